This is an optimization exercise on Yosys and OpenROAD, whose aim is small area, a short achievable clock period and few clock cycles per item, not a production implementation. Where RTL was checked, it was by simulation tests only, not by an equivalence proof against the original. The runs stand in the order in which they began. Some may have run side by side, so a run need not build on the results above it, and the first need not be the original design. Some runs may be left out. An edit can pass the tests and still lose a function that they never use. The RTL of runs 3 to 6, 12, 17, 20 and 21 was laid out without a check of its function. Power figures rest on the tool's default switching activity, not on a simulated workload.

==> flow/design.v <==
module rhalo_narrow (
    input  wire        clk,
    input  wire        rst,
    input  wire        in_valid,
    output wire        in_ready,
    input  wire [31:0] in_data,
    input  wire [3:0]  cfg_src,
    input  wire [3:0]  cfg_dst,
    input  wire [1:0]  cfg_rnd,
    input  wire [7:0]  cfg_es,
    input  wire [31:0] cfg_seed,
    input  wire [63:0] cfg_index,
    output wire        out_valid,
    input  wire        out_ready,
    output wire [15:0] out_t,
    output wire [24:0] out_r,
    output wire        out_esat,
    output wire        out_last,
    output wire [4:0]  out_k,
    output wire [7:0]  out_et,
    output wire        out_esc,
    output wire        out_sat,
    output wire        out_err
);
    localparam [1:0] S_LOAD = 2'd0,
                     S_PREP = 2'd1,
                     S_EMIT = 2'd2;
    localparam [1:0] FMT_SI8  = 2'd1,
                     FMT_SI16 = 2'd2,
                     FMT_SI32 = 2'd3;
    function [5:0] needed_width;
        input [31:0] x;
        integer i;
        begin
            needed_width = 6'd1;
            for (i = 0; i < 31; i = i + 1)
                if (x[i] ^ x[31])
                    needed_width = i[5:0] + 6'd2;
        end
    endfunction
    function [31:0] lfsr_step32;
        input [31:0] s;
        integer i;
        reg [31:0] v;
        begin
            v = s;
            for (i = 0; i < 32; i = i + 1)
                v = {v[30:0], v[31] ^ v[21] ^ v[1] ^ v[0]};
            lfsr_step32 = v;
        end
    endfunction
    function [31:0] sext_elem;
        input [1:0]  fmt;
        input [31:0] d;
        begin
            case (fmt)
                FMT_SI8:  sext_elem = {{24{d[7]}}, d[7:0]};
                FMT_SI16: sext_elem = {{16{d[15]}}, d[15:0]};
                default:  sext_elem = d;
            endcase
        end
    endfunction
    reg [1:0]  state;
    reg [4:0]  cnt;
    reg [31:0] elem [0:31];
    reg [5:0]  bmax;
    reg [1:0]  src_q;
    reg [1:0]  dst_q;
    reg        rnd_q;
    reg        err_q;
    reg [7:0]  es_q;
    reg [31:0] seed_q;
    reg [63:0] index_q;
    reg [4:0]  k_q;
    reg [7:0]  et_q;
    reg        esc_q;
    reg [31:0] lfsr_q;
    reg        sat_acc;
    assign in_ready  = (state == S_LOAD);
    assign out_valid = (state == S_EMIT);
    wire in_fire  = in_valid && in_ready;
    wire out_fire = out_valid && out_ready;
    wire [1:0]  src_now = (cnt == 5'd0) ? cfg_src[1:0] : src_q;
    wire [31:0] q_in    = sext_elem(src_now, in_data);
    wire [5:0]  nw_in   = needed_width(q_in);
    wire cfg_bad = (cfg_src == 4'd0) || (cfg_src > 4'd3) ||
                   (cfg_dst == 4'd0) || (cfg_dst > 4'd3) ||
                   (cfg_dst >= cfg_src) || (cfg_rnd > 2'd1);
    always @(posedge clk) begin
        if (in_fire) begin
            elem[cnt] <= q_in;
            if (cnt == 5'd0) begin
                src_q   <= cfg_src[1:0];
                dst_q   <= cfg_dst[1:0];
                rnd_q   <= cfg_rnd[0];
                err_q   <= cfg_bad;
                es_q    <= cfg_es;
                seed_q  <= cfg_seed;
                index_q <= cfg_index;
                bmax    <= nw_in;
            end else if (nw_in > bmax) begin
                bmax    <= nw_in;
            end
        end
    end
    wire [5:0]  wt      = (dst_q == FMT_SI8) ? 6'd8 : 6'd16;
    wire [5:0]  k_need  = (bmax > wt) ? (bmax - wt) : 6'd0;
    wire signed [9:0] es_s    = {{2{es_q[7]}}, es_q};
    wire signed [9:0] es_plus = es_s + $signed({4'd0, k_need});
    wire        esc_now = (es_plus > 10'sd127);
    wire [7:0]  k_esc   = 8'd127 - es_q;
    wire [4:0]  k_now   = esc_now ? k_esc[4:0] : k_need[4:0];
    wire [31:0] hash    = index_q[31:0] * 32'h9E37_79B1;
    wire [31:0] s0_raw  = seed_q ^ hash ^ index_q[63:32];
    wire [31:0] s0      = (s0_raw == 32'd0) ? 32'd1 : s0_raw;
    wire [31:0] lfsr_next = lfsr_step32(lfsr_q);
    wire signed [31:0] q    = elem[cnt];
    wire signed [31:0] v    = q >>> k_q;
    wire        [31:0] mask = (32'd1 << k_q) - 32'd1;
    wire        [31:0] f    = q & mask;
    wire        [31:0] half = (32'd1 << k_q) >> 1;
    wire        [31:0] u    = lfsr_next & mask;
    wire up_rne  = (f > half) || ((f == half) && v[0]);
    wire up_stoc = (u < f);
    wire up      = (k_q != 5'd0) && (rnd_q ? up_stoc : up_rne);
    wire signed [32:0] vr = {v[31], v} + {32'd0, up};
    wire signed [32:0] hi = (dst_q == FMT_SI8) ? 33'sd127  : 33'sd32767;
    wire signed [32:0] lo = (dst_q == FMT_SI8) ? -33'sd128 : -33'sd32768;
    wire esat_now = (vr > hi) || (vr < lo);
    wire signed [32:0] t_sat = (vr > hi) ? hi : (vr < lo) ? lo : vr;
    wire signed [33:0] r_full = {{2{q[31]}}, q} - ({t_sat[32], t_sat} <<< k_q);
    assign out_t    = err_q ? 16'd0 : t_sat[15:0];
    assign out_r    = (err_q || esc_q) ? 25'd0 : r_full[24:0];
    assign out_esat = err_q ? 1'b0 : esat_now;
    assign out_last = (cnt == 5'd31);
    assign out_k    = err_q ? 5'd0 : k_q;
    assign out_et   = err_q ? 8'd0 : et_q;
    assign out_esc  = err_q ? 1'b0 : esc_q;
    assign out_sat  = err_q ? 1'b0 : (sat_acc | esat_now);
    assign out_err  = err_q;
    always @(posedge clk) begin
        if (rst) begin
            state   <= S_LOAD;
            cnt     <= 5'd0;
            sat_acc <= 1'b0;
        end else begin
            case (state)
                S_LOAD: begin
                    if (in_fire) begin
                        cnt <= cnt + 5'd1;
                        if (cnt == 5'd31)
                            state <= S_PREP;
                    end
                end
                S_PREP: begin
                    k_q     <= k_now;
                    et_q    <= es_q + {3'd0, k_now};
                    esc_q   <= esc_now;
                    lfsr_q  <= s0;
                    sat_acc <= 1'b0;
                    state   <= S_EMIT;
                end
                S_EMIT: begin
                    if (out_fire) begin
                        cnt     <= cnt + 5'd1;
                        lfsr_q  <= lfsr_next;
                        sat_acc <= sat_acc | esat_now;
                        if (cnt == 5'd31)
                            state <= S_LOAD;
                    end
                end
                default: state <= S_LOAD;
            endcase
        end
    end
endmodule
==> flow/run.sh <==
#!/bin/bash
# synth_recipe.tcl (not shown) runs the flow's synth.tcl, then flattens the netlist and writes it again
# the make line also repeats each setting of config.mk as NAME=value (left out here)
make -C /OpenROAD-flow-scripts/flow DESIGN_CONFIG=/design/flow/config.mk WORK_HOME=/design/flow/orfs CLKGATE_MAP_FILE= SYNTH_SCRIPT=/design/flow/synth_recipe.tcl finish
==> flow/config.mk <==
export PLATFORM = sky130hd
export DESIGN_NAME = rhalo_narrow
export DESIGN_NICKNAME = rhalo_narrow
export VERILOG_FILES = /design/flow/design.v
export SDC_FILE = /design/flow/constraint.sdc
export NUM_CORES = 4
export LEC_CHECK = 0
export CAP_MARGIN = 20
export CORE_MARGIN = 2
export CORE_UTILIZATION = 40
export SLEW_MARGIN = 20
==> flow/constraint.sdc <==
create_clock -name core_clock -period 19.0 [get_ports {clk}]
set_input_delay 3.8000 -clock core_clock [delete_from_list [all_inputs] [get_ports {clk}]]
set_output_delay 3.8000 -clock core_clock [all_outputs]
set_load 0.01 [all_outputs]
==> out/metrics.yaml, run 1 <==
crit_path_end_kind: "output port"
crit_type: "flip-flop to output port"
routedWlPerCell_microns: 26.70
dr.pass1.iters: 7
post-route-period-util: 0.9627
initialDrtViolationCount: 4831
hold_class: "flip-flop to flip-flop"
powerDensity_nw_per_um2: 202.3
maxSlewViolCount: 0
htreeDepth: 4
hold_depth: 2
final_cell_mix: "edfxtp_1, mux2i_1, inv_1, ha_1, nand2_1"
antenna_found_initial: 16
crit_path_frequent_cell: "a21oi_1"
coreArea_sq_um: 164400
max_stage_delay_ps: 430
io-pin-count: 211
fmax_ghz: 0.05467
finalSetupTns_ps: 0
setup.worst_path.end: "out_r[24]"
setup_viol_count_final: 0
synth-simple-area-share: 0.07194
drc: 0
clkTransAtPathRegs_ps: 60
min-delay-start: "state[1]"
overflow: 0
die_h_microns: 410.1
ff2ff_path_depth: 53
layout-drive-gt1-share: 0.1192
layout_commonest_cell: "edfxtp_1"
finalHoldViolCount: 0
yosys.cell_types.count: 119
maxCapViolCount: 0
rsz0062_at_grt: "true"
fin_ws_ps: 709.3
clock_latency_ps: 780
grt_pass1_vias: 42480
die_area_sq_um: 168200
synth_comb_area_leader: "adder cells"
syn_area_sq_um: 65970
cp.arrival_ps: 14490
status: "complete, no violations"
power_leakage_nw: 26.88
yosys_register_bits: 1199
dp_hpwl_microns: 132400
yosysWarnings: 1
num-fill-cells: 14620
vias_per_cell: 5.716
synth_nets: 5565
r2r_slack_ps: 9180
ant_nets: 0
critPathLaunchType: "flip-flop"
clkSinkCount: 1199
synth_mux_area_frac: 0.09162
grt_max_degree: 90
cts_buffers: 130
rr_endpoint: "sat_acc"
synthArstFlopShare: 0
critPathMaxFanout: 4
max_slew_margin: 0.2295
cpMaxStageDelayCell: "or4_4"
routed_wl_microns: 200400
seqCellArea_sq_um: 35880
fp.dieW_microns: 410.1
grt_pass1_wl_microns: 290800
vias: 42920
multi_input_area_sq_um: 27740
pre_cts_slack_ps: 194.6
cts_tree: "built"
num_rows: 149
nets: 5894
postLayoutCoreUtil: 0.4603
seq_area_frac_synth: 0.5438
synth.avg_cell_area_sq_um: 13.51
start_util: 0.4012
yosys.area_share.adder: 0.1248
synth-xor-area-share: 0.03878
peakVddDrop_v: 0.0007165
synth-edff-count: 1186
port_buffers: 210
areaGrowthSynthToFinish_pct: 14.73
synth_compound_area_frac: 0.08663
synth_cells: 4882
startpoint: "lfsr_q[19]"
worst-slew-pin-transition_ps: 1155
fin_skew_ps: 42.59
clockBufferDepth: 3
crit_required_ps: 15200
gp_congestion: 0.9535
worstReg2RegStart: "lfsr_q[19]"
track_usage: 0.2352
ys.flop_type: "edfxtp_1"
ctsRootBufferMaster: "clkbuf_16"
fin_crit_ps: 18290
[repair_timing]
item / in CTS / in global routing
cloned: 0 / 0
pin swaps: 18 / 17
endpoints found under the setup margin: 2 / 8
hold endpoints to repair: 0 / 0
hold buffers: 0 / 0
resized for setup: 12 / 16
setup buffers: 17 / 9
[Yosys cell counts (53+ instances only)]
| library cell | n | share of area |
|---|---|---|
| nand2_1 | 245 | 0.014 |
| nor2_1 | 241 | 0.014 |
| xnor2_1 | 195 | 0.026 |
| edfxtp_1 | 1186 | 0.54 |
| nand4_1 | 53 | 0.0050 |
| a22oi_1 | 175 | 0.020 |
| inv_1 | 375 | 0.021 |
| nor3_1 | 59 | 0.0045 |
| xor2_1 | 57 | 0.0076 |
| ha_1 | 325 | 0.062 |
| a21oi_1 | 169 | 0.013 |
| mux4_2 | 82 | 0.028 |
| o21ai_0 | 116 | 0.0088 |
| nand3_1 | 138 | 0.010 |
| fa_1 | 208 | 0.063 |
| mux2i_1 | 394 | 0.060 |
| clkbuf_1 | 117 | 0.0067 |
[worst min-delay path by stage]
stage               endpoint
finish              state[1]
global route        state[1]
CTS                 state[1]
detailed placement  state[1]
global placement    state[1]
floorplan           state[1]
[critical path: cells and delay by family, from the launching register on]
kind / cells / cell delay (ps)
xor+xnor: 17 / 3550
fa+ha+maj: 6 / 1610
compound gates: 25 / 4350
flops: 1 / 420
buf+inv: 8 / 1030
simple gates: 13 / 2260
mux: 2 / 520
[per-stage QoR]
step	hold WS, ps	total power (W)	cells	instance area [sq um]
2_1_floorplan	487.1	0.01013	4882	65970
3_3_place_gp	511.9	0.01285	7242	71180
3_5_place_dp	521.9	0.01295	7242	71180
4_1_cts	535.1	0.01543	7491	75530
5_1_grt	589.5	0.01648	7504	75680
6_report	546.1	0.01531	7508	75690
[cell type report]
| cell class | instances | area share |
|---|---|---|
| flip-flops and latches | 1199 | 0.4741 |
| multi-input cells | 3084 | 0.3666 |
| repair buffers | 418 | 0.04948 |
| clock buffers | 161 | 0.04508 |
| well taps | 2189 | 0.03619 |
| inverters | 378 | 0.01875 |
| clock inverters | 71 | 0.009588 |
| diodes | 8 | 0.0002645 |
[state kept, by name, summed over array words and instances (netlist names), named ones only]
name / count
k_q: 5
es_q: 8
seed_q: 32
et_q: 8
rnd_q: 1
bmax: 6
err_q: 1
elem: 1024
dst_q: 2
esc_q: 1
cnt: 5
lfsr_q: 32
state: 2
sat_acc: 1
index_q: 64
src_q: 2
[power by group]
part / switching (W) / total (W) / internal [W]
Sequential: 0.0000464 / 0.00349 / 0.00344
Combinational: 0.00558 / 0.00936 / 0.00378
Clock: 0.00109 / 0.00246 / 0.00137
[layer usage]
layer / global-route usage / part of all wire
met4: 0.07708 / 0.032
met1: 0.3239 / 0.42
met2: 0.3842 / 0.48
met3: 0.03218 / 0.070
met5: 0 / 0.00013
[logic make-up after synthesis]
group	after synthesis
AO/OA/AOI/OAI	826
XOR/XNOR	269
adder cells (fa/ha/maj)	533
buffers and inverters	599
flip-flops	1199
multiplexers	493
other	2
AND/OR/NAND/NOR	961
Testbench counts, summed over its fixed seeds: cycles 133,120, items 2,048.
==> run 2: changes to the inputs <==
==> flow/design.v (replaced) <==
module rhalo_narrow (
    input  wire        clk,
    input  wire        rst,
    input  wire        in_valid,
    output wire        in_ready,
    input  wire [31:0] in_data,
    input  wire [3:0]  cfg_src,
    input  wire [3:0]  cfg_dst,
    input  wire [1:0]  cfg_rnd,
    input  wire [7:0]  cfg_es,
    input  wire [31:0] cfg_seed,
    input  wire [63:0] cfg_index,
    output wire        out_valid,
    input  wire        out_ready,
    output wire [15:0] out_t,
    output wire [24:0] out_r,
    output wire        out_esat,
    output wire        out_last,
    output wire [4:0]  out_k,
    output wire [7:0]  out_et,
    output wire        out_esc,
    output wire        out_sat,
    output wire        out_err
);
    localparam integer NS = 34;              
    localparam [31:0]  HC = 32'h9E37_79B1;   
    function [31:0] lfsr_step32;
        input [31:0] s;
        integer i;
        reg [31:0] v;
        begin
            v = s;
            for (i = 0; i < 32; i = i + 1)
                v = {v[30:0], v[31] ^ v[21] ^ v[1] ^ v[0]};
            lfsr_step32 = v;
        end
    endfunction
    function [31:0] sext_elem;
        input [1:0]  fmt;
        input [31:0] d;
        begin
            case (fmt)
                2'd1:    sext_elem = {{24{d[7]}}, d[7:0]};
                2'd2:    sext_elem = {{16{d[15]}}, d[15:0]};
                default: sext_elem = d;
            endcase
        end
    endfunction
    function [23:0] wide_therm;
        input [31:0] x;
        integer j;
        reg [30:0] e;
        reg        acc;
        begin
            e   = x[30:0] ^ {31{x[31]}};
            acc = 1'b0;
            wide_therm = 24'd0;
            for (j = 31; j >= 8; j = j - 1) begin
                acc = acc | e[j-1];
                wide_therm[j-8] = acc;
            end
        end
    endfunction
    function [5:0] inc_slot;
        input [5:0] s;
        begin
            inc_slot = (s == NS - 1) ? 6'd0 : s + 6'd1;
        end
    endfunction
    reg  [32*NS-1:0] ring;
    wire [31:0] ring0  = ring[31:0];
    wire [31:0] ring1  = ring[63:32];
    wire [31:0] ring33 = ring[32*NS-1 -: 32];
    wire wr;                                  
    always @(posedge clk) begin
        ring[31:0]          <= ring33;
        ring[63:32]         <= wr ? in_data : ring0;
        ring[32*NS-1:64]    <= ring[32*NS-33:32];
    end
    reg [5:0] ph;         
    reg [5:0] head;       
    reg [5:0] tail;       
    reg [5:0] cnt;        
    reg [4:0] wi;         
    reg       ird;        
    reg       xfull;      
    wire rd;              
    assign in_ready = ird;
    assign wr = in_valid & ird;
    wire [4:0] wi_nx    = wr ? wi + 5'd1 : wi;
    wire       cnt33    = (cnt == 6'd33);
    wire       cnt34    = (cnt == 6'd34);
    wire       full_nx  = (cnt34 & ~rd) | (cnt33 & wr & ~rd);
    wire       xdone;                         
    wire       xfull_nx = (wr & (wi == 5'd0)) | (xfull & ~xdone);
    wire       ird_nx   = (wr | (ph == tail)) & ~full_nx &
                          ((wi_nx != 5'd0) | ~xfull_nx);
    always @(posedge clk) begin
        if (rst) begin
            ph   <= 6'd0;
            head <= NS - 1;
            tail <= NS - 1;
            cnt  <= 6'd0;
            wi   <= 5'd0;
            ird  <= 1'b1;
        end else begin
            ph   <= inc_slot(ph);
            if (rd) head <= inc_slot(head);
            if (wr) tail <= inc_slot(tail);
            cnt  <= cnt + {5'd0, wr} - {5'd0, rd};
            wi   <= wi_nx;
            ird  <= ird_nx;
        end
    end
    reg  [1:0]  l_src;
    reg         l_w16;
    reg         l_rnd;
    reg         l_err;
    reg  [7:0]  l_es;
    reg  [23:0] therm;
    reg         nw1, nw1_first, kc;
    wire cfg_bad = (cfg_src == 4'd0) || (cfg_src > 4'd3) ||
                   (cfg_dst == 4'd0) || (cfg_dst > 4'd3) ||
                   (cfg_dst >= cfg_src) || cfg_rnd[1];
    always @(posedge clk) begin
        if (wr && wi == 5'd0) begin
            l_src <= cfg_src[1:0];
            l_w16 <= cfg_dst[1];
            l_rnd <= cfg_rnd[0];
            l_err <= cfg_bad;
            l_es  <= cfg_es;
        end
    end
    wire [23:0] th_el = wide_therm(sext_elem(l_src, ring1));
    wire [23:0] th_f  = (nw1_first ? 24'd0 : therm) | th_el;
    always @(posedge clk) begin
        if (rst) begin
            nw1 <= 1'b0;
            kc  <= 1'b0;
        end else begin
            nw1 <= wr;
            kc  <= wr && (wi == 5'd31);
        end
        nw1_first <= (wi == 5'd0);
        if (nw1) therm <= th_f;
    end
    reg [4:0] kn;
    integer m;
    always @(*) begin
        kn = 5'd0;
        for (m = 1; m <= 24; m = m + 1)
            if (l_w16 ? (m <= 16 && th_f[m + 7]) : th_f[m - 1])
                kn = m[4:0];
    end
    wire signed [9:0] es_s   = {{2{l_es[7]}}, l_es};
    wire signed [9:0] es_pk  = es_s + $signed({5'd0, kn});
    wire              c_esc  = (es_pk > 10'sd127);
    wire [7:0]        k_esc  = 8'd127 - l_es;
    wire [4:0]        c_k    = c_esc ? k_esc[4:0] : kn;
    wire [7:0]        c_et   = l_es + {3'd0, c_k};
    reg       p_v;
    reg [1:0] p_src;  reg p_w16, p_rnd, p_err, p_esc;  reg [4:0] p_k;  reg [7:0] p_et;
    reg       r_v;
    reg [1:0] r_src;  reg r_w16, r_rnd, r_err, r_esc;  reg [4:0] r_k;  reg [7:0] r_et;
    reg [4:0] ri;
    wire r_done  = rd & (ri == 5'd31);
    wire r_load  = ~r_v | r_done;
    wire r_fromp = r_load & p_v;
    wire r_fromc = r_load & ~p_v & kc;
    always @(posedge clk) begin
        if (rst) begin
            p_v <= 1'b0;
            r_v <= 1'b0;
            ri  <= 5'd0;
        end else begin
            if (r_load) r_v <= p_v | kc;
            if (r_fromp) p_v <= kc;
            else if (kc && !r_fromc) p_v <= 1'b1;
            if (rd) ri <= ri + 5'd1;
        end
        if (kc && !r_fromc) begin
            p_src <= l_src; p_w16 <= l_w16; p_rnd <= l_rnd; p_err <= l_err;
            p_esc <= c_esc & ~l_err;
            p_k   <= l_err ? 5'd0 : c_k;
            p_et  <= l_err ? 8'd0 : c_et;
        end
        if (r_fromp) begin
            r_src <= p_src; r_w16 <= p_w16; r_rnd <= p_rnd; r_err <= p_err;
            r_esc <= p_esc; r_k <= p_k; r_et <= p_et;
        end else if (r_fromc) begin
            r_src <= l_src; r_w16 <= l_w16; r_rnd <= l_rnd; r_err <= l_err;
            r_esc <= c_esc & ~l_err;
            r_k   <= l_err ? 5'd0 : c_k;
            r_et  <= l_err ? 8'd0 : c_et;
        end
    end
    reg  [31:0] xs, xi, sd;
    reg  [3:0]  mstep;
    reg         sfull;
    wire        s_use;                        
    wire [31:0] dmul = (xi[31:30] == 2'd0) ? 32'd0 :
                       (xi[31:30] == 2'd1) ? HC :
                       (xi[31:30] == 2'd2) ? (HC << 1) : (HC * 32'd3);
    wire [31:0] hsum = ((mstep == 4'd0) ? 32'd0 : (sd << 2)) + dmul;
    wire [31:0] hfin = xs ^ hsum;
    wire        mgo  = xfull & ~sfull;
    assign xdone = mgo & (mstep == 4'd15);
    always @(posedge clk) begin
        if (rst) begin
            xfull <= 1'b0;
            sfull <= 1'b0;
            mstep <= 4'd0;
        end else begin
            xfull <= xfull_nx;
            if (xdone) sfull <= 1'b1;
            else if (s_use) sfull <= 1'b0;
            if (mgo) mstep <= mstep + 4'd1;
        end
        if (wr && wi == 5'd0) begin
            xs <= cfg_seed ^ cfg_index[63:32];
            xi <= cfg_index[31:0];
        end else if (mgo) begin
            xi <= xi << 2;
        end
        if (mgo)
            sd <= (mstep == 4'd15) ? ((hfin == 32'd0) ? 32'd1 : hfin) : hsum;
    end
    reg        ov;
    reg [31:0] lfsr;
    reg        sat_acc;
    wire first = (ri == 5'd0);
    wire elig  = r_v & (ph == head) & (~first | sfull);
    assign rd    = elig & (~ov | out_ready);
    assign s_use = rd & first;
    wire [31:0] ust = lfsr_step32(first ? sd : lfsr);
    wire [31:0] q    = sext_elem(r_src, ring33);
    wire [31:0] v    = $signed(q) >>> r_k;
    wire [23:0] mask = ~(24'hFFFFFF << r_k);
    wire [23:0] f    = q[23:0] & mask;
    wire [23:0] hm   = mask >> 1;
    wire        hb   = |(q[23:0] & (mask ^ hm));
    wire        stk  = |(q[23:0] & hm);
    wire        up_rne = hb & (stk | v[0]);
    wire        up_sto = (ust[23:0] & mask) < f;
    wire        up   = r_rnd ? up_sto : up_rne;
    wire signed [32:0] vr = $signed({v[31], v}) + $signed({32'd0, up});
    wire signed [32:0] hi = r_w16 ? 33'sd32767 : 33'sd127;
    wire signed [32:0] lo = r_w16 ? -33'sd32768 : -33'sd128;
    wire        ovh  = (vr > hi);
    wire        ovl  = (vr < lo);
    wire        esat = ovh | ovl;
    wire [15:0] t_c  = ovh ? hi[15:0] : ovl ? lo[15:0] : vr[15:0];
    wire        rneg = up & ~esat;
    wire [24:0] r_c  = {rneg, (f | (~mask & {24{rneg}}))};
    reg [15:0] o_t;
    reg [24:0] o_r;
    reg        o_esat, o_last, o_sat, o_esc, o_err;
    reg [4:0]  o_k;
    reg [7:0]  o_et;
    always @(posedge clk) begin
        if (rst) begin
            ov      <= 1'b0;
            sat_acc <= 1'b0;
        end else begin
            if (rd) ov <= 1'b1;
            else if (out_ready) ov <= 1'b0;
            if (rd) sat_acc <= (ri == 5'd31) ? 1'b0 : (sat_acc | (esat & ~r_err));
        end
        if (rd) begin
            lfsr   <= ust;
            o_t    <= r_err ? 16'd0 : t_c;
            o_r    <= (r_err | r_esc) ? 25'd0 : r_c;
            o_esat <= esat & ~r_err;
            o_last <= (ri == 5'd31);
            o_sat  <= (sat_acc | esat) & ~r_err;
            o_k    <= r_k;
            o_et   <= r_et;
            o_esc  <= r_esc;
            o_err  <= r_err;
        end
    end
    assign out_valid = ov;
    assign out_t     = o_t;
    assign out_r     = o_r;
    assign out_esat  = o_esat;
    assign out_last  = o_last;
    assign out_k     = o_k;
    assign out_et    = o_et;
    assign out_esc   = o_esc;
    assign out_sat   = o_sat;
    assign out_err   = o_err;
endmodule
==> out/metrics.yaml, run 2 <==
status: "complete, no violations"  # unchanged
clock_power_share: 0.311  # was 0.161
die_area_sq_um: 116500  # was 168,200 sq um
largest_reg_flops: 1088  # was 1,024
synth-xor-area-share: 0.06964  # was 0.03878
min-delay-start: "ring[33]"  # was state[1]
crit_type: "flip-flop to flip-flop"  # was flip-flop to output port
holdBufCountCts: 0  # unchanged
max_slew_margin: 0.3273  # was 0.2295
ys.flop_type: "dfxtp_1"  # was edfxtp_1
synth_mux_area_frac: 0.02119  # was 0.09162
post_cts.repair.setup_buffers: 0  # was 17
synthArstFlopShare: 0  # unchanged
io-pin-count: 211  # unchanged
synth_top_area_cell: "dfxtp_1"  # was edfxtp_1
maxCapViolCount: 0  # unchanged
met3_length_microns: 5999  # was 14,100 microns
synth_cells: 3620  # was 4,882
p_int_w: 0.006120  # was 0.008593 W
clock_latency_ps: 750  # was 780 ps
num-fill-cells: 9968  # was 14,620
syn_area_sq_um: 45520  # was 65,970 sq um
crit_family: "simple AND/OR/NAND/NOR gates"  # was compound AO/OA/AOI/OAI gates
synth-edff-count: 262  # was 1,186
yosysWarnings: 9  # was 1
finalSetupTns_ps: 0  # unchanged
nets: 4140  # was 5,894
layout-drive-gt1-share: 0.09656  # was 0.1192
swShare: 0.2993  # was 0.4388
track_usage: 0.1731  # was 0.2352
synth-simple-area-share: 0.09652  # was 0.07194
synthTopCellsByArea: "dfxtp_1, edfxtp_1, nand2_1, xnor2_1, ha_1"  # was edfxtp_1, fa_1, ha_1, mux2i_1, mux4_2
maxSlewViolCount: 0  # unchanged
start_util: 0.4041  # was 0.4012
crit_path_end_kind: "flip-flop"  # was output port
rsz0062_at_grt: "false"  # was true
postCtsResizedCells: 0  # was 12
areaGrowthSynthToFinish_pct: 18.50  # was 14.73%
overflow: 0  # unchanged
critPathMaxFanout: 32  # was 4
multi_input_area_sq_um: 13970  # was 27,740 sq um
seqCellArea_sq_um: 30610  # was 35,880 sq um
ff2ff_path_depth: 44  # was 53
synth.avg_cell_area_sq_um: 12.58  # was 13.51 sq um
antenna_cells: 0  # was 8
die_h_microns: 341.4  # was 410.1 microns
path_buf_inv: 3  # was 8
hold-worst-slack_ps: 301.1  # was 546.1 ps
port_buffers: 210  # unchanged
fmax_ghz: 0.09788  # was 0.05467 GHz
dp_hpwl_microns: 71390  # was 132,400 microns
vias_per_cell: 4.902  # was 5.716
rr_endpoint: "o_r[22]"  # was sat_acc
post-route-period-util: 0.5377  # was 0.9627
grt_max_degree: 63  # was 90
synth_top_area_share: 0.4995  # was 0.5398
final_cell_mix: "dfxtp_1, nand2_1, edfxtp_1, clkdlybuf4s50_1, nor2_1"  # was edfxtp_1, mux2i_1, inv_1, ha_1, nand2_1
finalHoldViolCount: 0  # unchanged
cpMaxStageDelayCell: "xnor3_2"  # was or4_4
seqPwrFrac: 0.402  # was 0.228
routed-wl-met2_microns: 44750  # was 95,500 microns
switchingPower_w: 0.002614  # was 0.006719 W
routedWlPerCell_microns: 18.51  # was 26.70 microns
power_frac_comb: 0.287  # was 0.611
cp.arrival_ps: 10760  # was 14,490 ps
num_rows: 123  # was 149
dpl-instance-area_sq_um: 49190  # was 71,180 sq um
hold_class: "flip-flop to flip-flop"  # unchanged
yosys_register_bits: 1398  # was 1,199
r2r_slack_ps: 8780  # was 9180 ps
gp_congestion: 0.9349  # was 0.9535
drc: 0  # unchanged
coreArea_sq_um: 112700  # was 164,400 sq um
dr.pass1.iters: 8  # was 7
worst-slew-pin-transition_ps: 999.8  # was 1155 ps
powerDensity_nw_per_um2: 161.9  # was 202.3 nW/um^2
clkSinkCount: 1398  # was 1,199
max_stage_delay_ps: 500  # was 430 ps
postLayoutCellArea_sq_um: 53950  # was 75,690 sq um
vias: 26900  # was 42,920
hold-path-endpoint: "ring[65]"  # was state[1]
ctsRootBufferMaster: "clkbuf_16"  # unchanged
synth.most_common_cell: "dfxtp_1"  # was edfxtp_1
crit_required_ps: 19540  # was 15,200 ps
worstReg2RegStart: "ri[0]"  # was lfsr_q[19]
ant_nets: 0  # unchanged
layout_commonest_cell: "dfxtp_1"  # was edfxtp_1
antenna_found_initial: 2  # was 16
cts_tree: "built"  # unchanged
yosys.area_share.adder: 0.03282  # was 0.1248
initialDrtViolationCount: 2097  # was 4,831
yosys.cell_types.count: 114  # was 119
total_power_w: 0.008734  # was 0.01531 W
power_leakage_nw: 21.32  # was 26.88 nW
synth_common_cells: "dfxtp_1, nand2_1, edfxtp_1"  # was edfxtp_1, mux2i_1, inv_1
top_register: "ring"  # was elem
seq_area_frac_synth: 0.6724  # was 0.5438
wl_met1_microns: 47900  # was 84,450 microns
cts_buffers: 137  # was 130
peakVddDrop_v: 0.0002430  # was 0.0007165 V
fin_skew_ps: 46.90  # was 42.59 ps
clkTransAtPathRegs_ps: 60  # about the same
grt_pass1_vias: 26360  # was 42,480
crit_path_frequent_cell: "ha_1"  # was a21oi_1
hold_depth: 0  # was 2
top_layer_used: "met4"  # was met5
critPathLaunchType: "flip-flop"  # unchanged
synth_nets: 3887  # was 5,565
routed_wl_microns: 101600  # was 200,400 microns
fp.dieW_microns: 341.4  # was 410.1 microns
synth_comb_area_leader: "simple AND/OR/NAND/NOR gates"  # was adder cells
clockBufferDepth: 3  # unchanged
setup_viol_count_final: 0  # unchanged
grt_pass1_wl_microns: 155300  # was 290,800 microns
synth_compound_area_frac: 0.08572  # was 0.08663
fin_crit_ps: 10220  # was 18,290 ps
htreeDepth: 4  # unchanged
==> run 2: routing by layer <==
metal / global-route usage / vias up
li1: - / 13030
met1: 0.2431 / 12910
met2: 0.2643 / 783
met3: 0.03594 / 177
met4: 0.06177 / 0
met5: 0 / -
==> run 2: final cells by class <==
class	instances	share of cell area
sequential	1398	0.5674
multi-input combinational	1989	0.2589
clock buffer	205	0.07570
timing repair buffer	246	0.04388
tap	1500	0.03479
clock inverter	48	0.01229
inverter	101	0.007051
==> run 2: kinds of logic (layout without fill, tap and decap cells) <==
logic type      Yosys count  in the layout
buf+inv                 233            600
fa+ha+maj               117            117
flops                  1398           1398
xor+xnor                324            324
mux                      79             79
simple gates            918            918
compound gates          551            551
==> run 2: worst max-delay path by stage <==
stage,start,endpoint,slack (ps),cells past startpoint
floorplan,out_ready,cnt[4],10210,15
global placement,ri[0],o_r[5],9070,43
detailed placement,ri[0],o_t[12],8880,42
CTS,ri[0],o_r[22],8810,43
global route,ri[0],o_r[5],7940,44
finish,ri[0],o_r[22],8780,44
==> run 2: metrics by stage <==
step                setup slack [ps]    util  instances
floorplan                      10210       -       3620
global placement                9072  0.4367       5234
detailed placement              8875  0.4367       5234
CTS                             8809  0.4788       5487
global route                    7940  0.4789       5487
finish                          8784  0.4789       5487
==> run 2: power groups by stage <==
stage / logic [W] / registers (W) / clock network (W)
after detailed placement: 0.00249 / 0.00358 / 0
after floorplan: 0.00188 / 0.00353 / 0
final: 0.00251 / 0.00351 / 0.00271
after global placement: 0.00251 / 0.00357 / 0
after CTS: 0.00252 / 0.00352 / 0.00279
after global routing: 0.00276 / 0.00354 / 0.00292
Testbench counts for the RTL of run 2, summed over its fixed seeds: cycles 65,808, items 2,048.
==> run 3: changes to the inputs <==
--- a/flow/design.v
+++ b/flow/design.v
@@ -85,6 +85,7 @@
     reg       ird;        
     reg       xfull;      
     wire rd;              
+    reg  [4:0] ri;        
     assign in_ready = ird;
     assign wr = in_valid & ird;
     wire [4:0] wi_nx    = wr ? wi + 5'd1 : wi;
@@ -162,7 +163,6 @@
     reg [1:0] p_src;  reg p_w16, p_rnd, p_err, p_esc;  reg [4:0] p_k;  reg [7:0] p_et;
     reg       r_v;
     reg [1:0] r_src;  reg r_w16, r_rnd, r_err, r_esc;  reg [4:0] r_k;  reg [7:0] r_et;
-    reg [4:0] ri;
     wire r_done  = rd & (ri == 5'd31);
     wire r_load  = ~r_v | r_done;
     wire r_fromp = r_load & p_v;
@@ -197,7 +197,6 @@
     reg  [31:0] xs, xi, sd;
     reg  [3:0]  mstep;
     reg         sfull;
-    wire        s_use;                        
     wire [31:0] dmul = (xi[31:30] == 2'd0) ? 32'd0 :
                        (xi[31:30] == 2'd1) ? HC :
                        (xi[31:30] == 2'd2) ? (HC << 1) : (HC * 32'd3);
@@ -206,33 +205,42 @@
     wire        mgo  = xfull & ~sfull;
     assign xdone = mgo & (mstep == 4'd15);
     always @(posedge clk) begin
+        if (mgo)
+            sd <= (mstep == 4'd15) ? ((hfin == 32'd0) ? 32'd1 : hfin) : hsum;
+        if (wr && wi == 5'd0) begin
+            xs <= cfg_seed ^ cfg_index[63:32];
+            xi <= cfg_index[31:0];
+        end else if (mgo) begin
+            xi <= xi << 2;
+        end
+    end
+    reg  [31:0] lfsr;
+    reg         lv;
+    wire last_rd = (ri == 5'd31);
+    wire l_seed  = last_rd | ~lv;
+    wire l_load  = (rd & (~last_rd | sfull)) | (~lv & sfull);
+    wire s_use   = l_seed & sfull & (rd | ~lv);
+    wire [31:0] l_next = lfsr_step32(l_seed ? sd : lfsr);
+    always @(posedge clk) begin
         if (rst) begin
             xfull <= 1'b0;
             sfull <= 1'b0;
             mstep <= 4'd0;
+            lv    <= 1'b0;
         end else begin
             xfull <= xfull_nx;
             if (xdone) sfull <= 1'b1;
             else if (s_use) sfull <= 1'b0;
             if (mgo) mstep <= mstep + 4'd1;
+            if (l_load) lv <= 1'b1;
+            else if (rd & last_rd) lv <= 1'b0;
         end
-        if (wr && wi == 5'd0) begin
-            xs <= cfg_seed ^ cfg_index[63:32];
-            xi <= cfg_index[31:0];
-        end else if (mgo) begin
-            xi <= xi << 2;
-        end
-        if (mgo)
-            sd <= (mstep == 4'd15) ? ((hfin == 32'd0) ? 32'd1 : hfin) : hsum;
+        if (l_load) lfsr <= l_next;
     end
     reg        ov;
-    reg [31:0] lfsr;
     reg        sat_acc;
-    wire first = (ri == 5'd0);
-    wire elig  = r_v & (ph == head) & (~first | sfull);
-    assign rd    = elig & (~ov | out_ready);
-    assign s_use = rd & first;
-    wire [31:0] ust = lfsr_step32(first ? sd : lfsr);
+    wire elig  = r_v & (ph == head) & lv;
+    assign rd  = elig & (~ov | out_ready);
     wire [31:0] q    = sext_elem(r_src, ring33);
     wire [31:0] v    = $signed(q) >>> r_k;
     wire [23:0] mask = ~(24'hFFFFFF << r_k);
@@ -241,17 +249,26 @@
     wire        hb   = |(q[23:0] & (mask ^ hm));
     wire        stk  = |(q[23:0] & hm);
     wire        up_rne = hb & (stk | v[0]);
-    wire        up_sto = (ust[23:0] & mask) < f;
+    wire        up_sto = (lfsr[23:0] & mask) < f;
     wire        up   = r_rnd ? up_sto : up_rne;
-    wire signed [32:0] vr = $signed({v[31], v}) + $signed({32'd0, up});
-    wire signed [32:0] hi = r_w16 ? 33'sd32767 : 33'sd127;
-    wire signed [32:0] lo = r_w16 ? -33'sd32768 : -33'sd128;
-    wire        ovh  = (vr > hi);
-    wire        ovl  = (vr < lo);
-    wire        esat = ovh | ovl;
-    wire [15:0] t_c  = ovh ? hi[15:0] : ovl ? lo[15:0] : vr[15:0];
-    wire        rneg = up & ~esat;
-    wire [24:0] r_c  = {rneg, (f | (~mask & {24{rneg}}))};
+    wire        sgn   = v[31];
+    wire        fits  = r_w16 ? (v[31:15] == {17{sgn}}) : (v[31:7] == {25{sgn}});
+    wire        lowhi = r_w16 ? (&v[14:0]) : (&v[6:0]);
+    wire        is_lm = r_w16 ? (v[31:15] == 17'h1FFFE) : (v[31:7] == 25'h1FFFFFE);
+    wire        ovh0  = ~sgn & ~fits;
+    wire        ovl0  =  sgn & ~fits;
+    wire        ovh1  = ~sgn & (~fits | lowhi);
+    wire        ovl1  =  sgn & ~fits & ~(is_lm & lowhi);
+    wire [15:0] hi16  = r_w16 ? 16'h7FFF : 16'h007F;
+    wire [15:0] lo16  = r_w16 ? 16'h8000 : 16'hFF80;
+    wire [15:0] t0    = ovh0 ? hi16 : ovl0 ? lo16 : v[15:0];
+    wire [15:0] t1    = ovh1 ? hi16 : ovl1 ? lo16 : (v[15:0] + 16'd1);
+    wire        es0   = ovh0 | ovl0;
+    wire        es1   = ovh1 | ovl1;
+    wire [15:0] t_c   = up ? t1 : t0;
+    wire        esat  = up ? es1 : es0;
+    wire        rneg  = up & ~es1;
+    wire [24:0] r_c   = {rneg, (f | (~mask & {24{rneg}}))};
     reg [15:0] o_t;
     reg [24:0] o_r;
     reg        o_esat, o_last, o_sat, o_esc, o_err;
@@ -267,7 +284,6 @@
             if (rd) sat_acc <= (ri == 5'd31) ? 1'b0 : (sat_acc | (esat & ~r_err));
         end
         if (rd) begin
-            lfsr   <= ust;
             o_t    <= r_err ? 16'd0 : t_c;
             o_r    <= (r_err | r_esc) ? 25'd0 : r_c;
             o_esat <= esat & ~r_err;
--- a/flow/config.mk
+++ b/flow/config.mk
@@ -5,6 +5,7 @@
 export SDC_FILE = /design/flow/constraint.sdc
 export NUM_CORES = 4
 export LEC_CHECK = 0
+export ABC_CLOCK_PERIOD_IN_PS = 4000
 export CAP_MARGIN = 20
 export CORE_MARGIN = 2
 export CORE_UTILIZATION = 40
==> out/metrics.yaml, run 3 <==
overflow: 0  # unchanged
nets: 3999  # was 4,140
yosys.cell_types.count: 91  # was 114
startpoint: "l_src[0]"  # was ri[0]
dpl-instance-area_sq_um: 48380  # was 49,190 sq um
synth_nets: 3757  # was 3,887
ant_nets: 0  # unchanged
crit_path_frequent_cell: "a21o_1"  # was ha_1
status: "complete, no violations"  # unchanged
switchingPower_w: 0.002223  # was 0.002614 W
routedWlPerCell_microns: 17.99  # was 18.51 microns
maxSlewViolCount: 0  # unchanged
maxCapViolCount: 0  # unchanged
crit_type: "flip-flop to flip-flop"  # unchanged
cts_buffers: 136  # was 137
syn_area_sq_um: 44730  # was 45,520 sq um
grt_max_degree: 63  # unchanged
fin_skew_ps: 23.42  # was 46.90 ps
die_h_microns: 338.4  # was 341.4 microns
holdBufCountCts: 0  # unchanged
io-pin-count: 211  # unchanged
postLayoutCellArea_sq_um: 52930  # was 53,950 sq um
synth_cells: 3509  # was 3,620
p_int_w: 0.005873  # was 0.006120 W
initialDrtViolationCount: 1989  # was 2,097
clock_latency_ps: 730  # was 750 ps
start_util: 0.4036  # was 0.4041
dp_hpwl_microns: 65720  # was 71,390 microns
vias_per_cell: 4.831  # was 4.902
clkSinkCount: 1399  # was 1,398
layout_commonest_cell: "dfxtp_1"  # unchanged
hold_class: "flip-flop to flip-flop"  # unchanged
fp.dieW_microns: 338.4  # was 341.4 microns
peakVddDrop_v: 0.0002560  # was 0.0002430 V
rsz0062_at_grt: "false"  # unchanged
layout-drive-gt1-share: 0.09173  # was 0.09656
crit_path_end_kind: "flip-flop"  # unchanged
htreeDepth: 4  # unchanged
areaGrowthSynthToFinish_pct: 18.32  # was 18.50%
synth-edff-count: 262  # unchanged
port_buffers: 210  # unchanged
synth_compound_area_frac: 0.07446  # was 0.08572
finalSetupTns_ps: 0  # unchanged
power_leakage_nw: 20.94  # was 21.32 nW
postLayoutCoreUtil: 0.4776  # was 0.4789
yosysWarnings: 9  # unchanged
synth.most_common_cell: "dfxtp_1"  # unchanged
ys.flop_type: "dfxtp_1"  # unchanged
critPathLaunchType: "flip-flop"  # unchanged
fmax_ghz: 0.1266  # was 0.09788 GHz
synth-simple-area-share: 0.09482  # was 0.09652
swShare: 0.2746  # was 0.2993
top_register: "ring"  # unchanged
seqPwrFrac: 0.451  # was 0.402
powerDensity_nw_per_um2: 153.0  # was 161.9 nW/um^2
yosys.area_share.adder: 0.02853  # was 0.03282
cts_tree: "built"  # unchanged
hold_depth: 0  # unchanged
max_slew_margin: 0.2409  # was 0.3273
critPathMaxFanout: 28  # was 32
synthArstFlopShare: 0  # unchanged
cpMaxStageDelayCell: "ha_1"  # was xnor3_2
drc: 0  # unchanged
synth-xor-area-share: 0.06347  # was 0.06964
post_cts.repair.setup_buffers: 0  # unchanged
track_usage: 0.1656  # was 0.1731
clkTransAtPathRegs_ps: 60  # about the same
ff2ff_path_depth: 29  # was 44
power_frac_comb: 0.218  # was 0.287
min-delay-start: "ring[374]"  # was ring[33]
num_rows: 122  # was 123
synth_top_area_share: 0.5089  # was 0.4995
largest_reg_flops: 1088  # unchanged
synth_top_area_cell: "dfxtp_1"  # unchanged
die_area_sq_um: 114500  # was 116,500 sq um
postCtsResizedCells: 0  # unchanged
routed_wl_microns: 96210  # was 101,600 microns
worst-slew-pin-transition_ps: 1134  # was 999.8 ps
synth_common_cells: "dfxtp_1, nand2_1, edfxtp_1"  # unchanged
vias: 25840  # was 26,900
grt_pass1_vias: 24950  # was 26,360
synth_comb_area_leader: "simple AND/OR/NAND/NOR gates"  # unchanged
clockBufferDepth: 3  # unchanged
coreArea_sq_um: 110800  # was 112,700 sq um
synth_mux_area_frac: 0.03474  # was 0.02119
ctsRootBufferMaster: "clkbuf_16"  # unchanged
max_stage_delay_ps: 800  # was 500 ps
setup_viol_count_final: 0  # unchanged
fin_crit_ps: 7897  # was 10,220 ps
antenna_found_initial: 5  # was 2
yosys_register_bits: 1399  # was 1,398
grt_pass1_wl_microns: 146800  # was 155,300 microns
post-route-period-util: 0.4156  # was 0.5377
worstReg2RegStart: "l_src[0]"  # was ri[0]
cp.arrival_ps: 8380  # was 10,760 ps
finalHoldViolCount: 0  # unchanged
clock_power_share: 0.331  # was 0.311
crit_required_ps: 19480  # was 19,540 ps
synthTopCellsByArea: "dfxtp_1, edfxtp_1, nand2_1, xnor2_1, ha_1"  # unchanged
seq_area_frac_synth: 0.6847  # was 0.6724
gp_congestion: 0.9018  # was 0.9349
synth.avg_cell_area_sq_um: 12.75  # was 12.58 sq um
dr.pass1.iters: 8  # unchanged
final_cell_mix: "dfxtp_1, nand2_1, edfxtp_1, clkdlybuf4s50_1, nor2_1"  # unchanged
[run 3: changes by cell type after synthesis, sizes merged, moves of 13 or more]
cell   change
o22ai     -37
and2      +28
nand3     +28
mux4      +26
nor2b     -26
o21ai     -25
inv       -23
xnor2     -23
ha        -19
nor2      -19
a21o      +13
nand4     -13
or2       -13
[run 3: cell families after synthesis]
family | after synthesis
AOI/OAI and AO/OA | 497
xor gates and xnor gates | 289
adders and majority gates | 100
buffers and inverters | 215
DFF | 1399
muxes | 105
and+or+nand+nor | 904
[run 3: layout make-up]
cell class              instances  area (sq um)
diodes                          2         5.005
clock buffers                 182          3810
clock inverters                64         713.2
multi-input cells            1895         13280
flip-flops and latches       1399         30630
well taps                    1488          1862
fillers                      9824         57890
inverters                      79         296.5
repair buffers                240          2335
[run 3: critical path: cells and delay by family (launching register included)]
family,cells,cell delay [ps]
buf+inv,3,180
mux,2,930
flops,1,370
simple gates,7,1250
xor+xnor,1,210
fa+ha+maj,3,1200
compound gates,13,3490
[run 3: power groups by stage]
stage / logic (W) / registers, W / clock network [W]
global route: 0.00192 / 0.00368 / 0.00288
floorplan: 0.00143 / 0.00365 / 0
CTS: 0.00177 / 0.00366 / 0.00275
detailed placement: 0.00175 / 0.00372 / 0
global placement: 0.00174 / 0.00371 / 0
finish: 0.00176 / 0.00365 / 0.00268
[run 3: per-layer routing]
metal / vias to the layer above / GRT usage / routed length (microns)
met5: - / 0 / 0
met1: 12360 / 0.2418 / 47020
met2: 685 / 0.2468 / 42090
li1: 12650 / - / -
met3: 145 / 0.03229 / 5053
met4: 0 / 0.05259 / 2050
[run 3: worst paths after layout]
check	end	slack [ps]
setup / recovery	r_et[5]	11100
hold / removal	ring[406]	310
setup reg to reg	r_et[5]	11100
hold reg to reg	ring[406]	310
[run 3: through the flow]
stage | hold slack, ps | cells | worst slack (ps) | total power (W)
after floorplan | 309.6 | 3509 | 10530 | 0.005081
after global placement | 309.7 | 5100 | 11330 | 0.005458
after detailed placement | 312.1 | 5100 | 11160 | 0.005472
after CTS | 311.0 | 5346 | 11150 | 0.008180
after global routing | 318.0 | 5348 | 10440 | 0.008481
final | 311.7 | 5349 | 11100 | 0.008096
==> run 4: changes to the inputs <==
--- a/flow/config.mk
+++ b/flow/config.mk
@@ -5,7 +5,6 @@
 export SDC_FILE = /design/flow/constraint.sdc
 export NUM_CORES = 4
 export LEC_CHECK = 0
-export ABC_CLOCK_PERIOD_IN_PS = 4000
 export CAP_MARGIN = 20
 export CORE_MARGIN = 2
 export CORE_UTILIZATION = 40
==> out/metrics.yaml, run 4 <==
powerDensity_nw_per_um2: 153.0  # unchanged
dr.pass1.iters: 8  # unchanged
maxSlewViolCount: 0  # unchanged
synth.avg_cell_area_sq_um: 12.75  # unchanged
final_cell_mix: "dfxtp_1, nand2_1, edfxtp_1, clkdlybuf4s50_1, nor2_1"  # unchanged
synth_nets: 3757  # unchanged
fin_crit_ps: 7897  # unchanged
synth-edff-count: 262  # unchanged
synthArstFlopShare: 0  # unchanged
io-pin-count: 211  # unchanged
critPathMaxFanout: 28  # unchanged
die_area_sq_um: 114500  # unchanged
clockBufferDepth: 3  # unchanged
max_slew_margin: 0.2409  # unchanged
vias: 25840  # unchanged
overflow: 0  # unchanged
synth_cells: 3509  # unchanged
cpMaxStageDelayCell: "ha_1"  # unchanged
critPathLaunchType: "flip-flop"  # unchanged
die_h_microns: 338.4  # unchanged
yosysWarnings: 9  # unchanged
ys.flop_type: "dfxtp_1"  # unchanged
yosys_register_bits: 1399  # unchanged
clkSinkCount: 1399  # unchanged
crit_type: "flip-flop to flip-flop"  # unchanged
setup_viol_count_final: 0  # unchanged
htreeDepth: 4  # unchanged
num_rows: 122  # unchanged
drc: 0  # unchanged
ctsRootBufferMaster: "clkbuf_16"  # unchanged
nets: 3999  # unchanged
ant_nets: 0  # unchanged
areaGrowthSynthToFinish_pct: 18.32  # unchanged
grt_max_degree: 63  # unchanged
initialDrtViolationCount: 1989  # unchanged
grt_pass1_vias: 24950  # unchanged
synth_top_area_share: 0.5089  # unchanged
crit_family: "compound AO/OA/AOI/OAI gates"  # unchanged
top_register: "ring"  # unchanged
grt_pass1_wl_microns: 146800  # unchanged
path_buf_inv: 3  # unchanged
hold_class: "flip-flop to flip-flop"  # unchanged
fin_skew_ps: 23.42  # unchanged
holdBufCountCts: 0  # unchanged
vias_per_cell: 4.831  # unchanged
status: "complete, no violations"  # unchanged
crit_path_frequent_cell: "a21o_1"  # unchanged
postCtsResizedCells: 0  # unchanged
antenna_found_initial: 5  # unchanged
synth_top_area_cell: "dfxtp_1"  # unchanged
dp_hpwl_microns: 65720  # unchanged
seq_area_frac_synth: 0.6847  # unchanged
start_util: 0.4036  # unchanged
clock_latency_ps: 730  # about the same
syn_area_sq_um: 44730  # unchanged
layout_commonest_cell: "dfxtp_1"  # unchanged
rsz0062_at_grt: "false"  # unchanged
routedWlPerCell_microns: 17.99  # unchanged
cts_tree: "built"  # unchanged
yosys.cell_types.count: 91  # unchanged
synthTopCellsByArea: "dfxtp_1, edfxtp_1, nand2_1, xnor2_1, ha_1"  # unchanged
cts_buffers: 136  # unchanged
placed_cells: 5100  # unchanged
maxCapViolCount: 0  # unchanged
worst-slew-pin-transition_ps: 1134  # unchanged
post-route-period-util: 0.4156  # unchanged
coreArea_sq_um: 110800  # unchanged
power_leakage_nw: 20.94  # unchanged
layout-drive-gt1-share: 0.09173  # unchanged
gp_congestion: 0.9018  # unchanged
track_usage: 0.1656  # unchanged
port_buffers: 210  # unchanged
largest_reg_flops: 1088  # unchanged
post_cts.repair.setup_buffers: 0  # unchanged
synth_common_cells: "dfxtp_1, nand2_1, edfxtp_1"  # unchanged
fp.dieW_microns: 338.4  # unchanged
finalHoldViolCount: 0  # unchanged
clkTransAtPathRegs_ps: 60  # about the same
finalSetupTns_ps: 0  # unchanged
peakVddDrop_v: 0.0002560  # unchanged
fmax_ghz: 0.1266  # unchanged
final_cells: 5349  # unchanged
cp.arrival_ps: 8380  # about the same
synth.most_common_cell: "dfxtp_1"  # unchanged
routed_wl_microns: 96210  # unchanged
crit_path_end_kind: "flip-flop"  # unchanged
max_stage_delay_ps: 800  # about the same
crit_required_ps: 19480  # about the same
run 4: final cells by class:
type / count / area, sq um
repair buffers: 240 / 2335
multi-input cells: 1895 / 13280
fillers: 9824 / 57890
inverters: 79 / 296.5
clock buffers: 182 / 3810
well taps: 1488 / 1862
flip-flops and latches: 1399 / 30630
clock inverters: 64 / 713.2
diodes: 2 / 5.005
run 4: kinds of logic after synthesis:
family	synth area share
AOI/OAI and AO/OA	0.07446
xor gates and xnor gates	0.06347
adders and majority gates	0.02853
buffers and inverters	0.01924
DFF	0.6847
muxes	0.03474
and+or+nand+nor	0.09482
run 4: routing by layer:
layer	GRT usage	wire length (microns)
met1	0.2418	47020
met2	0.2468	42090
met3	0.03229	5053
met4	0.05259	2050
met5	0	0
run 4: stage by stage:
stage          hold WS (ps)  power, W  utilization  setup WS [ps]  cell area (sq um)
2_1_floorplan         309.6  0.005081            -          10530              44730
6_report              311.7  0.008096       0.4776          11100              52930
4_1_cts               311.0  0.008180       0.4774          11150              52910
3_5_place_dp          312.1  0.005472       0.4366          11160              48380
3_3_place_gp          309.7  0.005458       0.4366          11330              48380
5_1_grt               318.0  0.008481       0.4776          10440              52920
run 4: final timing paths:
path / startpoint / endpoint / slack, ps / cells after the start
min reg2reg: ring[374] / ring[406] / 310 / 0
max reg2reg: l_src[0] / r_et[5] / 11100 / 29
max: l_src[0] / r_et[5] / 11100 / 29
min: ring[374] / ring[406] / 310 / 0
run 4: power breakdown:
group / switching [W] / internal (W) / leakage, nW
clock: 0.00114 / 0.00154 / 2.23
combinational: 0.000962 / 0.000802 / 6.92
sequential: 0.000126 / 0.00353 / 11.8
==> run 5: changes to the inputs <==
--- a/flow/design.v
+++ b/flow/design.v
@@ -36,14 +36,13 @@
         end
     endfunction
     function [31:0] sext_elem;
-        input [1:0]  fmt;
+        input        s8;
+        input        s16;
         input [31:0] d;
         begin
-            case (fmt)
-                2'd1:    sext_elem = {{24{d[7]}}, d[7:0]};
-                2'd2:    sext_elem = {{16{d[15]}}, d[15:0]};
-                default: sext_elem = d;
-            endcase
+            sext_elem[7:0]   = d[7:0];
+            sext_elem[15:8]  = s8 ? {8{d[7]}} : d[15:8];
+            sext_elem[31:16] = s8 ? {16{d[7]}} : s16 ? {16{d[15]}} : d[31:16];
         end
     endfunction
     function [23:0] wide_therm;
@@ -61,6 +60,29 @@
             end
         end
     endfunction
+    function [4:0] therm_bin;
+        input [23:0] t;
+        integer b, m;
+        reg [47:0] tx;
+        begin
+            tx = {24'd0, t};
+            therm_bin = 5'd0;
+            for (b = 0; b < 5; b = b + 1)
+                for (m = 1; m <= 24; m = m + 1)
+                    if (((m >> b) & 1) == 1 && ((m - 1) >> b) % 2 == 0)
+                        therm_bin[b] = therm_bin[b] |
+                            (t[m-1] & ~tx[m - 1 + (1 << b)]);
+        end
+    endfunction
+    function [15:0] inc16;
+        input [15:0] x;
+        integer i;
+        begin
+            inc16[0] = ~x[0];
+            for (i = 1; i < 16; i = i + 1)
+                inc16[i] = x[i] ^ (&(x | ~((16'd1 << i) - 16'd1)));
+        end
+    endfunction
     function [5:0] inc_slot;
         input [5:0] s;
         begin
@@ -88,14 +110,16 @@
     reg  [4:0] ri;        
     assign in_ready = ird;
     assign wr = in_valid & ird;
-    wire [4:0] wi_nx    = wr ? wi + 5'd1 : wi;
+    wire [5:0] cnt_inc  = cnt + 6'd1;
+    wire [5:0] cnt_dec  = cnt - 6'd1;
     wire       cnt33    = (cnt == 6'd33);
     wire       cnt34    = (cnt == 6'd34);
     wire       full_nx  = (cnt34 & ~rd) | (cnt33 & wr & ~rd);
     wire       xdone;                         
     wire       xfull_nx = (wr & (wi == 5'd0)) | (xfull & ~xdone);
+    wire       wi_nz_nx = wr ? (wi != 5'd31) : (wi != 5'd0);
     wire       ird_nx   = (wr | (ph == tail)) & ~full_nx &
-                          ((wi_nx != 5'd0) | ~xfull_nx);
+                          (wi_nz_nx | ~xfull_nx);
     always @(posedge clk) begin
         if (rst) begin
             ph   <= 6'd0;
@@ -108,12 +132,13 @@
             ph   <= inc_slot(ph);
             if (rd) head <= inc_slot(head);
             if (wr) tail <= inc_slot(tail);
-            cnt  <= cnt + {5'd0, wr} - {5'd0, rd};
-            wi   <= wi_nx;
+            if (wr & ~rd) cnt <= cnt_inc;
+            else if (rd & ~wr) cnt <= cnt_dec;
+            if (wr) wi <= wi + 5'd1;
             ird  <= ird_nx;
         end
     end
-    reg  [1:0]  l_src;
+    reg         l_s8, l_s16;
     reg         l_w16;
     reg         l_rnd;
     reg         l_err;
@@ -125,14 +150,15 @@
                    (cfg_dst >= cfg_src) || cfg_rnd[1];
     always @(posedge clk) begin
         if (wr && wi == 5'd0) begin
-            l_src <= cfg_src[1:0];
+            l_s8  <= (cfg_src[1:0] == 2'd1);
+            l_s16 <= (cfg_src[1:0] == 2'd2);
             l_w16 <= cfg_dst[1];
             l_rnd <= cfg_rnd[0];
             l_err <= cfg_bad;
             l_es  <= cfg_es;
         end
     end
-    wire [23:0] th_el = wide_therm(sext_elem(l_src, ring1));
+    wire [23:0] th_el = wide_therm(sext_elem(l_s8, l_s16, ring1));
     wire [23:0] th_f  = (nw1_first ? 24'd0 : therm) | th_el;
     always @(posedge clk) begin
         if (rst) begin
@@ -145,24 +171,22 @@
         nw1_first <= (wi == 5'd0);
         if (nw1) therm <= th_f;
     end
-    reg [4:0] kn;
+    wire [23:0] kth = l_w16 ? {8'd0, th_f[23:8]} : th_f;
+    wire [4:0]  kn  = therm_bin(kth);
+    reg         c_esc;
     integer m;
     always @(*) begin
-        kn = 5'd0;
+        c_esc = 1'b0;
         for (m = 1; m <= 24; m = m + 1)
-            if (l_w16 ? (m <= 16 && th_f[m + 7]) : th_f[m - 1])
-                kn = m[4:0];
+            if (l_es == 8'd128 - m[7:0])
+                c_esc = c_esc | kth[m-1];
     end
-    wire signed [9:0] es_s   = {{2{l_es[7]}}, l_es};
-    wire signed [9:0] es_pk  = es_s + $signed({5'd0, kn});
-    wire              c_esc  = (es_pk > 10'sd127);
-    wire [7:0]        k_esc  = 8'd127 - l_es;
-    wire [4:0]        c_k    = c_esc ? k_esc[4:0] : kn;
-    wire [7:0]        c_et   = l_es + {3'd0, c_k};
+    wire [4:0]  c_k  = l_err ? 5'd0 : c_esc ? ~l_es[4:0] : kn;
+    wire [7:0]  c_es = l_err ? 8'd0 : l_es;
     reg       p_v;
-    reg [1:0] p_src;  reg p_w16, p_rnd, p_err, p_esc;  reg [4:0] p_k;  reg [7:0] p_et;
+    reg       p_s8, p_s16, p_w16, p_rnd, p_err, p_esc;  reg [4:0] p_k;  reg [7:0] p_es;
     reg       r_v;
-    reg [1:0] r_src;  reg r_w16, r_rnd, r_err, r_esc;  reg [4:0] r_k;  reg [7:0] r_et;
+    reg       r_s8, r_s16, r_w16, r_rnd, r_err, r_esc;  reg [4:0] r_k;  reg [7:0] r_es;
     wire r_done  = rd & (ri == 5'd31);
     wire r_load  = ~r_v | r_done;
     wire r_fromp = r_load & p_v;
@@ -179,34 +203,31 @@
             if (rd) ri <= ri + 5'd1;
         end
         if (kc && !r_fromc) begin
-            p_src <= l_src; p_w16 <= l_w16; p_rnd <= l_rnd; p_err <= l_err;
-            p_esc <= c_esc & ~l_err;
-            p_k   <= l_err ? 5'd0 : c_k;
-            p_et  <= l_err ? 8'd0 : c_et;
+            p_s8 <= l_s8; p_s16 <= l_s16; p_w16 <= l_w16; p_rnd <= l_rnd;
+            p_err <= l_err; p_esc <= c_esc & ~l_err; p_k <= c_k; p_es <= c_es;
         end
         if (r_fromp) begin
-            r_src <= p_src; r_w16 <= p_w16; r_rnd <= p_rnd; r_err <= p_err;
-            r_esc <= p_esc; r_k <= p_k; r_et <= p_et;
+            r_s8 <= p_s8; r_s16 <= p_s16; r_w16 <= p_w16; r_rnd <= p_rnd;
+            r_err <= p_err; r_esc <= p_esc; r_k <= p_k; r_es <= p_es;
         end else if (r_fromc) begin
-            r_src <= l_src; r_w16 <= l_w16; r_rnd <= l_rnd; r_err <= l_err;
-            r_esc <= c_esc & ~l_err;
-            r_k   <= l_err ? 5'd0 : c_k;
-            r_et  <= l_err ? 8'd0 : c_et;
+            r_s8 <= l_s8; r_s16 <= l_s16; r_w16 <= l_w16; r_rnd <= l_rnd;
+            r_err <= l_err; r_esc <= c_esc & ~l_err; r_k <= c_k; r_es <= c_es;
         end
     end
     reg  [31:0] xs, xi, sd;
-    reg  [3:0]  mstep;
+    reg  [4:0]  mstep;
+    reg         mfirst;
     reg         sfull;
     wire [31:0] dmul = (xi[31:30] == 2'd0) ? 32'd0 :
                        (xi[31:30] == 2'd1) ? HC :
                        (xi[31:30] == 2'd2) ? (HC << 1) : (HC * 32'd3);
-    wire [31:0] hsum = ((mstep == 4'd0) ? 32'd0 : (sd << 2)) + dmul;
-    wire [31:0] hfin = xs ^ hsum;
+    wire [31:0] hsum = (mfirst ? 32'd0 : (sd << 2)) + dmul;
     wire        mgo  = xfull & ~sfull;
-    assign xdone = mgo & (mstep == 4'd15);
+    wire        mlast = mstep[4];
+    assign xdone = mgo & mlast;
     always @(posedge clk) begin
         if (mgo)
-            sd <= (mstep == 4'd15) ? ((hfin == 32'd0) ? 32'd1 : hfin) : hsum;
+            sd <= mlast ? (xs ^ sd) : hsum;
         if (wr && wi == 5'd0) begin
             xs <= cfg_seed ^ cfg_index[63:32];
             xi <= cfg_index[31:0];
@@ -220,18 +241,23 @@
     wire l_seed  = last_rd | ~lv;
     wire l_load  = (rd & (~last_rd | sfull)) | (~lv & sfull);
     wire s_use   = l_seed & sfull & (rd | ~lv);
-    wire [31:0] l_next = lfsr_step32(l_seed ? sd : lfsr);
+    wire [31:0] s0 = (sd == 32'd0) ? 32'd1 : sd;
+    wire [31:0] l_next = lfsr_step32(l_seed ? s0 : lfsr);
     always @(posedge clk) begin
         if (rst) begin
-            xfull <= 1'b0;
-            sfull <= 1'b0;
-            mstep <= 4'd0;
-            lv    <= 1'b0;
+            xfull  <= 1'b0;
+            sfull  <= 1'b0;
+            mstep  <= 5'd0;
+            mfirst <= 1'b1;
+            lv     <= 1'b0;
         end else begin
             xfull <= xfull_nx;
             if (xdone) sfull <= 1'b1;
             else if (s_use) sfull <= 1'b0;
-            if (mgo) mstep <= mstep + 4'd1;
+            if (mgo) begin
+                mstep  <= mlast ? 5'd0 : mstep + 5'd1;
+                mfirst <= mlast;
+            end
             if (l_load) lv <= 1'b1;
             else if (rd & last_rd) lv <= 1'b0;
         end
@@ -241,7 +267,7 @@
     reg        sat_acc;
     wire elig  = r_v & (ph == head) & lv;
     assign rd  = elig & (~ov | out_ready);
-    wire [31:0] q    = sext_elem(r_src, ring33);
+    wire [31:0] q    = sext_elem(r_s8, r_s16, ring33);
     wire [31:0] v    = $signed(q) >>> r_k;
     wire [23:0] mask = ~(24'hFFFFFF << r_k);
     wire [23:0] f    = q[23:0] & mask;
@@ -262,7 +288,7 @@
     wire [15:0] hi16  = r_w16 ? 16'h7FFF : 16'h007F;
     wire [15:0] lo16  = r_w16 ? 16'h8000 : 16'hFF80;
     wire [15:0] t0    = ovh0 ? hi16 : ovl0 ? lo16 : v[15:0];
-    wire [15:0] t1    = ovh1 ? hi16 : ovl1 ? lo16 : (v[15:0] + 16'd1);
+    wire [15:0] t1    = ovh1 ? hi16 : ovl1 ? lo16 : inc16(v[15:0]);
     wire        es0   = ovh0 | ovl0;
     wire        es1   = ovh1 | ovl1;
     wire [15:0] t_c   = up ? t1 : t0;
@@ -281,16 +307,16 @@
         end else begin
             if (rd) ov <= 1'b1;
             else if (out_ready) ov <= 1'b0;
-            if (rd) sat_acc <= (ri == 5'd31) ? 1'b0 : (sat_acc | (esat & ~r_err));
+            if (rd) sat_acc <= last_rd ? 1'b0 : (sat_acc | (esat & ~r_err));
         end
         if (rd) begin
             o_t    <= r_err ? 16'd0 : t_c;
             o_r    <= (r_err | r_esc) ? 25'd0 : r_c;
             o_esat <= esat & ~r_err;
-            o_last <= (ri == 5'd31);
+            o_last <= last_rd;
             o_sat  <= (sat_acc | esat) & ~r_err;
             o_k    <= r_k;
-            o_et   <= r_et;
+            o_et   <= r_es + {3'd0, r_k};
             o_esc  <= r_esc;
             o_err  <= r_err;
         end
==> out/metrics.yaml, run 5 <==
status: "complete, no violations"  # unchanged
synth_top_area_share: 0.5130  # was 0.5089
grt_max_degree: 73  # was 63
routedWlPerCell_microns: 18.61  # was 17.99 microns
swShare: 0.2501  # was 0.2746
clkSinkCount: 1401  # was 1,399
synthTopCellsByArea: "dfxtp_1, edfxtp_1, nand2_1, xor2_1, xnor2_1"  # was dfxtp_1, edfxtp_1, nand2_1, xnor2_1, ha_1
clockBufferDepth: 3  # unchanged
ys.flop_type: "dfxtp_1"  # unchanged
ant_nets: 0  # unchanged
rsz0062_at_grt: "false"  # unchanged
synth.most_common_cell: "dfxtp_1"  # unchanged
gp_congestion: 0.9276  # was 0.9018
initialDrtViolationCount: 2112  # was 1,989
clock_latency_ps: 760  # was 730 ps
layout-drive-gt1-share: 0.09512  # was 0.09173
maxSlewViolCount: 0  # unchanged
syn_area_sq_um: 44450  # was 44,730 sq um
yosys_register_bits: 1401  # was 1,399
seqPwrFrac: 0.476  # was 0.451
largest_reg_flops: 1088  # unchanged
post-route-period-util: 0.3541  # was 0.4156
clkTransAtPathRegs_ps: 60  # about the same
dr.pass1.iters: 8  # unchanged
ctsRootBufferMaster: "clkbuf_16"  # unchanged
postCtsResizedCells: 0  # unchanged
cp.arrival_ps: 7230  # was 8380 ps
crit_path_end_kind: "flip-flop"  # unchanged
track_usage: 0.1760  # was 0.1656
antenna_cells: 0  # was 2
finalSetupTns_ps: 0  # unchanged
vias: 26180  # was 25,840
postLayoutCoreUtil: 0.4776  # about the same
layout_commonest_cell: "dfxtp_1"  # unchanged
hold_class: "flip-flop to flip-flop"  # unchanged
total_power_w: 0.007282  # was 0.008096 W
post_cts.repair.setup_buffers: 0  # unchanged
cts_buffers: 135  # was 136
cpMaxStageDelayCell: "and2_1"  # was ha_1
synth-edff-count: 262  # unchanged
power_frac_comb: 0.147  # was 0.218
critPathMaxFanout: 72  # was 28
synth.avg_cell_area_sq_um: 12.62  # was 12.75 sq um
fp.dieW_microns: 337.3  # was 338.4 microns
crit_required_ps: 19510  # was 19,480 ps
r2r_slack_ps: 13050  # was 11,100 ps
io-pin-count: 211  # unchanged
drc: 0  # unchanged
vias_per_cell: 4.887  # was 4.831
worst-slew-pin-transition_ps: 1047  # was 1134 ps
areaGrowthSynthToFinish_pct: 18.75  # was 18.32%
fmax_ghz: 0.1486  # was 0.1266 GHz
multi_input_area_sq_um: 12860  # was 13,280 sq um
synth_nets: 3758  # was 3,757
top_register: "ring"  # unchanged
final_cells: 5357  # was 5,349
placed_cells: 5108  # was 5,100
fin_crit_ps: 6728  # was 7897 ps
setup_viol_count_final: 0  # unchanged
overflow: 0  # unchanged
peakVddDrop_v: 0.0001241  # was 0.0002560 V
yosys.cell_types.count: 112  # was 91
start_util: 0.4022  # was 0.4036
synth_top_area_cell: "dfxtp_1"  # unchanged
die_area_sq_um: 113800  # was 114,500 sq um
grt_pass1_vias: 25250  # was 24,950
maxCapViolCount: 0  # unchanged
final_cell_mix: "dfxtp_1, nand2_1, edfxtp_1, clkdlybuf4s50_1, nor2_1"  # unchanged
nets: 3996  # was 3,999
synth_cells: 3521  # was 3,509
holdBufCountCts: 0  # unchanged
htreeDepth: 4  # unchanged
seqCellArea_sq_um: 30670  # was 30,630 sq um
synth_common_cells: "dfxtp_1, nand2_1, edfxtp_1"  # unchanged
seq_area_frac_synth: 0.6900  # was 0.6847
max_slew_margin: 0.3021  # was 0.2409
powerDensity_nw_per_um2: 138.0  # was 153.0 nW/um^2
coreArea_sq_um: 110500  # was 110,800 sq um
crit_type: "primary input to flip-flop"  # was flip-flop to flip-flop
clock_power_share: 0.376  # was 0.331
num_rows: 122  # unchanged
critPathLaunchType: "primary input"  # was flip-flop
antenna_found_initial: 4  # was 5
synthArstFlopShare: 0  # unchanged
fin_skew_ps: 50.43  # was 23.42 ps
finalHoldViolCount: 0  # unchanged
num-fill-cells: 9843  # was 9,824
max_stage_delay_ps: 820  # was 800 ps
cts_tree: "built"  # unchanged
routed_wl_microns: 99700  # was 96,210 microns
die_h_microns: 337.3  # was 338.4 microns
p_int_w: 0.005461  # was 0.005873 W
yosysWarnings: 1  # was 9
port_buffers: 210  # unchanged
power_leakage_nw: 20.73  # was 20.94 nW
grt_pass1_wl_microns: 152700  # was 146,800 microns
switchingPower_w: 0.001822  # was 0.002223 W
dp_hpwl_microns: 67760  # was 65,720 microns
cp_cell_sequence: "clkdlybuf4s50_1, nand2b_1, nand2b_1, clkinv_2, buf_4, nand2_1, nand2_1, and2_1, mux2_2"
[run 5: per-stage QoR]
step,setup WS [ps],hold WS [ps],instance area [sq um]
6_report,12270,297.3,52780
5_1_grt,12050,303.6,52780
2_1_floorplan,12270,309.6,44450
3_5_place_dp,11430,312.1,48010
4_1_cts,12310,298.6,52730
3_3_place_gp,11500,309.7,48010
[run 5: final cells by class]
class	instances	area share
repair buffers	241	0.04499
multi-input cells	1901	0.2436
inverters	79	0.005642
well taps	1488	0.03527
clock buffers	185	0.07156
clock inverters	62	0.01787
flip-flops and latches	1401	0.5811
[run 5: power groups by stage]
stage,Sequential (W),Clock (W),Combinational (W)
floorplan,0.00348,0,0.000860
global placement,0.00353,0,0.00107
finish,0.00347,0.00274,0.00107
CTS,0.00347,0.00282,0.00108
global route,0.00349,0.00294,0.00118
detailed placement,0.00353,0,0.00108
[run 5: routing by layer]
| metal | track usage | wire, microns | vias to the layer above |
|---|---|---|---|
| met4 | 0.05740 | 2283 | 6 |
| met5 | 0 | 36 | - |
| met1 | 0.2583 | 48290 | 12500 |
| met2 | 0.2581 | 42690 | 797 |
| li1 | - | - | 12710 |
| met3 | 0.03660 | 6401 | 169 |
[run 5: path summary, 6_finish.rpt]
kind	start	endpoint	depth (start not counted)
max	out_ready	r_es[5]	9
max reg2reg	r_k[0]	o_r[17]	12
min	ring[965]	ring[997]	0
min reg2reg	ring[965]	ring[997]	0
[run 5: cell families after synthesis]
group	Yosys count	synth area share
DFF	1401	0.6900
and+or+nand+nor	886	0.09470
muxes	111	0.03074
AOI/OAI and AO/OA	547	0.08349
buffers and inverters	219	0.02120
xor gates and xnor gates	270	0.05486
adders and majority gates	87	0.02500
[run 5: critical path: cells and delay by family]
kind / cells / cell delay (ps)
and+or+nand+nor: 5 / 1640
muxes: 1 / 420
buffers and inverters: 3 / 1350
==> run 6: changes to the inputs <==
==> flow/flow/run.sh (new file) <==
#!/bin/bash
# Standard ORFS layout (standard synthesis unchanged), with timing repair
# asked to keep a setup margin so that it shortens the design's paths.
set -euo pipefail
bash standard.sh SETUP_SLACK_MARGIN=13 finish > standard.log 2>&1
==> flow/standard.sh (new file) <==
#!/bin/bash
# synth_recipe.tcl (not shown) runs the flow's synth.tcl, then flattens the netlist and writes it again
# the make line also repeats each setting of config.mk as NAME=value (left out here)
make -C /OpenROAD-flow-scripts/flow DESIGN_CONFIG=/design/flow/config.mk WORK_HOME=/design/flow/orfs CLKGATE_MAP_FILE= SYNTH_SCRIPT=/design/flow/synth_recipe.tcl "${@:-finish}"
removed: flow/run.sh
==> out/metrics.yaml, run 6 <==
gp_congestion: 0.9353  # was 0.9276
areaGrowthSynthToFinish_pct: 18.89  # was 18.75%
status: "complete, no violations"  # unchanged
maxSlewViolCount: 0  # unchanged
seqPwrFrac: 0.478  # was 0.476
finalSetupTns_ps: 0  # unchanged
worstReg2RegStart: "r_k[0]"  # unchanged
grt_pass1_wl_microns: 150200  # was 152,700 microns
crit_path_end_kind: "flip-flop"  # unchanged
port_buffers: 210  # unchanged
num_rows: 122  # unchanged
synth.most_common_cell: "dfxtp_1"  # unchanged
power_leakage_nw: 20.81  # was 20.73 nW
worst-slew-pin-transition_ps: 1081  # was 1047 ps
crit_required_ps: 19660  # was 19,510 ps
nets: 4001  # was 3,996
track_usage: 0.1734  # was 0.1760
layout_commonest_cell: "dfxtp_1"  # unchanged
ff2ff_path_depth: 13  # was 12
die_h_microns: 337.3  # unchanged
grt_max_degree: 63  # was 73
hold-path-endpoint: "ring[268]"  # was ring[997]
synth_top_area_share: 0.5130  # unchanged
routed_wl_microns: 100600  # was 99,700 microns
layout-drive-gt1-share: 0.1012  # was 0.09512
vias: 26350  # was 26,180
dr.pass1.iters: 6  # was 8
r2r_slack_ps: 13480  # was 13,050 ps
fin_ws_ps: 13100  # was 12,270 ps
ys.flop_type: "dfxtp_1"  # unchanged
switchingPower_w: 0.001799  # was 0.001822 W
final_cell_mix: "dfxtp_1, nand2_1, edfxtp_1, clkdlybuf4s50_1, nor2_1"  # unchanged
pre_cts_slack_ps: 11650  # was 11,430 ps
start_util: 0.4022  # unchanged
hold_class: "flip-flop to flip-flop"  # unchanged
clock_power_share: 0.373  # was 0.376
cts_tree: "built"  # unchanged
fin_crit_ps: 5896  # was 6728 ps
htreeDepth: 4  # unchanged
top_register: "ring"  # unchanged
io-pin-count: 211  # unchanged
crit_type: "primary input to flip-flop"  # unchanged
coreArea_sq_um: 110500  # unchanged
maxCapViolCount: 0  # unchanged
clockBufferDepth: 3  # unchanged
dp_hpwl_microns: 67540  # was 67,760 microns
cp.arrival_ps: 6550  # was 7230 ps
synth.avg_cell_area_sq_um: 12.62  # unchanged
routedWlPerCell_microns: 18.76  # was 18.61 microns
setup_viol_count_final: 0  # unchanged
synth_common_cells: "dfxtp_1, nand2_1, edfxtp_1"  # unchanged
vias_per_cell: 4.914  # was 4.887
hold_depth: 0  # unchanged
cts_buffers: 136  # was 135
ctsRootBufferMaster: "clkbuf_16"  # unchanged
power_frac_comb: 0.149  # was 0.147
p_int_w: 0.005455  # was 0.005461 W
drc: 0  # unchanged
clkTransAtPathRegs_ps: 60  # about the same
synthTopCellsByArea: "dfxtp_1, edfxtp_1, nand2_1, xor2_1, xnor2_1"  # unchanged
finalHoldViolCount: 0  # unchanged
min-delay-start: "ring[236]"  # was ring[965]
powerDensity_nw_per_um2: 137.3  # was 138.0 nW/um^2
synth_cells: 3521  # unchanged
synth-edff-count: 262  # unchanged
cpMaxStageDelayCell: "clkdlybuf4s50_1"  # was and2_1
grt_pass1_vias: 25240  # was 25,250
critPathMaxFanout: 12  # was 72
yosysWarnings: 1  # unchanged
rsz0062_at_grt: "false"  # unchanged
yosys_register_bits: 1401  # unchanged
synth_nets: 3758  # unchanged
swShare: 0.2479  # was 0.2501
total_power_w: 0.007254  # was 0.007282 W
postLayoutCoreUtil: 0.4782  # was 0.4776
synth_top_area_cell: "dfxtp_1"  # unchanged
fmax_ghz: 0.1696  # was 0.1486 GHz
rr_endpoint: "o_r[17]"  # unchanged
fp.dieW_microns: 337.3  # unchanged
post-route-period-util: 0.3103  # was 0.3541
critPathLaunchType: "primary input"  # unchanged
initialDrtViolationCount: 1974  # was 2,112
peakVddDrop_v: 0.0001298  # was 0.0001241 V
synthArstFlopShare: 0  # unchanged
fin_skew_ps: 30.49  # was 50.43 ps
die_area_sq_um: 113800  # unchanged
max_stage_delay_ps: 520  # was 820 ps
largest_reg_flops: 1088  # unchanged
ant_nets: 0  # unchanged
num-fill-cells: 9870  # was 9,843
overflow: 0  # unchanged
holdBufCountCts: 0  # unchanged
max_slew_margin: 0.2778  # was 0.3021
clock_latency_ps: 730  # was 760 ps
seq_area_frac_synth: 0.6900  # unchanged
syn_area_sq_um: 44450  # unchanged
yosys.cell_types.count: 112  # unchanged
antenna_found_initial: 7  # was 4
clkSinkCount: 1401  # unchanged
cp_cell_sequence: "clkdlybuf4s50_1, nand2_4, buf_12, inv_6, buf_12, ha_1, inv_2, ha_1, a21o_1, a21oi_2, o21bai_1, a21oi_2, xnor2_1, or3_1, a21oi_1"  # was clkdlybuf4s50_1, nand2b_1, nand2b_1, clkinv_2, buf_4, nand2_1, nand2_1, and2_1, mux2_2
-- run 6: area by class of cell --
cell class	count	area, sq um	area share
Timing Repair Buffer	245	2467	0.04669
Sequential cell	1401	30670	0.5804
Antenna cell	3	7.507	0.0001421
Tap cell	1488	1862	0.03523
Clock inverter	60	683.2	0.01293
Inverter	79	305.3	0.005777
Clock buffer	186	3969	0.07510
Multi-Input combinational cell	1901	12880	0.2437
-- run 6: worst max-delay path by stage --
stage | start | to | slack (ps) | depth (start not counted)
finish | in_valid | cnt[5] | 13100 | 15
global route | in_valid | cnt[5] | 13020 | 15
CTS | in_valid | cnt[5] | 12780 | 15
detailed placement | in_valid | cnt[5] | 11650 | 15
global placement | in_valid | cnt[5] | 11670 | 15
floorplan | in_valid | cnt[5] | 13030 | 13
-- run 6: logic make-up (layout without fill, tap and decap cells) --
| group | count (synthesis) | after routing | synth area share |
|---|---|---|---|
| flip-flops | 1401 | 1401 | 0.6900 |
| AND/OR/NAND/NOR | 886 | 886 | 0.09470 |
| AO/OA/AOI/OAI | 547 | 547 | 0.08349 |
| XOR/XNOR | 270 | 270 | 0.05486 |
| buffers and inverters | 219 | 570 | 0.02120 |
| multiplexers | 111 | 111 | 0.03074 |
| adder cells (fa/ha/maj) | 87 | 87 | 0.02500 |
| other | 0 | 3 | 0 |
-- run 6: layer usage --
metal / vias to the layer above / track usage / part of all wire
met1: 12600 / 0.2469 / 0.47
met5: - / 0 / 0.00024
li1: 12710 / - / -
met2: 864 / 0.2532 / 0.43
met3: 175 / 0.04262 / 0.071
met4: 4 / 0.06667 / 0.028
-- run 6: worst max-delay path: cells and delay by family --
family                   cells  cell delay [ps]
AO/OA/AOI/OAI                5              760
XOR/XNOR                     1               80
adder cells (fa/ha/maj)      2              470
buffers and inverters        5             1050
AND/OR/NAND/NOR              2              370
-- run 6: per-stage QoR --
step	std cells	hold slack (ps)	instance area, sq um
after global routing	5362	313.8	52840
after detailed placement	5108	312.1	48010
after global placement	5108	309.5	48010
after CTS	5354	305.3	52680
after floorplan	3521	309.6	44470
final	5363	305.2	52850
-- run 6: power by group through the flow --
| stage | Combinational [W] | Sequential (W) | Clock (W) |
|---|---|---|---|
| final | 0.00108 | 0.00347 | 0.00270 |
| after detailed placement | 0.00107 | 0.00353 | 0 |
| after CTS | 0.00107 | 0.00347 | 0.00278 |
| after global placement | 0.00106 | 0.00353 | 0 |
| after global routing | 0.00119 | 0.00349 | 0.00290 |
| after floorplan | 0.000860 | 0.00348 | 0 |
-- run 6: what timing repair did --
| action | CTS | global route |
|---|---|---|
| pin swaps | 0 | 1 |
| endpoints found under the hold margin | 0 | 0 |
| gates cloned | 0 | 4 |
| gates resized for setup | 7 | 14 |
| setup buffers | 0 | 2 |
| endpoints found under the setup margin | 74 | 63 |
==> run 7: changes to the inputs <==
--- a/flow/design.v
+++ b/flow/design.v
@@ -96,25 +96,23 @@
     wire wr;                                  
     always @(posedge clk) begin
         ring[31:0]          <= ring33;
-        ring[63:32]         <= wr ? in_data : ring0;
+        ring[63:32]         <= ird ? in_data : ring0;
         ring[32*NS-1:64]    <= ring[32*NS-33:32];
     end
     reg [5:0] ph;         
     reg [5:0] head;       
     reg [5:0] tail;       
-    reg [5:0] cnt;        
+    reg       full;       
     reg [4:0] wi;         
     reg       ird;        
     reg       xfull;      
     wire rd;              
+    reg  ov;              
     reg  [4:0] ri;        
     assign in_ready = ird;
     assign wr = in_valid & ird;
-    wire [5:0] cnt_inc  = cnt + 6'd1;
-    wire [5:0] cnt_dec  = cnt - 6'd1;
-    wire       cnt33    = (cnt == 6'd33);
-    wire       cnt34    = (cnt == 6'd34);
-    wire       full_nx  = (cnt34 & ~rd) | (cnt33 & wr & ~rd);
+    wire       near     = (inc_slot(tail) == head);    
+    wire       full_nx  = ~rd & (full | (wr & near));
     wire       xdone;                         
     wire       xfull_nx = (wr & (wi == 5'd0)) | (xfull & ~xdone);
     wire       wi_nz_nx = wr ? (wi != 5'd31) : (wi != 5'd0);
@@ -125,15 +123,14 @@
             ph   <= 6'd0;
             head <= NS - 1;
             tail <= NS - 1;
-            cnt  <= 6'd0;
+            full <= 1'b0;
             wi   <= 5'd0;
             ird  <= 1'b1;
         end else begin
             ph   <= inc_slot(ph);
             if (rd) head <= inc_slot(head);
             if (wr) tail <= inc_slot(tail);
-            if (wr & ~rd) cnt <= cnt_inc;
-            else if (rd & ~wr) cnt <= cnt_dec;
+            full <= full_nx;
             if (wr) wi <= wi + 5'd1;
             ird  <= ird_nx;
         end
@@ -148,8 +145,9 @@
     wire cfg_bad = (cfg_src == 4'd0) || (cfg_src > 4'd3) ||
                    (cfg_dst == 4'd0) || (cfg_dst > 4'd3) ||
                    (cfg_dst >= cfg_src) || cfg_rnd[1];
+    wire cap = ird & (wi == 5'd0);
     always @(posedge clk) begin
-        if (wr && wi == 5'd0) begin
+        if (cap) begin
             l_s8  <= (cfg_src[1:0] == 2'd1);
             l_s16 <= (cfg_src[1:0] == 2'd2);
             l_w16 <= cfg_dst[1];
@@ -187,8 +185,8 @@
     reg       p_s8, p_s16, p_w16, p_rnd, p_err, p_esc;  reg [4:0] p_k;  reg [7:0] p_es;
     reg       r_v;
     reg       r_s8, r_s16, r_w16, r_rnd, r_err, r_esc;  reg [4:0] r_k;  reg [7:0] r_es;
-    wire r_done  = rd & (ri == 5'd31);
-    wire r_load  = ~r_v | r_done;
+    wire elig;
+    wire r_load  = ~r_v | (elig & (ri == 5'd31) & (~ov | out_ready));
     wire r_fromp = r_load & p_v;
     wire r_fromc = r_load & ~p_v & kc;
     always @(posedge clk) begin
@@ -228,7 +226,7 @@
     always @(posedge clk) begin
         if (mgo)
             sd <= mlast ? (xs ^ sd) : hsum;
-        if (wr && wi == 5'd0) begin
+        if (cap) begin
             xs <= cfg_seed ^ cfg_index[63:32];
             xi <= cfg_index[31:0];
         end else if (mgo) begin
@@ -263,9 +261,8 @@
         end
         if (l_load) lfsr <= l_next;
     end
-    reg        ov;
     reg        sat_acc;
-    wire elig  = r_v & (ph == head) & lv;
+    assign elig  = r_v & (ph == head) & lv;
     assign rd  = elig & (~ov | out_ready);
     wire [31:0] q    = sext_elem(r_s8, r_s16, ring33);
     wire [31:0] v    = $signed(q) >>> r_k;
==> flow/flow/run.sh (replaced) <==
#!/bin/bash
# Standard ORFS layout (standard synthesis unchanged). Timing repair keeps a
# setup margin so that it shortens the design's paths, and the port buffers
# are plain buffers.
set -euo pipefail
bash standard.sh SETUP_SLACK_MARGIN=14 BUFFER_PORTS_ARGS="-buffer_cell sky130_fd_sc_hd__buf_4" finish > standard.log 2>&1
==> out/metrics.yaml, run 7 <==
synth_mux_area_frac: 0.04202  # was 0.03074
synth-edff-count: 262  # unchanged
layout_commonest_cell: "dfxtp_1"  # unchanged
gp_congestion: 0.9081  # was 0.9353
coreArea_sq_um: 109000  # was 110,500 sq um
dp_hpwl_microns: 65680  # was 67,540 microns
ys.flop_type: "dfxtp_1"  # unchanged
synthTopCellsByArea: "dfxtp_1, edfxtp_1, xor2_1, xnor2_1, ha_1"  # was dfxtp_1, edfxtp_1, nand2_1, xor2_1, xnor2_1
grt_pass1_vias: 24220  # was 25,240
synth_common_cells: "dfxtp_1, edfxtp_1, nand2_1"  # was dfxtp_1, nand2_1, edfxtp_1
grtUsageMet1: 0.2459  # was 0.2469
synth_top_area_cell: "dfxtp_1"  # unchanged
cts_buffers: 135  # was 136
synth.avg_cell_area_sq_um: 12.91  # was 12.62 sq um
clock_latency_ps: 760  # was 730 ps
finalHoldViolCount: 0  # unchanged
start_util: 0.4040  # was 0.4022
largest_reg_flops: 1088  # unchanged
yosys.cell_types.count: 94  # was 112
ant_nets: 0  # unchanged
synth-simple-area-share: 0.08927  # was 0.09470
yosys.area_share.adder: 0.02335  # was 0.02500
powerDensity_nw_per_um2: 152.3  # was 137.3 nW/um^2
synthArstFlopShare: 0  # unchanged
met2_usage: 0.2541  # was 0.2532
htreeDepth: 4  # unchanged
ctsRootBufferMaster: "clkbuf_16"  # unchanged
hold-worst-slack_ps: 295.8  # was 305.2 ps
post-route-period-util: 0.2743  # was 0.3103
finalSetupTns_ps: 0  # unchanged
antenna_found_initial: 2  # was 7
dr.pass1.iters: 5  # was 6
crit_family: "flip-flops"  # was buffers and inverters
port_buffers: 210  # unchanged
fin_crit_ps: 5212  # was 5896 ps
final_cell_mix: "dfxtp_1, edfxtp_1, nand2_1, nor2_1, buf_4"  # was dfxtp_1, nand2_1, edfxtp_1, clkdlybuf4s50_1, nor2_1
top_usage_layer: "met2"  # unchanged
setup_viol_count_final: 0  # unchanged
cp_cell_sequence: "buf_6"  # was clkdlybuf4s50_1, nand2_4, buf_12, inv_6, buf_12, ha_1, inv_2, ha_1, a21o_1, a21oi_2, o21bai_1, a21oi_2, xnor2_1, or3_1, a21oi_1
clockBufferDepth: 3  # unchanged
grt_pass1_wl_microns: 147000  # was 150,200 microns
peakVddDrop_v: 0.0001719  # was 0.0001298 V
critPathMaxFanout: 1  # was 12
initialDrtViolationCount: 1874  # was 1,974
synth_nets: 3642  # was 3,758
top_register: "ring"  # unchanged
grt_max_degree: 65  # was 63
maxSlewViolCount: 0  # unchanged
routed_wl_microns: 96780  # was 100,600 microns
yosysWarnings: 1  # unchanged
startpoint: "o_r[21]"  # was in_valid
syn_area_sq_um: 44040  # was 44,450 sq um
die_h_microns: 335.8  # was 337.3 microns
holdBufCountCts: 0  # unchanged
synth-xor-area-share: 0.05509  # was 0.05486
max_slew_margin: 0.3506  # was 0.2778
clkTransAtPathRegs_ps: 60  # about the same
rsz0062_at_grt: "true"  # was false
worst-slew-pin-transition_ps: 973.0  # was 1081 ps
synth_top_area_share: 0.5155  # was 0.5130
maxCapViolCount: 0  # unchanged
routedWlPerCell_microns: 18.63  # was 18.76 microns
overflow: 0  # unchanged
critPathLaunchType: "flip-flop"  # was primary input
power_leakage_nw: 21.05  # was 20.81 nW
min-delay-start: "ring[252]"  # was ring[236]
crit_required_ps: 15200  # was 19,660 ps
nets: 3903  # was 4,001
num_rows: 121  # was 122
path_buf_inv: 1  # was 5
seq_area_frac_synth: 0.6942  # was 0.6900
layout-drive-gt1-share: 0.1768  # was 0.1012
crit_type: "flip-flop to output port"  # was primary input to flip-flop
vias: 25430  # was 26,350
die_area_sq_um: 112800  # was 113,800 sq um
track_usage: 0.1709  # was 0.1734
gr-usage-met3: 0.04146  # was 0.04262
clkSinkCount: 1396  # was 1,401
fmax_ghz: 0.1919  # was 0.1696 GHz
crit_path_end_kind: "output port"  # was flip-flop
synth_comb_area_leader: "simple AND/OR/NAND/NOR gates"  # unchanged
synth_compound_area_frac: 0.07668  # was 0.08349
synth_cells: 3411  # was 3,521
cp.arrival_ps: 1410  # was 6550 ps
areaGrowthSynthToFinish_pct: 19.12  # was 18.89%
status: "complete, no violations"  # unchanged
fin_skew_ps: 42.58  # was 30.49 ps
cts_tree: "built"  # unchanged
cpMaxStageDelayCell: "edfxtp_1"  # was clkdlybuf4s50_1
vias_per_cell: 4.897  # was 4.914
worstReg2RegStart: "r_k[1]"  # was r_k[0]
drc: 0  # unchanged
synth.most_common_cell: "dfxtp_1"  # unchanged
max_stage_delay_ps: 500  # was 520 ps
yosys_register_bits: 1396  # was 1,401
io-pin-count: 211  # unchanged
fp.dieW_microns: 335.8  # was 337.3 microns
hold_class: "flip-flop to flip-flop"  # unchanged
## run 7: cell count changes after synthesis, moves of 12 or more
cell,before,now
a21oi_1,146,134
a221oi_1,19,3
mux2_2,36,80
nand2_1,348,237
nor2_1,191,205
nor3_1,36,49
o211ai_1,12,26
## run 7: repair_timing
item	CTS	global route
pin swaps	0	8
setup endpoints to repair	128	117
setup buffers	10	17
gates resized for setup	83	46
cloned	0	0
hold endpoints to repair	0	0
## run 7: per-layer routing
| layer | vias up | wire, microns |
|---|---|---|
| li1 | 12390 | - |
| met1 | 12230 | 46350 |
| met2 | 681 | 42250 |
| met3 | 129 | 6356 |
| met4 | 2 | 1814 |
| met5 | - | 13 |
## run 7: path summary, 6_finish.rpt
kind | to | slack (ps) | cells past startpoint
hold / removal | ring[284] | 300 | 0
setup reg to reg | o_t[10] | 14090 | 16
hold reg to reg | ring[284] | 300 | 0
setup / recovery | out_r[21] | 13790 | 1
## run 7: metrics by stage
stage | worst slack (ps) | cell area [sq um] | utilization | power (W) | cells
after detailed placement | 12890 | 47040 | 0.4316 | 0.005288 | 4921
after global placement | 12910 | 47040 | 0.4316 | 0.005246 | 4921
after CTS | 13740 | 52110 | 0.4780 | 0.008031 | 5175
after floorplan | 13510 | 44150 | - | 0.004916 | 3411
final | 13790 | 52460 | 0.4812 | 0.007991 | 5194
after global routing | 13740 | 52450 | 0.4812 | 0.008371 | 5193
## run 7: power breakdown
group          leakage (nW)  internal, W  total (W)  switching (W)
logic                  6.77     0.000747    0.00160       0.000851
clock network          2.30      0.00157    0.00271        0.00114
registers              12.0      0.00353    0.00368       0.000147
total                  21.0      0.00585    0.00799        0.00214
## run 7: logic make-up (layout without fill, tap and decap cells)
family                     count (synthesis)  count (layout)
DFF                                     1396            1396
xor gates and xnor gates                 261             261
adders and majority gates                 81              81
buffers and inverters                    205             573
AOI/OAI and AO/OA                        510             510
muxes                                    152             152
other                                      0               1
and+or+nand+nor                          806             806
## run 7: area by class of cell
| cell class | count | area (sq um) |
|---|---|---|
| clock inverters | 52 | 643.1 |
| diodes | 1 | 2.502 |
| inverters | 64 | 249.0 |
| well taps | 1414 | 1769 |
| fillers | 9586 | 56550 |
| repair buffers | 265 | 2303 |
| clock buffers | 192 | 4046 |
| multi-input cells | 1810 | 12870 |
| flip-flops and latches | 1396 | 30580 |
Testbench counts for the RTL of run 7, summed over its fixed seeds: cycles 65,808, items 2,048.
==> run 8: changes to the inputs <==
==> flow/flow/run.sh (replaced) <==
#!/bin/bash
# Standard ORFS layout (standard synthesis unchanged). Timing repair keeps a
# setup margin so that it shortens the design's paths, and the port buffers
# are plain buffers.
set -euo pipefail
bash standard.sh SETUP_SLACK_MARGIN=13 BUFFER_PORTS_ARGS="-buffer_cell sky130_fd_sc_hd__buf_4" finish > standard.log 2>&1
==> out/metrics.yaml, run 8 <==
power_leakage_nw: 20.77  # was 21.05 nW
largest_reg_flops: 1088  # unchanged
crit_path_end_kind: "flip-flop"  # was output port
track_usage: 0.1687  # was 0.1709
num-fill-cells: 9659  # was 9,586
grt_pass1_vias: 24060  # was 24,220
synth_top_area_share: 0.5155  # unchanged
coreArea_sq_um: 109000  # unchanged
crit_family: "simple AND/OR/NAND/NOR gates"  # was flip-flops
htreeDepth: 4  # unchanged
hold_depth: 0  # unchanged
syn_area_sq_um: 44040  # unchanged
port_buffers: 210  # unchanged
cp.arrival_ps: 6310  # was 1410 ps
cp_cell_sequence: "nand2b_1, buf_4, o21ai_0, or4_1, mux4_2, o21ai_1, ha_1, nand4_1, a22oi_1, nor2b_1, and4b_1, a21oi_1, a2bb2oi_2, buf_4, or4b_1, nand4_1"  # was buf_6
fmax_ghz: 0.1755  # was 0.1919 GHz
rr_endpoint: "o_t[10]"  # unchanged
overflow: 0  # unchanged
crit_required_ps: 19610  # was 15,200 ps
rsz0062_at_grt: "false"  # was true
multi_input_area_sq_um: 12640  # was 12,870 sq um
die_area_sq_um: 112800  # unchanged
final_cell_mix: "dfxtp_1, edfxtp_1, nand2_1, buf_4, nor2_1"  # was dfxtp_1, edfxtp_1, nand2_1, nor2_1, buf_4
ys.flop_type: "dfxtp_1"  # unchanged
fin_ws_ps: 13300  # was 13,790 ps
r2r_slack_ps: 13300  # was 14,090 ps
initialDrtViolationCount: 1909  # was 1,874
fin_skew_ps: 63.32  # was 42.58 ps
synth-edff-count: 262  # unchanged
critPathMaxFanout: 41  # was 1
seq_area_frac_synth: 0.6942  # unchanged
routedWlPerCell_microns: 18.51  # was 18.63 microns
min-delay-start: "ring[855]"  # was ring[252]
clkSinkCount: 1396  # unchanged
antenna_found_initial: 6  # was 2
drc: 0  # unchanged
critPathLaunchType: "flip-flop"  # unchanged
crit_type: "flip-flop to flip-flop"  # was flip-flop to output port
max_stage_delay_ps: 760  # was 500 ps
synth.most_common_cell: "dfxtp_1"  # unchanged
post-route-period-util: 0.3000  # was 0.2743
peakVddDrop_v: 0.0001655  # was 0.0001719 V
synth_top_area_cell: "dfxtp_1"  # unchanged
fin_crit_ps: 5699  # was 5212 ps
synthTopCellsByArea: "dfxtp_1, edfxtp_1, xor2_1, xnor2_1, ha_1"  # unchanged
path_buf_inv: 2  # was 1
clockBufferDepth: 3  # unchanged
maxSlewViolCount: 0  # unchanged
hold-worst-slack_ps: 302.5  # was 295.8 ps
cts_buffers: 136  # was 135
gp_congestion: 0.9022  # was 0.9081
clock_latency_ps: 760  # about the same
dr.pass1.iters: 6  # was 5
yosys.cell_types.count: 94  # unchanged
synth_nets: 3642  # unchanged
clkTransAtPathRegs_ps: 60  # about the same
synth_common_cells: "dfxtp_1, edfxtp_1, nand2_1"  # unchanged
vias_per_cell: 4.896  # was 4.897
yosysWarnings: 1  # unchanged
layout-drive-gt1-share: 0.1606  # was 0.1768
pre_cts_slack_ps: 12880  # was 12,890 ps
hold_class: "flip-flop to flip-flop"  # unchanged
routed_wl_microns: 95670  # was 96,780 microns
ant_nets: 0  # unchanged
top_register: "ring"  # unchanged
synth.avg_cell_area_sq_um: 12.91  # unchanged
total_power_w: 0.007922  # was 0.007991 W
yosys_register_bits: 1396  # unchanged
setup_viol_count_final: 0  # unchanged
io-pin-count: 211  # unchanged
synthArstFlopShare: 0  # unchanged
placed_cells: 4919  # was 4,921
finalSetupTns_ps: 0  # unchanged
fp.dieW_microns: 335.8  # unchanged
final_cells: 5169  # was 5,194
cts_tree: "built"  # unchanged
finalHoldViolCount: 0  # unchanged
start_util: 0.4040  # unchanged
num_rows: 121  # unchanged
maxCapViolCount: 0  # unchanged
nets: 3876  # was 3,903
grt_max_degree: 72  # was 65
cpMaxStageDelayCell: "dfxtp_1"  # was edfxtp_1
worstReg2RegStart: "ring[1063]"  # was r_k[1]
areaGrowthSynthToFinish_pct: 17.44  # was 19.12%
max_slew_margin: 0.2890  # was 0.3506
powerDensity_nw_per_um2: 153.2  # was 152.3 nW/um^2
holdBufCountCts: 0  # unchanged
worst-slew-pin-transition_ps: 1050  # was 973.0 ps
status: "complete, no violations"  # unchanged
ctsRootBufferMaster: "clkbuf_16"  # unchanged
grt_pass1_wl_microns: 145300  # was 147,000 microns
synth_cells: 3411  # unchanged
layout_commonest_cell: "dfxtp_1"  # unchanged
hold-path-endpoint: "ring[887]"  # was ring[284]
antenna_cells: 0  # was 1
seqCellArea_sq_um: 30570  # was 30,580 sq um
ff2ff_path_depth: 16  # unchanged
die_h_microns: 335.8  # unchanged
vias: 25310  # was 25,430
dp_hpwl_microns: 65180  # was 65,680 microns
[run 8: cell counts after synthesis]
No cell type changed its count.
[run 8: final cells by class]
cell class / count / share of cell area
flip-flops and latches: 1396 / 0.5911
multi-input cells: 1810 / 0.2443
clock buffers: 200 / 0.07829
repair buffers: 237 / 0.03498
well taps: 1414 / 0.03421
clock inverters: 48 / 0.01231
inverters: 64 / 0.004742
[run 8: worst max path at each step]
stage                          start  endpoint  cells after the start
after floorplan            out_ready   lfsr[0]                      6
after global placement     out_ready     r_s16                      8
after detailed placement   out_ready     r_w16                      8
after CTS                       r_s8   o_t[10]                     16
after global routing      ring[1063]    o_t[9]                     16
final                     ring[1063]   o_t[10]                     16
[run 8: where the power goes]
part | switching (W) | internal [W]
logic | 0.000839 | 0.000713
registers | 0.000148 | 0.00353
clock network | 0.00114 | 0.00155
total | 0.00212 | 0.00580
[run 8: kinds of logic after synthesis]
kind of cell               synth area share
AOI/OAI and AO/OA                   0.07668
xor gates and xnor gates            0.05509
adders and majority gates           0.02335
buffers and inverters               0.01943
DFF                                  0.6942
muxes                               0.04202
and+or+nand+nor                     0.08927
[run 8: repair_timing]
action | 4_1_cts | 5_1_grt
hold endpoints to repair | 0 | 0
setup buffers | 0 | 1
endpoints found under the setup margin | 0 | 13
resized for setup | 0 | 4
[run 8: stage by stage]
step | instance area [sq um] | util
2_1_floorplan | 44060 | -
3_3_place_gp | 46980 | 0.4310
3_5_place_dp | 46980 | 0.4310
4_1_cts | 51660 | 0.4740
5_1_grt | 51720 | 0.4745
6_report | 51720 | 0.4745
[run 8: per-layer routing]
metal,wire [microns],up-vias,share of wire,global-route usage
li1,-,12330,-,-
met1,45730,12120,0.48,0.2445
met2,41140,709,0.43,0.2464
met3,6534,157,0.068,0.04002
met4,2276,0,0.024,0.05706
met5,0,-,0,0
==> run 9: changes to the inputs <==
==> flow/flow/run.sh (replaced) <==
#!/bin/bash
# Standard ORFS layout (standard synthesis unchanged). Timing repair keeps a
# setup margin so that it shortens the design's paths, and the port buffers
# are plain buffers.
set -euo pipefail
bash standard.sh SETUP_SLACK_MARGIN=14 BUFFER_PORTS_ARGS="-buffer_cell sky130_fd_sc_hd__buf_4" finish > standard.log 2>&1
--- a/flow/config.mk
+++ b/flow/config.mk
@@ -7,5 +7,6 @@
 export LEC_CHECK = 0
 export CAP_MARGIN = 20
 export CORE_MARGIN = 2
-export CORE_UTILIZATION = 40
+export CORE_UTILIZATION = 65
+export PLACE_DENSITY = 0.75
 export SLEW_MARGIN = 20
==> out/metrics.yaml, run 9 <==
synth-edff-count: 262  # unchanged
clock_latency_ps: 760  # about the same
post-route-period-util: 0.2695  # was 0.3000
ctsRootBufferMaster: "clkbuf_16"  # unchanged
clockBufferDepth: 3  # unchanged
port_buffers: 210  # unchanged
top_register: "ring"  # unchanged
min-delay-start: "ring[888]"  # was ring[855]
overflow: 0  # unchanged
fp.dieW_microns: 264.3  # was 335.8 microns
synth_common_cells: "dfxtp_1, edfxtp_1, nand2_1"  # unchanged
synth-xor-area-share: 0.05509  # unchanged
startpoint: "o_et[3]"  # was ring[1063]
worst-slew-pin-transition_ps: 1149  # was 1050 ps
start_util: 0.6557  # was 0.4040
htreeDepth: 3  # was 4
fmax_ghz: 0.1953  # was 0.1755 GHz
largest_reg_flops: 1088  # unchanged
synthTopCellsByArea: "dfxtp_1, edfxtp_1, xor2_1, xnor2_1, ha_1"  # unchanged
synth.avg_cell_area_sq_um: 12.91  # unchanged
yosysWarnings: 1  # unchanged
cp_cell_sequence: "buf_6"  # was nand2b_1, buf_4, o21ai_0, or4_1, mux4_2, o21ai_1, ha_1, nand4_1, a22oi_1, nor2b_1, and4b_1, a21oi_1, a2bb2oi_2, buf_4, or4b_1, nand4_1
cpMaxStageDelayCell: "edfxtp_1"  # was dfxtp_1
antenna_found_initial: 5  # was 6
dpl-instance-area_sq_um: 46350  # was 46,980 sq um
r2r_slack_ps: 14010  # was 13,300 ps
rsz0062_at_grt: "true"  # was false
max_stage_delay_ps: 490  # was 760 ps
synth_mux_area_frac: 0.04202  # unchanged
gp_congestion: 0.9428  # was 0.9022
worstReg2RegStart: "ring[63]"  # was ring[1063]
synth_compound_area_frac: 0.07668  # unchanged
crit_type: "flip-flop to output port"  # was flip-flop to flip-flop
coreArea_sq_um: 67160  # was 109,000 sq um
crit_required_ps: 15200  # was 19,610 ps
grt_pass1_wl_microns: 182300  # was 145,300 microns
routed_wl_microns: 124400  # was 95,670 microns
final_cells: 4631  # was 5,169
max_slew_margin: 0.2291  # was 0.2890
areaGrowthSynthToFinish_pct: 16.49  # was 17.44%
dr.pass1.iters: 6  # unchanged
ff2ff_path_depth: 13  # was 16
clkSinkCount: 1396  # unchanged
routedWlPerCell_microns: 26.85  # was 18.51 microns
dp_hpwl_microns: 73280  # was 65,180 microns
die_h_microns: 264.3  # was 335.8 microns
maxCapViolCount: 0  # unchanged
final_cell_mix: "dfxtp_1, edfxtp_1, nand2_1, nor2_1, buf_4"  # was dfxtp_1, edfxtp_1, nand2_1, buf_4, nor2_1
layout_commonest_cell: "dfxtp_1"  # unchanged
finalSetupTns_ps: 0  # unchanged
num_rows: 95  # was 121
ys.flop_type: "dfxtp_1"  # unchanged
fin_crit_ps: 5120  # was 5699 ps
synth_top_area_share: 0.5155  # unchanged
postLayoutCellArea_sq_um: 51300  # was 51,720 sq um
yosys_register_bits: 1396  # unchanged
finalHoldViolCount: 0  # unchanged
setup_viol_count_final: 0  # unchanged
synth.most_common_cell: "dfxtp_1"  # unchanged
peakVddDrop_v: 0.0001839  # was 0.0001655 V
drc: 0  # unchanged
vias: 28260  # was 25,310
critPathMaxFanout: 1  # was 41
fin_skew_ps: 101.3  # was 63.32 ps
cts_tree: "built"  # unchanged
cts_buffers: 119  # was 136
initialDrtViolationCount: 3782  # was 1,909
seq_area_frac_synth: 0.6942  # unchanged
powerDensity_nw_per_um2: 156.5  # was 153.2 nW/um^2
rr_endpoint: "r_k[1]"  # was o_t[10]
syn_area_sq_um: 44040  # unchanged
die_area_sq_um: 69850  # was 112,800 sq um
status: "complete, no violations"  # unchanged
synth_cells: 3411  # unchanged
total_power_w: 0.008029  # was 0.007922 W
clkTransAtPathRegs_ps: 70  # was 60 ps
hold_class: "flip-flop to flip-flop"  # unchanged
placed_cells: 4379  # was 4,919
power_leakage_nw: 20.81  # was 20.77 nW
hold_depth: 0  # unchanged
synth-simple-area-share: 0.08927  # unchanged
crit_family: "flip-flops"  # was simple AND/OR/NAND/NOR gates
synthArstFlopShare: 0  # unchanged
yosys.area_share.adder: 0.02335  # unchanged
yosys.cell_types.count: 94  # unchanged
hold-path-endpoint: "ring[920]"  # was ring[887]
crit_path_end_kind: "output port"  # was flip-flop
cp.arrival_ps: 1320  # was 6310 ps
path_buf_inv: 1  # was 2
track_usage: 0.3474  # was 0.1687
critPathLaunchType: "flip-flop"  # unchanged
grt_max_degree: 76  # was 72
ant_nets: 0  # unchanged
maxSlewViolCount: 0  # unchanged
synth_comb_area_leader: "simple AND/OR/NAND/NOR gates"  # unchanged
io-pin-count: 211  # unchanged
synth_nets: 3642  # unchanged
nets: 3880  # was 3,876
synth_top_area_cell: "dfxtp_1"  # unchanged
vias_per_cell: 6.103  # was 4.896
layout-drive-gt1-share: 0.1749  # was 0.1606
grt_pass1_vias: 28840  # was 24,060
[run 9: changes by cell type in the layout (fill, tap and decap cells not counted), moves of 5 or more]
cell,previous run,this run
buf_4,234,184
buf_6,1,66
clkbuf_1,29,17
clkbuf_16,142,126
clkinv_2,20,26
nor2_1,204,199
o21ai_0,100,94
[run 9: timing repair]
item,4_1_cts,5_1_grt
setup endpoints to repair,132,124
hold endpoints to repair,0,0
setup buffers,9,10
pin swaps,2,5
gates resized for setup,91,50
hold buffers,0,0
gates cloned,0,2
[run 9: how the worst max path moves through the flow]
stage | end | cells after the start
floorplan | lfsr[0] | 6
global placement | r_s16 | 8
detailed placement | r_es[3] | 8
CTS | out_et[3] | 1
global route | out_et[3] | 1
finish | out_et[3] | 1
[run 9: worst register-to-register path, cell delays in order, from the launching register on]
cell and delay, ps:
dfxtp_1 310, buf_4 250, or4_1 610, o22ai_1 370, a31oi_2 320, nor4_2 550
o21ai_0 240, o21ai_0 430, mux4_2 330, a2bb2oi_1 180, o311a_1 230, a21o_1 310
mux2_2 400, o31ai_1 230
[run 9: metrics by stage]
step | worst slack, ps | utilization | hold slack, ps
CTS | 13850 | 0.7586 | 295.4
floorplan | 13510 | - | 309.6
global route | 13860 | 0.7638 | 297.6
detailed placement | 12970 | 0.6902 | 312.1
global placement | 13080 | 0.6902 | 309.6
finish | 13880 | 0.7639 | 286.0
[run 9: kinds of logic after synthesis]
| kind of cell | Yosys count |
|---|---|
| AOI/OAI and AO/OA | 510 |
| xor gates and xnor gates | 261 |
| adders and majority gates | 81 |
| buffers and inverters | 205 |
| DFF | 1396 |
| muxes | 152 |
| and+or+nand+nor | 806 |
[run 9: final cells by class]
| class | count | area (sq um) |
|---|---|---|
| Sequential cell | 1396 | 30580 |
| Fill cell | 3700 | 15860 |
| Multi-Input combinational cell | 1811 | 12910 |
| Clock buffer | 173 | 3618 |
| Timing Repair Buffer | 257 | 2272 |
| Tap cell | 873 | 1092 |
| Clock inverter | 55 | 579.3 |
| Inverter | 64 | 246.5 |
| Antenna cell | 2 | 5.005 |
[run 9: per-layer routing]
metal | global-route usage | wire length (microns) | part of all wire
met1 | 0.4435 | 48110 | 0.39
met4 | 0.1720 | 7433 | 0.060
met5 | 0 | 17 | 0.00014
met3 | 0.06842 | 10480 | 0.084
met2 | 0.5691 | 58320 | 0.47
[run 9: where the power goes]
group	switching (W)	internal, W
clock	0.00116	0.00141
sequential	0.000198	0.00353
combinational	0.000967	0.000765
total	0.00232	0.00571
==> run 10: changes to the inputs <==
==> flow/flow/run.sh (replaced) <==
#!/bin/bash
# Standard ORFS layout (standard synthesis unchanged). Timing repair keeps a
# setup margin so that it shortens the design's paths, and the port buffers
# are plain buffers.
set -euo pipefail
bash standard.sh SETUP_SLACK_MARGIN=14 BUFFER_PORTS_ARGS="-buffer_cell sky130_fd_sc_hd__buf_2" finish > standard.log 2>&1
--- a/flow/config.mk
+++ b/flow/config.mk
@@ -7,6 +7,8 @@
 export LEC_CHECK = 0
 export CAP_MARGIN = 20
 export CORE_MARGIN = 2
-export CORE_UTILIZATION = 65
-export PLACE_DENSITY = 0.75
+export CORE_UTILIZATION = 40
+export CTS_BUF_LIST = sky130_fd_sc_hd__clkbuf_16
+export CTS_CLUSTER_DIAMETER = 100
+export CTS_CLUSTER_SIZE = 30
 export SLEW_MARGIN = 20
==> out/metrics.yaml, run 10 <==
status: "complete, no violations"  # unchanged
yosysWarnings: 1  # unchanged
layout-drive-gt1-share: 0.1412  # was 0.1749
num_rows: 121  # was 95
synth_common_cells: "dfxtp_1, edfxtp_1, nand2_1"  # unchanged
crit_type: "flip-flop to output port"  # unchanged
crit_path_end_kind: "output port"  # unchanged
seq_area_frac_synth: 0.6942  # unchanged
clockBufferDepth: 3  # unchanged
holdBufCountCts: 0  # unchanged
synth.avg_cell_area_sq_um: 12.91  # unchanged
cts_tree: "built"  # unchanged
largest_reg_flops: 1088  # unchanged
yosys.cell_types.count: 94  # unchanged
antenna_found_initial: 7  # was 5
rsz0062_at_grt: "true"  # unchanged
grt_max_degree: 65  # was 76
peakVddDrop_v: 0.0001529  # was 0.0001839 V
max_stage_delay_ps: 530  # was 490 ps
dpl-instance-area_sq_um: 46540  # was 46,350 sq um
port_buffers: 210  # unchanged
multi_input_area_sq_um: 12840  # was 12,910 sq um
setup_viol_count_final: 0  # unchanged
dr.pass1.iters: 7  # was 6
synthArstFlopShare: 0  # unchanged
crit_required_ps: 15200  # about the same
max_slew_margin: 0.3336  # was 0.2291
cpMaxStageDelayCell: "edfxtp_1"  # unchanged
track_usage: 0.1648  # was 0.3474
fmax_ghz: 0.1920  # was 0.1953 GHz
powerDensity_nw_per_um2: 138.3  # was 156.5 nW/um^2
synth_cells: 3411  # unchanged
die_h_microns: 335.8  # was 264.3 microns
cts_buffers: 56  # was 119
clkTransAtPathRegs_ps: 110  # was 70 ps
vias: 24730  # was 28,260
synth-edff-count: 262  # unchanged
start_util: 0.4040  # was 0.6557
coreArea_sq_um: 109000  # was 67,160 sq um
cp.arrival_ps: 1410  # was 1320 ps
crit_family: "flip-flops"  # unchanged
areaGrowthSynthToFinish_pct: 10.93  # was 16.49%
gp_congestion: 0.9151  # was 0.9428
ctsRootBufferMaster: "clkbuf_16"  # unchanged
fin_crit_ps: 5207  # was 5120 ps
critPathMaxFanout: 1  # unchanged
maxCapViolCount: 0  # unchanged
clkSinkCount: 1396  # unchanged
grt_pass1_wl_microns: 142700  # was 182,300 microns
ys.flop_type: "dfxtp_1"  # unchanged
grt_pass1_vias: 23100  # was 28,840
top_register: "ring"  # unchanged
die_area_sq_um: 112800  # was 69,850 sq um
post-route-period-util: 0.2741  # was 0.2695
final_cell_mix: "dfxtp_1, edfxtp_1, nand2_1, nor2_1, buf_2"  # was dfxtp_1, edfxtp_1, nand2_1, nor2_1, buf_4
initialDrtViolationCount: 1929  # was 3,782
drc: 0  # unchanged
power_leakage_nw: 19.39  # was 20.81 nW
ant_nets: 0  # unchanged
io-pin-count: 211  # unchanged
antenna_cells: 0  # was 2
synth_top_area_cell: "dfxtp_1"  # unchanged
routedWlPerCell_microns: 18.73  # was 26.85 microns
htreeDepth: 2  # was 3
hold_class: "flip-flop to flip-flop"  # unchanged
syn_area_sq_um: 44040  # unchanged
synthTopCellsByArea: "dfxtp_1, edfxtp_1, xor2_1, xnor2_1, ha_1"  # unchanged
num-fill-cells: 10010  # was 3,700
fp.dieW_microns: 335.8  # was 264.3 microns
path_buf_inv: 1  # unchanged
layout_commonest_cell: "dfxtp_1"  # unchanged
synth_top_area_share: 0.5155  # unchanged
synth.most_common_cell: "dfxtp_1"  # unchanged
cp_cell_sequence: "buf_6"  # unchanged
yosys_register_bits: 1396  # unchanged
dp_hpwl_microns: 65570  # was 73,280 microns
fin_skew_ps: 77.43  # was 101.3 ps
routed_wl_microns: 94160  # was 124,400 microns
maxSlewViolCount: 0  # unchanged
nets: 3817  # was 3,880
seqCellArea_sq_um: 30580  # about the same
finalHoldViolCount: 0  # unchanged
worst-slew-pin-transition_ps: 998.5  # was 1149 ps
vias_per_cell: 4.921  # was 6.103
critPathLaunchType: "flip-flop"  # unchanged
finalSetupTns_ps: 0  # unchanged
postLayoutCellArea_sq_um: 48850  # was 51,300 sq um
overflow: 0  # unchanged
synth_nets: 3642  # unchanged
clock_latency_ps: 730  # was 760 ps
## run 10: cell types whose count changed in the layout (fill, tap and decap cells not counted), sizes merged, moves of 2 or more
cell	before	now
clkbuf	174	59
clkinv	37	8
inv	73	80
bufinv	5	0
clkinvlp	4	1
buf	256	258
diode	2	0
## run 10: power by group
part	switching [W]	total [W]	internal, W
Combinational	0.000857	0.00162	0.000758
Clock	0.000884	0.00147	0.000584
Sequential	0.000147	0.00367	0.00353
Total	0.00189	0.00676	0.00487
## run 10: per-layer routing
metal / part of all wire / track usage / vias up
li1: - / - / 12140
met1: 0.49 / 0.2465 / 11900
met2: 0.43 / 0.2448 / 592
met5: 0.00044 / 0 / -
met4: 0.017 / 0.03521 / 6
met3: 0.064 / 0.03443 / 98
## run 10: layout make-up
cell class	instances	area share
inverters	64	0.005097
clock inverters	25	0.005378
flip-flops and latches	1396	0.6259
well taps	1414	0.03621
clock buffers	59	0.03022
multi-input cells	1810	0.2627
repair buffers	258	0.03445
## run 10: cell families (layout without fill, tap and decap cells)
| logic type | count (synthesis) | in the layout | share of synthesized area |
|---|---|---|---|
| flip-flops | 1396 | 1396 | 0.6942 |
| AND/OR/NAND/NOR | 806 | 806 | 0.08927 |
| AO/OA/AOI/OAI | 510 | 510 | 0.07668 |
| XOR/XNOR | 261 | 261 | 0.05509 |
| buffers and inverters | 205 | 406 | 0.01943 |
| multiplexers | 152 | 152 | 0.04202 |
| adder cells (fa/ha/maj) | 81 | 81 | 0.02335 |
## run 10: path summary, 6_finish.rpt
kind / startpoint / to / slack (ps) / cells after the start
max: o_r[21] / out_r[21] / 13790 / 1
min: ring[1022] / ring[1054] / 280 / 0
max reg2reg: xi[30] / sd[28] / 14130 / 18
min reg2reg: ring[1022] / ring[1054] / 280 / 0
## run 10: metrics by stage
| step | setup slack [ps] | instances | total power (W) | util | hold WS, ps |
|---|---|---|---|---|---|
| 6_report | 13790 | 5026 | 0.006758 | 0.4482 | 277.0 |
| 5_1_grt | 13720 | 5026 | 0.007104 | 0.4482 | 282.1 |
| 4_1_cts | 13740 | 5015 | 0.006776 | 0.4460 | 276.7 |
| 3_5_place_dp | 12900 | 4924 | 0.005277 | 0.4269 | 312.1 |
| 3_3_place_gp | 12970 | 4924 | 0.005241 | 0.4269 | 309.6 |
| 2_1_floorplan | 13510 | 3411 | 0.004916 | - | 309.6 |
## run 10: timing repair
| action | 4_1_cts | 5_1_grt |
|---|---|---|
| setup buffers | 7 | 10 |
| pin swaps | 3 | 5 |
| gates resized for setup | 81 | 33 |
| setup endpoints to repair | 127 | 105 |
==> run 11: changes to the inputs <==
==> flow/flow/run.sh (replaced) <==
#!/bin/bash
# Standard ORFS layout (standard synthesis unchanged). Timing repair keeps a
# setup margin so that it shortens the design's paths, and the port buffers
# are plain buffers.
set -euo pipefail
bash standard.sh SETUP_SLACK_MARGIN=14.5 BUFFER_PORTS_ARGS="-buffer_cell sky130_fd_sc_hd__buf_2" finish > standard.log 2>&1
--- a/flow/config.mk
+++ b/flow/config.mk
@@ -7,8 +7,9 @@
 export LEC_CHECK = 0
 export CAP_MARGIN = 20
 export CORE_MARGIN = 2
-export CORE_UTILIZATION = 40
+export CORE_UTILIZATION = 65
 export CTS_BUF_LIST = sky130_fd_sc_hd__clkbuf_16
 export CTS_CLUSTER_DIAMETER = 100
-export CTS_CLUSTER_SIZE = 30
+export CTS_CLUSTER_SIZE = 25
+export PLACE_DENSITY = 0.75
 export SLEW_MARGIN = 20
==> out/metrics.yaml, run 11 <==
routed_wl_microns: 115500  # was 94,160 microns
cpMaxStageDelayCell: "edfxtp_1"  # unchanged
path_buf_inv: 1  # unchanged
areaGrowthSynthToFinish_pct: 14.91  # was 10.93%
clock_latency_ps: 690  # was 730 ps
cp_cell_sequence: "buf_2"  # was buf_6
die_area_sq_um: 69850  # was 112,800 sq um
grt_pass1_wl_microns: 165500  # was 142,700 microns
seqPwrFrac: 0.523  # was 0.544
coreArea_sq_um: 67160  # was 109,000 sq um
io-pin-count: 211  # unchanged
rsz0062_at_grt: "true"  # unchanged
fin_ws_ps: 13880  # was 13,790 ps
port_buffers: 210  # unchanged
final_cells: 4607  # was 5,026
drc: 0  # unchanged
htreeDepth: 3  # was 2
yosysWarnings: 1  # unchanged
clkSinkCount: 1396  # unchanged
synthTopCellsByArea: "dfxtp_1, edfxtp_1, xor2_1, xnor2_1, ha_1"  # unchanged
crit_required_ps: 15200  # about the same
yosys.cell_types.count: 94  # unchanged
clkTransAtPathRegs_ps: 100  # was 110 ps
switchingPower_w: 0.002078  # was 0.001888 W
synth_nets: 3642  # unchanged
seq_area_frac_synth: 0.6942  # unchanged
dp_hpwl_microns: 69880  # was 65,570 microns
finalHoldViolCount: 0  # unchanged
overflow: 0  # unchanged
critPathLaunchType: "flip-flop"  # unchanged
maxSlewViolCount: 0  # unchanged
final_cell_mix: "dfxtp_1, edfxtp_1, nand2_1, buf_2, nor2_1"  # was dfxtp_1, edfxtp_1, nand2_1, nor2_1, buf_2
grt_pass1_vias: 27210  # was 23,100
post-route-period-util: 0.2695  # was 0.2741
hold_class: "flip-flop to flip-flop"  # unchanged
ctsRootBufferMaster: "clkbuf_16"  # unchanged
routedWlPerCell_microns: 25.07  # was 18.73 microns
layout_commonest_cell: "dfxtp_1"  # unchanged
dr.pass1.iters: 6  # was 7
power_frac_comb: 0.247  # was 0.239
powerDensity_nw_per_um2: 140.3  # was 138.3 nW/um^2
peakVddDrop_v: 0.0002078  # was 0.0001529 V
syn_area_sq_um: 44040  # unchanged
synth_top_area_share: 0.5155  # unchanged
cp.arrival_ps: 1320  # was 1410 ps
crit_family: "flip-flops"  # unchanged
yosys_register_bits: 1396  # unchanged
synth_cells: 3411  # unchanged
synth_common_cells: "dfxtp_1, edfxtp_1, nand2_1"  # unchanged
setup_viol_count_final: 0  # unchanged
synth.most_common_cell: "dfxtp_1"  # unchanged
fin_crit_ps: 5121  # was 5207 ps
largest_reg_flops: 1088  # unchanged
gp_congestion: 0.9436  # was 0.9151
initialDrtViolationCount: 3122  # was 1,929
cts_buffers: 67  # was 56
critPathMaxFanout: 1  # unchanged
power_leakage_nw: 20.44  # was 19.39 nW
top_register: "ring"  # unchanged
vias_per_cell: 5.960  # was 4.921
status: "complete, no violations"  # unchanged
die_h_microns: 264.3  # was 335.8 microns
track_usage: 0.3121  # was 0.1648
num_rows: 95  # was 121
crit_path_end_kind: "output port"  # unchanged
finalSetupTns_ps: 0  # unchanged
worst-slew-pin-transition_ps: 991.4  # was 998.5 ps
nets: 3932  # was 3,817
fmax_ghz: 0.1953  # was 0.1920 GHz
start_util: 0.6557  # was 0.4040
max_slew_margin: 0.3383  # was 0.3336
maxCapViolCount: 0  # unchanged
pre_cts_slack_ps: 12330  # was 12,900 ps
fin_skew_ps: 52.66  # was 77.43 ps
placed_cells: 4382  # was 4,924
antenna_cells: 0  # unchanged
swShare: 0.2926  # was 0.2794
synth_top_area_cell: "dfxtp_1"  # unchanged
hold-worst-slack_ps: 305.7  # was 277.0 ps
ys.flop_type: "dfxtp_1"  # unchanged
max_stage_delay_ps: 480  # was 530 ps
synth.avg_cell_area_sq_um: 12.91  # unchanged
fp.dieW_microns: 264.3  # was 335.8 microns
synthArstFlopShare: 0  # unchanged
p_int_w: 0.005024  # was 0.004869 W
clockBufferDepth: 3  # unchanged
ant_nets: 0  # unchanged
crit_type: "flip-flop to output port"  # unchanged
vias: 27460  # was 24,730
grt_max_degree: 76  # was 65
clock_power_share: 0.231  # was 0.217
antenna_found_initial: 3  # was 7
layout-drive-gt1-share: 0.2009  # was 0.1412
synth-edff-count: 262  # unchanged
cts_tree: "built"  # unchanged
run 11: power groups by stage:
stage | registers [W] | clock network (W) | logic [W]
floorplan | 0.00366 | 0 | 0.00125
global placement | 0.00373 | 0 | 0.00150
detailed placement | 0.00376 | 0 | 0.00156
CTS | 0.00371 | 0.00165 | 0.00164
global route | 0.00373 | 0.00175 | 0.00186
finish | 0.00371 | 0.00164 | 0.00175
run 11: kinds of logic after synthesis:
group                      synth area share
AOI/OAI and AO/OA                   0.07668
buffers and inverters               0.01943
and+or+nand+nor                     0.08927
DFF                                  0.6942
adders and majority gates           0.02335
muxes                               0.04202
xor gates and xnor gates            0.05509
run 11: worst paths after layout:
path	startpoint	endpoint	slack (ps)	cells after the start
worst max register to register	r_k[0]	o_t[9]	14370	19
worst max-delay path	o_et[3]	out_et[3]	13880	1
worst min register to register	ring[695]	ring[727]	310	0
worst min-delay path	ring[695]	ring[727]	310	0
run 11: per-stage QoR:
step | power, W | area, sq um | utilization
6_report | 0.007102 | 50600 | 0.7535
3_3_place_gp | 0.005237 | 45890 | 0.6833
4_1_cts | 0.006997 | 48900 | 0.7282
5_1_grt | 0.007334 | 50600 | 0.7535
2_1_floorplan | 0.004918 | 44210 | -
3_5_place_dp | 0.005317 | 45890 | 0.6834
run 11: worst register-to-register path, delay by kind of cell (launching register included):
| family | cells | cell delay [ps] |
|---|---|---|
| compound gates | 4 | 870 |
| fa+ha+maj | 1 | 180 |
| buf+inv | 4 | 720 |
| flops | 1 | 450 |
| mux | 1 | 550 |
| simple gates | 9 | 1620 |
run 11: repair_timing:
item,in CTS,in global routing
endpoints found under the setup margin,292,172
hold buffers,0,0
gates cloned,7,19
setup buffers,39,58
gates resized for setup,133,183
pin swaps,14,54
run 11: final cells by class:
cell class | instances | area (sq um)
repair buffers | 355 | 2773
multi-input cells | 1815 | 13800
fillers | 3960 | 16550
clock inverters | 35 | 381.6
repair inverters | 2 | 17.52
well taps | 873 | 1092
clock buffers | 67 | 1677
inverters | 64 | 281.5
flip-flops and latches | 1396 | 30580
run 11: layer usage:
layer / share of wire / GRT usage / up-vias
met2: 0.48 / 0.5191 / 1357
met1: 0.41 / 0.4196 / 13420
met5: 0.00016 / 0 / -
li1: - / - / 12390
met4: 0.036 / 0.1026 / 2
met3: 0.075 / 0.05145 / 292
==> run 12: changes to the inputs <==
--- a/flow/design.v
+++ b/flow/design.v
@@ -26,13 +26,21 @@
     localparam [31:0]  HC = 32'h9E37_79B1;   
     function [31:0] lfsr_step32;
         input [31:0] s;
-        integer i;
-        reg [31:0] v;
+        integer m;
+        reg [32:0] a, n;
         begin
-            v = s;
-            for (i = 0; i < 32; i = i + 1)
-                v = {v[30:0], v[31] ^ v[21] ^ v[1] ^ v[0]};
-            lfsr_step32 = v;
+            a = 33'd0;
+            n = 33'd0;
+            for (m = 1; m <= 32; m = m + 1) begin
+                a[m] = s[32-m] ^ ((m <= 22) ? s[(m <= 22) ? 22-m : 0]
+                                            : n[(m > 22) ? m-22 : 0]);
+                if (m == 1)      n[m] = a[1] ^ s[0] ^ s[1];
+                else if (m == 2) n[m] = a[2] ^ a[1] ^ s[1];
+                else if (m == 3) n[m] = a[3] ^ a[2] ^ s[0];
+                else             n[m] = a[m] ^ a[m-1] ^ n[(m > 3) ? m-3 : 0];
+            end
+            for (m = 0; m < 32; m = m + 1)
+                lfsr_step32[m] = n[32-m];
         end
     endfunction
     function [31:0] sext_elem;
==> flow/flow/run.sh (replaced) <==
#!/bin/bash
# Standard ORFS layout (standard synthesis unchanged). Timing repair keeps a
# setup margin so that it shortens the design's paths, and the port buffers
# are plain buffers.
set -euo pipefail
bash standard.sh SETUP_SLACK_MARGIN=14 BUFFER_PORTS_ARGS="-buffer_cell sky130_fd_sc_hd__buf_2" finish > standard.log 2>&1
--- a/flow/config.mk
+++ b/flow/config.mk
@@ -5,6 +5,7 @@
 export SDC_FILE = /design/flow/constraint.sdc
 export NUM_CORES = 4
 export LEC_CHECK = 0
+export ABC_AREA = 1
 export CAP_MARGIN = 20
 export CORE_MARGIN = 2
 export CORE_UTILIZATION = 65
==> out/metrics.yaml, run 12 <==
num-fill-cells: 4473  # was 3,960
path_buf_inv: 1  # unchanged
fp.dieW_microns: 260.6  # was 264.3 microns
initialDrtViolationCount: 2401  # was 3,122
synth_top_area_cell: "dfxtp_1"  # unchanged
gp_congestion: 0.9582  # was 0.9436
crit_path_end_kind: "output port"  # unchanged
clockBufferDepth: 3  # unchanged
vias_per_cell: 5.255  # was 5.960
powerDensity_nw_per_um2: 126.9  # was 140.3 nW/um^2
grt_max_degree: 51  # was 76
crit_required_ps: 15200  # about the same
hold-worst-slack_ps: 312.3  # was 305.7 ps
ant_nets: 0  # unchanged
rr_endpoint: "o_t[15]"  # was o_t[9]
min-delay-start: "ring[993]"  # was ring[695]
final_cells: 4831  # was 4,607
status: "complete, no violations"  # unchanged
synth_nets: 3885  # was 3,642
swShare: 0.2621  # was 0.2926
io-pin-count: 211  # unchanged
clkTransAtPathRegs_ps: 90  # was 100 ps
switchingPower_w: 0.001593  # was 0.002078 W
antenna_found_initial: 0  # was 3
synthTopCellsByArea: "dfxtp_1, edfxtp_1, nand2_1, inv_1, o21ai_0"  # was dfxtp_1, edfxtp_1, xor2_1, xnor2_1, ha_1
port_buffers: 210  # unchanged
hold_class: "flip-flop to flip-flop"  # unchanged
top_register: "ring"  # unchanged
pre_cts_slack_ps: 13000  # was 12,330 ps
ys.flop_type: "dfxtp_1"  # unchanged
num_rows: 94  # was 95
synth_cells: 3654  # was 3,411
drc: 0  # unchanged
vias: 25390  # was 27,460
setup_viol_count_final: 0  # unchanged
hold-path-endpoint: "ring[1025]"  # was ring[727]
start_util: 0.6531  # was 0.6557
die_h_microns: 260.6  # was 264.3 microns
clock_power_share: 0.260  # was 0.231
overflow: 0  # unchanged
grt_pass1_wl_microns: 132400  # was 165,500 microns
dp_hpwl_microns: 58640  # was 69,880 microns
synth.most_common_cell: "dfxtp_1"  # unchanged
fmax_ghz: 0.1935  # was 0.1953 GHz
power_leakage_nw: 20.20  # was 20.44 nW
ff2ff_path_depth: 28  # was 19
routed_wl_microns: 86900  # was 115,500 microns
fin_ws_ps: 13830  # was 13,880 ps
finalHoldViolCount: 0  # unchanged
routedWlPerCell_microns: 17.99  # was 25.07 microns
r2r_slack_ps: 14170  # was 14,370 ps
coreArea_sq_um: 65510  # was 67,160 sq um
grt_pass1_vias: 24280  # was 27,210
seqPwrFrac: 0.579  # was 0.523
total_power_w: 0.006076  # was 0.007102 W
clkSinkCount: 1396  # unchanged
finalSetupTns_ps: 0  # unchanged
layout-drive-gt1-share: 0.1510  # was 0.2009
rsz0062_at_grt: "true"  # unchanged
crit_type: "flip-flop to output port"  # unchanged
yosysWarnings: 1  # unchanged
seq_area_frac_synth: 0.7145  # was 0.6942
synth.avg_cell_area_sq_um: 11.71  # was 12.91 sq um
power_frac_comb: 0.161  # was 0.247
peakVddDrop_v: 0.0001224  # was 0.0002078 V
nets: 4166  # was 3,932
placed_cells: 4653  # was 4,382
critPathLaunchType: "flip-flop"  # unchanged
fin_crit_ps: 5168  # was 5121 ps
cts_tree: "built"  # unchanged
synthArstFlopShare: 0  # unchanged
maxCapViolCount: 0  # unchanged
worstReg2RegStart: "r_s16"  # was r_k[0]
cp.arrival_ps: 1370  # was 1320 ps
yosys_register_bits: 1396  # unchanged
cpMaxStageDelayCell: "edfxtp_1"  # unchanged
fin_skew_ps: 37.64  # was 52.66 ps
synth_common_cells: "dfxtp_1, nand2_1, inv_1"  # was dfxtp_1, edfxtp_1, nand2_1
final_cell_mix: "dfxtp_1, nand2_1, inv_1, edfxtp_1, buf_2"  # was dfxtp_1, edfxtp_1, nand2_1, buf_2, nor2_1
syn_area_sq_um: 42790  # was 44,040 sq um
max_slew_margin: 0.3498  # was 0.3383
clock_latency_ps: 660  # was 690 ps
ctsRootBufferMaster: "clkbuf_16"  # unchanged
dr.pass1.iters: 5  # was 6
antenna_cells: 0  # unchanged
largest_reg_flops: 1088  # unchanged
synth_top_area_share: 0.5306  # was 0.5155
track_usage: 0.2531  # was 0.3121
max_stage_delay_ps: 520  # was 480 ps
crit_family: "flip-flops"  # unchanged
cts_buffers: 67  # unchanged
die_area_sq_um: 67890  # was 69,850 sq um
hold_depth: 0  # unchanged
htreeDepth: 3  # unchanged
critPathMaxFanout: 1  # unchanged
yosys.cell_types.count: 67  # was 94
synth-edff-count: 262  # unchanged
cp_cell_sequence: "buf_2"  # unchanged
maxSlewViolCount: 0  # unchanged
worst-slew-pin-transition_ps: 974.2  # was 991.4 ps
post-route-period-util: 0.2720  # was 0.2695
p_int_w: 0.004483  # was 0.005024 W
layout_commonest_cell: "dfxtp_1"  # unchanged
areaGrowthSynthToFinish_pct: 11.89  # was 14.91%
-- run 12: metal layers --
layer	up-vias	part of all wire	global-route usage	wire (microns)
met2	852	0.47	0.4142	40670
met1	11880	0.45	0.3484	38670
met3	150	0.058	0.03603	5014
met5	-	0	0	0
li1	12510	-	-	-
met4	0	0.029	0.08825	2544
-- run 12: cell type report --
type,instances,area [sq um],area share
multi-input combinational,1834,11100,0.2318
sequential,1396,30580,0.6388
clock buffer,68,1702,0.03554
inverter,341,1324,0.02765
timing repair buffer,288,1704,0.03560
timing repair inverter,7,47.55,0.0009932
clock inverter,33,337.8,0.007057
tap,864,1081,0.02258
-- run 12: what timing repair did --
action / CTS / global route
endpoints found under the setup margin: 164 / 138
cloned: 9 / 4
hold buffers: 0 / 0
setup buffers: 18 / 46
pin swaps: 2 / 25
gates resized for setup: 48 / 117
-- run 12: cells by family (layout without fill, tap and decap cells) --
| group | count (synthesis) | count (layout) | share of synthesized area |
|---|---|---|---|
| mux | 44 | 44 | 0.01149 |
| flops | 1396 | 1396 | 0.7145 |
| xor+xnor | 185 | 185 | 0.04348 |
| simple gates | 990 | 995 | 0.09665 |
| buf+inv | 429 | 737 | 0.03863 |
| fa+ha+maj | 81 | 81 | 0.02404 |
| compound gates | 529 | 529 | 0.07124 |
-- run 12: how the worst max path moves through the flow --
stage	cells past startpoint	to	from	slack [ps]
final	1	out_et[0]	o_et[0]	13830
after floorplan	7	lfsr[0]	out_ready	13690
after global routing	1	out_et[0]	o_et[0]	13820
after CTS	1	out_et[0]	o_et[0]	13830
after detailed placement	26	o_t[7]	r_k[1]	13000
after global placement	13	r_k[4]	out_ready	13100
-- run 12: power groups by stage --
stage / Combinational (W) / Clock (W) / Sequential, W
after floorplan: 0.000666 / 0 / 0.00353
after global placement: 0.000827 / 0 / 0.00358
after detailed placement: 0.000853 / 0 / 0.00359
after CTS: 0.000866 / 0.00162 / 0.00353
after global routing: 0.00107 / 0.00171 / 0.00355
final: 0.000977 / 0.00158 / 0.00352
-- run 12: metrics by stage --
stage / cell area, sq um / utilization
floorplan: 42870 / -
global placement: 44710 / 0.6825
detailed placement: 44710 / 0.6825
CTS: 47090 / 0.7188
global route: 47870 / 0.7308
finish: 47870 / 0.7308
==> run 13: changes to the inputs <==
--- a/flow/design.v
+++ b/flow/design.v
@@ -26,21 +26,13 @@
     localparam [31:0]  HC = 32'h9E37_79B1;   
     function [31:0] lfsr_step32;
         input [31:0] s;
-        integer m;
-        reg [32:0] a, n;
+        integer i;
+        reg [31:0] v;
         begin
-            a = 33'd0;
-            n = 33'd0;
-            for (m = 1; m <= 32; m = m + 1) begin
-                a[m] = s[32-m] ^ ((m <= 22) ? s[(m <= 22) ? 22-m : 0]
-                                            : n[(m > 22) ? m-22 : 0]);
-                if (m == 1)      n[m] = a[1] ^ s[0] ^ s[1];
-                else if (m == 2) n[m] = a[2] ^ a[1] ^ s[1];
-                else if (m == 3) n[m] = a[3] ^ a[2] ^ s[0];
-                else             n[m] = a[m] ^ a[m-1] ^ n[(m > 3) ? m-3 : 0];
-            end
-            for (m = 0; m < 32; m = m + 1)
-                lfsr_step32[m] = n[32-m];
+            v = s;
+            for (i = 0; i < 32; i = i + 1)
+                v = {v[30:0], v[31] ^ v[21] ^ v[1] ^ v[0]};
+            lfsr_step32 = v;
         end
     endfunction
     function [31:0] sext_elem;
--- a/flow/config.mk
+++ b/flow/config.mk
@@ -5,7 +5,6 @@
 export SDC_FILE = /design/flow/constraint.sdc
 export NUM_CORES = 4
 export LEC_CHECK = 0
-export ABC_AREA = 1
 export CAP_MARGIN = 20
 export CORE_MARGIN = 2
 export CORE_UTILIZATION = 65
==> out/metrics.yaml, run 13 <==
seqPwrFrac: 0.534  # was 0.579
clkTransAtPathRegs_ps: 100  # was 90 ps
routed_wl_microns: 108300  # was 86,900 microns
num_rows: 95  # was 94
power_frac_comb: 0.233  # was 0.161
grt_pass1_vias: 26680  # was 24,280
clockBufferDepth: 3  # unchanged
dr.pass1.iters: 6  # was 5
overflow: 0  # unchanged
synth_compound_area_frac: 0.07668  # was 0.07124
syn_area_sq_um: 44040  # was 42,790 sq um
maxSlewViolCount: 0  # unchanged
hold_class: "flip-flop to flip-flop"  # unchanged
port_buffers: 210  # unchanged
synth_mux_area_frac: 0.04202  # was 0.01149
synth_comb_area_leader: "simple AND/OR/NAND/NOR gates"  # unchanged
cpMaxStageDelayCell: "edfxtp_1"  # unchanged
ff2ff_path_depth: 13  # was 28
synth-edff-count: 262  # unchanged
finalHoldViolCount: 0  # unchanged
synth_nets: 3642  # was 3,885
critPathMaxFanout: 1  # unchanged
cp_cell_sequence: "buf_2"  # unchanged
fp.dieW_microns: 264.3  # was 260.6 microns
synth_top_area_cell: "dfxtp_1"  # unchanged
initialDrtViolationCount: 2843  # was 2,401
finalSetupTns_ps: 0  # unchanged
powerDensity_nw_per_um2: 143.3  # was 126.9 nW/um^2
maxCapViolCount: 0  # unchanged
areaGrowthSynthToFinish_pct: 9.910  # was 11.89%
clock_latency_ps: 650  # was 660 ps
drc: 0  # unchanged
power_leakage_nw: 19.56  # was 20.20 nW
grt_pass1_wl_microns: 162800  # was 132,400 microns
nets: 3827  # was 4,166
p_int_w: 0.004938  # was 0.004483 W
top_register: "ring"  # unchanged
gp_congestion: 0.9459  # was 0.9582
cts_buffers: 67  # unchanged
critPathLaunchType: "flip-flop"  # unchanged
holdBufCountCts: 0  # unchanged
synth.avg_cell_area_sq_um: 12.91  # was 11.71 sq um
synth_cells: 3411  # was 3,654
multi_input_area_sq_um: 12880  # was 11,100 sq um
synth_common_cells: "dfxtp_1, edfxtp_1, nand2_1"  # was dfxtp_1, nand2_1, inv_1
ctsRootBufferMaster: "clkbuf_16"  # unchanged
dpl-instance-area_sq_um: 45840  # was 44,710 sq um
synth_top_area_share: 0.5155  # was 0.5306
swShare: 0.2880  # was 0.2621
seqCellArea_sq_um: 30580  # about the same
fin_crit_ps: 5089  # was 5168 ps
synth.most_common_cell: "dfxtp_1"  # unchanged
yosys.area_share.adder: 0.02335  # was 0.02404
fmax_ghz: 0.1965  # was 0.1935 GHz
fin_skew_ps: 51.83  # was 37.64 ps
track_usage: 0.3064  # was 0.2531
layout_commonest_cell: "dfxtp_1"  # unchanged
htreeDepth: 3  # unchanged
die_h_microns: 264.3  # was 260.6 microns
io-pin-count: 211  # unchanged
grt_max_degree: 76  # was 51
crit_type: "flip-flop to output port"  # unchanged
clock_power_share: 0.233  # was 0.260
postLayoutCellArea_sq_um: 48400  # was 47,870 sq um
crit_required_ps: 15200  # about the same
routedWlPerCell_microns: 24.04  # was 17.99 microns
dp_hpwl_microns: 70120  # was 58,640 microns
yosys.cell_types.count: 94  # was 67
startpoint: "o_et[3]"  # was o_et[0]
synth-xor-area-share: 0.05509  # was 0.04348
num-fill-cells: 4257  # was 4,473
start_util: 0.6557  # was 0.6531
ys.flop_type: "dfxtp_1"  # unchanged
path_buf_inv: 1  # unchanged
crit_cells: 1  # unchanged
vias_per_cell: 5.909  # was 5.255
crit_path_end_kind: "output port"  # unchanged
antenna_found_initial: 8  # was 0
setup_viol_count_final: 0  # unchanged
largest_reg_flops: 1088  # unchanged
max_slew_margin: 0.2331  # was 0.3498
synthTopCellsByArea: "dfxtp_1, edfxtp_1, xor2_1, xnor2_1, ha_1"  # was dfxtp_1, edfxtp_1, nand2_1, inv_1, o21ai_0
clkSinkCount: 1396  # unchanged
worstReg2RegStart: "ring[63]"  # was r_s16
synthArstFlopShare: 0  # unchanged
final_cell_mix: "dfxtp_1, edfxtp_1, nand2_1, buf_2, nor2_1"  # was dfxtp_1, nand2_1, inv_1, edfxtp_1, buf_2
setup.worst_path.end: "out_et[3]"  # was out_et[0]
ant_nets: 0  # unchanged
cp.arrival_ps: 1290  # was 1370 ps
peakVddDrop_v: 0.0001785  # was 0.0001224 V
worst-slew-pin-transition_ps: 1149  # was 974.2 ps
seq_area_frac_synth: 0.6942  # was 0.7145
crit_family: "flip-flops"  # unchanged
yosysWarnings: 1  # unchanged
coreArea_sq_um: 67160  # was 65,510 sq um
max_stage_delay_ps: 480  # was 520 ps
vias: 26610  # was 25,390
synth-simple-area-share: 0.08927  # was 0.09665
r2r_slack_ps: 14100  # was 14,170 ps
switchingPower_w: 0.001997  # was 0.001593 W
post-route-period-util: 0.2678  # was 0.2720
rsz0062_at_grt: "true"  # unchanged
cts_tree: "built"  # unchanged
yosys_register_bits: 1396  # unchanged
layout-drive-gt1-share: 0.1435  # was 0.1510
rr_endpoint: "r_k[2]"  # was o_t[15]
status: "complete, no violations"  # unchanged
die_area_sq_um: 69850  # was 67,890 sq um
## run 13: changes by cell type in the layout (fill, tap and decap cells not counted), sizes merged, moves of 28 or more
cell / delta
xnor2: +79
or3: +28
mux2i: +48
o21ai: -141
nand2b: +29
a21o: +32
buf: -36
inv: -262
mux2: +42
nand3: -43
nor2b: +62
nand2: -317
## run 13: final cells by class
class	instances	share of cell area
diodes	1	0.00005170
clock buffers	67	0.03464
clock inverters	36	0.007858
repair inverters	2	0.0003619
well taps	873	0.02257
repair buffers	254	0.03136
multi-input cells	1811	0.2662
inverters	64	0.005299
flip-flops and latches	1396	0.6317
## run 13: per-stage QoR
stage / total power (W) / std cells / util / worst slack (ps) / hold WS [ps]
floorplan: 0.004916 / 3411 / - / 13510 / 309.6
global placement: 0.005217 / 4380 / 0.6825 / 12430 / 309.5
detailed placement: 0.005292 / 4380 / 0.6825 / 12350 / 312.1
CTS: 0.006909 / 4492 / 0.7172 / 13880 / 277.2
global route: 0.007192 / 4504 / 0.7207 / 13880 / 283.0
finish: 0.006936 / 4504 / 0.7207 / 13910 / 284.1
## run 13: what timing repair did
action,4_1_cts,5_1_grt
pin swaps,0,4
gates resized for setup,52,42
endpoints found under the setup margin,175,126
hold endpoints to repair,0,0
gates cloned,3,0
setup buffers,6,10
## run 13: worst min-delay path by stage
| stage | slack [ps] | start | depth (start not counted) | endpoint |
|---|---|---|---|---|
| floorplan | 310 | ring[968] | 0 | ring[1000] |
| global placement | 310 | ring[650] | 0 | ring[682] |
| detailed placement | 310 | ring[600] | 0 | ring[632] |
| CTS | 280 | ring[1004] | 0 | ring[1036] |
| global route | 280 | ring[1004] | 0 | ring[1036] |
| finish | 280 | ring[1004] | 0 | ring[1036] |
## run 13: layer usage
metal	up-vias	wire, microns	global-route usage	part of all wire
li1	12170	-	-	-
met1	12890	45030	0.4200	0.42
met2	1250	50660	0.4941	0.47
met3	302	7936	0.04940	0.073
met4	4	4639	0.1162	0.043
met5	-	21	0	0.00019
## run 13: cell families after synthesis
logic type / Yosys count
flip-flops: 1396
AND/OR/NAND/NOR: 806
AO/OA/AOI/OAI: 510
XOR/XNOR: 261
buffers and inverters: 205
multiplexers: 152
adder cells (fa/ha/maj): 81
## run 13: power groups by stage
stage	clock (W)	combinational [W]	sequential (W)
after global routing	0.00173	0.00173	0.00372
after floorplan	0	0.00125	0.00366
after detailed placement	0	0.00154	0.00375
final	0.00162	0.00162	0.00370
after CTS	0.00164	0.00157	0.00370
after global placement	0	0.00149	0.00373
Testbench counts for the RTL of run 13, summed over its fixed seeds: cycles 65,808, items 2,048.
==> run 14: changes to the inputs <==
==> flow/flow/run.sh (replaced) <==
#!/bin/bash
# Standard ORFS layout (standard synthesis unchanged). Timing repair keeps a
# setup margin so that it shortens the design's paths, and the port buffers
# are plain buffers.
set -euo pipefail
bash standard.sh SETUP_SLACK_MARGIN=13.8 BUFFER_PORTS_ARGS="-buffer_cell sky130_fd_sc_hd__buf_1" finish > standard.log 2>&1
==> out/metrics.yaml, run 14 <==
status: "complete, no violations"  # unchanged
worstReg2RegStart: "r_k[2]"  # was ring[63]
max_stage_delay_ps: 480  # about the same
hold-worst-slack_ps: 302.1  # was 284.1 ps
nets: 3823  # was 3,827
fp.dieW_microns: 264.3  # unchanged
critPathMaxFanout: 1  # unchanged
critPathLaunchType: "flip-flop"  # unchanged
syn_area_sq_um: 44040  # unchanged
num-fill-cells: 4372  # was 4,257
maxSlewViolCount: 0  # unchanged
rsz0062_at_grt: "false"  # was true
start_util: 0.6557  # unchanged
multi_input_area_sq_um: 12830  # was 12,880 sq um
finalSetupTns_ps: 0  # unchanged
synth.most_common_cell: "dfxtp_1"  # unchanged
ys.flop_type: "dfxtp_1"  # unchanged
peakVddDrop_v: 0.0001732  # was 0.0001785 V
grt_pass1_wl_microns: 157800  # was 162,800 microns
final_cells: 4495  # was 4,504
final_cell_mix: "dfxtp_1, edfxtp_1, nand2_1, buf_1, nor2_1"  # was dfxtp_1, edfxtp_1, nand2_1, buf_2, nor2_1
synth_cells: 3411  # unchanged
cp.arrival_ps: 1300  # was 1290 ps
antenna_found_initial: 4  # was 8
num_rows: 95  # unchanged
synth_nets: 3642  # unchanged
crit_cells: 1  # unchanged
routedWlPerCell_microns: 23.39  # was 24.04 microns
crit_type: "flip-flop to output port"  # unchanged
fin_skew_ps: 42.09  # was 51.83 ps
setup.worst_path.end: "out_et[3]"  # unchanged
fin_crit_ps: 5097  # was 5089 ps
finalHoldViolCount: 0  # unchanged
synth_common_cells: "dfxtp_1, edfxtp_1, nand2_1"  # unchanged
layout_commonest_cell: "dfxtp_1"  # unchanged
seq_area_frac_synth: 0.6942  # unchanged
grt_max_degree: 74  # was 76
synth_top_area_cell: "dfxtp_1"  # unchanged
areaGrowthSynthToFinish_pct: 8.847  # was 9.910%
vias_per_cell: 5.877  # was 5.909
path_buf_inv: 1  # unchanged
setup_viol_count_final: 0  # unchanged
worst-slew-pin-transition_ps: 1178  # was 1149 ps
power_leakage_nw: 18.89  # was 19.56 nW
cts_tree: "built"  # unchanged
ctsRootBufferMaster: "clkbuf_16"  # unchanged
vias: 26420  # was 26,610
fmax_ghz: 0.1962  # was 0.1965 GHz
synth-edff-count: 262  # unchanged
clock_latency_ps: 670  # was 650 ps
top_layer_used: "met5"  # unchanged
die_h_microns: 264.3  # unchanged
fin_ws_ps: 13900  # was 13,910 ps
initialDrtViolationCount: 3174  # was 2,843
hold_class: "flip-flop to flip-flop"  # unchanged
io-pin-count: 211  # unchanged
overflow: 0  # unchanged
largest_reg_flops: 1088  # unchanged
yosysWarnings: 1  # unchanged
r2r_slack_ps: 14000  # was 14,100 ps
clkSinkCount: 1396  # unchanged
placed_cells: 4378  # was 4,380
max_slew_margin: 0.2117  # was 0.2331
dp_hpwl_microns: 68760  # was 70,120 microns
gp_congestion: 0.9359  # was 0.9459
coreArea_sq_um: 67160  # unchanged
synthTopCellsByArea: "dfxtp_1, edfxtp_1, xor2_1, xnor2_1, ha_1"  # unchanged
powerDensity_nw_per_um2: 143.4  # was 143.3 nW/um^2
die_area_sq_um: 69850  # unchanged
startpoint: "o_et[3]"  # unchanged
yosys_register_bits: 1396  # unchanged
yosys.cell_types.count: 94  # unchanged
track_usage: 0.2966  # was 0.3064
clkTransAtPathRegs_ps: 100  # about the same
layout-drive-gt1-share: 0.08117  # was 0.1435
rr_endpoint: "o_t[10]"  # was r_k[2]
drc: 0  # unchanged
top_register: "ring"  # unchanged
dr.pass1.iters: 9  # was 6
crit_family: "flip-flops"  # unchanged
antenna_cells: 0  # was 1
met3_length_microns: 6901  # was 7936 microns
cts_buffers: 67  # unchanged
port_buffers: 210  # unchanged
synth_top_area_share: 0.5155  # unchanged
htreeDepth: 3  # unchanged
ant_nets: 0  # unchanged
crit_path_end_kind: "output port"  # unchanged
clockBufferDepth: 3  # unchanged
wl_met1_microns: 44670  # was 45,030 microns
ff2ff_path_depth: 17  # was 13
crit_required_ps: 15200  # about the same
cp_cell_sequence: "buf_1"  # was buf_2
routed_wl_microns: 105100  # was 108,300 microns
routed-wl-met2_microns: 49500  # was 50,660 microns
synthArstFlopShare: 0  # unchanged
maxCapViolCount: 0  # unchanged
cpMaxStageDelayCell: "edfxtp_1"  # unchanged
grt_pass1_vias: 26230  # was 26,680
post-route-period-util: 0.2683  # was 0.2678
seqCellArea_sq_um: 30570  # was 30,580 sq um
synth.avg_cell_area_sq_um: 12.91  # unchanged
pre_cts_slack_ps: 12280  # was 12,350 ps
run 14: cell counts after synthesis:
No cell type changed its count.
run 14: worst register-to-register path, stage by stage (launching register included):
cell and delay (ps):
edfxtp_1 380, clkbuf_8 290, nor2_1 500, nand2_2 340, and3_1 290, ha_1 310
a21o_1 160, a211o_1 310, a211oi_1 260, o31ai_1 110, a31oi_1 190, a2111oi_2 130
o32ai_4 330, nand2_1 180, a2bb2oi_2 200, buf_4 260, or4b_1 560, nand4_1 100
run 14: report_power, final:
group          total [W]  leakage (nW)  switching, W  internal, W
combinational    0.00158          5.86      0.000873     0.000708
clock            0.00160          1.04      0.000926     0.000669
sequential       0.00370          12.0      0.000171      0.00353
run 14: how the worst min path moves through the flow:
stage	start	endpoint	slack [ps]	depth (start not counted)
after floorplan	ring[968]	ring[1000]	310	0
after global placement	ring[263]	ring[295]	310	0
after detailed placement	ring[348]	ring[380]	310	0
after CTS	ring[941]	ring[973]	310	0
after global routing	ring[941]	ring[973]	320	0
final	ring[941]	ring[973]	300	0
run 14: area by class of cell:
class,count,share of cell area
well taps,873,0.02279
multi-input cells,1812,0.2676
flip-flops and latches,1396,0.6378
repair buffers,250,0.02404
clock buffers,67,0.03498
inverters,64,0.005664
repair inverters,1,0.0002349
clock inverters,32,0.006891
run 14: kinds of logic (layout without fill, tap and decap cells):
kind of cell | count (synthesis) | count (layout) | share of synthesized area
flops | 1396 | 1396 | 0.6942
simple gates | 806 | 807 | 0.08927
compound gates | 510 | 511 | 0.07668
xor+xnor | 261 | 261 | 0.05509
buf+inv | 205 | 414 | 0.01943
mux | 152 | 152 | 0.04202
fa+ha+maj | 81 | 81 | 0.02335
run 14: layer usage:
metal  vias to the layer above  global-route usage
met5                         -                   0
met4                         2              0.1081
met3                       263             0.04819
met2                      1200              0.4794
met1                     12800              0.4072
li1                      12150                   -
run 14: per-stage QoR:
step	power, W	cell area, sq um	util
final	0.006876	47930	0.7138
after global routing	0.007117	47930	0.7138
after CTS	0.006871	47700	0.7103
after detailed placement	0.005285	45550	0.6782
after global placement	0.005210	45550	0.6782
after floorplan	0.004916	44140	-
run 14: repair_timing:
item / CTS / global route
pin swaps: 0 / 2
endpoints found under the setup margin: 134 / 82
gates resized for setup: 28 / 29
hold buffers: 0 / 0
cloned: 2 / 1
setup buffers: 5 / 9
==> run 15: changes to the inputs <==
--- a/flow/config.mk
+++ b/flow/config.mk
@@ -5,6 +5,7 @@
 export SDC_FILE = /design/flow/constraint.sdc
 export NUM_CORES = 4
 export LEC_CHECK = 0
+export ABC_AREA = 1
 export CAP_MARGIN = 20
 export CORE_MARGIN = 2
 export CORE_UTILIZATION = 65
==> out/metrics.yaml, run 15 <==
status: "complete, no violations"  # unchanged
clockBufferDepth: 3  # unchanged
finalSetupTns_ps: 0  # unchanged
post-route-period-util: 0.3337  # was 0.2683
rsz0062_at_grt: "true"  # was false
areaGrowthSynthToFinish_pct: 14.44  # was 8.847%
grt_pass1_wl_microns: 139800  # was 157,800 microns
setup.worst_path.end: "lfsr[0]"  # was out_et[3]
synth_cells: 3795  # was 3,411
critPathLaunchType: "flip-flop"  # unchanged
synth_top_area_cell: "dfxtp_1"  # unchanged
synth_common_cells: "dfxtp_1, nand2_1, inv_1"  # was dfxtp_1, edfxtp_1, nand2_1
peakVddDrop_v: 0.0001202  # was 0.0001732 V
synth.most_common_cell: "dfxtp_1"  # unchanged
ff2ff_path_depth: 51  # was 17
synth_top_area_share: 0.5281  # was 0.5155
worst-slew-pin-transition_ps: 1048  # was 1178 ps
fin_ws_ps: 12660  # was 13,900 ps
antenna_found_initial: 5  # was 4
cts_buffers: 67  # unchanged
crit_type: "flip-flop to flip-flop"  # was flip-flop to output port
r2r_slack_ps: 12660  # was 14,000 ps
dp_hpwl_microns: 61770  # was 68,760 microns
nets: 4350  # was 3,823
hold_class: "flip-flop to flip-flop"  # unchanged
dr.pass1.iters: 11  # was 9
yosysWarnings: 1  # unchanged
maxCapViolCount: 0  # unchanged
worstReg2RegStart: "ri[0]"  # was r_k[2]
num_rows: 94  # was 95
synthArstFlopShare: 0  # unchanged
vias: 27250  # was 26,420
setup_viol_count_final: 0  # unchanged
io-pin-count: 211  # unchanged
yosys.cell_types.count: 65  # was 94
coreArea_sq_um: 65630  # was 67,160 sq um
fp.dieW_microns: 261.2  # was 264.3 microns
maxSlewViolCount: 0  # unchanged
routedWlPerCell_microns: 18.89  # was 23.39 microns
max_stage_delay_ps: 350  # was 480 ps
drc: 0  # unchanged
seq_area_frac_synth: 0.7111  # was 0.6942
num-fill-cells: 4350  # was 4,372
ctsRootBufferMaster: "clkbuf_16"  # unchanged
critPathMaxFanout: 7  # was 1
start_util: 0.6551  # was 0.6557
power_leakage_nw: 20.45  # was 18.89 nW
clkTransAtPathRegs_ps: 100  # about the same
grt_max_degree: 76  # was 74
vias_per_cell: 5.431  # was 5.877
postLayoutCellArea_sq_um: 49200  # was 47,930 sq um
powerDensity_nw_per_um2: 134.7  # was 143.4 nW/um^2
rr_endpoint: "lfsr[0]"  # was o_t[10]
ys.flop_type: "dfxtp_1"  # unchanged
layout_commonest_cell: "dfxtp_1"  # unchanged
initialDrtViolationCount: 2878  # was 3,174
die_h_microns: 261.2  # was 264.3 microns
synth.avg_cell_area_sq_um: 11.33  # was 12.91 sq um
total_power_w: 0.006627  # was 0.006876 W
fin_crit_ps: 6339  # was 5097 ps
synth_nets: 4026  # was 3,642
track_usage: 0.2655  # was 0.2966
synthTopCellsByArea: "dfxtp_1, edfxtp_1, nand2_1, inv_1, o21ai_0"  # was dfxtp_1, edfxtp_1, xor2_1, xnor2_1, ha_1
gp_congestion: 0.9552  # was 0.9359
fmax_ghz: 0.1577  # was 0.1962 GHz
port_buffers: 210  # unchanged
crit_required_ps: 19400  # was 15,200 ps
crit_path_end_kind: "flip-flop"  # was output port
clock_latency_ps: 640  # was 670 ps
max_slew_margin: 0.3001  # was 0.2117
grt_pass1_vias: 25400  # was 26,230
largest_reg_flops: 1088  # unchanged
clkSinkCount: 1396  # unchanged
ant_nets: 0  # unchanged
pre_cts_slack_ps: 12130  # was 12,280 ps
routed_wl_microns: 94790  # was 105,100 microns
cts_tree: "built"  # unchanged
yosys_register_bits: 1396  # unchanged
top_register: "ring"  # unchanged
synth-edff-count: 262  # unchanged
holdBufCountCts: 0  # unchanged
finalHoldViolCount: 0  # unchanged
die_area_sq_um: 68210  # was 69,850 sq um
fin_skew_ps: 23.87  # was 42.09 ps
dpl-instance-area_sq_um: 44870  # was 45,550 sq um
startpoint: "ri[0]"  # was o_et[3]
hold-worst-slack_ps: 324.2  # was 302.1 ps
cp.arrival_ps: 6740  # was 1300 ps
overflow: 0  # unchanged
htreeDepth: 3  # unchanged
crit_path_frequent_cell: "nand2_4"
syn_area_sq_um: 42990  # was 44,040 sq um
cpMaxStageDelayCell: "dfxtp_2"  # was edfxtp_1
layout-drive-gt1-share: 0.1318  # was 0.08117
final_cell_mix: "dfxtp_1, nand2_1, inv_1, edfxtp_1, nor2_1"  # was dfxtp_1, edfxtp_1, nand2_1, buf_1, nor2_1
==> run 15: cell types whose count changed after synthesis, moves of 62 or more <==
cell,change
nand2_1,+371
inv_1,+285
o21ai_0,+145
nand3_1,+105
xnor2_1,-69
nor2b_1,-62
==> run 15: worst min-delay path by stage <==
stage | start | end | cells past startpoint
global route | ring[505] | ring[537] | 0
CTS | ring[505] | ring[537] | 0
detailed placement | ring[239] | ring[271] | 0
global placement | ring[186] | ring[218] | 0
finish | ring[429] | ring[461] | 0
floorplan | ring[968] | ring[1000] | 0
==> run 15: cell type report <==
cell class,instances,area [sq um],area share
Timing Repair inverter,5,35.03,0.0007121
Antenna cell,3,7.507,0.0001526
Tap cell,864,1081,0.02197
Timing Repair Buffer,334,1864,0.03789
Clock inverter,32,261.5,0.005315
Sequential cell,1396,30580,0.6216
Inverter,364,1434,0.02914
Multi-Input combinational cell,1951,12230,0.2486
Clock buffer,68,1702,0.03459
==> run 15: through the flow <==
step	std cells	utilization
2_1_floorplan	3795	-
3_3_place_gp	4801	0.6838
3_5_place_dp	4801	0.6838
4_1_cts	4956	0.7325
5_1_grt	5015	0.7496
6_report	5017	0.7497
==> run 15: what timing repair did <==
item,CTS,global route
pin swaps,40,61
gates cloned,7,4
setup endpoints to repair,120,100
setup buffers,48,54
gates resized for setup,179,170
==> run 15: cell families (layout without fill, tap and decap cells) <==
family                     Yosys count  after routing  share of synthesized area
and+or+nand+nor                   1161           1164                     0.1171
AOI/OAI and AO/OA                  547            547                    0.07302
adders and majority gates           81             81                    0.02392
xor gates and xnor gates           121            121                    0.02518
buffers and inverters              451            803                    0.03987
other                                0              3                          0
muxes                               38             38                   0.009779
DFF                               1396           1396                     0.7111
==> run 15: routing by layer <==
metal,GRT usage,wire length [microns],vias up
met3,0.04704,7373,192
met4,0.07986,2949,2
met1,0.3915,42430,12870
li1,-,-,13130
met2,0.4041,42030,1056
met5,0,13,-
==> run 15: where the power goes <==
group	switching (W)	total, W	internal [W]
clock network	0.000891	0.00156	0.000670
logic	0.00101	0.00158	0.000562
registers	0.000117	0.00349	0.00337
==> run 15: critical path, delay by kind of cell, from the launching register on <==
kind,cells,cell delay [ps]
adders and majority gates,2,350
and+or+nand+nor,44,4880
DFF,1,350
xor gates and xnor gates,1,170
buffers and inverters,4,310
==> run 16: changes to the inputs <==
--- a/flow/config.mk
+++ b/flow/config.mk
@@ -5,12 +5,11 @@
 export SDC_FILE = /design/flow/constraint.sdc
 export NUM_CORES = 4
 export LEC_CHECK = 0
-export ABC_AREA = 1
 export CAP_MARGIN = 20
 export CORE_MARGIN = 2
 export CORE_UTILIZATION = 65
 export CTS_BUF_LIST = sky130_fd_sc_hd__clkbuf_16
 export CTS_CLUSTER_DIAMETER = 100
-export CTS_CLUSTER_SIZE = 25
+export CTS_CLUSTER_SIZE = 32
 export PLACE_DENSITY = 0.75
 export SLEW_MARGIN = 20
==> out/metrics.yaml, run 16 <==
status: "complete, no violations"  # unchanged
ys.flop_type: "dfxtp_1"  # unchanged
cp.arrival_ps: 1330  # was 6740 ps
clkTransAtPathRegs_ps: 110  # was 100 ps
initialDrtViolationCount: 3089  # was 2,878
synth_common_cells: "dfxtp_1, edfxtp_1, nand2_1"  # was dfxtp_1, nand2_1, inv_1
coreArea_sq_um: 67160  # was 65,630 sq um
hold_class: "flip-flop to flip-flop"  # unchanged
post-route-period-util: 0.2700  # was 0.3337
grt_pass1_wl_microns: 153900  # was 139,800 microns
synth-edff-count: 262  # unchanged
cp_cell_sequence: "buf_1"
num-fill-cells: 4433  # was 4,350
switchingPower_w: 0.001901  # was 0.002022 W
largest_reg_flops: 1088  # unchanged
yosys_register_bits: 1396  # unchanged
worst-slew-pin-transition_ps: 1142  # was 1048 ps
maxSlewViolCount: 0  # unchanged
top_register: "ring"  # unchanged
gp_congestion: 0.9359  # was 0.9552
routed_wl_microns: 101600  # was 94,790 microns
vias_per_cell: 5.830  # was 5.431
areaGrowthSynthToFinish_pct: 7.702  # was 14.44%
grt_pass1_vias: 25520  # was 25,400
syn_area_sq_um: 44040  # was 42,990 sq um
cpMaxStageDelayCell: "edfxtp_1"  # was dfxtp_2
crit_required_ps: 15200  # was 19,400 ps
rsz0062_at_grt: "true"  # unchanged
cts_tree: "built"  # unchanged
nets: 3802  # was 4,350
power_leakage_nw: 18.63  # was 20.45 nW
synth_top_area_share: 0.5155  # was 0.5281
crit_path_end_kind: "output port"  # was flip-flop
layout-drive-gt1-share: 0.07620  # was 0.1318
port_buffers: 210  # unchanged
dp_hpwl_microns: 68760  # was 61,770 microns
die_h_microns: 264.3  # was 261.2 microns
clock_latency_ps: 690  # was 640 ps
pre_cts_slack_ps: 12280  # was 12,130 ps
track_usage: 0.2874  # was 0.2655
grt_max_degree: 74  # was 76
layout_commonest_cell: "dfxtp_1"  # unchanged
synth.avg_cell_area_sq_um: 12.91  # was 11.33 sq um
synth.most_common_cell: "dfxtp_1"  # unchanged
clockBufferDepth: 3  # unchanged
setup_viol_count_final: 0  # unchanged
synthTopCellsByArea: "dfxtp_1, edfxtp_1, xor2_1, xnor2_1, ha_1"  # was dfxtp_1, edfxtp_1, nand2_1, inv_1, o21ai_0
io-pin-count: 211  # unchanged
yosys.cell_types.count: 94  # was 65
ant_nets: 0  # unchanged
start_util: 0.6557  # was 0.6551
crit_type: "flip-flop to output port"  # was flip-flop to flip-flop
power_frac_comb: 0.236  # was 0.238
die_area_sq_um: 69850  # was 68,210 sq um
synth_nets: 3642  # was 4,026
critPathLaunchType: "flip-flop"  # unchanged
peakVddDrop_v: 0.0001743  # was 0.0001202 V
hold-worst-slack_ps: 304.9  # was 324.2 ps
seq_area_frac_synth: 0.6942  # was 0.7111
fin_ws_ps: 13870  # was 12,660 ps
synthArstFlopShare: 0  # unchanged
seqPwrFrac: 0.556  # was 0.527
ctsRootBufferMaster: "clkbuf_16"  # unchanged
antenna_found_initial: 2  # was 5
path_buf_inv: 1  # was 4
max_slew_margin: 0.2374  # was 0.3001
clock_power_share: 0.208  # was 0.236
final_cell_mix: "dfxtp_1, edfxtp_1, nand2_1, buf_1, nor2_1"  # was dfxtp_1, nand2_1, inv_1, edfxtp_1, nor2_1
fmax_ghz: 0.1949  # was 0.1577 GHz
max_stage_delay_ps: 490  # was 350 ps
fin_crit_ps: 5130  # was 6339 ps
htreeDepth: 2  # was 3
synth_top_area_cell: "dfxtp_1"  # unchanged
yosysWarnings: 1  # unchanged
holdBufCountCts: 0  # unchanged
critPathMaxFanout: 1  # was 7
overflow: 0  # unchanged
fin_skew_ps: 51.22  # was 23.87 ps
clkSinkCount: 1396  # unchanged
finalHoldViolCount: 0  # unchanged
cts_buffers: 51  # was 67
swShare: 0.2860  # was 0.3051
routedWlPerCell_microns: 22.73  # was 18.89 microns
finalSetupTns_ps: 0  # unchanged
synth_cells: 3411  # was 3,795
maxCapViolCount: 0  # unchanged
num_rows: 95  # was 94
powerDensity_nw_per_um2: 140.1  # was 134.7 nW/um^2
fp.dieW_microns: 264.3  # was 261.2 microns
drc: 0  # unchanged
p_int_w: 0.004746  # was 0.004605 W
crit_family: "flip-flops"  # was simple AND/OR/NAND/NOR gates
vias: 26060  # was 27,250
dr.pass1.iters: 6  # was 11
==> run 16: cell types whose count changed after synthesis, moves of 34 or more <==
cell / change
mux2i_1: +47
inv_1: -285
nand3_1: -105
nand2_1: -371
o21ai_0: -145
xor2_1: +60
nor2b_1: +62
nand2_2: -34
mux2_2: +48
xnor2_1: +69
==> run 16: final cells by class <==
cell class | count | area (sq um) | area share
sequential | 1396 | 30570 | 0.6446
multi-input combinational | 1812 | 12840 | 0.2707
clock buffer | 51 | 1276 | 0.02691
timing repair buffer | 246 | 1126 | 0.02374
tap | 873 | 1092 | 0.02303
inverter | 64 | 271.5 | 0.005724
clock inverter | 27 | 249.0 | 0.005250
antenna | 1 | 2.502 | 0.00005276
==> run 16: path summary, 6_finish.rpt <==
kind,start,end,slack [ps],cells after the start
worst max-delay path,o_et[3],out_et[3],13870,1
worst min register to register,ring[298],ring[330],300,0
worst min-delay path,ring[298],ring[330],300,0
worst max register to register,ri[0],lfsr[2],13960,16
==> run 16: logic make-up (layout without fill, tap and decap cells) <==
| group | count (synthesis) | in the layout | synth area share |
|---|---|---|---|
| AOI/OAI and AO/OA | 510 | 511 | 0.07668 |
| xor gates and xnor gates | 261 | 261 | 0.05509 |
| adders and majority gates | 81 | 81 | 0.02335 |
| buffers and inverters | 205 | 388 | 0.01943 |
| DFF | 1396 | 1396 | 0.6942 |
| muxes | 152 | 152 | 0.04202 |
| other | 0 | 1 | 0 |
| and+or+nand+nor | 806 | 807 | 0.08927 |
==> run 16: routing by layer <==
layer  GRT usage  share of wire  up-vias
li1            -              -    12100
met1      0.4051           0.43    12690
met2      0.4681           0.47     1108
met3     0.04092          0.065      170
met4     0.08093          0.029        0
met5           0              0        -
==> run 16: power by group through the flow <==
stage	registers [W]	clock network, W	logic (W)
2_1_floorplan	0.00366	0	0.00125
3_3_place_gp	0.00373	0	0.00148
3_5_place_dp	0.00375	0	0.00153
4_1_cts	0.00370	0.00140	0.00155
5_1_grt	0.00372	0.00149	0.00168
6_report	0.00370	0.00138	0.00157
==> run 16: repair_timing <==
action	in CTS	in global routing
cloned	2	0
setup buffers	4	6
pin swaps	0	2
resized for setup	29	34
setup endpoints to repair	134	98
==> run 16: metrics by stage <==
step           instance area, sq um  total power (W)  utilization  std cells
2_1_floorplan                 44140         0.004916            -       3411
3_3_place_gp                  45550         0.005210       0.6782       4378
3_5_place_dp                  45550         0.005285       0.6782       4378
4_1_cts                       47210         0.006642       0.7030       4462
5_1_grt                       47430         0.006887       0.7062       4469
6_report                      47430         0.006647       0.7063       4470
==> run 17: changes to the inputs <==
--- a/flow/design.v
+++ b/flow/design.v
@@ -94,9 +94,10 @@
     wire [31:0] ring1  = ring[63:32];
     wire [31:0] ring33 = ring[32*NS-1 -: 32];
     wire wr;                                  
+    wire [31:0] in_q;                         
     always @(posedge clk) begin
         ring[31:0]          <= ring33;
-        ring[63:32]         <= ird ? in_data : ring0;
+        ring[63:32]         <= ird ? in_q : ring0;
         ring[32*NS-1:64]    <= ring[32*NS-33:32];
     end
     reg [5:0] ph;         
@@ -156,7 +157,10 @@
             l_es  <= cfg_es;
         end
     end
-    wire [23:0] th_el = wide_therm(sext_elem(l_s8, l_s16, ring1));
+    wire w_s8  = (wi == 5'd0) ? (cfg_src[1:0] == 2'd1) : l_s8;
+    wire w_s16 = (wi == 5'd0) ? (cfg_src[1:0] == 2'd2) : l_s16;
+    assign in_q = sext_elem(w_s8, w_s16, in_data);
+    wire [23:0] th_el = wide_therm(ring1);
     wire [23:0] th_f  = (nw1_first ? 24'd0 : therm) | th_el;
     always @(posedge clk) begin
         if (rst) begin
@@ -182,9 +186,9 @@
     wire [4:0]  c_k  = l_err ? 5'd0 : c_esc ? ~l_es[4:0] : kn;
     wire [7:0]  c_es = l_err ? 8'd0 : l_es;
     reg       p_v;
-    reg       p_s8, p_s16, p_w16, p_rnd, p_err, p_esc;  reg [4:0] p_k;  reg [7:0] p_es;
+    reg       p_w16, p_rnd, p_err, p_esc;  reg [4:0] p_k;  reg [7:0] p_es;
     reg       r_v;
-    reg       r_s8, r_s16, r_w16, r_rnd, r_err, r_esc;  reg [4:0] r_k;  reg [7:0] r_es;
+    reg       r_w16, r_rnd, r_err, r_esc;  reg [4:0] r_k;  reg [7:0] r_es;
     wire elig;
     wire r_load  = ~r_v | (elig & (ri == 5'd31) & (~ov | out_ready));
     wire r_fromp = r_load & p_v;
@@ -201,14 +205,14 @@
             if (rd) ri <= ri + 5'd1;
         end
         if (kc && !r_fromc) begin
-            p_s8 <= l_s8; p_s16 <= l_s16; p_w16 <= l_w16; p_rnd <= l_rnd;
+            p_w16 <= l_w16; p_rnd <= l_rnd;
             p_err <= l_err; p_esc <= c_esc & ~l_err; p_k <= c_k; p_es <= c_es;
         end
         if (r_fromp) begin
-            r_s8 <= p_s8; r_s16 <= p_s16; r_w16 <= p_w16; r_rnd <= p_rnd;
+            r_w16 <= p_w16; r_rnd <= p_rnd;
             r_err <= p_err; r_esc <= p_esc; r_k <= p_k; r_es <= p_es;
         end else if (r_fromc) begin
-            r_s8 <= l_s8; r_s16 <= l_s16; r_w16 <= l_w16; r_rnd <= l_rnd;
+            r_w16 <= l_w16; r_rnd <= l_rnd;
             r_err <= l_err; r_esc <= c_esc & ~l_err; r_k <= c_k; r_es <= c_es;
         end
     end
@@ -264,7 +268,7 @@
     reg        sat_acc;
     assign elig  = r_v & (ph == head) & lv;
     assign rd  = elig & (~ov | out_ready);
-    wire [31:0] q    = sext_elem(r_s8, r_s16, ring33);
+    wire [31:0] q    = ring33;
     wire [31:0] v    = $signed(q) >>> r_k;
     wire [23:0] mask = ~(24'hFFFFFF << r_k);
     wire [23:0] f    = q[23:0] & mask;
--- a/flow/config.mk
+++ b/flow/config.mk
@@ -10,6 +10,6 @@
 export CORE_UTILIZATION = 65
 export CTS_BUF_LIST = sky130_fd_sc_hd__clkbuf_16
 export CTS_CLUSTER_DIAMETER = 100
-export CTS_CLUSTER_SIZE = 32
+export CTS_CLUSTER_SIZE = 25
 export PLACE_DENSITY = 0.75
 export SLEW_MARGIN = 20
==> out/metrics.yaml, run 17 <==
status: "complete, no violations"  # unchanged
synth_nets: 3456  # was 3,642
top_register: "ring"  # unchanged
rsz0062_at_grt: "false"  # was true
seq_area_frac_synth: 0.7040  # was 0.6942
ys.flop_type: "dfxtp_1"  # unchanged
grt_pass1_vias: 24190  # was 25,520
clock_latency_ps: 650  # was 690 ps
cts_tree: "built"  # unchanged
htreeDepth: 3  # was 2
yosys.cell_types.count: 94  # unchanged
power_leakage_nw: 18.27  # was 18.63 nW
synth_comb_area_leader: "simple AND/OR/NAND/NOR gates"  # unchanged
fp.dieW_microns: 262.0  # was 264.3 microns
gp_congestion: 0.9330  # was 0.9359
synthTopCellsByArea: "dfxtp_1, edfxtp_1, xor2_1, xnor2_1, ha_1"  # unchanged
synth-simple-area-share: 0.07264  # was 0.08927
crit_path_end_kind: "output port"  # unchanged
swShare: 0.2807  # was 0.2860
die_h_microns: 262.0  # was 264.3 microns
holdBufCountCts: 0  # unchanged
vias_per_cell: 5.681  # was 5.830
grt_max_degree: 76  # was 74
max_slew_margin: 0.3521  # was 0.2374
synth_top_area_share: 0.5249  # was 0.5155
path_buf_inv: 1  # unchanged
post-route-period-util: 0.2707  # was 0.2700
yosys.area_share.adder: 0.02401  # was 0.02335
grt_pass1_wl_microns: 142600  # was 153,900 microns
yosys_register_bits: 1392  # was 1,396
finalHoldViolCount: 0  # unchanged
dr.pass1.iters: 6  # unchanged
critPathMaxFanout: 1  # unchanged
largest_reg_flops: 1088  # unchanged
fmax_ghz: 0.1944  # was 0.1949 GHz
power_frac_comb: 0.214  # was 0.236
max_stage_delay_ps: 520  # was 490 ps
hold_class: "flip-flop to flip-flop"  # unchanged
seqPwrFrac: 0.567  # was 0.556
synth_top_area_cell: "dfxtp_1"  # unchanged
routed_wl_microns: 94690  # was 101,600 microns
synth_cells: 3225  # was 3,411
p_int_w: 0.005060  # was 0.004746 W
synth_common_cells: "dfxtp_1, edfxtp_1, a21oi_1, nand2_1, nor2_1"  # was dfxtp_1, edfxtp_1, nand2_1
areaGrowthSynthToFinish_pct: 8.745  # was 7.702%
seqCellArea_sq_um: 30450  # was 30,570 sq um
port_buffers: 210  # unchanged
vias: 24530  # was 26,060
routedWlPerCell_microns: 21.93  # was 22.73 microns
track_usage: 0.2735  # was 0.2874
layout-drive-gt1-share: 0.08285  # was 0.07620
syn_area_sq_um: 43250  # was 44,040 sq um
cts_buffers: 66  # was 51
multi_input_area_sq_um: 12190  # was 12,840 sq um
yosysWarnings: 1  # unchanged
synth_mux_area_frac: 0.05511  # was 0.04202
clkTransAtPathRegs_ps: 100  # was 110 ps
die_area_sq_um: 68620  # was 69,850 sq um
setup_viol_count_final: 0  # unchanged
num_rows: 94  # was 95
synthArstFlopShare: 0  # unchanged
cp.arrival_ps: 1340  # was 1330 ps
final_cell_mix: "dfxtp_1, edfxtp_1, buf_1, nand2_1, a21oi_1"  # was dfxtp_1, edfxtp_1, nand2_1, buf_1, nor2_1
synth-xor-area-share: 0.05410  # was 0.05509
cp_cell_sequence: "buf_1"  # unchanged
initialDrtViolationCount: 2420  # was 3,089
drc: 0  # unchanged
hold-worst-slack_ps: 317.8  # was 304.9 ps
worst-slew-pin-transition_ps: 970.7  # was 1142 ps
nets: 3650  # was 3,802
num-fill-cells: 4300  # was 4,433
dp_hpwl_microns: 63920  # was 68,760 microns
synth.most_common_cell: "dfxtp_1"  # unchanged
clkSinkCount: 1392  # was 1,396
ctsRootBufferMaster: "clkbuf_16"  # unchanged
crit_required_ps: 15200  # about the same
fin_crit_ps: 5143  # was 5130 ps
crit_type: "flip-flop to output port"  # unchanged
finalSetupTns_ps: 0  # unchanged
ant_nets: 0  # unchanged
total_power_w: 0.007034  # was 0.006647 W
start_util: 0.6567  # was 0.6557
io-pin-count: 211  # unchanged
powerDensity_nw_per_um2: 149.6  # was 140.1 nW/um^2
synth-edff-count: 258  # was 262
crit_family: "flip-flops"  # unchanged
synth.avg_cell_area_sq_um: 13.41  # was 12.91 sq um
critPathLaunchType: "flip-flop"  # unchanged
layout_commonest_cell: "dfxtp_1"  # unchanged
switchingPower_w: 0.001975  # was 0.001901 W
clock_power_share: 0.219  # was 0.208
synth_compound_area_frac: 0.07134  # was 0.07668
maxCapViolCount: 0  # unchanged
clockBufferDepth: 3  # unchanged
postLayoutCoreUtil: 0.7141  # was 0.7063
coreArea_sq_um: 65860  # was 67,160 sq um
maxSlewViolCount: 0  # unchanged
overflow: 0  # unchanged
fin_skew_ps: 34.25  # was 51.22 ps
cpMaxStageDelayCell: "edfxtp_1"  # unchanged
peakVddDrop_v: 0.0002315  # was 0.0001743 V
antenna_found_initial: 2  # unchanged
[run 17: changes by cell type after synthesis, sizes merged, moves of 10 or more]
cell	before	now
a21o	34	23
nor3	50	29
or4	15	3
nand3	44	57
nor2b	62	52
mux4	18	42
nor2	205	152
a21oi	135	171
buf	55	42
o211ai	26	10
nand2	237	170
clkbuf	86	72
inv	63	85
o21ai	110	88
[run 17: per-stage QoR]
step                instance area (sq um)  setup slack [ps]  instances
floorplan                           43350             13720       3225
global placement                    44940             12520       4210
detailed placement                  44940             12350       4210
CTS                                 46920             13670       4315
global route                        47030             13800       4316
finish                              47030             13860       4317
[run 17: path summary, 6_finish.rpt]
check	startpoint	endpoint	slack [ps]	cells after the start
max reg2reg	ri[0]	lfsr[3]	14090	16
max	o_et[3]	out_et[3]	13860	1
min reg2reg	ring[542]	ring[574]	320	0
min	ring[542]	ring[574]	320	0
[run 17: cell families after synthesis]
group / after synthesis
flops: 1392
simple gates: 635
compound gates: 479
xor+xnor: 258
buf+inv: 204
mux: 175
fa+ha+maj: 82
[run 17: layout make-up]
cell class,instances,share of cell area
timing repair buffer,239,0.02253
clock buffer,66,0.03511
multi-input combinational,1630,0.2592
tap,864,0.02298
clock inverter,35,0.005453
sequential,1392,0.6475
antenna,1,0.00005320
inverter,90,0.007209
[run 17: repair_timing]
action                     4_1_cts  5_1_grt
resized for setup               11       28
pin swaps                        2        0
setup endpoints to repair      121       70
cloned                           1        0
setup buffers                    3        0
[run 17: per-layer routing]
metal,wire length [microns],part of all wire,up-vias,global-route usage
li1,-,-,11560,-
met5,0,0,-,0
met2,44030,0.47,843,0.4357
met4,2532,0.027,0,0.08082
met1,42480,0.45,11970,0.3959
met3,5639,0.060,160,0.03530
[run 17: power by group through the flow]
| stage | combinational, W | clock [W] | sequential (W) |
|---|---|---|---|
| finish | 0.00150 | 0.00154 | 0.00399 |
| global route | 0.00163 | 0.00166 | 0.00403 |
| CTS | 0.00147 | 0.00157 | 0.00400 |
| detailed placement | 0.00146 | 0 | 0.00404 |
| global placement | 0.00142 | 0 | 0.00401 |
| floorplan | 0.00118 | 0 | 0.00389 |
==> run 18: changes to the inputs <==
--- a/flow/design.v
+++ b/flow/design.v
@@ -217,7 +217,7 @@
         end
     end
     reg  [31:0] xs, xi, sd;
-    reg  [4:0]  mstep;
+    reg  [3:0]  mstep;
     reg         mfirst;
     reg         sfull;
     wire [31:0] dmul = (xi[31:30] == 2'd0) ? 32'd0 :
@@ -225,11 +225,11 @@
                        (xi[31:30] == 2'd2) ? (HC << 1) : (HC * 32'd3);
     wire [31:0] hsum = (mfirst ? 32'd0 : (sd << 2)) + dmul;
     wire        mgo  = xfull & ~sfull;
-    wire        mlast = mstep[4];
+    wire        mlast = (mstep == 4'd15);
     assign xdone = mgo & mlast;
     always @(posedge clk) begin
         if (mgo)
-            sd <= mlast ? (xs ^ sd) : hsum;
+            sd <= hsum ^ (xs & {32{mlast}});
         if (cap) begin
             xs <= cfg_seed ^ cfg_index[63:32];
             xi <= cfg_index[31:0];
@@ -249,7 +249,7 @@
         if (rst) begin
             xfull  <= 1'b0;
             sfull  <= 1'b0;
-            mstep  <= 5'd0;
+            mstep  <= 4'd0;
             mfirst <= 1'b1;
             lv     <= 1'b0;
         end else begin
@@ -257,7 +257,7 @@
             if (xdone) sfull <= 1'b1;
             else if (s_use) sfull <= 1'b0;
             if (mgo) begin
-                mstep  <= mlast ? 5'd0 : mstep + 5'd1;
+                mstep  <= mstep + 4'd1;
                 mfirst <= mlast;
             end
             if (l_load) lv <= 1'b1;
==> out/metrics.yaml, run 18 <==
status: "complete, no violations"  # unchanged
peakVddDrop_v: 0.0002334  # was 0.0002315 V
coreArea_sq_um: 65630  # was 65,860 sq um
min-delay-start: "ring[225]"  # was ring[542]
io-pin-count: 211  # unchanged
areaGrowthSynthToFinish_pct: 8.629  # was 8.745%
synth_top_area_cell: "dfxtp_1"  # unchanged
routedWlPerCell_microns: 21.22  # was 21.93 microns
synth_common_cells: "dfxtp_1, edfxtp_1, a21oi_1"  # was dfxtp_1, edfxtp_1, a21oi_1, nand2_1, nor2_1
crit_required_ps: 15200  # about the same
hold_class: "flip-flop to flip-flop"  # unchanged
synth-edff-count: 258  # unchanged
antenna_cells: 0  # was 1
fin_crit_ps: 5100  # was 5143 ps
cpMaxStageDelayCell: "edfxtp_1"  # unchanged
worstReg2RegStart: "r_k[4]"  # was ri[0]
synth_nets: 3348  # was 3,456
clkSinkCount: 1391  # was 1,392
grt_pass1_wl_microns: 134400  # was 142,600 microns
maxSlewViolCount: 0  # unchanged
dr.pass1.iters: 5  # was 6
yosys_register_bits: 1391  # was 1,392
vias: 23470  # was 24,530
port_buffers: 210  # unchanged
routed_wl_microns: 89210  # was 94,690 microns
track_usage: 0.2588  # was 0.2735
finalSetupTns_ps: 0  # unchanged
ctsRootBufferMaster: "clkbuf_16"  # unchanged
seq_area_frac_synth: 0.7078  # was 0.7040
synthTopCellsByArea: "dfxtp_1, edfxtp_1, xor2_1, xnor2_1, ha_1"  # unchanged
nets: 3540  # was 3,650
setup.worst_path.end: "out_et[5]"  # was out_et[3]
finalHoldViolCount: 0  # unchanged
cts_tree: "built"  # unchanged
die_area_sq_um: 68220  # was 68,620 sq um
crit_type: "flip-flop to output port"  # unchanged
cts_buffers: 67  # was 66
crit_cells: 1  # unchanged
cp_cell_sequence: "buf_1"  # unchanged
fin_skew_ps: 37.19  # was 34.25 ps
ant_nets: 0  # unchanged
antenna_found_initial: 5  # was 2
maxCapViolCount: 0  # unchanged
initialDrtViolationCount: 1818  # was 2,420
rsz0062_at_grt: "true"  # was false
rr_endpoint: "o_t[12]"  # was lfsr[3]
htreeDepth: 3  # unchanged
clockBufferDepth: 3  # unchanged
fp.dieW_microns: 261.2  # was 262.0 microns
r2r_slack_ps: 13910  # was 14,090 ps
cp.arrival_ps: 1300  # was 1340 ps
layout_commonest_cell: "dfxtp_1"  # unchanged
path_buf_inv: 1  # unchanged
largest_reg_flops: 1088  # unchanged
yosysWarnings: 1  # unchanged
holdBufCountCts: 0  # unchanged
dp_hpwl_microns: 59740  # was 63,920 microns
clock_latency_ps: 660  # was 650 ps
start_util: 0.6551  # was 0.6567
postLayoutCellArea_sq_um: 46700  # was 47,030 sq um
crit_family: "flip-flops"  # unchanged
die_h_microns: 261.2  # was 262.0 microns
clkTransAtPathRegs_ps: 90  # was 100 ps
critPathMaxFanout: 1  # unchanged
synthArstFlopShare: 0  # unchanged
crit_path_end_kind: "output port"  # unchanged
powerDensity_nw_per_um2: 161.3  # was 149.6 nW/um^2
top_register: "ring"  # unchanged
layout-drive-gt1-share: 0.08949  # was 0.08285
ys.flop_type: "dfxtp_1"  # unchanged
post-route-period-util: 0.2684  # was 0.2707
drc: 0  # unchanged
num-fill-cells: 4317  # was 4,300
worst-slew-pin-transition_ps: 1033  # was 970.7 ps
max_slew_margin: 0.3064  # was 0.3521
setup_viol_count_final: 0  # unchanged
fmax_ghz: 0.1961  # was 0.1944 GHz
vias_per_cell: 5.580  # was 5.681
synth_cells: 3117  # was 3,225
power_leakage_nw: 18.29  # was 18.27 nW
final_cell_mix: "dfxtp_1, edfxtp_1, buf_1, a21oi_1, nand2_1"  # was dfxtp_1, edfxtp_1, buf_1, nand2_1, a21oi_1
dpl-instance-area_sq_um: 44600  # was 44,940 sq um
num_rows: 94  # unchanged
overflow: 0  # unchanged
synth.most_common_cell: "dfxtp_1"  # unchanged
ff2ff_path_depth: 17  # was 16
grt_max_degree: 68  # was 76
synth_top_area_share: 0.5276  # was 0.5249
yosys.cell_types.count: 97  # was 94
startpoint: "o_et[5]"  # was o_et[3]
max_stage_delay_ps: 490  # was 520 ps
critPathLaunchType: "flip-flop"  # unchanged
syn_area_sq_um: 42990  # was 43,250 sq um
synth.avg_cell_area_sq_um: 13.79  # was 13.41 sq um
gp_congestion: 0.8991  # was 0.9330
grt_pass1_vias: 23340  # was 24,190
postLayoutCoreUtil: 0.7116  # was 0.7141
## run 18: metal layers
layer,vias up,global-route usage,share of wire
li1,11130,-,-
met1,11440,0.3697,0.45
met2,765,0.4220,0.47
met3,131,0.03368,0.060
met4,0,0.06787,0.022
met5,-,0,0
## run 18: layout make-up
cell class / count / area (sq um) / area share
flip-flops and latches: 1391 / 30430 / 0.6516
inverters: 80 / 307.8 / 0.006590
multi-input cells: 1534 / 11890 / 0.2545
well taps: 864 / 1081 / 0.02315
clock inverters: 31 / 260.3 / 0.005572
repair buffers: 235 / 983.4 / 0.02106
clock buffers: 70 / 1752 / 0.03751
## run 18: worst min-delay path by stage
stage	endpoint	slack, ps	cells past startpoint
after floorplan	ring[1000]	310	0
after global placement	ring[660]	310	0
after detailed placement	ring[191]	310	0
after CTS	ring[257]	320	0
after global routing	ring[257]	310	0
final	ring[257]	320	0
## run 18: cells by family (layout without fill, tap and decap cells)
family | count (synthesis) | count (layout) | share of synthesized area
AO/OA/AOI/OAI | 431 | 432 | 0.06522
multiplexers | 179 | 179 | 0.05652
adder cells (fa/ha/maj) | 82 | 82 | 0.02415
AND/OR/NAND/NOR | 566 | 566 | 0.06685
buffers and inverters | 193 | 416 | 0.01868
XOR/XNOR | 275 | 275 | 0.06082
flip-flops | 1391 | 1391 | 0.7078
## run 18: per-stage QoR
stage	hold slack, ps	std cells	power (W)	setup WS (ps)
global route	305.5	4205	0.007858	13790
detailed placement	312.1	4099	0.005977	12850
global placement	309.5	4099	0.005894	12880
finish	317.3	4205	0.007533	13900
CTS	318.7	4204	0.007563	13760
floorplan	309.6	3117	0.005535	13790
## run 18: power by group
group / internal (W) / switching [W] / total [W]
clock network: 0.000692 / 0.000899 / 0.00159
registers: 0.00378 / 0.000261 / 0.00404
logic: 0.000914 / 0.000988 / 0.00190
## run 18: timing repair
action / CTS / global route
resized for setup: 3 / 8
endpoints found under the setup margin: 63 / 45
pin swaps: 2 / 0
setup buffers: 3 / 0
gates cloned: 1 / 0
Testbench counts for the RTL of run 18, summed over its fixed seeds: cycles 65,808, items 2,048.
==> run 19: changes to the inputs <==
==> flow/flow/run.sh (replaced) <==
#!/bin/bash
# Standard ORFS layout (standard synthesis unchanged). Timing repair keeps a
# setup margin so that it shortens the design's paths, and the port buffers
# are plain buffers.
set -euo pipefail
bash standard.sh SETUP_SLACK_MARGIN=14.15 BUFFER_PORTS_ARGS="-buffer_cell sky130_fd_sc_hd__buf_1" finish > standard.log 2>&1
==> out/metrics.yaml, run 19 <==
synth_nets: 3348  # unchanged
vias: 23670  # was 23,470
maxCapViolCount: 0  # unchanged
cpMaxStageDelayCell: "edfxtp_1"  # unchanged
ant_nets: 0  # unchanged
clkSinkCount: 1391  # unchanged
fmax_ghz: 0.1969  # was 0.1961 GHz
startpoint: "o_et[3]"  # was o_et[5]
post-route-period-util: 0.2674  # was 0.2684
synth.avg_cell_area_sq_um: 13.79  # unchanged
critPathLaunchType: "flip-flop"  # unchanged
ctsRootBufferMaster: "clkbuf_16"  # unchanged
r2r_slack_ps: 14310  # was 13,910 ps
ys.flop_type: "dfxtp_1"  # unchanged
die_h_microns: 261.2  # unchanged
largest_reg_flops: 1088  # unchanged
layout_commonest_cell: "dfxtp_1"  # unchanged
num-fill-cells: 4285  # was 4,317
port_buffers: 210  # unchanged
areaGrowthSynthToFinish_pct: 9.470  # was 8.629%
wl_met1_microns: 39460  # was 39,880 microns
fin_ws_ps: 13920  # was 13,900 ps
dpl-instance-area_sq_um: 44680  # was 44,600 sq um
yosys_register_bits: 1391  # unchanged
met3_length_microns: 5478  # was 5379 microns
hold-path-endpoint: "ring[64]"  # was ring[257]
pre_cts_slack_ps: 12800  # was 12,850 ps
peakVddDrop_v: 0.0002589  # was 0.0002334 V
cp_cell_sequence: "buf_1"  # unchanged
top_register: "ring"  # unchanged
final_cell_mix: "dfxtp_1, edfxtp_1, buf_1, nand2_1, a21oi_1"  # was dfxtp_1, edfxtp_1, buf_1, a21oi_1, nand2_1
cts_tree: "built"  # unchanged
fin_crit_ps: 5080  # was 5100 ps
rr_endpoint: "o_r[14]"  # was o_t[12]
critPathMaxFanout: 1  # unchanged
initialDrtViolationCount: 2141  # was 1,818
postLayoutCellArea_sq_um: 47070  # was 46,700 sq um
routedWlPerCell_microns: 21.66  # was 21.22 microns
io-pin-count: 211  # unchanged
die_area_sq_um: 68220  # unchanged
crit_family: "flip-flops"  # unchanged
coreArea_sq_um: 65630  # unchanged
hold_class: "flip-flop to flip-flop"  # unchanged
path_buf_inv: 1  # unchanged
worst-slew-pin-transition_ps: 1011  # was 1033 ps
top_layer_used: "met4"  # unchanged
synth-edff-count: 258  # unchanged
maxSlewViolCount: 0  # unchanged
gp_congestion: 0.9384  # was 0.8991
setup_viol_count_final: 0  # unchanged
antenna_found_initial: 3  # was 5
dp_hpwl_microns: 60760  # was 59,740 microns
syn_area_sq_um: 42990  # unchanged
overflow: 0  # unchanged
finalHoldViolCount: 0  # unchanged
synth_compound_area_frac: 0.06522  # unchanged
yosysWarnings: 1  # unchanged
nets: 3551  # was 3,540
grt_pass1_wl_microns: 137300  # was 134,400 microns
antenna_cells: 0  # unchanged
fp.dieW_microns: 261.2  # unchanged
layout-drive-gt1-share: 0.1164  # was 0.08949
cp.arrival_ps: 1280  # was 1300 ps
crit_required_ps: 15200  # about the same
routed-wl-met2_microns: 43400  # was 41,990 microns
clockBufferDepth: 3  # unchanged
dr.pass1.iters: 6  # was 5
synth-simple-area-share: 0.06685  # unchanged
status: "complete, no violations"  # unchanged
synthArstFlopShare: 0  # unchanged
num_rows: 94  # unchanged
hold_depth: 0  # unchanged
htreeDepth: 3  # unchanged
power_leakage_nw: 18.52  # was 18.29 nW
fin_skew_ps: 48.85  # was 37.19 ps
worstReg2RegStart: "ring[1078]"  # was r_k[4]
crit_path_end_kind: "output port"  # unchanged
yosys.area_share.adder: 0.02415  # unchanged
ff2ff_path_depth: 14  # was 17
track_usage: 0.2654  # was 0.2588
synthTopCellsByArea: "dfxtp_1, edfxtp_1, xor2_1, xnor2_1, ha_1"  # unchanged
crit_type: "flip-flop to output port"  # unchanged
finalSetupTns_ps: 0  # unchanged
powerDensity_nw_per_um2: 161.2  # was 161.3 nW/um^2
synth_cells: 3117  # unchanged
synth.most_common_cell: "dfxtp_1"  # unchanged
clock_latency_ps: 660  # about the same
cts_buffers: 66  # was 67
start_util: 0.6551  # unchanged
synth_comb_area_leader: "simple AND/OR/NAND/NOR gates"  # unchanged
min-delay-start: "ring[32]"  # was ring[225]
synth-xor-area-share: 0.06082  # unchanged
max_stage_delay_ps: 480  # was 490 ps
synth_mux_area_frac: 0.05652  # unchanged
drc: 0  # unchanged
hold-worst-slack_ps: 308.2  # was 317.3 ps
synth_top_area_share: 0.5276  # unchanged
max_slew_margin: 0.3248  # was 0.3064
synth_common_cells: "dfxtp_1, edfxtp_1, a21oi_1"  # unchanged
synth_top_area_cell: "dfxtp_1"  # unchanged
grt_max_degree: 63  # was 68
grt_pass1_vias: 23950  # was 23,340
seq_area_frac_synth: 0.7078  # unchanged
vias_per_cell: 5.617  # was 5.580
rsz0062_at_grt: "true"  # unchanged
routed_wl_microns: 91290  # was 89,210 microns
yosys.cell_types.count: 97  # unchanged
clkTransAtPathRegs_ps: 90  # about the same
==> run 19: worst max-delay path by stage <==
stage	endpoint	slack (ps)	depth (start not counted)
2_1_floorplan	lfsr[0]	13790	4
3_3_place_gp	lfsr[15]	12910	5
3_5_place_dp	lfsr[15]	12800	5
4_1_cts	out_et[3]	13890	1
5_1_grt	out_et[3]	13880	1
6_report	out_et[3]	13920	1
==> run 19: cell type report <==
class / instances / area (sq um) / share of cell area
Sequential cell: 1391 / 30440 / 0.6467
Multi-Input combinational cell: 1536 / 12070 / 0.2564
Clock buffer: 69 / 1727 / 0.03669
Timing Repair Buffer: 245 / 1211 / 0.02573
Tap cell: 864 / 1081 / 0.02297
Inverter: 80 / 315.3 / 0.006699
Clock inverter: 29 / 227.7 / 0.004838
==> run 19: cell families after synthesis <==
kind of cell | Yosys count
DFF | 1391
and+or+nand+nor | 566
AOI/OAI and AO/OA | 431
xor gates and xnor gates | 275
buffers and inverters | 193
muxes | 179
adders and majority gates | 82
==> run 19: per-layer routing <==
layer / vias up / GRT usage
met1: 11560 / 0.3596
li1: 11150 / -
met5: - / 0
met3: 180 / 0.04433
met2: 775 / 0.4381
met4: 0 / 0.08902
==> run 19: metrics by stage <==
step	total power, W	cells	utilization
after floorplan	0.005541	3117	-
after global placement	0.005911	4100	0.6808
after detailed placement	0.006005	4100	0.6809
after CTS	0.007619	4211	0.7139
after global routing	0.007920	4214	0.7172
final	0.007589	4214	0.7172
==> run 19: timing repair <==
item / CTS / global route
setup endpoints to repair: 192 / 155
hold buffers: 0 / 0
setup buffers: 10 / 3
gates cloned: 3 / 0
pin swaps: 5 / 2
gates resized for setup: 26 / 82
==> run 19: where the power goes <==
part / total, W / switching, W / internal [W]
Clock: 0.00157 / 0.000892 / 0.000673
Sequential: 0.00406 / 0.000277 / 0.00378
Combinational: 0.00197 / 0.00103 / 0.000940
Total: 0.00759 / 0.00219 / 0.00539
==> run 20: changes to the inputs <==
--- a/flow/design.v
+++ b/flow/design.v
@@ -83,6 +83,22 @@
                 inc16[i] = x[i] ^ (&(x | ~((16'd1 << i) - 16'd1)));
         end
     endfunction
+    function lt24;
+        input [23:0] a;
+        input [23:0] b;
+        integer i, l;
+        reg [31:0] lt, eq;
+        begin
+            lt = {8'd0, ~a & b};
+            eq = {8'hFF, ~(a ^ b)};
+            for (l = 1; l < 32; l = l * 2)
+                for (i = 0; i < 32; i = i + 2 * l) begin
+                    lt[i] = lt[i + l] | (eq[i + l] & lt[i]);
+                    eq[i] = eq[i + l] & eq[i];
+                end
+            lt24 = lt[0];
+        end
+    endfunction
     function [5:0] inc_slot;
         input [5:0] s;
         begin
@@ -276,7 +292,7 @@
     wire        hb   = |(q[23:0] & (mask ^ hm));
     wire        stk  = |(q[23:0] & hm);
     wire        up_rne = hb & (stk | v[0]);
-    wire        up_sto = (lfsr[23:0] & mask) < f;
+    wire        up_sto = lt24(lfsr[23:0] & mask, f);
     wire        up   = r_rnd ? up_sto : up_rne;
     wire        sgn   = v[31];
     wire        fits  = r_w16 ? (v[31:15] == {17{sgn}}) : (v[31:7] == {25{sgn}});
==> flow/flow/run.sh (replaced) <==
#!/bin/bash
# Standard ORFS layout (standard synthesis unchanged). Timing repair keeps a
# setup margin so that it shortens the design's paths, and the port buffers
# are plain buffers.
set -euo pipefail
bash standard.sh SETUP_SLACK_MARGIN=14 BUFFER_PORTS_ARGS="-buffer_cell sky130_fd_sc_hd__buf_1" finish > standard.log 2>&1
--- a/flow/config.mk
+++ b/flow/config.mk
@@ -7,9 +7,9 @@
 export LEC_CHECK = 0
 export CAP_MARGIN = 20
 export CORE_MARGIN = 2
-export CORE_UTILIZATION = 65
+export CORE_UTILIZATION = 69
 export CTS_BUF_LIST = sky130_fd_sc_hd__clkbuf_16
 export CTS_CLUSTER_DIAMETER = 100
 export CTS_CLUSTER_SIZE = 25
-export PLACE_DENSITY = 0.75
+export PLACE_DENSITY = 0.8
 export SLEW_MARGIN = 20
==> out/metrics.yaml, run 20 <==
io-pin-count: 211  # unchanged
fin_crit_ps: 5116  # was 5080 ps
crit_required_ps: 15200  # about the same
vias: 24770  # was 23,670
die_h_microns: 253.1  # was 261.2 microns
crit_family: "flip-flops"  # unchanged
syn_area_sq_um: 42810  # was 42,990 sq um
dp_hpwl_microns: 63870  # was 60,760 microns
min-delay-start: "ring[363]"  # was ring[32]
antenna_found_initial: 0  # was 3
ctsRootBufferMaster: "clkbuf_16"  # unchanged
startpoint: "o_k[0]"  # was o_et[3]
status: "complete, no violations"  # unchanged
layout_commonest_cell: "dfxtp_1"  # unchanged
postLayoutCellArea_sq_um: 46710  # was 47,070 sq um
hold_class: "flip-flop to flip-flop"  # unchanged
synthArstFlopShare: 0  # unchanged
synth-edff-count: 258  # unchanged
synth_top_area_share: 0.5298  # was 0.5276
max_stage_delay_ps: 500  # was 480 ps
dpl-instance-area_sq_um: 44370  # was 44,680 sq um
cp.arrival_ps: 1320  # was 1280 ps
grt_max_degree: 68  # was 63
grt_pass1_vias: 24780  # was 23,950
nets: 3592  # was 3,551
cpMaxStageDelayCell: "edfxtp_1"  # unchanged
gp_congestion: 0.9043  # was 0.9384
finalHoldViolCount: 0  # unchanged
port_buffers: 210  # unchanged
r2r_slack_ps: 14120  # was 14,310 ps
hold_depth: 0  # unchanged
fp.dieW_microns: 253.1  # was 261.2 microns
worst-slew-pin-transition_ps: 956.5  # was 1011 ps
areaGrowthSynthToFinish_pct: 9.101  # was 9.470%
maxCapViolCount: 0  # unchanged
ys.flop_type: "dfxtp_1"  # unchanged
path_buf_inv: 1  # unchanged
maxSlewViolCount: 0  # unchanged
synth.avg_cell_area_sq_um: 13.57  # was 13.79 sq um
power_leakage_nw: 18.38  # was 18.52 nW
crit_type: "flip-flop to output port"  # unchanged
synth.most_common_cell: "dfxtp_1"  # unchanged
cts_tree: "built"  # unchanged
ff2ff_path_depth: 12  # was 14
critPathLaunchType: "flip-flop"  # unchanged
drc: 0  # unchanged
pre_cts_slack_ps: 12380  # was 12,800 ps
htreeDepth: 3  # unchanged
clock_latency_ps: 650  # was 660 ps
routedWlPerCell_microns: 23.44  # was 21.66 microns
final_cell_mix: "dfxtp_1, edfxtp_1, nand2_1, xnor2_1, buf_1"  # was dfxtp_1, edfxtp_1, buf_1, nand2_1, a21oi_1
top_register: "ring"  # unchanged
cp_cell_sequence: "clkbuf_2"  # was buf_1
synth_top_area_cell: "dfxtp_1"  # unchanged
crit_path_end_kind: "output port"  # unchanged
num_rows: 91  # was 94
die_area_sq_um: 64050  # was 68,220 sq um
finalSetupTns_ps: 0  # unchanged
largest_reg_flops: 1088  # unchanged
layout-drive-gt1-share: 0.09835  # was 0.1164
start_util: 0.6963  # was 0.6551
setup_viol_count_final: 0  # unchanged
track_usage: 0.3054  # was 0.2654
yosys_register_bits: 1391  # unchanged
hold-path-endpoint: "ring[395]"  # was ring[64]
grt_pass1_wl_microns: 147400  # was 137,300 microns
clockBufferDepth: 3  # unchanged
initialDrtViolationCount: 2772  # was 2,141
fmax_ghz: 0.1955  # was 0.1969 GHz
overflow: 0  # unchanged
synth_common_cells: "dfxtp_1, edfxtp_1, nand2_1"  # was dfxtp_1, edfxtp_1, a21oi_1
clkSinkCount: 1391  # unchanged
fin_ws_ps: 13880  # was 13,920 ps
yosysWarnings: 1  # unchanged
synth_nets: 3385  # was 3,348
critPathMaxFanout: 1  # unchanged
rsz0062_at_grt: "true"  # unchanged
coreArea_sq_um: 61480  # was 65,630 sq um
post-route-period-util: 0.2692  # was 0.2674
cts_buffers: 66  # unchanged
powerDensity_nw_per_um2: 150.1  # was 161.2 nW/um^2
synth_cells: 3154  # was 3,117
rr_endpoint: "r_k[0]"  # was o_r[14]
yosys.cell_types.count: 92  # was 97
hold-worst-slack_ps: 317.7  # was 308.2 ps
fin_skew_ps: 34.20  # was 48.85 ps
routed_wl_microns: 98120  # was 91,290 microns
seq_area_frac_synth: 0.7108  # was 0.7078
clkTransAtPathRegs_ps: 100  # was 90 ps
peakVddDrop_v: 0.0001875  # was 0.0002589 V
antenna_cells: 0  # unchanged
synthTopCellsByArea: "dfxtp_1, edfxtp_1, xnor2_1, mux4_2, ha_1"  # was dfxtp_1, edfxtp_1, xor2_1, xnor2_1, ha_1
vias_per_cell: 5.918  # was 5.617
max_slew_margin: 0.3610  # was 0.3248
holdBufCountCts: 0  # unchanged
worstReg2RegStart: "ring[63]"  # was ring[1078]
ant_nets: 0  # unchanged
dr.pass1.iters: 6  # unchanged
==> run 20: final cells by class <==
| class | instances | area (sq um) |
|---|---|---|
| clock buffers | 66 | 1652 |
| clock inverters | 37 | 266.5 |
| fillers | 3667 | 14780 |
| inverters | 86 | 357.8 |
| multi-input cells | 1569 | 11730 |
| flip-flops and latches | 1391 | 30440 |
| well taps | 790 | 988.4 |
| repair buffers | 245 | 1259 |
| repair inverters | 2 | 20.02 |
==> run 20: metal layers <==
metal,wire length [microns],global-route usage,up-vias
met1,40740,0.4167,12100
met4,3441,0.1074,0
met3,6571,0.04102,226
met2,47370,0.5061,1155
met5,0,0,-
li1,-,-,11290
==> run 20: repair_timing <==
| action | 4_1_cts | 5_1_grt |
|---|---|---|
| setup buffers | 5 | 2 |
| pin swaps | 1 | 0 |
| resized for setup | 36 | 67 |
| gates cloned | 4 | 2 |
| endpoints found under the hold margin | 0 | 0 |
| setup endpoints to repair | 159 | 114 |
==> run 20: kinds of logic after synthesis <==
family / synth area share
adders and majority gates: 0.02402
AOI/OAI and AO/OA: 0.06798
muxes: 0.05144
buffers and inverters: 0.01894
xor gates and xnor gates: 0.05781
and+or+nand+nor: 0.06903
DFF: 0.7108
==> run 20: worst max path at each step <==
stage	end	slack (ps)	cells after the start
global placement	r_k[4]	12500	8
finish	out_k[0]	13880	1
detailed placement	r_es[4]	12380	8
global route	out_k[0]	13850	1
floorplan	lfsr[0]	13580	6
CTS	out_k[0]	13870	1
==> run 20: through the flow <==
stage          std cells  total power, W  utilization
6_report            4186        0.007009       0.7597
5_1_grt             4186        0.007295       0.7597
4_1_cts             4182        0.007008       0.7566
3_5_place_dp        4070        0.005455       0.7217
3_3_place_gp        4070        0.005361       0.7217
2_1_floorplan       3154        0.005046            -
==> run 20: report_power, final <==
group	internal (W)	switching (W)
logic	0.000668	0.000825
registers	0.00370	0.000256
clock network	0.000653	0.000905
total	0.00502	0.00199
==> run 21: changes to the inputs <==
--- a/flow/config.mk
+++ b/flow/config.mk
@@ -7,9 +7,9 @@
 export LEC_CHECK = 0
 export CAP_MARGIN = 20
 export CORE_MARGIN = 2
-export CORE_UTILIZATION = 69
+export CORE_UTILIZATION = 65
 export CTS_BUF_LIST = sky130_fd_sc_hd__clkbuf_16
 export CTS_CLUSTER_DIAMETER = 100
 export CTS_CLUSTER_SIZE = 25
-export PLACE_DENSITY = 0.8
+export PLACE_DENSITY = 0.75
 export SLEW_MARGIN = 20
==> out/metrics.yaml, run 21 <==
holdBufCountCts: 0  # unchanged
ff2ff_path_depth: 18  # was 12
layout_commonest_cell: "dfxtp_1"  # unchanged
yosys.cell_types.count: 92  # unchanged
crit_required_ps: 15200  # about the same
drc: 0  # unchanged
antenna_found_initial: 4  # was 0
worstReg2RegStart: "r_k[4]"  # was ring[63]
synth_cells: 3154  # unchanged
setup.worst_path.end: "out_et[2]"  # was out_k[0]
p_int_w: 0.005036  # was 0.005023 W
vias: 23790  # was 24,770
num_rows: 94  # was 91
num-fill-cells: 4266  # was 3,667
synth-edff-count: 258  # unchanged
crit_family: "flip-flops"  # unchanged
crit_path_end_kind: "output port"  # unchanged
clock_latency_ps: 670  # was 650 ps
dp_hpwl_microns: 59320  # was 63,870 microns
die_area_sq_um: 67930  # was 64,050 sq um
hold_class: "flip-flop to flip-flop"  # unchanged
powerDensity_nw_per_um2: 149.4  # was 150.1 nW/um^2
nets: 3585  # was 3,592
yosysWarnings: 1  # unchanged
layout-drive-gt1-share: 0.09534  # was 0.09835
seqPwrFrac: 0.564  # was 0.565
coreArea_sq_um: 65510  # was 61,480 sq um
maxCapViolCount: 0  # unchanged
cts_buffers: 67  # was 66
die_h_microns: 260.6  # was 253.1 microns
cts_tree: "built"  # unchanged
yosys_register_bits: 1391  # unchanged
routedWlPerCell_microns: 20.92  # was 23.44 microns
start_util: 0.6535  # was 0.6963
dr.pass1.iters: 5  # was 6
largest_reg_flops: 1088  # unchanged
fp.dieW_microns: 260.6  # was 253.1 microns
syn_area_sq_um: 42810  # unchanged
rsz0062_at_grt: "true"  # unchanged
vias_per_cell: 5.592  # was 5.918
fmax_ghz: 0.1948  # was 0.1955 GHz
path_buf_inv: 1  # unchanged
cp_cell_sequence: "buf_1"  # was clkbuf_2
synthTopCellsByArea: "dfxtp_1, edfxtp_1, xnor2_1, mux4_2, ha_1"  # unchanged
grt_max_degree: 72  # was 68
clockBufferDepth: 3  # unchanged
final_cell_mix: "dfxtp_1, edfxtp_1, nand2_1, xnor2_1, buf_1"  # unchanged
synth_common_cells: "dfxtp_1, edfxtp_1, nand2_1"  # unchanged
synth_top_area_share: 0.5298  # unchanged
io-pin-count: 211  # unchanged
synth.most_common_cell: "dfxtp_1"  # unchanged
synth_top_area_cell: "dfxtp_1"  # unchanged
crit_type: "flip-flop to output port"  # unchanged
setup_viol_count_final: 0  # unchanged
clock_power_share: 0.227  # was 0.222
peakVddDrop_v: 0.0001489  # was 0.0001875 V
critPathLaunchType: "flip-flop"  # unchanged
crit_cells: 1  # unchanged
overflow: 0  # unchanged
switchingPower_w: 0.001941  # was 0.001986 W
final_cells: 4254  # was 4,186
synthArstFlopShare: 0  # unchanged
swShare: 0.2782  # was 0.2833
finalHoldViolCount: 0  # unchanged
power_leakage_nw: 18.29  # was 18.38 nW
power_frac_comb: 0.209  # was 0.213
status: "complete, no violations"  # unchanged
r2r_slack_ps: 14180  # was 14,120 ps
ctsRootBufferMaster: "clkbuf_16"  # unchanged
finalSetupTns_ps: 0  # unchanged
placed_cells: 4145  # was 4,070
grt_pass1_vias: 23190  # was 24,780
max_stage_delay_ps: 510  # was 500 ps
initialDrtViolationCount: 2069  # was 2,772
post-route-period-util: 0.2702  # was 0.2692
synth_nets: 3385  # unchanged
areaGrowthSynthToFinish_pct: 9.113  # was 9.101%
ys.flop_type: "dfxtp_1"  # unchanged
cp.arrival_ps: 1330  # was 1320 ps
rr_endpoint: "o_r[22]"  # was r_k[0]
ant_nets: 0  # unchanged
port_buffers: 210  # unchanged
track_usage: 0.2580  # was 0.3054
worst-slew-pin-transition_ps: 1002  # was 956.5 ps
routed_wl_microns: 89010  # was 98,120 microns
clkTransAtPathRegs_ps: 110  # was 100 ps
synth.avg_cell_area_sq_um: 13.57  # unchanged
maxSlewViolCount: 0  # unchanged
htreeDepth: 3  # unchanged
clkSinkCount: 1391  # unchanged
gp_congestion: 0.9230  # was 0.9043
fin_skew_ps: 41.91  # was 34.20 ps
grt_pass1_wl_microns: 134400  # was 147,400 microns
cpMaxStageDelayCell: "edfxtp_1"  # unchanged
critPathMaxFanout: 1  # unchanged
seq_area_frac_synth: 0.7108  # unchanged
max_slew_margin: 0.3313  # was 0.3610
fin_crit_ps: 5133  # was 5116 ps
top_register: "ring"  # unchanged
startpoint: "o_et[2]"  # was o_k[0]
run 21: what timing repair did:
item,4_1_cts,5_1_grt
resized for setup,24,54
setup endpoints to repair,55,104
setup buffers,0,3
pin swaps,0,1
run 21: worst min-delay path by stage:
stage | start | endpoint | slack, ps | cells after the start
2_1_floorplan | ring[968] | ring[1000] | 310 | 0
3_5_place_dp | ring[379] | ring[411] | 310 | 0
4_1_cts | ring[911] | ring[943] | 310 | 0
6_report | ring[911] | ring[943] | 310 | 0
5_1_grt | ring[911] | ring[943] | 320 | 0
3_3_place_gp | ring[596] | ring[628] | 310 | 0
run 21: area by class of cell:
class	count	area (sq um)	share of cell area
flip-flops and latches	1391	30430	0.6515
multi-input cells	1567	11680	0.2500
clock buffers	68	1702	0.03643
repair buffers	241	1161	0.02486
well taps	864	1081	0.02314
inverters	86	329.1	0.007045
clock inverters	35	322.8	0.006911
diodes	2	5.005	0.0001071
run 21: stage by stage:
step / util / cell area [sq um] / total power [W] / setup WS, ps / hold slack [ps]
2_1_floorplan: - / 42920 / 0.005046 / 13580 / 309.6
3_3_place_gp: 0.6789 / 44470 / 0.005358 / 13240 / 309.5
3_5_place_dp: 0.6789 / 44470 / 0.005436 / 13170 / 312.1
4_1_cts: 0.7106 / 46550 / 0.007012 / 13850 / 306.8
5_1_grt: 0.7130 / 46710 / 0.007281 / 13830 / 318.9
6_report: 0.7131 / 46710 / 0.006978 / 13870 / 305.2
run 21: logic make-up (layout without fill, tap and decap cells):
group | after synthesis | count (layout) | synth area share
buffers and inverters | 196 | 430 | 0.01894
adder cells (fa/ha/maj) | 81 | 81 | 0.02402
AO/OA/AOI/OAI | 441 | 441 | 0.06798
multiplexers | 154 | 154 | 0.05144
AND/OR/NAND/NOR | 611 | 611 | 0.06903
XOR/XNOR | 280 | 280 | 0.05781
flip-flops | 1391 | 1391 | 0.7108
other | 0 | 2 | 0
run 21: routing by layer:
| layer | global-route usage | up-vias | part of all wire |
|---|---|---|---|
| li1 | - | 11290 | - |
| met1 | 0.3733 | 11620 | 0.46 |
| met2 | 0.4088 | 756 | 0.46 |
| met3 | 0.03972 | 127 | 0.056 |
| met4 | 0.07016 | 2 | 0.023 |
| met5 | 0 | - | 0.00015 |
run 21: power by group through the flow:
| stage | sequential, W | combinational, W | clock, W |
|---|---|---|---|
| 2_1_floorplan | 0.00387 | 0.00118 | 0 |
| 3_3_place_gp | 0.00397 | 0.00139 | 0 |
| 3_5_place_dp | 0.00399 | 0.00145 | 0 |
| 4_1_cts | 0.00394 | 0.00146 | 0.00161 |
| 5_1_grt | 0.00398 | 0.00159 | 0.00171 |
| 6_report | 0.00393 | 0.00146 | 0.00158 |
==> run 22: changes to the inputs <==
--- a/flow/design.v
+++ b/flow/design.v
@@ -83,22 +83,6 @@
                 inc16[i] = x[i] ^ (&(x | ~((16'd1 << i) - 16'd1)));
         end
     endfunction
-    function lt24;
-        input [23:0] a;
-        input [23:0] b;
-        integer i, l;
-        reg [31:0] lt, eq;
-        begin
-            lt = {8'd0, ~a & b};
-            eq = {8'hFF, ~(a ^ b)};
-            for (l = 1; l < 32; l = l * 2)
-                for (i = 0; i < 32; i = i + 2 * l) begin
-                    lt[i] = lt[i + l] | (eq[i + l] & lt[i]);
-                    eq[i] = eq[i + l] & eq[i];
-                end
-            lt24 = lt[0];
-        end
-    endfunction
     function [5:0] inc_slot;
         input [5:0] s;
         begin
@@ -292,7 +276,7 @@
     wire        hb   = |(q[23:0] & (mask ^ hm));
     wire        stk  = |(q[23:0] & hm);
     wire        up_rne = hb & (stk | v[0]);
-    wire        up_sto = lt24(lfsr[23:0] & mask, f);
+    wire        up_sto = (lfsr[23:0] & mask) < f;
     wire        up   = r_rnd ? up_sto : up_rne;
     wire        sgn   = v[31];
     wire        fits  = r_w16 ? (v[31:15] == {17{sgn}}) : (v[31:7] == {25{sgn}});
==> out/metrics.yaml, run 22 <==
status: "complete, no violations"  # unchanged
seq_area_frac_synth: 0.7078  # was 0.7108
synth_top_area_cell: "dfxtp_1"  # unchanged
r2r_slack_ps: 14220  # was 14,180 ps
synth_top_area_share: 0.5276  # was 0.5298
synth_nets: 3348  # was 3,385
dp_hpwl_microns: 59540  # was 59,320 microns
synthArstFlopShare: 0  # unchanged
routedWlPerCell_microns: 21.66  # was 20.92 microns
routed_wl_microns: 91240  # was 89,010 microns
synth_common_cells: "dfxtp_1, edfxtp_1, a21oi_1"  # was dfxtp_1, edfxtp_1, nand2_1
synth_cells: 3117  # was 3,154
htreeDepth: 3  # unchanged
vias_per_cell: 5.642  # was 5.592
overflow: 0  # unchanged
maxCapViolCount: 0  # unchanged
finalHoldViolCount: 0  # unchanged
final_cell_mix: "dfxtp_1, edfxtp_1, buf_1, a21oi_1, nand2_1"  # was dfxtp_1, edfxtp_1, nand2_1, xnor2_1, buf_1
areaGrowthSynthToFinish_pct: 9.260  # was 9.113%
start_util: 0.6551  # was 0.6535
gp_congestion: 0.9222  # was 0.9230
hold_depth: 0  # unchanged
ant_nets: 0  # unchanged
yosys_register_bits: 1391  # unchanged
layout_commonest_cell: "dfxtp_1"  # unchanged
clock_latency_ps: 640  # was 670 ps
ff2ff_path_depth: 14  # was 18
track_usage: 0.2650  # was 0.2580
antenna_found_initial: 9  # was 4
crit_family: "flip-flops"  # unchanged
critPathMaxFanout: 1  # unchanged
num-fill-cells: 4281  # was 4,266
synthTopCellsByArea: "dfxtp_1, edfxtp_1, xor2_1, xnor2_1, ha_1"  # was dfxtp_1, edfxtp_1, xnor2_1, mux4_2, ha_1
max_stage_delay_ps: 480  # was 510 ps
seqCellArea_sq_um: 30440  # was 30,430 sq um
finalSetupTns_ps: 0  # unchanged
cp.arrival_ps: 1270  # was 1330 ps
crit_required_ps: 15200  # about the same
die_h_microns: 261.2  # was 260.6 microns
fin_ws_ps: 13930  # was 13,870 ps
syn_area_sq_um: 42990  # was 42,810 sq um
max_slew_margin: 0.3971  # was 0.3313
pre_cts_slack_ps: 12790  # was 13,170 ps
grt_pass1_wl_microns: 137700  # was 134,400 microns
die_area_sq_um: 68220  # was 67,930 sq um
nets: 3550  # was 3,585
vias: 23760  # was 23,790
synth-edff-count: 258  # unchanged
dr.pass1.iters: 6  # was 5
power_leakage_nw: 18.49  # was 18.29 nW
peakVddDrop_v: 0.0002534  # was 0.0001489 V
yosysWarnings: 1  # unchanged
maxSlewViolCount: 0  # unchanged
postLayoutCellArea_sq_um: 46980  # was 46,710 sq um
clkTransAtPathRegs_ps: 90  # was 110 ps
clockBufferDepth: 3  # unchanged
postLayoutCoreUtil: 0.7158  # was 0.7131
largest_reg_flops: 1088  # unchanged
post-route-period-util: 0.2666  # was 0.2702
initialDrtViolationCount: 2013  # was 2,069
yosys.cell_types.count: 97  # was 92
fmax_ghz: 0.1974  # was 0.1948 GHz
synth.avg_cell_area_sq_um: 13.79  # was 13.57 sq um
critPathLaunchType: "flip-flop"  # unchanged
hold-worst-slack_ps: 321.9  # was 305.2 ps
path_buf_inv: 1  # unchanged
dpl-instance-area_sq_um: 44590  # was 44,470 sq um
drc: 0  # unchanged
fp.dieW_microns: 261.2  # was 260.6 microns
fin_crit_ps: 5066  # was 5133 ps
top_register: "ring"  # unchanged
crit_cells: 1  # unchanged
cp_cell_sequence: "clkbuf_2"  # was buf_1
cts_tree: "built"  # unchanged
holdBufCountCts: 0  # unchanged
ctsRootBufferMaster: "clkbuf_16"  # unchanged
port_buffers: 210  # unchanged
powerDensity_nw_per_um2: 160.5  # was 149.4 nW/um^2
ys.flop_type: "dfxtp_1"  # unchanged
io-pin-count: 211  # unchanged
grt_max_degree: 63  # was 72
cpMaxStageDelayCell: "edfxtp_1"  # unchanged
crit_path_end_kind: "output port"  # unchanged
crit_type: "flip-flop to output port"  # unchanged
worst-slew-pin-transition_ps: 904.3  # was 1002 ps
coreArea_sq_um: 65630  # was 65,510 sq um
num_rows: 94  # unchanged
grt_pass1_vias: 23720  # was 23,190
clkSinkCount: 1391  # unchanged
hold_class: "flip-flop to flip-flop"  # unchanged
setup_viol_count_final: 0  # unchanged
cts_buffers: 67  # unchanged
rsz0062_at_grt: "true"  # unchanged
synth.most_common_cell: "dfxtp_1"  # unchanged
layout-drive-gt1-share: 0.1076  # was 0.09534
multi_input_area_sq_um: 11990  # was 11,680 sq um
fin_skew_ps: 28.85  # was 41.91 ps
[run 22: kinds of logic (layout without fill, tap and decap cells)]
logic type	Yosys count	in the layout	synth area share
AO/OA/AOI/OAI	431	432	0.06522
XOR/XNOR	275	275	0.06082
adder cells (fa/ha/maj)	82	82	0.02415
buffers and inverters	193	417	0.01868
flip-flops	1391	1391	0.7078
multiplexers	179	179	0.05652
other	0	2	0
AND/OR/NAND/NOR	566	570	0.06685
[run 22: stage by stage]
stage | std cells | power, W
2_1_floorplan | 3117 | 0.005535
6_report | 4212 | 0.007538
4_1_cts | 4203 | 0.007561
5_1_grt | 4211 | 0.007874
3_3_place_gp | 4096 | 0.005907
3_5_place_dp | 4096 | 0.005974
[run 22: repair_timing]
action / CTS / global route
setup endpoints to repair: 168 / 138
pin swaps: 2 / 1
gates cloned: 5 / 3
gates resized for setup: 26 / 54
setup buffers: 6 / 3
[run 22: layout make-up]
class	count	share of cell area
Antenna cell	2	0.0001065
Clock buffer	68	0.03622
Clock inverter	28	0.005300
Inverter	80	0.006632
Multi-Input combinational cell	1538	0.2553
Sequential cell	1391	0.6479
Tap cell	864	0.02301
Timing Repair Buffer	240	0.02544
Timing Repair inverter	1	0.0001065
[run 22: final timing paths]
kind,start,to
max reg2reg,ring[1077],o_t[9]
min reg2reg,ring[590],ring[622]
max,o_esat,out_esat
min,ring[590],ring[622]
[run 22: report_power, final]
| part | internal, W | switching [W] | total (W) |
|---|---|---|---|
| Sequential | 0.00378 | 0.000263 | 0.00404 |
| Clock | 0.000669 | 0.000897 | 0.00157 |
| Combinational | 0.000923 | 0.00101 | 0.00193 |
[run 22: layer usage]
| metal | part of all wire | wire length, microns | global-route usage |
|---|---|---|---|
| met1 | 0.44 | 40070 | 0.3756 |
| met2 | 0.47 | 42800 | 0.4308 |
| met3 | 0.063 | 5788 | 0.03871 |
| met4 | 0.028 | 2585 | 0.07197 |
| met5 | 0 | 0 | 0 |
Testbench counts for the RTL of run 22, summed over its fixed seeds: cycles 65,808, items 2,048.
==> run 23: changes to the inputs <==
--- a/flow/design.v
+++ b/flow/design.v
@@ -83,6 +83,22 @@
                 inc16[i] = x[i] ^ (&(x | ~((16'd1 << i) - 16'd1)));
         end
     endfunction
+    function lt24;
+        input [23:0] a;
+        input [23:0] b;
+        integer i, l;
+        reg [31:0] lt, eq;
+        begin
+            lt = {8'd0, ~a & b};
+            eq = {8'hFF, ~(a ^ b)};
+            for (l = 1; l < 32; l = l * 2)
+                for (i = 0; i < 32; i = i + 2 * l) begin
+                    lt[i] = lt[i + l] | (eq[i + l] & lt[i]);
+                    eq[i] = eq[i + l] & eq[i];
+                end
+            lt24 = lt[0];
+        end
+    endfunction
     function [5:0] inc_slot;
         input [5:0] s;
         begin
@@ -161,7 +177,7 @@
     wire w_s16 = (wi == 5'd0) ? (cfg_src[1:0] == 2'd2) : l_s16;
     assign in_q = sext_elem(w_s8, w_s16, in_data);
     wire [23:0] th_el = wide_therm(ring1);
-    wire [23:0] th_f  = (nw1_first ? 24'd0 : therm) | th_el;
+    wire [23:0] th_f  = (therm & {24{~(nw1 & nw1_first)}}) | (th_el & {24{nw1}});
     always @(posedge clk) begin
         if (rst) begin
             nw1 <= 1'b0;
@@ -171,7 +187,7 @@
             kc  <= wr && (wi == 5'd31);
         end
         nw1_first <= (wi == 5'd0);
-        if (nw1) therm <= th_f;
+        therm <= th_f;
     end
     wire [23:0] kth = l_w16 ? {8'd0, th_f[23:8]} : th_f;
     wire [4:0]  kn  = therm_bin(kth);
@@ -276,7 +292,7 @@
     wire        hb   = |(q[23:0] & (mask ^ hm));
     wire        stk  = |(q[23:0] & hm);
     wire        up_rne = hb & (stk | v[0]);
-    wire        up_sto = (lfsr[23:0] & mask) < f;
+    wire        up_sto = lt24(lfsr[23:0] & mask, f);
     wire        up   = r_rnd ? up_sto : up_rne;
     wire        sgn   = v[31];
     wire        fits  = r_w16 ? (v[31:15] == {17{sgn}}) : (v[31:7] == {25{sgn}});
==> out/metrics.yaml, run 23 <==
largest_reg_flops: 1088  # unchanged
syn_area_sq_um: 42620  # was 42,990 sq um
rsz0062_at_grt: "true"  # unchanged
peakVddDrop_v: 0.0002523  # was 0.0002534 V
dr.pass1.iters: 7  # was 6
yosys_register_bits: 1391  # unchanged
synth_cells: 3134  # was 3,117
yosysWarnings: 1  # unchanged
cpMaxStageDelayCell: "edfxtp_1"  # unchanged
cts_tree: "built"  # unchanged
top_register: "ring"  # unchanged
seq_area_frac_synth: 0.7084  # was 0.7078
hold-worst-slack_ps: 312.1  # was 321.9 ps
critPathMaxFanout: 1  # unchanged
gr-usage-met3: 0.04990  # was 0.03871
worstReg2RegStart: "ri[0]"  # was ring[1077]
synth-edff-count: 234  # was 258
hold_class: "flip-flop to flip-flop"  # unchanged
io-pin-count: 211  # unchanged
yosys.cell_types.count: 93  # was 97
grt_max_degree: 67  # was 63
nets: 3562  # was 3,550
areaGrowthSynthToFinish_pct: 9.116  # was 9.260%
cts_buffers: 66  # was 67
synth_top_area_cell: "dfxtp_1"  # unchanged
max_stage_delay_ps: 470  # was 480 ps
clkSinkCount: 1391  # unchanged
status: "complete, no violations"  # unchanged
fp.dieW_microns: 260.1  # was 261.2 microns
worst-slew-pin-transition_ps: 1103  # was 904.3 ps
initialDrtViolationCount: 2229  # was 2,013
fin_crit_ps: 5077  # was 5066 ps
path_buf_inv: 1  # unchanged
clock_latency_ps: 650  # was 640 ps
grt_pass1_vias: 24080  # was 23,720
finalHoldViolCount: 0  # unchanged
synth.most_common_cell: "dfxtp_1"  # unchanged
met2_usage: 0.4625  # was 0.4308
start_util: 0.6599  # was 0.6551
power_leakage_nw: 18.48  # was 18.49 nW
layout_commonest_cell: "dfxtp_1"  # unchanged
routedWlPerCell_microns: 22.30  # was 21.66 microns
grt_pass1_wl_microns: 141600  # was 137,700 microns
ys.flop_type: "dfxtp_1"  # unchanged
finalSetupTns_ps: 0  # unchanged
crit_required_ps: 15200  # about the same
grtUsageMet1: 0.3689  # was 0.3756
coreArea_sq_um: 64580  # was 65,630 sq um
maxSlewViolCount: 0  # unchanged
rr_endpoint: "lfsr[1]"  # was o_t[9]
top_usage_layer: "met2"  # unchanged
fmax_ghz: 0.1970  # was 0.1974 GHz
final_cell_mix: "dfxtp_1, edfxtp_1, nand2_1, buf_1, nor2_1"  # was dfxtp_1, edfxtp_1, buf_1, a21oi_1, nand2_1
vias: 24010  # was 23,760
track_usage: 0.2755  # was 0.2650
clockBufferDepth: 3  # unchanged
cp_cell_sequence: "clkbuf_2"  # unchanged
ff2ff_path_depth: 16  # was 14
gp_congestion: 0.9057  # was 0.9222
num_rows: 93  # was 94
cp.arrival_ps: 1280  # was 1270 ps
synth_common_cells: "dfxtp_1, edfxtp_1, nand2_1"  # was dfxtp_1, edfxtp_1, a21oi_1
max_slew_margin: 0.2637  # was 0.3971
routed_wl_microns: 93950  # was 91,240 microns
layout-drive-gt1-share: 0.1031  # was 0.1076
drc: 0  # unchanged
crit_type: "flip-flop to output port"  # unchanged
synthTopCellsByArea: "dfxtp_1, edfxtp_1, xnor2_1, mux4_2, xor2_1"  # was dfxtp_1, edfxtp_1, xor2_1, xnor2_1, ha_1
die_h_microns: 260.1  # was 261.2 microns
synth_nets: 3365  # was 3,348
hold-path-endpoint: "ring[618]"  # was ring[622]
ant_nets: 0  # unchanged
port_buffers: 210  # unchanged
crit_path_end_kind: "output port"  # unchanged
die_area_sq_um: 67630  # was 68,220 sq um
crit_family: "flip-flops"  # unchanged
r2r_slack_ps: 14220  # about the same
postLayoutCoreUtil: 0.7201  # was 0.7158
dp_hpwl_microns: 62070  # was 59,540 microns
critPathLaunchType: "flip-flop"  # unchanged
htreeDepth: 3  # unchanged
min-delay-start: "ring[586]"  # was ring[590]
ctsRootBufferMaster: "clkbuf_16"  # unchanged
antenna_found_initial: 1  # was 9
fin_skew_ps: 30.71  # was 28.85 ps
synthArstFlopShare: 0  # unchanged
synth_top_area_share: 0.5435  # was 0.5276
powerDensity_nw_per_um2: 164.1  # was 160.5 nW/um^2
hold_depth: 0  # unchanged
clkTransAtPathRegs_ps: 100  # was 90 ps
vias_per_cell: 5.699  # was 5.642
crit_cells: 1  # unchanged
synth.avg_cell_area_sq_um: 13.60  # was 13.79 sq um
maxCapViolCount: 0  # unchanged
setup_viol_count_final: 0  # unchanged
post-route-period-util: 0.2672  # was 0.2666
overflow: 0  # unchanged
==> run 23: cell count changes after synthesis, sizes merged, moves of 10 or more <==
cell | before | now
a21oi | 152 | 142
and3 | 18 | 28
buf | 28 | 40
clkbuf | 85 | 67
dfxtp | 1133 | 1157
edfxtp | 258 | 234
mux2 | 87 | 72
nand2 | 149 | 175
nand3 | 32 | 44
nor2 | 123 | 158
nor2b | 66 | 54
o21a | 20 | 7
xor2 | 128 | 116
==> run 23: worst register-to-register path, delay by kind of cell, from the launching register on <==
family,cells,cell delay (ps)
flops,1,400
fa+ha+maj,2,430
mux,1,370
xor+xnor,10,2650
simple gates,2,470
buf+inv,1,240
==> run 23: layout make-up <==
cell class / instances / area [sq um]
clock buffers: 66 / 1652
diodes: 1 / 2.502
clock inverters: 28 / 249.0
inverters: 86 / 354.1
fillers: 4159 / 18080
repair inverters: 1 / 8.758
well taps: 855 / 1070
flip-flops and latches: 1391 / 30190
multi-input cells: 1552 / 11870
repair buffers: 233 / 1107
==> run 23: cells by family (layout without fill, tap and decap cells) <==
group / Yosys count / count (layout) / synth area share
and+or+nand+nor: 610 / 611 / 0.06870
DFF: 1391 / 1391 / 0.7084
muxes: 174 / 174 / 0.05716
buffers and inverters: 193 / 414 / 0.01811
xor gates and xnor gates: 272 / 272 / 0.06022
adders and majority gates: 82 / 82 / 0.02437
other: 0 / 1 / 0
AOI/OAI and AO/OA: 412 / 413 / 0.06306
==> run 23: per-layer routing <==
layer / part of all wire / up-vias
li1: - / 11150
met1: 0.41 / 11710
met2: 0.49 / 967
met3: 0.072 / 183
met4: 0.030 / 0
met5: 0 / -
==> run 23: repair_timing <==
item | 4_1_cts | 5_1_grt
gates resized for setup | 39 | 63
setup buffers | 0 | 3
endpoints found under the setup margin | 191 | 135
gates cloned | 2 | 2
hold buffers | 0 | 0
pin swaps | 0 | 1
==> run 23: power by group <==
| part | total (W) | switching [W] | internal [W] |
|---|---|---|---|
| Clock | 0.00156 | 0.000899 | 0.000663 |
| Sequential | 0.00403 | 0.000270 | 0.00376 |
| Combinational | 0.00204 | 0.00106 | 0.000971 |
| Total | 0.00763 | 0.00223 | 0.00540 |
==> run 23: metrics by stage <==
| step | cell area (sq um) | total power (W) | setup WS, ps | cells |
|---|---|---|---|---|
| floorplan | 42730 | 0.005561 | 13580 | 3134 |
| global placement | 44240 | 0.005986 | 12550 | 4111 |
| global route | 46500 | 0.007972 | 13890 | 4213 |
| CTS | 46270 | 0.007628 | 13890 | 4207 |
| detailed placement | 44240 | 0.006055 | 12380 | 4111 |
| finish | 46500 | 0.007631 | 13920 | 4213 |
==> run 23: worst max path at each step <==
stage,startpoint,to,slack (ps)
2_1_floorplan,out_ready,lfsr[0],13580
3_3_place_gp,out_ready,r_w16,12550
3_5_place_dp,out_ready,r_es[1],12380
4_1_cts,o_r[24],out_r[24],13890
5_1_grt,o_r[24],out_r[24],13890
6_report,o_r[24],out_r[24],13920
Testbench counts for the RTL of run 23, summed over its fixed seeds: cycles 65,808, items 2,048.
==> run 24: changes to the inputs <==
==> flow/flow/run.sh (replaced) <==
#!/bin/bash
# Standard ORFS layout (standard synthesis unchanged). Timing repair keeps a
# setup margin so that it shortens the design's paths, the port buffers are
# plain buffers, and clock tree synthesis adds no dummy loads.
set -euo pipefail
bash standard.sh SETUP_SLACK_MARGIN=14 \
  BUFFER_PORTS_ARGS="-buffer_cell sky130_fd_sc_hd__buf_1" \
  CTS_ARGS="-sink_clustering_enable -repair_clock_nets -sink_clustering_size 25 -sink_clustering_max_diameter 100 -buf_list sky130_fd_sc_hd__clkbuf_16 -dont_use_dummy_load" \
  finish > standard.log 2>&1
==> out/metrics.yaml, run 24 <==
post-route-period-util: 0.2644  # was 0.2672
port_buffers: 210  # unchanged
fin_skew_ps: 82.72  # was 30.71 ps
synth-xor-area-share: 0.06022  # unchanged
crit_required_ps: 15200  # about the same
yosys.area_share.adder: 0.02437  # unchanged
track_usage: 0.2755  # about the same
fin_ws_ps: 13980  # was 13,920 ps
p_int_w: 0.005363  # was 0.005397 W
yosys_register_bits: 1391  # unchanged
crit_type: "flip-flop to output port"  # unchanged
min-delay-start: "ring[975]"  # was ring[586]
routed_wl_microns: 93860  # was 93,950 microns
layout_commonest_cell: "dfxtp_1"  # unchanged
nets: 3562  # unchanged
num-fill-cells: 4204  # was 4,159
synth_comb_area_leader: "simple AND/OR/NAND/NOR gates"  # unchanged
power_leakage_nw: 18.24  # was 18.48 nW
critPathLaunchType: "flip-flop"  # unchanged
maxSlewViolCount: 0  # unchanged
max_stage_delay_ps: 460  # was 470 ps
total_power_w: 0.007555  # was 0.007631 W
largest_reg_flops: 1088  # unchanged
clock_latency_ps: 630  # was 650 ps
dp_hpwl_microns: 62070  # unchanged
crit_path_end_kind: "output port"  # unchanged
synth_common_cells: "dfxtp_1, edfxtp_1, nand2_1"  # unchanged
hold_class: "flip-flop to flip-flop"  # unchanged
gp_congestion: 0.9057  # unchanged
synthTopCellsByArea: "dfxtp_1, edfxtp_1, xnor2_1, mux4_2, xor2_1"  # unchanged
areaGrowthSynthToFinish_pct: 8.388  # was 9.116%
overflow: 0  # unchanged
grt_pass1_wl_microns: 141800  # was 141,600 microns
switchingPower_w: 0.002191  # was 0.002233 W
seq_area_frac_synth: 0.7084  # unchanged
synth_top_area_share: 0.5435  # unchanged
critPathMaxFanout: 1  # unchanged
clock_power_share: 0.195  # was 0.205
syn_area_sq_um: 42620  # unchanged
postLayoutCellArea_sq_um: 46190  # was 46,500 sq um
initialDrtViolationCount: 2210  # was 2,229
finalHoldViolCount: 0  # unchanged
holdBufCountCts: 0  # unchanged
swShare: 0.2901  # was 0.2927
top_register: "ring"  # unchanged
cp_cell_sequence: "buf_1"  # was clkbuf_2
status: "complete, no violations"  # unchanged
layout-drive-gt1-share: 0.09432  # was 0.1031
grt_max_degree: 67  # unchanged
yosysWarnings: 1  # unchanged
synth_nets: 3365  # unchanged
peakVddDrop_v: 0.0002553  # was 0.0002523 V
r2r_slack_ps: 14190  # was 14,220 ps
ys.flop_type: "dfxtp_1"  # unchanged
dr.pass1.iters: 7  # unchanged
io-pin-count: 211  # unchanged
die_h_microns: 260.1  # unchanged
synth-edff-count: 234  # unchanged
synth_top_area_cell: "dfxtp_1"  # unchanged
die_area_sq_um: 67630  # unchanged
setup_viol_count_final: 0  # unchanged
synth_mux_area_frac: 0.05716  # unchanged
multi_input_area_sq_um: 11870  # unchanged
seqCellArea_sq_um: 30190  # unchanged
placed_cells: 4111  # unchanged
finalSetupTns_ps: 0  # unchanged
cts_tree: "built"  # unchanged
max_slew_margin: 0.2727  # was 0.2637
dpl-instance-area_sq_um: 44240  # unchanged
maxCapViolCount: 0  # unchanged
worstReg2RegStart: "ri[0]"  # unchanged
clockBufferDepth: 3  # unchanged
final_cell_mix: "dfxtp_1, edfxtp_1, buf_1, nand2_1, nor2_1"  # was dfxtp_1, edfxtp_1, nand2_1, buf_1, nor2_1
ctsRootBufferMaster: "clkbuf_16"  # unchanged
start_util: 0.6599  # unchanged
vias_per_cell: 5.716  # was 5.699
fmax_ghz: 0.1991  # was 0.1970 GHz
worst-slew-pin-transition_ps: 1089  # was 1103 ps
yosys.cell_types.count: 93  # unchanged
drc: 0  # unchanged
cpMaxStageDelayCell: "edfxtp_1"  # unchanged
path_buf_inv: 1  # unchanged
startpoint: "o_r[8]"  # was o_r[24]
final_cells: 4185  # was 4,213
cts_buffers: 66  # unchanged
seqPwrFrac: 0.534  # was 0.529
cp.arrival_ps: 1220  # was 1280 ps
vias: 23920  # was 24,010
synth_cells: 3134  # unchanged
synth.most_common_cell: "dfxtp_1"  # unchanged
power_frac_comb: 0.271  # was 0.267
synth-simple-area-share: 0.06870  # unchanged
synth_compound_area_frac: 0.06306  # unchanged
clkSinkCount: 1391  # unchanged
crit_family: "flip-flops"  # unchanged
fin_crit_ps: 5024  # was 5077 ps
num_rows: 93  # unchanged
rsz0062_at_grt: "true"  # unchanged
powerDensity_nw_per_um2: 163.6  # was 164.1 nW/um^2
synth.avg_cell_area_sq_um: 13.60  # unchanged
synthArstFlopShare: 0  # unchanged
ant_nets: 0  # unchanged
htreeDepth: 3  # unchanged
pre_cts_slack_ps: 12380  # unchanged
clkTransAtPathRegs_ps: 100  # about the same
antenna_found_initial: 2  # was 1
grt_pass1_vias: 24210  # was 24,080
routedWlPerCell_microns: 22.43  # was 22.30 microns
fp.dieW_microns: 260.1  # unchanged
coreArea_sq_um: 64580  # unchanged
run 24: changes by cell type in the layout (fill, tap and decap cells not counted):
cell / before / now
inv_6: 5 / 2
buf_4: 18 / 19
clkinv_8: 1 / 0
clkbuf_2: 37 / 23
bufinv_16: 1 / 0
inv_1: 98 / 82
inv_16: 2 / 0
inv_4: 2 / 0
buf_1: 160 / 181
buf_6: 6 / 0
clkinv_16: 3 / 1
clkinv_1: 1 / 0
buf_2: 8 / 6
run 24: cells by family after synthesis:
family	Yosys count
flip-flops	1391
AND/OR/NAND/NOR	610
AO/OA/AOI/OAI	412
multiplexers	174
XOR/XNOR	272
buffers and inverters	193
adder cells (fa/ha/maj)	82
run 24: final cells by class:
class,count,area share
diodes,1,0.00005417
clock buffers,66,0.03575
inverters,86,0.007666
multi-input cells,1552,0.2569
flip-flops and latches,1391,0.6536
well taps,855,0.02316
repair buffers,233,0.02264
repair inverters,1,0.0001896
run 24: worst paths after layout:
check,to,cells past startpoint
setup / recovery,out_r[8],1
hold / removal,ring[1007],0
hold reg to reg,ring[1007],0
setup reg to reg,lfsr[1],14
run 24: power by group through the flow:
stage	combinational, W	sequential, W	clock (W)
after floorplan	0.00163	0.00393	0
after global placement	0.00195	0.00404	0
after detailed placement	0.00197	0.00408	0
after CTS	0.00199	0.00404	0.00150
after global routing	0.00221	0.00408	0.00159
final	0.00205	0.00404	0.00147
run 24: layer usage:
layer  vias to the layer above  global-route usage  share of wire
met5                         -                   0              0
met4                         0             0.08270          0.032
met3                       223             0.04815          0.068
met2                       902              0.4597           0.49
met1                     11680              0.3705           0.41
li1                      11110                   -              -
run 24: per-stage QoR:
step           hold WS (ps)    util
6_report              305.1  0.7153
5_1_grt               285.5  0.7153
4_1_cts               295.6  0.7120
3_5_place_dp          312.1  0.6851
3_3_place_gp          309.5  0.6851
2_1_floorplan         309.6       -
run 24: repair_timing:
item / in CTS / in global routing
resized for setup: 24 / 46
endpoints found under the setup margin: 166 / 125
setup buffers: 0 / 3
cloned: 2 / 2
hold endpoints to repair: 0 / 0
==> run 25: changes to the inputs <==
==> flow/flow/run.sh (replaced) <==
#!/bin/bash
# Standard ORFS layout (standard synthesis unchanged). Timing repair keeps a
# setup margin so that it shortens the design's paths, and the port buffers
# are plain buffers. After placement, each output port buffer is moved next
# to the cell that drives it (then legalized), so that the long wire to the
# pin is driven by the buffer rather than by the register.
set -euo pipefail
ARGS=(SETUP_SLACK_MARGIN=14 BUFFER_PORTS_ARGS="-buffer_cell sky130_fd_sc_hd__buf_1")
bash standard.sh "${ARGS[@]}" place > standard_place.log 2>&1
R=$(pwd)/orfs/results/sky130hd/rhalo_narrow/base
cat > move_outbufs.tcl <<EOT
read_db $R/3_place.odb
set block [ord::get_db_block]
set moved 0
foreach inst [\$block getInsts] {
  if {![string match "output*" [\$inst getName]]} { continue }
  set net ""
  foreach it [\$inst getITerms] {
    if {[\$it isInputSignal]} { set net [\$it getNet] }
  }
  if {\$net eq ""} { continue }
  set drv [\$net getFirstOutput]
  if {\$drv eq "NULL" || \$drv eq ""} { continue }
  set loc [[\$drv getInst] getLocation]
  \$inst setLocation [lindex \$loc 0] [lindex \$loc 1]
  incr moved
}
puts "moved \$moved output buffers"
detailed_placement
check_placement -verbose
write_db $R/3_place.odb
EOT
openroad -no_init -exit move_outbufs.tcl > move_outbufs.log 2>&1
bash standard.sh "${ARGS[@]}" finish > standard.log 2>&1
==> out/metrics.yaml, run 25 <==
status: "complete, no violations"  # unchanged
dr.pass1.iters: 9  # was 7
worst-slew-pin-transition_ps: 1107  # was 1089 ps
largest_reg_flops: 1088  # unchanged
hold_class: "flip-flop to flip-flop"  # unchanged
synth.most_common_cell: "dfxtp_1"  # unchanged
switchingPower_w: 0.002240  # was 0.002191 W
hold_depth: 0  # unchanged
max_stage_delay_ps: 410  # was 460 ps
nets: 3567  # was 3,562
min-delay-start: "ring[554]"  # was ring[975]
syn_area_sq_um: 42620  # unchanged
maxSlewViolCount: 0  # unchanged
vias_per_cell: 5.704  # was 5.716
path_buf_inv: 1  # unchanged
layout-drive-gt1-share: 0.1074  # was 0.09432
top_register: "ring"  # unchanged
critPathMaxFanout: 1  # unchanged
maxCapViolCount: 0  # unchanged
clockBufferDepth: 3  # unchanged
fin_ws_ps: 13990  # was 13,980 ps
cpMaxStageDelayCell: "edfxtp_1"  # unchanged
yosys_register_bits: 1391  # unchanged
track_usage: 0.2792  # was 0.2755
num_rows: 93  # unchanged
routed_wl_microns: 95370  # was 93,860 microns
clkSinkCount: 1391  # unchanged
fmax_ghz: 0.1998  # was 0.1991 GHz
ys.flop_type: "dfxtp_1"  # unchanged
yosys.cell_types.count: 93  # unchanged
vias: 24060  # was 23,920
r2r_slack_ps: 14210  # was 14,190 ps
critPathLaunchType: "flip-flop"  # unchanged
ctsRootBufferMaster: "clkbuf_16"  # unchanged
finalHoldViolCount: 0  # unchanged
synthArstFlopShare: 0  # unchanged
yosysWarnings: 1  # unchanged
areaGrowthSynthToFinish_pct: 9.735  # was 8.388%
max_slew_margin: 0.2612  # was 0.2727
coreArea_sq_um: 64580  # unchanged
p_int_w: 0.005399  # was 0.005363 W
drc: 0  # unchanged
clock_power_share: 0.204  # was 0.195
powerDensity_nw_per_um2: 163.3  # was 163.6 nW/um^2
synth.avg_cell_area_sq_um: 13.60  # unchanged
io-pin-count: 211  # unchanged
synthTopCellsByArea: "dfxtp_1, edfxtp_1, xnor2_1, mux4_2, xor2_1"  # unchanged
start_util: 0.6599  # unchanged
routedWlPerCell_microns: 22.61  # was 22.43 microns
synth_top_area_cell: "dfxtp_1"  # unchanged
grt_pass1_vias: 24270  # was 24,210
grt_max_degree: 67  # unchanged
grt_pass1_wl_microns: 143100  # was 141,800 microns
layout_commonest_cell: "dfxtp_1"  # unchanged
seq_area_frac_synth: 0.7084  # unchanged
setup_viol_count_final: 0  # unchanged
postLayoutCoreUtil: 0.7242  # was 0.7153
die_area_sq_um: 67630  # unchanged
gp_congestion: 0.9057  # unchanged
crit_required_ps: 15200  # about the same
finalSetupTns_ps: 0  # unchanged
port_buffers: 210  # unchanged
dp_hpwl_microns: 62070  # unchanged
clock_latency_ps: 650  # was 630 ps
hold-worst-slack_ps: 310.9  # was 305.1 ps
die_h_microns: 260.1  # unchanged
cp_cell_sequence: "buf_6"  # was buf_1
synth_common_cells: "dfxtp_1, edfxtp_1, nand2_1"  # unchanged
cts_buffers: 66  # unchanged
swShare: 0.2932  # was 0.2901
synth_cells: 3134  # unchanged
worstReg2RegStart: "ri[0]"  # unchanged
initialDrtViolationCount: 2231  # was 2,210
crit_family: "flip-flops"  # unchanged
overflow: 0  # unchanged
htreeDepth: 3  # unchanged
post-route-period-util: 0.2634  # was 0.2644
crit_type: "flip-flop to output port"  # unchanged
cts_tree: "built"  # unchanged
synth_top_area_share: 0.5435  # unchanged
final_cell_mix: "dfxtp_1, edfxtp_1, nand2_1, nor2_1, buf_1"  # was dfxtp_1, edfxtp_1, buf_1, nand2_1, nor2_1
synth-edff-count: 234  # unchanged
fin_skew_ps: 39.08  # was 82.72 ps
ff2ff_path_depth: 16  # was 14
rr_endpoint: "lfsr[1]"  # unchanged
holdBufCountCts: 0  # unchanged
antenna_found_initial: 2  # unchanged
crit_path_end_kind: "output port"  # unchanged
pre_cts_slack_ps: 12380  # unchanged
cp.arrival_ps: 1210  # was 1220 ps
fp.dieW_microns: 260.1  # unchanged
ant_nets: 0  # unchanged
clkTransAtPathRegs_ps: 100  # about the same
num-fill-cells: 4131  # was 4,204
power_frac_comb: 0.267  # was 0.271
rsz0062_at_grt: "true"  # unchanged
hold-path-endpoint: "ring[586]"  # was ring[1007]
peakVddDrop_v: 0.0002507  # was 0.0002553 V
fin_crit_ps: 5006  # was 5024 ps
synth_nets: 3365  # unchanged
power_leakage_nw: 18.59  # was 18.24 nW
seqPwrFrac: 0.528  # was 0.534
==> run 25: cell type report <==
class,instances,area (sq um),share of cell area
clock inverter,25,211.5,0.004522
timing repair inverter,1,8.758,0.0001873
sequential,1391,30190,0.6456
clock buffer,68,1702,0.03639
tap,855,1070,0.02288
antenna,2,5.005,0.0001070
timing repair buffer,239,1359,0.02906
inverter,86,354.1,0.007572
multi-input combinational,1551,11860,0.2537
==> run 25: kinds of logic after synthesis <==
group,count (synthesis),share of synthesized area
compound gates,412,0.06306
fa+ha+maj,82,0.02437
simple gates,610,0.06870
mux,174,0.05716
flops,1391,0.7084
buf+inv,193,0.01811
xor+xnor,272,0.06022
==> run 25: routing by layer <==
layer | up-vias | track usage | wire length (microns)
met5 | - | 0 | 13
met4 | 2 | 0.1013 | 3575
met3 | 247 | 0.06647 | 7570
li1 | 11140 | - | -
met2 | 994 | 0.4573 | 45960
met1 | 11680 | 0.3641 | 38250
==> run 25: worst max path at each step <==
stage | from | to | depth (start not counted)
5_1_grt | r_k[2] | o_t[9] | 18
3_5_place_dp | out_ready | r_es[1] | 8
3_3_place_gp | out_ready | r_w16 | 8
6_report | o_et[0] | out_et[0] | 1
4_1_cts | o_k[1] | out_k[1] | 1
2_1_floorplan | out_ready | lfsr[0] | 6
==> run 25: power by group through the flow <==
stage               Sequential [W]  Combinational [W]  Clock, W
detailed placement         0.00408            0.00197         0
floorplan                  0.00393            0.00163         0
CTS                        0.00404            0.00200   0.00159
finish                     0.00404            0.00204   0.00156
global placement           0.00404            0.00195         0
global route               0.00408            0.00221   0.00168
==> run 25: through the flow <==
stage	instances	cell area, sq um	power, W
finish	4218	46770	0.007639
global route	4217	46760	0.007967
CTS	4206	46440	0.007622
detailed placement	4111	44240	0.006055
global placement	4111	44240	0.005986
floorplan	3134	42730	0.005561
==> run 25: worst reg2reg max path: stages (launching register included) <==
cell	delay, ps
dfxtp_1	360
ha_1	230
and3_1	210
ha_1	230
nand2b_2	300
buf_12	250
mux2i_4	250
xnor2_1	310
xnor2_1	200
xnor3_1	500
xnor3_2	480
xnor2_4	290
xnor2_4	150
xnor2_2	310
xnor2_2	170
xnor2_2	190
xnor2_1	160
==> run 25: timing repair <==
| action | 4_1_cts | 5_1_grt |
|---|---|---|
| setup endpoints to repair | 191 | 143 |
| gates resized for setup | 114 | 52 |
| setup buffers | 0 | 9 |
| gates cloned | 2 | 1 |
| pin swaps | 0 | 1 |

[re-timing with driven ports]
Ports are ideal in the flow. The routed layouts listed here were re-timed in OpenROAD.
Step 1 sets driving cells, clkbuf_16 on the clock port and buf_2 on the other inputs (assumed; they add their load-dependent delay and slew).
Step 2, shift: input delay + t, output delay - t, t = (earliest + latest rising clock arrival at the registers) / 2. This alone moves slack from input paths to output paths.
Three values: ideal, step 1, step 2; two values: the first two.
| run | shift t [ns] | setup slack, ns | slew at the worst register clock pin (ns) |
|---|---|---|---|
| run 1 | 0.838 | 0.709 / 0.628 / 1.466 | 0.09 / 0.09 |
| run 2 | 0.800 | 8.784 / 8.784 / 8.784 | 0.07 / 0.07 |
| run 3 | 0.792 | 11.103 / 11.103 / 11.103 | 0.07 / 0.07 |
| run 4 | 0.792 | 11.103 / 11.103 / 11.103 | 0.07 / 0.07 |
| run 5 | 0.805 | 12.272 / 12.319 / 11.514 | 0.07 / 0.07 |
| run 6 | 0.794 | 13.104 / 13.154 / 12.359 | 0.07 / 0.07 |
| run 7 | 0.804 | 13.788 / 13.721 / 13.278 | 0.07 / 0.07 |
| run 8 | 0.806 | 13.301 / 13.301 / 12.791 | 0.06 / 0.06 |
| run 9 | 0.775 | 13.880 / 13.812 / 13.237 | 0.09 / 0.09 |
| run 10 | 0.760 | 13.793 / 13.723 / 13.368 | 0.12 / 0.12 |
| run 11 | 0.732 | 13.879 / 13.812 / 13.754 | 0.11 / 0.11 |
| run 12 | 0.700 | 13.832 / 13.770 / 13.413 | 0.10 / 0.10 |
| run 13 | 0.706 | 13.911 / 13.845 / 13.402 | 0.11 / 0.11 |
| run 14 | 0.716 | 13.903 / 13.834 / 13.365 | 0.10 / 0.10 |
| run 15 | 0.697 | 12.661 / 12.661 / 12.661 | 0.10 / 0.10 |
| run 16 | 0.737 | 13.870 / 13.797 / 13.190 | 0.12 / 0.12 |
| run 17 | 0.702 | 13.857 / 13.788 / 13.176 | 0.10 / 0.10 |
| run 18 | 0.704 | 13.900 / 13.834 / 13.257 | 0.10 / 0.10 |
| run 19 | 0.701 | 13.920 / 13.851 / 13.525 | 0.10 / 0.10 |
| run 20 | 0.698 | 13.884 / 13.820 / 13.504 | 0.11 / 0.11 |
| run 21 | 0.709 | 13.867 / 13.801 / 13.398 | 0.11 / 0.11 |
| run 22 | 0.696 | 13.934 / 13.867 / 13.406 | 0.10 / 0.10 |
| run 23 | 0.701 | 13.923 / 13.855 / 13.473 | 0.11 / 0.11 |
| run 24 | 0.657 | 13.976 / 13.909 / 13.500 | 0.11 / 0.11 |
| run 25 | 0.696 | 13.995 / 13.929 / 13.438 | 0.11 / 0.11 |
After both steps every run listed still meets setup and hold. The setup slack of run 5, which loses most, moves by +0.047 ns with the drivers and by -0.758 ns with both steps.
